Context: an optimization exercise on an open-source flow, tuned for small area, a short achievable clock period and few clock cycles per item. The choices shown serve that exercise and are no tape-out recipe. Where RTL was checked, it was by simulation tests only, not by an equivalence proof against the original. Runs are listed by start time; runs that overlapped did not see each other's results, and the first one shown may already differ from the original design. Not every run is shown, and edits may drop behaviour that the tests do not exercise. Only the layout flow was run in runs 2 to 9, 12, 19, 20 and 22; the RTL was not checked for function there. Power and IR drop assume default switching activity.

<file path="flow/run.sh">
#!/bin/bash
# synth_recipe.tcl (not shown) runs the flow's synth.tcl, then flattens the netlist and writes it again
# the make line also repeats each setting of config.mk as NAME=value (left out here)
make -C /OpenROAD-flow-scripts/flow DESIGN_CONFIG=/design/flow/config.mk WORK_HOME=/design/flow/orfs CLKGATE_MAP_FILE= SYNTH_SCRIPT=/design/flow/synth_recipe.tcl finish
</file>
<file path="flow/config.mk">
export PLATFORM = sky130hd
export DESIGN_NAME = mx_quant
export DESIGN_NICKNAME = mx_quant
export VERILOG_FILES = /design/flow/design.v
export SDC_FILE = /design/flow/constraint.sdc
export NUM_CORES = 4
export LEC_CHECK = 0
export CAP_MARGIN = 20
export CORE_MARGIN = 2
export CORE_UTILIZATION = 40
export SLEW_MARGIN = 20
</file>
<file path="flow/design.v">
module mx_quant (
    input  wire        clk,
    input  wire        rst,         
    input  wire        in_valid,
    output wire        in_ready,
    input  wire [31:0] in_data,
    input  wire [1:0]  in_src,      
    input  wire [3:0]  in_dst,      
    output wire        out_valid,
    input  wire        out_ready,
    output wire [7:0]  out_code,
    output wire [7:0]  out_x,
    output wire [9:0]  out_qmax,
    output wire        out_last
);
    localparam [3:0] DST_E4M3 = 4'd3;
    localparam [3:0] DST_E5M2 = 4'd4;
    localparam [3:0] DST_I8   = 4'd5;
    localparam [3:0] DST_O8S  = 4'd8;
    localparam [3:0] DST_O8U  = 4'd9;
    function automatic [4:0] lzc23(input [22:0] v);
        integer i;
        reg found;
        begin
            lzc23 = 5'd23;
            found = 1'b0;
            for (i = 22; i >= 0; i = i - 1)
                if (!found && v[i]) begin
                    lzc23 = 5'd22 - i[4:0];
                    found = 1'b1;
                end
        end
    endfunction
    function automatic [36:0] unpack(input [31:0] a, input [1:0] src);
        reg        nf, zr, s;
        reg [9:0]  l0;
        reg [23:0] sig;
        reg [7:0]  e8;
        reg [22:0] m23;
        reg [4:0]  e5;
        reg [9:0]  m10;
        reg [4:0]  lz;
        begin
            nf = 1'b0; zr = 1'b0; s = 1'b0; l0 = 10'd0; sig = 24'd0;
            if (src == 2'd2) begin
                s   = a[15];
                e5  = a[14:10];
                m10 = a[9:0];
                if (e5 == 5'h1f) begin
                    nf = 1'b1;
                end else if (e5 == 5'd0 && m10 == 10'd0) begin
                    zr = 1'b1;
                end else if (e5 == 5'd0) begin
                    lz  = lzc23({m10, 13'd0});
                    l0  = -10'sd15 - {5'd0, lz};        
                    sig = {m10, 14'd0} << lz;
                end else begin
                    l0  = {5'd0, e5} - 10'd15;
                    sig = {1'b1, m10, 13'd0};
                end
            end else begin
                if (src == 2'd1) begin
                    s   = a[15];
                    e8  = a[14:7];
                    m23 = {a[6:0], 16'd0};
                end else begin
                    s   = a[31];
                    e8  = a[30:23];
                    m23 = a[22:0];
                end
                if (e8 == 8'hff) begin
                    nf = 1'b1;
                end else if (e8 == 8'd0 && m23 == 23'd0) begin
                    zr = 1'b1;
                end else if (e8 == 8'd0) begin
                    lz  = lzc23(m23);
                    l0  = -10'sd127 - {5'd0, lz};       
                    sig = {m23, 1'b0} << lz;
                end else begin
                    l0  = {2'd0, e8} - 10'd127;
                    sig = {1'b1, m23};
                end
            end
            unpack = {nf, zr, s, l0, sig};
        end
    endfunction
    reg [31:0] buffer [0:31];
    reg [4:0]  idx;
    reg        draining;
    reg [1:0]  src_r;
    reg [3:0]  dst_r;
    reg [7:0]  m_r;         
    reg        nz_r;        
    reg        nf_r;        
    wire        in_fire  = in_valid && in_ready;
    wire        out_fire = out_valid && out_ready;
    assign in_ready  = !draining;
    assign out_valid = draining;
    wire [1:0]  cur_src = (idx == 5'd0) ? in_src : src_r;
    wire [36:0] in_u    = unpack(in_data, cur_src);
    wire        in_nf   = in_u[36];
    wire        in_zr   = in_u[35];
    wire [9:0]  in_l0   = in_u[33:24];
    wire [10:0] in_mb   = {in_l0[9], in_l0} + 11'd127;    
    wire [7:0]  in_m    = in_mb[10] ? 8'd0 : in_mb[7:0];  
    wire [7:0]  m_prev  = (idx == 5'd0) ? 8'd0 : m_r;
    wire        nz_prev = (idx == 5'd0) ? 1'b0 : nz_r;
    wire        nf_prev = (idx == 5'd0) ? 1'b0 : nf_r;
    always @(posedge clk) begin
        if (rst) begin
            idx      <= 5'd0;
            draining <= 1'b0;
            src_r    <= 2'd0;
            dst_r    <= 4'd0;
            m_r      <= 8'd0;
            nz_r     <= 1'b0;
            nf_r     <= 1'b0;
        end else if (!draining) begin
            if (in_fire) begin
                buffer[idx] <= in_data;
                if (idx == 5'd0) begin
                    src_r <= in_src;
                    dst_r <= in_dst;
                end
                nf_r <= nf_prev | in_nf;
                nz_r <= nz_prev | (!in_nf && !in_zr);
                m_r  <= (!in_nf && !in_zr && in_m > m_prev) ? in_m : m_prev;
                idx  <= idx + 5'd1;
                if (idx == 5'd31)
                    draining <= 1'b1;
            end
        end else begin
            if (out_fire) begin
                idx <= idx + 5'd1;
                if (idx == 5'd31)
                    draining <= 1'b0;
            end
        end
    end
    wire       blk_z = !nf_r && !nz_r;
    wire [7:0] qm    = nf_r ? 8'hff : (blk_z ? 8'h00 : m_r);
    assign out_qmax  = {nf_r, blk_z, qm};
    reg [4:0] emax;
    always @(*) begin
        case (dst_r)
            DST_E4M3: emax = 5'd8;
            DST_E5M2: emax = 5'd15;
            default:  emax = 5'd0;
        endcase
    end
    wire [8:0] x_diff = {1'b0, m_r} - {4'd0, emax};
    wire [7:0] x_blk  = x_diff[8] ? 8'd0 : x_diff[7:0];
    wire [7:0] x_out  = nf_r ? 8'hff : (blk_z ? 8'h00 : x_blk);
    assign out_x = x_out;
    wire [31:0] el     = buffer[idx];
    wire [36:0] el_u   = unpack(el, src_r);
    wire        el_s   = el_u[34];
    wire [9:0]  el_l0  = el_u[33:24];
    wire        el_zr  = el_u[35];
    wire [23:0] el_sig = el_u[23:0];
    wire signed [11:0] l_sc = $signed({{2{el_l0[9]}}, el_l0}) + 12'sd127 - $signed({4'd0, x_blk});
    reg signed [11:0] e_eff;    
    reg signed [11:0] d_full;   
    always @(*) begin
        e_eff = 12'sd1;
        case (dst_r)
            DST_E4M3: begin
                e_eff  = (l_sc + 12'sd7 > 12'sd1) ? l_sc + 12'sd7 : 12'sd1;
                d_full = e_eff - l_sc + 12'sd13;
            end
            DST_E5M2: begin
                e_eff  = (l_sc + 12'sd15 > 12'sd1) ? l_sc + 12'sd15 : 12'sd1;
                d_full = e_eff - l_sc + 12'sd6;
            end
            DST_O8U:  d_full = 12'sd16 - l_sc;
            default:  d_full = 12'sd17 - l_sc;
        endcase
    end
    wire [4:0] d = (d_full > 12'sd26) ? 5'd26 : (d_full < 12'sd0 ? 5'd0 : d_full[4:0]);
    wire [47:0] sh      = {el_sig, 24'd0} >> d;
    wire [23:0] r_trunc = sh[47:24];
    wire        guard   = sh[23];
    wire        sticky  = |sh[22:0];
    wire        inc     = guard && (sticky || r_trunc[0]);
    wire [9:0]  r       = r_trunc[9:0] + {9'd0, inc};
    wire [11:0] e4_mag = ({e_eff[8:0], 3'd0} - 12'd8) + {2'd0, r};
    wire [11:0] e5_mag = ({1'b0, e_eff[8:0], 2'd0} - 12'd4) + {2'd0, r};
    wire [6:0]  e4_sat = (e4_mag > 12'h07e) ? 7'h7e : e4_mag[6:0];
    wire [6:0]  e5_sat = (e5_mag > 12'h07b) ? 7'h7b : e5_mag[6:0];
    wire [6:0]  i8_mag = (r > 10'd127) ? 7'd127 : r[6:0];
    wire [7:0]  i8     = el_s ? (8'd0 - {1'b0, i8_mag}) : {1'b0, i8_mag};
    wire [7:0]  o8u    = el_s ? 8'd0 : ((r > 10'd255) ? 8'd255 : r[7:0]);
    reg [7:0] code;
    always @(*) begin
        if (nf_r || blk_z) begin
            code = 8'h00;
        end else begin
            case (dst_r)
                DST_E4M3: code = {el_s, el_zr ? 7'd0 : e4_sat};
                DST_E5M2: code = {el_s, el_zr ? 7'd0 : e5_sat};
                DST_O8U:  code = o8u;
                default:  code = i8;
            endcase
        end
    end
    assign out_code = code;
    assign out_last = (idx == 5'd31);
endmodule
</file>
<file path="flow/constraint.sdc">
create_clock -name core_clock -period 22.0 [get_ports {clk}]
set_input_delay 4.4000 -clock core_clock [delete_from_list [all_inputs] [get_ports {clk}]]
set_output_delay 4.4000 -clock core_clock [all_outputs]
set_load 0.01 [all_outputs]
</file>
==> metrics.sh, run 1 <==
LAYOUT-AREA-OVERHEAD-VS-SYNTH_PCT=14.90
CTS_INSERTED_BUFFERS=97
CRIT_PATH_KIND='reg -> out'
PLACE.PORT_BUFFERS=70
POST-ROUTE-WORST-SETUP-SLACK_NS=0.6514
CTS.HOLD.BUFFERS_ADDED=0
POST_SYNTH_INST_COUNT=3857
DIE_AREA_UM2=136000
POST_SYNTH.CELL_AREA_AVG_UM2=13.80
MAX_STAGE_DELAY_NS=0.62
SYNTH-MAIN-FF-CELL='edfxtp_1'
STATUS='complete, no violations'
STDCELL_COUNT=5936
DETAILEDPLACEMENTHPWL_UM=109000
ASYNC_RESET_FF_SHARE_PCT=0
WORST-SLEW-PIN-TRANSITION_NS=1.165
POWER_PER_CELL_AREA_nW_PER_UM2=156.2
YOSYSSEQAREASHARE_PCT=58.80
CRITPATHCAPTURETYPE='output port'
CLOCKROOTBUFFER='clkbuf_16'
SETUP_VIOL=0
HOLD_VIOL_FINAL=0
NETSWITCHINGFRACTION_PCT=42.75
CLKLATENCYLATEPIN_NS=0.69
WARNINGS_SYNTHESIS=1
DRT-WIRELENGTH-PER-CELL_UM=28.99
DRT-TOTAL-WL_UM=172100
CLOCK_POWER_SHARE_PCT=18.1
IO-PIN-COUNT=71
CTS_TREE='built'
POST_ROUTE_CELLS_DRIVE_ABOVE_1_SHARE_PCT=19.48
FIRST_ITER_VIOLATIONS=4006
MIN_PERIOD_OVER_PERIOD_PCT=97.04
FIN_SETUP_TNS_NS=0
PLACER_CONGESTION_ESTIMATE=0.9488
TIMING.FINAL.MAX_SLEW_VIOLATIONS=0
SETUP.WORST_PATH.START_CLASS='flip-flop'
FINALPOWER_mW=9.548
ANTENNA_FOUND_INITIAL=2
NUMBER_OF_DESIGN_RULE_VIOLATIONS_LEFT_AFTER_DETAIL_ROUTING=0
PATH_DELAY_FAMILY='compound AO/OA/AOI/OAI gates'
FINAL.MIN_CLOCK_PERIOD_NS=21.35
SYNTH_ENABLE_FLOP_CELLS=1024
AVG_VIAS_PER_CELL=6.152
DRT-PASS1-ITER-COUNT=8
FIN_WORST_HOLD_SLACK_NS=0.5316
BUFS_AND_INVS_ON_WORST_PATH=11
CRIT_PATH_TOP_DELAY_CELL='mux4_2'
STARTING_DENSITY_OF_THE_CORE_PCT=40.37
DR_TOTAL_VIAS=36517
MAXCAPVIOLATIONS=0
DESIGN.FINAL.NETS=4271
CRIT_ARRIVAL_NS=16.95
POWER_SWITCHING_mW=4.081
MAX_CLOCK_FREQ_MHz=46.84
CLK_PATH_BUF_DEPTH=3
GLOBALROUTE.TOTALOVERFLOW=0
CTS.SINK_COUNT=1051
FINAL_DESIGN_AREA_EXCLUDING_FILLERS_UM2=61140
CLKTRANSATPATHREGS_NS=0.06
GRT_USE_TOTAL_PCT=24.70
FINISH.UTILIZATION_PCT=46.39
GRT_PASS1_VIAS=35342
CLOCK_TREE.HTREE_LEVEL_COUNT=3
CLOCK-SKEW-FINAL_NS=0.01841
SYNTHDISTINCTLIBCELLS=123
GRT_START_MAX_NET_PINS=50
YS_SEQ_ELEMENTS=1051
CORE_UM2=131800
TIMING.MAX_SLEW.REL_SLACK_PCT=21.88
INTPOWER_mW=5.467
POSTSYNTHNETCOUNT=4024
HOLD_PATH_CLASS='reg -> reg'
FLOORPLAN.DIE.WIDTH_UM=368.7
CELL_AREA_AFTER_PLACEMENT_UM2=57340
POWER.SEQUENTIAL.FRACTION_PCT=23.2
REQUIRED_TIME_AT_THE_WORST_SLACK_ENDPOINT_NS=17.60
IR_DROP_mV=0.2065
PLACEMENTROWS=133
SYNTH_AREA_UM2=53210
WORST-PATH-MAX-FANOUT=12
COMB_PWR_SHARE_PCT=58.7
ANT_NETS=0
DIE_Y_UM=368.7
LEAKAGE_POWER_nW=19.98
WIRE_LENGTH_OF_THE_FIRST_GLOBAL_ROUTING_PASS_UM=248000
PLACE_INST=5726
WORST_SLACK_AT_PLACEMENT_NS=0.7380
state kept, by name (all words and copies together) (netlist names), named ones only:
register,count
dst_r,4
m_r,8
nz_r,1
buffer,1024
nf_r,1
src_r,2
draining,1
idx,5
area by class of cell:
type,instances,area (um2)
tap,1755,2196
inverter,99,371.6
timing repair buffer,345,3099
antenna,2,5.005
sequential,1051,31300
fill,11654,70660
multi-input combinational,2510,20950
clock inverter,58,671.9
clock buffer,116,2541
cell usage after synthesis (27+ instances only):
cell	instances	area [um2]
xnor2_1	43	376.6
nor3_1	69	345.3
nand3_1	80	400.4
a31oi_1	36	225.2
buf_2	32	160.2
and2_1	37	231.5
nand2_1	264	991.0
o211ai_1	31	232.7
clkbuf_1	108	405.4
a211oi_1	31	232.7
mux2i_1	206	2062
o22ai_1	31	193.9
and3_1	33	206.5
dfxtp_1	27	540.5
nor2b_1	36	225.2
a21oi_1	182	910.9
a22oi_1	93	698.2
mux4_2	202	4549
o21ai_0	120	600.6
edfxtp_1	1024	30750
nor2_1	280	1051
ha_1	119	1489
nor4_1	33	206.5
inv_1	92	345.3
a21o_1	37	277.8
logic make-up (layout without fill, tap and decap cells):
family                     Yosys count  count (layout)  share of synthesized area [%]
DFF                               1051            1051                          58.80
other                                0               2                              0
xor gates and xnor gates            72              72                          1.227
adders and majority gates          125             125                          3.024
muxes                              444             444                          13.36
AOI/OAI and AO/OA                  867             867                          11.58
and+or+nand+nor                   1002            1002                          9.272
buffers and inverters              296             618                          2.732
cells in the final DEF, fill, tap and decap left out, drive strengths merged, types with 46 or more instances in the layout:
cell type      Yosys  layout
mux4             205     205
mux2i            213     213
nand2            267     267
nor2             283     283
a21oi            184     184
ha               119     119
clkbuf           108     120
inv               95     100
o21ai            142     142
nand3             82      82
clkdlybuf4s50      0      69
a22oi             93      93
buf               89     272
edfxtp          1024    1024
xnor2             46      46
nor3              69      69
path summary, 6_finish.rpt:
kind	startpoint	slack [ns]	cells after the start	end
min	dst_r[3]	0.53	2	dst_r[3]
min reg2reg	dst_r[3]	0.53	2	dst_r[3]
max	flip-flop	0.65	67	out_code[0]
max reg2reg	idx[2]	13.96	27	m_r[0]
worst reg2reg max path, cell delays in order (launching register included):
cell,delay (ns)
dfxtp_1,0.46
nor3_1,0.40
nand2_1,0.38
nand2_1,0.20
o21a_1,0.69
mux2i_1,0.66
nand3_1,0.13
nor2_1,0.67
nand2_1,0.10
a2111oi_0,0.58
a21oi_1,0.16
a21oi_1,0.51
ha_1,0.30
nand3_1,0.14
o41ai_1,0.26
o21ai_1,0.27
nor2b_1,0.25
ha_1,0.30
nor2b_1,0.14
o21a_1,0.12
o21ai_0,0.07
nand2b_1,0.07
a21oi_1,0.06
o21ai_0,0.13
o311ai_0,0.21
nor2_1,0.46
a32oi_1,0.18
nor2_1,0.11
metal layers:
| metal | GRT usage [%] | part of all wire, % | up-vias |
|---|---|---|---|
| li1 | - | - | 15910 |
| met1 | 33.24 | 41 | 18695 |
| met2 | 41.91 | 49 | 1589 |
| met3 | 2.995 | 6.7 | 319 |
| met4 | 7.410 | 3.3 | 4 |
| met5 | 0 | 0.017 | - |
power by group through the flow:
stage	sequential (mW)	clock (mW)	combinational, mW
CTS	2.22	1.75	5.47
detailed placement	2.26	0	5.43
finish	2.21	1.73	5.61
global route	2.22	1.82	6.19
floorplan	2.25	0	3.87
global placement	2.26	0	5.48
repair_timing:
action,in CTS,in global routing
setup buffers,0,31
setup endpoints to repair,1,7
resized for setup,1,42
pin swaps,0,7
cloned,0,3
Testbench counts, summed over its fixed seeds: cycles 12,288, blocks 192.
==> run 2: changes to the inputs <==
==> flow/design.v (replaced) <==
module mx_quant (
    input  wire        clk,
    input  wire        rst,         
    input  wire        in_valid,
    output wire        in_ready,
    input  wire [31:0] in_data,
    input  wire [1:0]  in_src,      
    input  wire [3:0]  in_dst,      
    output wire        out_valid,
    input  wire        out_ready,
    output wire [7:0]  out_code,
    output wire [7:0]  out_x,
    output wire [9:0]  out_qmax,
    output wire        out_last
);
    localparam [1:0] C_E4 = 2'd0;
    localparam [1:0] C_E5 = 2'd1;
    localparam [1:0] C_I8 = 2'd2;    
    localparam [1:0] C_U8 = 2'd3;    
    localparam integer N = 32;
    reg  [4:0]  in_idx;
    reg  [1:0]  src_in;
    reg  [1:0]  cls_in;
    wire [1:0]  dst_cls = (in_dst == 4'd3) ? C_E4 :
                          (in_dst == 4'd4) ? C_E5 :
                          (in_dst == 4'd9) ? C_U8 : C_I8;
    reg  [31:0] ir_d;
    reg  [1:0]  ir_src;
    reg  [1:0]  ir_cls;
    reg         ir_first, ir_last, ir_v;
    reg  [N-1:0] v;             
    reg  [17:0]  sr [0:N-1];
    wire        head_go;
    wire [N-1:0] en;             
    wire        ir_en    = !ir_v | en[0];
    assign      in_ready = ir_en;
    wire        in_fire  = in_valid & ir_en;
    wire        ir_move  = ir_v & en[0];
    always @(posedge clk) begin
        if (rst) begin
            in_idx <= 5'd0;
            ir_v   <= 1'b0;
        end else begin
            if (ir_en) ir_v <= in_valid;
            if (in_fire) in_idx <= in_idx + 5'd1;
        end
        if (in_fire && in_idx == 5'd0) begin
            src_in <= in_src;
            cls_in <= dst_cls;
        end
        if (ir_en) begin
            ir_d     <= in_data;
            ir_src   <= (in_idx == 5'd0) ? in_src : src_in;
            ir_cls   <= (in_idx == 5'd0) ? dst_cls : cls_in;
            ir_first <= (in_idx == 5'd0);
            ir_last  <= (in_idx == 5'd31);
        end
    end
    reg         dc_s, dc_nf, dc_zr, dc_den;
    reg  [7:0]  dc_e;           
    reg  [22:0] dc_m;           
    always @(*) begin
        dc_s = ir_d[15]; dc_nf = 1'b0; dc_zr = 1'b0; dc_den = 1'b0;
        dc_e = 8'd0; dc_m = 23'd0;
        case (ir_src)
            2'd2: begin
                dc_m  = {ir_d[9:0], 13'd0};
                dc_nf = (ir_d[14:10] == 5'h1f);
                dc_e  = {3'd0, ir_d[14:10]} + 8'd112;
                if (ir_d[14:10] == 5'd0) begin
                    dc_zr  = (ir_d[9:0] == 10'd0);
                    dc_den = !dc_zr;
                end
            end
            2'd1: begin
                dc_m  = {ir_d[6:0], 16'd0};
                dc_nf = (ir_d[14:7] == 8'hff);
                dc_e  = ir_d[14:7];
                if (ir_d[14:7] == 8'd0) begin
                    dc_zr  = (ir_d[6:0] == 7'd0);
                    dc_den = !dc_zr;
                end
            end
            default: begin
                dc_s  = ir_d[31];
                dc_m  = ir_d[22:0];
                dc_nf = (ir_d[30:23] == 8'hff);
                dc_e  = ir_d[30:23];
                if (ir_d[30:23] == 8'd0) begin
                    dc_zr  = (ir_d[22:0] == 23'd0);
                    dc_den = !dc_zr;
                end
            end
        endcase
    end
    function automatic [4:0] lzc23(input [22:0] x);
        integer i;
        reg found;
        begin
            lzc23 = 5'd0;
            found = 1'b0;
            for (i = 22; i >= 0; i = i - 1)
                if (!found && x[i]) begin
                    lzc23 = 5'd22 - i[4:0];
                    found = 1'b1;
                end
        end
    endfunction
    wire [4:0]  dc_lz   = lzc23(dc_m);
    wire [22:0] dc_nm   = dc_m << (dc_lz + 5'd1);              
    wire        dc_fp16 = (ir_src == 2'd2);
    wire [8:0]  dc_e9   = dc_den ? ((dc_fp16 ? 9'd135 : 9'd23) - {4'd0, dc_lz})
                                 : ({1'b0, dc_e} + 9'd23);
    wire [22:0] dc_f    = dc_den ? dc_nm : dc_m;
    wire [7:0]  dc_qm   = dc_den ? (dc_fp16 ? (8'd112 - {3'd0, dc_lz}) : 8'd0) : dc_e;
    wire        dc_u8   = (ir_cls == C_U8);
    wire        dc_kill = dc_zr | (dc_u8 & dc_s);
    wire [17:0] dc_pk   = {dc_kill ? 9'd0 : dc_e9,
                           dc_u8 ? dc_f[15] : dc_s,
                           dc_f[22:16],
                           dc_u8 ? |dc_f[14:0] : |dc_f[15:0]};
    function automatic [8:0] pofm(input [7:0] m, input [1:0] cls);
        begin
            case (cls)
                C_E4:    pofm = (m > 8'd8)  ? {1'b0, m} + 9'd14 : 9'd22;
                C_E5:    pofm = (m > 8'd15) ? {1'b0, m} : 9'd15;
                C_I8:    pofm = {1'b0, m} + 9'd25;
                default: pofm = {1'b0, m} + 9'd24;
            endcase
        end
    endfunction
    reg  [7:0] acc_m;
    reg  [8:0] acc_p;
    reg        acc_nz, acc_nf;
    reg  [7:0] dn_m;
    reg  [8:0] dn_p;
    reg        dn_nz, dn_nf;
    reg  [1:0] dn_cls;
    reg        rdy;             
    reg  [4:0] hd_idx;
    wire       cand   = !dc_nf & !dc_zr;
    wire [7:0] m_prev = ir_first ? 8'd0 : acc_m;
    wire [8:0] p_prev = ir_first ? pofm(8'd0, ir_cls) : acc_p;
    wire       upd    = cand & (dc_qm > m_prev);
    wire [7:0] m_new  = upd ? dc_qm : m_prev;
    wire [8:0] p_new  = upd ? pofm(dc_qm, ir_cls) : p_prev;
    wire       nz_new = (!ir_first & acc_nz) | cand;
    wire       nf_new = (!ir_first & acc_nf) | dc_nf;
    always @(posedge clk) begin
        if (ir_move) begin
            acc_m  <= m_new;
            acc_p  <= p_new;
            acc_nz <= nz_new;
            acc_nf <= nf_new;
        end
        if (ir_move && ir_last) begin
            dn_m   <= m_new;
            dn_p   <= p_new;
            dn_nz  <= nz_new;
            dn_nf  <= nf_new;
            dn_cls <= ir_cls;
        end
    end
    always @(posedge clk) begin
        if (rst) begin
            rdy    <= 1'b0;
            hd_idx <= 5'd0;
        end else begin
            if (head_go) hd_idx <= hd_idx + 5'd1;
            if (ir_move && ir_last) rdy <= 1'b1;
            else if (head_go && hd_idx == 5'd31) rdy <= 1'b0;
        end
    end
    wire [N-1:0] emp = ~v;
    wire [N-1:0] suf;
    genvar gi;
    generate
        for (gi = 0; gi < N; gi = gi + 1) begin : g_suf
            assign suf[gi] = |emp[N-1:gi];
            assign en[gi]  = suf[gi] | head_go;
        end
    endgenerate
    integer k;
    always @(posedge clk) begin
        if (rst) begin
            v <= {N{1'b0}};
        end else begin
            if (en[0]) v[0] <= ir_v;
            for (k = 1; k < N; k = k + 1)
                if (en[k]) v[k] <= v[k-1];
        end
        if (en[0]) sr[0] <= dc_pk;
        for (k = 1; k < N; k = k + 1)
            if (en[k]) sr[k] <= sr[k-1];
    end
    reg        c1_v, s_v;
    wire       c1_free = !c1_v | !s_v;
    assign     head_go = v[N-1] & rdy & c1_free;
    wire [17:0] hd     = sr[N-1];
    wire [8:0]  hd_e9  = hd[17:9];
    wire        hd_u8  = (dn_cls == C_U8);
    wire        hd_s   = hd_u8 ? 1'b0 : hd[8];
    wire [8:0]  hd_sig = {1'b1, hd[7:1], hd_u8 ? hd[8] : 1'b0};
    wire signed [10:0] t = $signed({2'b00, dn_p}) - $signed({2'b00, hd_e9});
    wire [3:0]  dmin   = (dn_cls == C_E4) ? 4'd5 : (dn_cls == C_E5) ? 4'd6 : 4'd0;
    wire signed [10:0] dmin_s = $signed({7'd0, dmin});
    wire [3:0]  dsh    = (t > 11'sd10) ? 4'd10 : ((t < dmin_s) ? dmin : t[3:0]);
    wire signed [10:0] ex_s = dmin_s - t;
    wire [4:0]  hd_ex  = (t < dmin_s) ? ex_s[4:0] : 5'd0;
    wire [17:0] hd_sh  = {hd_sig, 9'd0} >> dsh;
    wire [8:0]  hd_r   = hd_sh[17:9];
    wire        hd_g   = hd_sh[8];
    wire        hd_st  = (|hd_sh[7:0]) | hd[0];
    reg  [8:0]  c1_r;
    reg         c1_g, c1_st, c1_s, c1_kill, c1_first, c1_last;
    reg  [4:0]  c1_ex;
    reg  [1:0]  c1_cls;
    wire        c1_inc = c1_g & (c1_st | c1_r[0]);
    wire [8:0]  c1_rr  = c1_r + {8'd0, c1_inc};
    wire [7:0]  e4m    = {c1_ex[3:0], 3'd0} + {3'd0, c1_rr[4:0]};
    wire [7:0]  e5m    = {c1_ex, 2'd0} + {3'd0, c1_rr[4:0]};
    wire [6:0]  e4s    = (e4m > 8'd126) ? 7'd126 : e4m[6:0];
    wire [6:0]  e5s    = (e5m > 8'd123) ? 7'd123 : e5m[6:0];
    wire [6:0]  i8m    = (c1_rr > 9'd127) ? 7'd127 : c1_rr[6:0];
    wire [7:0]  i8c    = c1_s ? (8'd0 - {1'b0, i8m}) : {1'b0, i8m};
    wire [7:0]  u8c    = c1_rr[8] ? 8'd255 : c1_rr[7:0];
    reg  [7:0]  c1_code;
    always @(*) begin
        case (c1_cls)
            C_E4:    c1_code = {c1_s, e4s};
            C_E5:    c1_code = {c1_s, e5s};
            C_I8:    c1_code = i8c;
            default: c1_code = u8c;
        endcase
        if (c1_kill) c1_code = 8'd0;
    end
    wire       dn_z   = !dn_nf & !dn_nz;
    reg  [4:0] dn_emax;
    always @(*) begin
        case (dn_cls)
            C_E4:    dn_emax = 5'd8;
            C_E5:    dn_emax = 5'd15;
            default: dn_emax = 5'd0;
        endcase
    end
    wire [8:0] dn_xd  = {1'b0, dn_m} - {4'd0, dn_emax};
    wire [7:0] dn_x   = dn_nf ? 8'hff : (dn_z | dn_xd[8]) ? 8'h00 : dn_xd[7:0];
    wire [9:0] dn_q   = {dn_nf, dn_z, dn_nf ? 8'hff : (dn_z ? 8'h00 : dn_m)};
    reg  [7:0] o_code, s_code;
    reg  [7:0] o_x;
    reg  [9:0] o_q;
    reg        o_last, s_last, s_first, o_v;
    wire c1_move = c1_v & !s_v;
    wire o_load  = !o_v | out_ready;
    always @(posedge clk) begin
        if (rst) begin
            c1_v <= 1'b0;
            s_v  <= 1'b0;
            o_v  <= 1'b0;
        end else begin
            if (c1_free) c1_v <= head_go;
            if (o_load) begin
                o_v <= s_v | c1_v;
                s_v <= 1'b0;
            end else if (c1_move) begin
                s_v <= 1'b1;
            end
        end
        if (head_go) begin
            c1_r     <= hd_r;
            c1_g     <= hd_g;
            c1_st    <= hd_st;
            c1_s     <= hd_s;
            c1_ex    <= hd_ex;
            c1_cls   <= dn_cls;
            c1_kill  <= dn_nf | !dn_nz;
            c1_first <= (hd_idx == 5'd0);
            c1_last  <= (hd_idx == 5'd31);
        end
        if (!o_load && c1_move) begin
            s_code  <= c1_code;
            s_last  <= c1_last;
            s_first <= c1_first;
        end
        if (o_load) begin
            if (s_v) begin
                o_code <= s_code;
                o_last <= s_last;
                if (s_first) begin
                    o_x <= dn_x;
                    o_q <= dn_q;
                end
            end else begin
                o_code <= c1_code;
                o_last <= c1_last;
                if (c1_first) begin
                    o_x <= dn_x;
                    o_q <= dn_q;
                end
            end
        end
    end
    assign out_valid = o_v;
    assign out_code  = o_code;
    assign out_x     = o_x;
    assign out_qmax  = o_q;
    assign out_last  = o_last;
endmodule
==> metrics.sh, run 2 <==
SYNTH_ENABLE_FLOP_CELLS=717
CTS.SINK_COUNT=764
CTS_TREE='built'
WORST-SLEW-PIN-TRANSITION_NS=1.084
AVG_VIAS_PER_CELL=5.193
LAYOUT-AREA-OVERHEAD-VS-SYNTH_PCT=13.39
GLOBALROUTEMET3UTIL_PCT=2.485
GLOBALROUTEMET1UTIL_PCT=19.06
DRT-TOTAL-WL_UM=55060
LAYOUT_COMMONEST_CELL='edfxtp_1'
FINALPOWER_mW=4.031
GLOBALROUTE.TOTALOVERFLOW=0
CLOCK-SKEW-FINAL_NS=0.02737
TIMING.MAX_SLEW.REL_SLACK_PCT=27.55
SETUP.WORST_PATH.START_CLASS='flip-flop'
POST_CTS.REPAIR.SETUP_BUFFERS=0
CRIT_ARRIVAL_NS=4.44
POST_SYNTH.CELL_AREA_AVG_UM2=15.21
CRITICAL_PATH.REG2REG.ENDPOINT='dn_p[5]'
MIN_PERIOD_OVER_PERIOD_PCT=40.20
NUMBER_OF_DESIGN_RULE_VIOLATIONS_LEFT_AFTER_DETAIL_ROUTING=0
YOSYSMOSTFREQUENTCELL='edfxtp_1'
SYNTH.AREA.TOP_CELLS='edfxtp_1 71%, dfxtp_1 3.1%, ha_1 2.5%'
GRT_PASS1_VIAS=16151
ASYNC_RESET_FF_SHARE_PCT=0
CRIT-REG2REG-LAUNCH='ir_src[1]'
PATH_CELLS='nand2_1 -> a211oi_2 -> nand4_1 -> nor2_1 -> and3_1 -> and3_1 -> and3_1 -> nand4_1 -> clkdlybuf4s50_1'
ANTENNA_FOUND_INITIAL=1
CELL_AREA_AFTER_PLACEMENT_UM2=31880
FINAL_DESIGN_AREA_EXCLUDING_FILLERS_UM2=34300
PLACEMENTROWS=100
CRIT_PATH_KIND='reg -> out'
FINISH.UTILIZATION_PCT=45.91
SETUP_VIOL=0
PATH_DELAY_FAMILY='simple AND/OR/NAND/NOR gates'
DR_TOTAL_VIAS=16092
YOSYSSEQAREASHARE_PCT=74.30
HOLD_PATH_CLASS='reg -> reg'
CRITPATHCAPTURETYPE='output port'
REG2REG_DEPTH=21
MAXCAPVIOLATIONS=0
LARGEST_REGISTER_FF_COUNT=576
FIN_SETUP_TNS_NS=0
YS_SEQ_ELEMENTS=764
MAX_STAGE_DELAY_NS=0.65
CLOCK_TREE.HTREE_LEVEL_COUNT=3
POST_SYNTH_INST_COUNT=1988
GR-USAGE-MET2_PCT=23.12
SYNTHDISTINCTLIBCELLS=103
IR_DROP_mV=0.05833
SETUP.WORST_PATH.END='in_ready'
CLK_PATH_BUF_DEPTH=3
POST_ROUTE_CELLS_DRIVE_ABOVE_1_SHARE_PCT=9.343
POWER_PER_CELL_AREA_nW_PER_UM2=117.5
CRIT_PATH_TOP_DELAY_CELL='dfxtp_1'
DIE_AREA_UM2=77830
SYNTH_AREA_UM2=30250
WORSTSETUPSTARTPOINT='s_v'
CTS_INSERTED_BUFFERS=76
WARNINGS_SYNTHESIS=2
DRT-PASS1-ITER-COUNT=5
WORST-PATH-MAX-FANOUT=13
REQUIRED_TIME_AT_THE_WORST_SLACK_ENDPOINT_NS=17.60
FIRST_ITER_VIOLATIONS=1257
LEAKAGE_POWER_nW=12.50
PLACER_CONGESTION_ESTIMATE=0.8710
FINAL.MIN_CLOCK_PERIOD_NS=8.843
LARGEST-REGISTER='sr'
CRIT_PATH_TOP_CELL_BY_COUNT='and3_1'
REG_TOP3='sr (576), ir_d (32), v (32)'
IO-PIN-COUNT=71
MAX_CLOCK_FREQ_MHz=113.1
CORE_UM2=74700
R2R_SLACK_NS=14.59
LOGIC_DEPTH_OF_THE_WORST_SETUP_PATH_INCLUDING_BUFFERS=9
SYNTH-MAIN-FF-CELL='edfxtp_1'
CTS_RESIZED=0
MOST_FREQUENT_CELLS_IN_THE_LAYOUT='717 x edfxtp_1, 150 x nor2_1, 133 x nand2_1'
HOLD_VIOL_FINAL=0
GRT_USE_TOTAL_PCT=14.18
ANT_NETS=0
GRT.BUSIEST_LAYER='met2'
DETAILEDPLACEMENTHPWL_UM=37070
NUMBER_OF_ANTENNA_REPAIR_DIODES=0
DRT-WIRELENGTH-PER-CELL_UM=17.77
FLOORPLAN.DIE.WIDTH_UM=279.0
BUFS_AND_INVS_ON_WORST_PATH=1
POSTSYNTHNETCOUNT=2097
YOSYSTOPAREACELLSHARE_PCT=71.19
PLACE.PORT_BUFFERS=70
STATUS='complete, no violations'
CLOCKROOTBUFFER='clkbuf_16'
GRT_START_MAX_NET_PINS=75
CLKLATENCYLATEPIN_NS=0.63
NETLIST.TOP_CELL.BY_AREA='edfxtp_1'
RSZ0062_AT_GRT='false'
WIRE_LENGTH_OF_THE_FIRST_GLOBAL_ROUTING_PASS_UM=87820
CTS.HOLD.BUFFERS_ADDED=0
DESIGN.FINAL.NETS=2181
DIE_Y_UM=279.0
CLKTRANSATPATHREGS_NS=0.06
SYNTH_CELL_COUNT_LEADERS='717 x edfxtp_1, 151 x nor2_1, 133 x nand2_1'
TIMING.FINAL.MAX_SLEW_VIOLATIONS=0
STARTING_DENSITY_OF_THE_CORE_PCT=40.49
## run 2: cells by family (layout without fill, tap and decap cells)
family | after synthesis | count (layout) | share of synthesized area, %
flip-flops | 764 | 764 | 74.30
multiplexers | 62 | 62 | 2.168
AO/OA/AOI/OAI | 382 | 382 | 8.505
AND/OR/NAND/NOR | 494 | 494 | 8.208
adder cells (fa/ha/maj) | 67 | 67 | 2.921
XOR/XNOR | 52 | 52 | 1.568
buffers and inverters | 167 | 309 | 2.333
## run 2: worst min-delay path by stage
stage                           from         end  slack, ns  depth (start not counted)
after detailed placement   sr[9][11]  sr[10][11]       0.40                          0
after CTS                  sr[14][0]   sr[15][0]       0.39                          0
final                     sr[14][10]  sr[15][10]       0.40                          0
after floorplan             sr[9][0]   sr[10][0]       0.40                          0
after global routing       sr[14][0]   sr[15][0]       0.40                          0
after global placement     sr[14][2]   sr[15][2]       0.40                          0
## run 2: stage by stage
stage	hold WS [ns]	cells	worst slack, ns
5_1_grt	0.4030	3099	12.79
2_1_floorplan	0.4003	1988	13.72
3_3_place_gp	0.4005	2961	13.13
6_report	0.3981	3099	13.16
3_5_place_dp	0.4045	2961	13.03
4_1_cts	0.3890	3097	12.32
## run 2: cell type report
cell class,instances,area (um2)
clock buffers,104,2037
clock inverters,32,352.8
fillers,6364,40400
inverters,90,342.8
multi-input cells,1057,7079
flip-flops and latches,764,22470
well taps,969,1212
repair buffers,83,800.8
## run 2: per-layer routing
layer / share of wire [%] / wire length [um]
met1: 45 / 24530
met4: 2.8 / 1564
met2: 48 / 26550
met3: 4.4 / 2411
met5: 0 / 0
## run 2: power by group
part	leakage, nW	internal [mW]	switching, mW
combinational	3.33	0.222	0.377
sequential	8.02	2.09	0.120
clock	1.15	0.693	0.532
==> run 3: changes to the inputs <==
==> flow/design.v (replaced) <==
module mx_quant (
    input  wire        clk,
    input  wire        rst,         
    input  wire        in_valid,
    output wire        in_ready,
    input  wire [31:0] in_data,
    input  wire [1:0]  in_src,      
    input  wire [3:0]  in_dst,      
    output wire        out_valid,
    input  wire        out_ready,
    output wire [7:0]  out_code,
    output wire [7:0]  out_x,
    output wire [9:0]  out_qmax,
    output wire        out_last
);
    localparam [1:0] C_E4 = 2'd0;
    localparam [1:0] C_E5 = 2'd1;
    localparam [1:0] C_I8 = 2'd2;    
    localparam [1:0] C_U8 = 2'd3;    
    localparam integer N = 32;
    reg  [4:0]  in_idx;
    reg  [1:0]  src_in, cls_in;
    reg         in_rdy;
    reg         ir_v, ir_s, ir_h, ir_first, ir_last;    
    reg  [7:0]  ir_e;
    reg  [22:0] ir_m;
    reg  [1:0]  ir_cls;
    reg  [17:0] ring [0:N-1];
    reg  [5:0]  cnt;            
    reg  [4:0]  dw, dr;         
    reg  [7:0]  acc_m;
    reg  [8:0]  acc_p;
    reg         acc_nz, acc_nf;
    reg  [7:0]  dn_m;
    reg  [8:0]  dn_p;
    reg         dn_nz, dn_nf;
    reg  [1:0]  dn_cls;
    reg         rdy;            
    reg  [4:0]  hd_idx;
    reg         c1_v, s_v, o_v;
    wire        first_in = (in_idx == 5'd0);
    wire [1:0]  src_cur  = first_in ? in_src : src_in;
    wire [1:0]  dst_cls  = (in_dst == 4'd3) ? C_E4 :
                           (in_dst == 4'd4) ? C_E5 :
                           (in_dst == 4'd9) ? C_U8 : C_I8;
    wire [1:0]  cls_cur  = first_in ? dst_cls : cls_in;
    reg         al_s;
    reg  [7:0]  al_e;
    reg  [22:0] al_m;
    always @(*) begin
        case (src_cur)
            2'd2:    begin al_s = in_data[15]; al_e = {3'd0, in_data[14:10]}; al_m = {in_data[9:0], 13'd0}; end
            2'd1:    begin al_s = in_data[15]; al_e = in_data[14:7];          al_m = {in_data[6:0], 16'd0}; end
            default: begin al_s = in_data[31]; al_e = in_data[30:23];         al_m = in_data[22:0];         end
        endcase
    end
    wire in_fire = in_valid & in_rdy;
    function automatic [4:0] lzc23(input [22:0] x);
        integer i;
        reg found;
        begin
            lzc23 = 5'd0;
            found = 1'b0;
            for (i = 22; i >= 0; i = i - 1)
                if (!found && x[i]) begin
                    lzc23 = 5'd22 - i[4:0];
                    found = 1'b1;
                end
        end
    endfunction
    wire        dc_e0   = (ir_e == 8'd0);
    wire        dc_m0   = (ir_m == 23'd0);
    wire        dc_nf   = ir_h ? (ir_e[4:0] == 5'h1f) : (ir_e == 8'hff);
    wire        dc_zr   = dc_e0 & dc_m0;
    wire        dc_den  = dc_e0 & !dc_m0;
    wire [7:0]  dc_en   = ir_h ? ir_e + 8'd112 : ir_e;          
    wire [4:0]  dc_lz   = lzc23(ir_m);
    wire [22:0] dc_nm   = ir_m << (dc_lz + 5'd1);               
    wire [8:0]  dc_e9   = dc_den ? ((ir_h ? 9'd135 : 9'd23) - {4'd0, dc_lz})
                                 : ({1'b0, dc_en} + 9'd23);
    wire [22:0] dc_f    = dc_den ? dc_nm : ir_m;
    wire [7:0]  dc_qm   = dc_den ? (ir_h ? (8'd112 - {3'd0, dc_lz}) : 8'd0) : dc_en;
    wire        dc_u8   = (ir_cls == C_U8);
    wire        dc_kill = dc_zr | (dc_u8 & ir_s);
    wire [17:0] dc_pk   = {dc_kill ? 9'd0 : dc_e9,
                           dc_u8 ? dc_f[15] : ir_s,
                           dc_f[22:16],
                           dc_u8 ? |dc_f[14:0] : |dc_f[15:0]};
    function automatic [8:0] pofm(input [7:0] m, input [1:0] cls);
        begin
            case (cls)
                C_E4:    pofm = (m > 8'd8)  ? {1'b0, m} + 9'd14 : 9'd22;
                C_E5:    pofm = (m > 8'd15) ? {1'b0, m} : 9'd15;
                C_I8:    pofm = {1'b0, m} + 9'd25;
                default: pofm = {1'b0, m} + 9'd24;
            endcase
        end
    endfunction
    wire       cand   = !dc_nf & !dc_zr;
    wire [7:0] m_prev = ir_first ? 8'd0 : acc_m;
    wire [8:0] p_prev = ir_first ? pofm(8'd0, ir_cls) : acc_p;
    wire       upd    = cand & (dc_qm > m_prev);
    wire [7:0] m_new  = upd ? dc_qm : m_prev;
    wire [8:0] p_new  = upd ? pofm(dc_qm, ir_cls) : p_prev;
    wire       nz_new = (!ir_first & acc_nz) | cand;
    wire       nf_new = (!ir_first & acc_nf) | dc_nf;
    wire        c1_free = !c1_v | !s_v;
    wire        empty   = (cnt == 6'd0);
    wire        full    = cnt[5];
    wire        rd      = (dr == 5'd0) & !empty & rdy & c1_free;
    wire        wr      = ir_v & (empty | (dw == 5'd0)) & (!full | rd);
    wire        ir_en   = !ir_v | wr;           
    wire        done_in = wr & ir_last;
    wire        last_rd = rd & (hd_idx == 5'd31);
    wire [17:0] pt = ring[N-1];                 
    wire        o_load  = !o_v | out_ready;
    wire        c1_move = c1_v & !s_v;
    wire        ir_v_n  = ir_en ? in_valid : 1'b1;
    wire [5:0]  cnt_n   = cnt + {5'd0, wr} - {5'd0, rd};
    wire [4:0]  dw_n    = wr ? 5'd0 : dw - 5'd1;
    wire [4:0]  dr_n    = (wr & empty) ? 5'd31 : (rd ? 5'd0 : dr - 5'd1);
    wire        rdy_n   = done_in | (rdy & !last_rd);
    wire        c1_v_n  = c1_free ? rd : c1_v;
    wire        s_v_n   = o_load ? 1'b0 : (s_v | c1_move);
    wire        o_v_n   = o_load ? (s_v | c1_v) : o_v;
    wire [4:0]  hd_n    = hd_idx + {4'd0, rd};
    wire        empty_n = (cnt_n == 6'd0);
    wire        rd_n    = (dr_n == 5'd0) & !empty_n & rdy_n & (!c1_v_n | !s_v_n);
    wire        wr_n    = ir_v_n & (empty_n | (dw_n == 5'd0)) & (!cnt_n[5] | rd_n);
    wire        in_rdy_n = !ir_v_n | wr_n;
    always @(posedge clk) begin
        if (rst) begin
            in_idx <= 5'd0;
            in_rdy <= 1'b1;
            ir_v   <= 1'b0;
            cnt    <= 6'd0;
            rdy    <= 1'b0;
            hd_idx <= 5'd0;
            c1_v   <= 1'b0;
            s_v    <= 1'b0;
            o_v    <= 1'b0;
        end else begin
            if (in_fire) in_idx <= in_idx + 5'd1;
            in_rdy <= in_rdy_n;
            ir_v   <= ir_v_n;
            cnt    <= cnt_n;
            rdy    <= rdy_n;
            hd_idx <= hd_n;
            c1_v   <= c1_v_n;
            s_v    <= s_v_n;
            o_v    <= o_v_n;
        end
        dw <= dw_n;
        dr <= dr_n;
    end
    always @(posedge clk) begin
        if (in_fire && first_in) begin
            src_in <= in_src;
            cls_in <= dst_cls;
        end
        if (in_rdy) begin
            ir_s     <= al_s;
            ir_e     <= al_e;
            ir_m     <= al_m;
            ir_h     <= (src_cur == 2'd2);
            ir_cls   <= cls_cur;
            ir_first <= first_in;
            ir_last  <= (in_idx == 5'd31);
        end
    end
    always @(posedge clk) begin
        if (wr) begin
            acc_m  <= m_new;
            acc_p  <= p_new;
            acc_nz <= nz_new;
            acc_nf <= nf_new;
        end
        if (done_in) begin
            dn_m   <= m_new;
            dn_p   <= p_new;
            dn_nz  <= nz_new;
            dn_nf  <= nf_new;
            dn_cls <= ir_cls;
        end
    end
    integer k;
    always @(posedge clk) begin
        ring[0] <= wr ? dc_pk : pt;
        for (k = 1; k < N; k = k + 1)
            ring[k] <= ring[k-1];
    end
    wire [8:0]  pt_e9  = pt[17:9];
    wire        pt_u8  = (dn_cls == C_U8);
    wire        pt_s   = pt_u8 ? 1'b0 : pt[8];
    wire [8:0]  pt_sig = {1'b1, pt[7:1], pt_u8 ? pt[8] : 1'b0};
    wire signed [10:0] t = $signed({2'b00, dn_p}) - $signed({2'b00, pt_e9});
    wire [3:0]  dmin   = (dn_cls == C_E4) ? 4'd5 : (dn_cls == C_E5) ? 4'd6 : 4'd0;
    wire signed [10:0] dmin_s = $signed({7'd0, dmin});
    wire [3:0]  dsh    = (t > 11'sd10) ? 4'd10 : ((t < dmin_s) ? dmin : t[3:0]);
    wire signed [10:0] ex_s = dmin_s - t;
    wire [4:0]  pt_ex  = (t < dmin_s) ? ex_s[4:0] : 5'd0;
    wire [17:0] pt_sh  = {pt_sig, 9'd0} >> dsh;
    wire [8:0]  pt_r   = pt_sh[17:9];
    wire        pt_g   = pt_sh[8];
    wire        pt_st  = (|pt_sh[7:0]) | pt[0];
    reg  [8:0]  c1_r;
    reg         c1_g, c1_st, c1_s, c1_kill, c1_first, c1_last;
    reg  [4:0]  c1_ex;
    reg  [1:0]  c1_cls;
    always @(posedge clk) begin
        if (rd) begin
            c1_r     <= pt_r;
            c1_g     <= pt_g;
            c1_st    <= pt_st;
            c1_s     <= pt_s;
            c1_ex    <= pt_ex;
            c1_cls   <= dn_cls;
            c1_kill  <= dn_nf | !dn_nz;
            c1_first <= (hd_idx == 5'd0);
            c1_last  <= (hd_idx == 5'd31);
        end
    end
    wire        c1_inc = c1_g & (c1_st | c1_r[0]);
    wire [8:0]  c1_rr  = c1_r + {8'd0, c1_inc};
    wire [7:0]  e4m    = {c1_ex[3:0], 3'd0} + {3'd0, c1_rr[4:0]};
    wire [7:0]  e5m    = {c1_ex, 2'd0} + {3'd0, c1_rr[4:0]};
    wire [6:0]  e4s    = (e4m > 8'd126) ? 7'd126 : e4m[6:0];
    wire [6:0]  e5s    = (e5m > 8'd123) ? 7'd123 : e5m[6:0];
    wire [6:0]  i8m    = (c1_rr > 9'd127) ? 7'd127 : c1_rr[6:0];
    wire [7:0]  i8c    = c1_s ? (8'd0 - {1'b0, i8m}) : {1'b0, i8m};
    wire [7:0]  u8c    = c1_rr[8] ? 8'd255 : c1_rr[7:0];
    reg  [7:0]  c1_code;
    always @(*) begin
        case (c1_cls)
            C_E4:    c1_code = {c1_s, e4s};
            C_E5:    c1_code = {c1_s, e5s};
            C_I8:    c1_code = i8c;
            default: c1_code = u8c;
        endcase
        if (c1_kill) c1_code = 8'd0;
    end
    wire       dn_z   = !dn_nf & !dn_nz;
    reg  [4:0] dn_emax;
    always @(*) begin
        case (dn_cls)
            C_E4:    dn_emax = 5'd8;
            C_E5:    dn_emax = 5'd15;
            default: dn_emax = 5'd0;
        endcase
    end
    wire [8:0] dn_xd  = {1'b0, dn_m} - {4'd0, dn_emax};
    wire [7:0] dn_x   = dn_nf ? 8'hff : (dn_z | dn_xd[8]) ? 8'h00 : dn_xd[7:0];
    wire [9:0] dn_q   = {dn_nf, dn_z, dn_nf ? 8'hff : (dn_z ? 8'h00 : dn_m)};
    reg  [7:0] o_code, s_code;
    reg  [7:0] o_x;
    reg  [9:0] o_q;
    reg        o_last, s_last, s_first;
    wire       nx_first = s_v ? s_first : c1_first;
    always @(posedge clk) begin
        if (!s_v) begin
            s_code  <= c1_code;
            s_last  <= c1_last;
            s_first <= c1_first;
        end
        if (o_load) begin
            o_code <= s_v ? s_code : c1_code;
            o_last <= s_v ? s_last : c1_last;
        end
        if (o_load && nx_first) begin
            o_x <= dn_x;
            o_q <= dn_q;
        end
    end
    assign in_ready  = in_rdy;
    assign out_valid = o_v;
    assign out_code  = o_code;
    assign out_x     = o_x;
    assign out_qmax  = o_q;
    assign out_last  = o_last;
endmodule
==> metrics.sh, run 3 <==
DIE_Y_UM=248.1
WIRE_LENGTH_OF_THE_FIRST_GLOBAL_ROUTING_PASS_UM=72030
DIE_AREA_UM2=61580
GRT_START_MAX_NET_PINS=50
YOSYSTOPAREACELLSHARE_PCT=51.89
SYNTH.AREA.TOP_CELLS='dfxtp_1 52%, edfxtp_1 16%, ha_1 3.9%'
LEAKAGE_POWER_nW=11.00
MIN_PERIOD_OVER_PERIOD_PCT=29.18
LAYOUT_COMMONEST_CELL='dfxtp_1'
MAXCAPVIOLATIONS=0
CTS_TREE='built'
CTS_INSERTED_BUFFERS=71
DR_TOTAL_VIAS=13972
POST_SYNTH_INST_COUNT=1899
NUMBER_OF_DESIGN_RULE_VIOLATIONS_LEFT_AFTER_DETAIL_ROUTING=0
ASYNC_RESET_FF_SHARE_PCT=0
ANT_NETS=0
CLKTRANSATPATHREGS_NS=0.06
CLOCK_TREE.HTREE_LEVEL_COUNT=3
GRT.BUSIEST_LAYER='met2'
SYNTH_AREA_UM2=23840
FLOORPLAN.DIE.WIDTH_UM=248.1
ANTENNA_FOUND_INITIAL=0
WORST-SLEW-PIN-TRANSITION_NS=1.063
DRT-PASS1-ITER-COUNT=5
POST_CTS.REPAIR.SETUP_BUFFERS=0
WARNINGS_SYNTHESIS=2
GLOBALROUTEMET1UTIL_PCT=20.24
CORE_UM2=59020
REQUIRED_TIME_AT_THE_WORST_SLACK_ENDPOINT_NS=17.60
CLK_PATH_BUF_DEPTH=3
POST_ROUTE_CELLS_DRIVE_ABOVE_1_SHARE_PCT=9.056
SYNTH_CELL_COUNT_LEADERS='618 x dfxtp_1, 132 x nand2_1, 130 x edfxtp_1'
SYNTH-MAIN-FF-CELL='dfxtp_1'
LARGEST-REGISTER='ring'
FIRST_ITER_VIOLATIONS=772
CRIT_PATH_KIND='reg -> out'
SETUP.WORST_PATH.START_CLASS='flip-flop'
POSTSYNTHNETCOUNT=2022
DESIGN.FINAL.NETS=2118
GRT_PASS1_VIAS=13717
CTS.SINK_COUNT=748
FF_LATCH_AREA_UM2=16280
HOLD_PATH_CLASS='reg -> reg'
STATUS='complete, no violations'
CRIT_ARRIVAL_NS=2.02
REG_TOP3='ring (576), ir_m (23), o_q (10)'
GR-USAGE-MET2_PCT=22.64
IR_DROP_mV=0.08942
DRT-WIRELENGTH-PER-CELL_UM=15.85
LARGEST_REGISTER_FF_COUNT=576
TIMING.FINAL.MAX_SLEW_VIOLATIONS=0
POST_SYNTH.CELL_AREA_AVG_UM2=12.56
MOST_FREQUENT_CELLS_IN_THE_LAYOUT='617 x dfxtp_1, 132 x nand2_1, 130 x edfxtp_1'
YS_SEQ_ELEMENTS=748
POWER_PER_CELL_AREA_nW_PER_UM2=166.3
GRT_USE_TOTAL_PCT=14.83
FINALPOWER_mW=4.628
SYNTHDISTINCTLIBCELLS=87
FILLERINSTANCES=5237
STDCELL_COUNT=2827
FIN_SETUP_TNS_NS=0
HOLD_VIOL_FINAL=0
CLKLATENCYLATEPIN_NS=0.61
SYNTH_ENABLE_FLOP_CELLS=130
NUMBER_OF_ANTENNA_REPAIR_DIODES=0
MAX_CLOCK_FREQ_MHz=155.8
PLACER_CONGESTION_ESTIMATE=0.8322
GLOBALROUTE.TOTALOVERFLOW=0
CTS.HOLD.BUFFERS_ADDED=0
CLOCKROOTBUFFER='clkbuf_16'
PLACEMENTROWS=89
AVG_VIAS_PER_CELL=4.942
IO-PIN-COUNT=71
DRT-TOTAL-WL_UM=44820
YOSYSMOSTFREQUENTCELL='dfxtp_1'
NETLIST.TOP_CELL.BY_AREA='dfxtp_1'
FIN_WORST_HOLD_SLACK_NS=0.3148
MULTI_INPUT_COMB_AREA_UM2=7005
CTS_RESIZED=0
TIMING.MAX_SLEW.REL_SLACK_PCT=28.94
CLOCK-SKEW-FINAL_NS=0.01537
YOSYSSEQAREASHARE_PCT=68.26
SETUP_VIOL=0
PLACE.PORT_BUFFERS=70
FINAL.MIN_CLOCK_PERIOD_NS=6.419
LAYOUT-AREA-OVERHEAD-VS-SYNTH_PCT=16.72
STARTING_DENSITY_OF_THE_CORE_PCT=40.40
RSZ0062_AT_GRT='false'
PLACE_INST=2695
GLOBALROUTEMET3UTIL_PCT=3.458
DETAILEDPLACEMENTHPWL_UM=30600
CRITPATHCAPTURETYPE='output port'
WORST-PATH-MAX-FANOUT=43
-- run 3: cells by family after synthesis --
group / count (synthesis) / share of synthesized area (%)
and+or+nand+nor: 422 / 8.779
muxes: 63 / 3.621
buffers and inverters: 144 / 2.419
DFF: 748 / 68.26
AOI/OAI and AO/OA: 380 / 10.20
xor gates and xnor gates: 60 / 2.204
adders and majority gates: 82 / 4.513
-- run 3: final cells by class --
type | instances | share of cell area [%]
flip-flops and latches | 748 | 58.49
well taps | 773 | 3.475
clock buffers | 103 | 7.396
clock inverters | 29 | 1.421
multi-input cells | 1007 | 25.17
inverters | 82 | 1.124
repair buffers | 85 | 2.922
-- run 3: worst max-delay path, stage by stage, from the launching register on --
cell             delay [ns]
dfxtp_2                0.31
buf_4                  0.43
clkdlybuf4s50_1        0.65
-- run 3: power breakdown --
group	internal, mW	switching, mW
Sequential	1.92	0.209
Combinational	0.510	0.756
Clock	0.722	0.511
Total	3.15	1.48
-- run 3: per-stage QoR --
stage | util [%] | setup slack, ns | cell area [um2]
6_report | 47.15 | 15.58 | 27830
5_1_grt | 47.15 | 15.19 | 27830
4_1_cts | 47.13 | 15.53 | 27820
3_5_place_dp | 42.98 | 15.11 | 25360
3_3_place_gp | 42.98 | 15.20 | 25360
2_1_floorplan | - | 16.17 | 23840
-- run 3: worst paths after layout --
path	depth (start not counted)	end	startpoint	slack, ns
hold / removal	0	ring[16][9]	ring[15][9]	0.31
setup reg to reg	21	acc_p[4]	ir_m[11]	15.64
setup / recovery	2	in_ready	in_rdy	15.58
hold reg to reg	0	ring[16][9]	ring[15][9]	0.31
-- run 3: layer usage --
metal | wire length (um) | vias up
met5 | 0 | -
met4 | 1445 | 0
li1 | - | 6845
met3 | 2226 | 110
met1 | 21610 | 6727
met2 | 19540 | 290
==> run 4: changes to the inputs <==
--- a/flow/design.v
+++ b/flow/design.v
@@ -21,9 +21,9 @@
     reg  [4:0]  in_idx;
     reg  [1:0]  src_in, cls_in;
     reg         in_rdy;
-    reg         ir_v, ir_s, ir_h, ir_first, ir_last;    
-    reg  [7:0]  ir_e;
-    reg  [22:0] ir_m;
+    reg         ir_v, ir_first, ir_last;
+    reg  [31:0] ir_d;           
+    reg         ir_f, ir_b, ir_h;               
     reg  [1:0]  ir_cls;
     reg  [17:0] ring [0:N-1];
     reg  [5:0]  cnt;            
@@ -44,16 +44,6 @@
                            (in_dst == 4'd4) ? C_E5 :
                            (in_dst == 4'd9) ? C_U8 : C_I8;
     wire [1:0]  cls_cur  = first_in ? dst_cls : cls_in;
-    reg         al_s;
-    reg  [7:0]  al_e;
-    reg  [22:0] al_m;
-    always @(*) begin
-        case (src_cur)
-            2'd2:    begin al_s = in_data[15]; al_e = {3'd0, in_data[14:10]}; al_m = {in_data[9:0], 13'd0}; end
-            2'd1:    begin al_s = in_data[15]; al_e = in_data[14:7];          al_m = {in_data[6:0], 16'd0}; end
-            default: begin al_s = in_data[31]; al_e = in_data[30:23];         al_m = in_data[22:0];         end
-        endcase
-    end
     wire in_fire = in_valid & in_rdy;
     function automatic [4:0] lzc23(input [22:0] x);
         integer i;
@@ -68,22 +58,36 @@
                 end
         end
     endfunction
-    wire        dc_e0   = (ir_e == 8'd0);
-    wire        dc_m0   = (ir_m == 23'd0);
-    wire        dc_nf   = ir_h ? (ir_e[4:0] == 5'h1f) : (ir_e == 8'hff);
+    wire        dc_s    = ir_f ? ir_d[31] : ir_d[15];
+    wire [22:0] dc_m    = ({23{ir_f}} & ir_d[22:0]) |
+                          ({23{ir_b}} & {ir_d[6:0], 16'd0}) |
+                          ({23{ir_h}} & {ir_d[9:0], 13'd0});
+    wire        f_e0    = (ir_d[30:23] == 8'd0);
+    wire        b_e0    = (ir_d[14:7] == 8'd0);
+    wire        h_e0    = (ir_d[14:10] == 5'd0);
+    wire        f_m0    = (ir_d[22:0] == 23'd0);
+    wire        b_m0    = (ir_d[6:0] == 7'd0);
+    wire        h_m0    = (ir_d[9:0] == 10'd0);
+    wire        dc_e0   = (ir_f & f_e0) | (ir_b & b_e0) | (ir_h & h_e0);
+    wire        dc_m0   = (ir_f & f_m0) | (ir_b & b_m0) | (ir_h & h_m0);
+    wire        dc_nf   = (ir_f & (ir_d[30:23] == 8'hff)) | (ir_b & (ir_d[14:7] == 8'hff)) |
+                          (ir_h & (ir_d[14:10] == 5'h1f));
     wire        dc_zr   = dc_e0 & dc_m0;
     wire        dc_den  = dc_e0 & !dc_m0;
-    wire [7:0]  dc_en   = ir_h ? ir_e + 8'd112 : ir_e;          
-    wire [4:0]  dc_lz   = lzc23(ir_m);
-    wire [22:0] dc_nm   = ir_m << (dc_lz + 5'd1);               
+    wire [7:0]  h_en    = {3'd0, ir_d[14:10]} + 8'd112;
+    wire [7:0]  dc_en   = ir_f ? ir_d[30:23] : ir_b ? ir_d[14:7] : h_en;    
+    wire [4:0]  dc_lz   = lzc23(dc_m);
+    wire [22:0] dc_nm   = dc_m << (dc_lz + 5'd1);               
     wire [8:0]  dc_e9   = dc_den ? ((ir_h ? 9'd135 : 9'd23) - {4'd0, dc_lz})
                                  : ({1'b0, dc_en} + 9'd23);
-    wire [22:0] dc_f    = dc_den ? dc_nm : ir_m;
-    wire [7:0]  dc_qm   = dc_den ? (ir_h ? (8'd112 - {3'd0, dc_lz}) : 8'd0) : dc_en;
+    wire [22:0] dc_f    = dc_den ? dc_nm : dc_m;
+    wire [4:0]  h_lz    = lzc23({ir_d[9:0], 13'd0});
+    wire [7:0]  h_qm    = h_e0 ? 8'd112 - {3'd0, h_lz} : h_en;
+    wire [7:0]  dc_qm   = ir_f ? ir_d[30:23] : ir_b ? ir_d[14:7] : h_qm;
     wire        dc_u8   = (ir_cls == C_U8);
-    wire        dc_kill = dc_zr | (dc_u8 & ir_s);
+    wire        dc_kill = dc_zr | (dc_u8 & dc_s);
     wire [17:0] dc_pk   = {dc_kill ? 9'd0 : dc_e9,
-                           dc_u8 ? dc_f[15] : ir_s,
+                           dc_u8 ? dc_f[15] : dc_s,
                            dc_f[22:16],
                            dc_u8 ? |dc_f[14:0] : |dc_f[15:0]};
     function automatic [8:0] pofm(input [7:0] m, input [1:0] cls);
@@ -99,7 +103,9 @@
     wire       cand   = !dc_nf & !dc_zr;
     wire [7:0] m_prev = ir_first ? 8'd0 : acc_m;
     wire [8:0] p_prev = ir_first ? pofm(8'd0, ir_cls) : acc_p;
-    wire       upd    = cand & (dc_qm > m_prev);
+    wire       upd    = cand & ((ir_f & (ir_d[30:23] > m_prev)) |
+                                (ir_b & (ir_d[14:7] > m_prev)) |
+                                (ir_h & (h_qm > m_prev)));
     wire [7:0] m_new  = upd ? dc_qm : m_prev;
     wire [8:0] p_new  = upd ? pofm(dc_qm, ir_cls) : p_prev;
     wire       nz_new = (!ir_first & acc_nz) | cand;
@@ -158,10 +164,10 @@
             src_in <= in_src;
             cls_in <= dst_cls;
         end
-        if (in_rdy) begin
-            ir_s     <= al_s;
-            ir_e     <= al_e;
-            ir_m     <= al_m;
+        if (ir_en) begin
+            ir_d     <= in_data;
+            ir_f     <= (src_cur == 2'd0);
+            ir_b     <= (src_cur == 2'd1);
             ir_h     <= (src_cur == 2'd2);
             ir_cls   <= cls_cur;
             ir_first <= first_in;
==> metrics.sh, run 4 <==
PLACE.PORT_BUFFERS=70
POSTSYNTHNETCOUNT=2102
IR_DROP_mV=0.08070
YOSYSTOPAREACELLSHARE_PCT=51.10
CTS.HOLD.BUFFERS_ADDED=0
YOSYSSEQAREASHARE_PCT=67.47
PATH_CELLS='a222oi_1 -> nand4_2 -> nor2_1 -> nand3_1 -> a21oi_4 -> inv_2 -> ha_1 -> buf_4 -> mux2_2 -> nand3_1 -> o31ai_1 -> a2111oi_0 -> o22a_1 -> a21oi_1 -> o32a_1'
LARGEST_REGISTER_FF_COUNT=576
CLK_PATH_BUF_DEPTH=3
WORST-SLEW-PIN-TRANSITION_NS=1.198
LAYOUT-AREA-OVERHEAD-VS-SYNTH_PCT=16.21
SYNTH.AREA.TOP_CELLS='dfxtp_1 51%, edfxtp_1 16%, ha_1 4.3%'
PLACER_CONGESTION_ESTIMATE=0.8777
CTS.SINK_COUNT=750
HOLD_VIOL_FINAL=0
BUFS_AND_INVS_ON_WORST_PATH=2
LARGEST-REGISTER='ring'
MAXCAPVIOLATIONS=0
MAX_STAGE_DELAY_NS=1.14
CRIT_PATH_TOP_DELAY_CELL='a222oi_1'
WORST-PATH-MAX-FANOUT=33
TIMING.FINAL.MAX_SLEW_VIOLATIONS=0
SYNTH_ENABLE_FLOP_CELLS=132
MAX_CLOCK_FREQ_MHz=149.9
IO-PIN-COUNT=71
CORE_UM2=60130
CLKTRANSATPATHREGS_NS=0.06
DRT-WIRELENGTH-PER-CELL_UM=16.97
TIMING.MAX_SLEW.REL_SLACK_PCT=18.05
WORST_SLACK_AT_PLACEMENT_NS=15.51
ASYNC_RESET_FF_SHARE_PCT=0
R2R_SLACK_NS=15.33
MIN_PERIOD_OVER_PERIOD_PCT=30.31
DESIGN.FINAL.NETS=2189
SYNTH_CELL_COUNT_LEADERS='618 x dfxtp_1, 132 x edfxtp_1, 131 x nor2_1'
DETAILEDPLACEMENTHPWL_UM=33980
GRT_USE_TOTAL_PCT=15.67
SETUP.WORST_PATH.START_CLASS='flip-flop'
REQUIRED_TIME_AT_THE_WORST_SLACK_ENDPOINT_NS=22.50
RSZ0062_AT_GRT='false'
DIE_Y_UM=250.0
ANT_NETS=0
GRT_PASS1_VIAS=14469
CLOCKROOTBUFFER='clkbuf_16'
LAYOUT_COMMONEST_CELL='dfxtp_1'
NETLIST.TOP_CELL.BY_AREA='dfxtp_1'
CTS_TREE='built'
REG_TOP3='ring (576), ir_d (32), o_q (10)'
CLOCK_TREE.HTREE_LEVEL_COUNT=3
AVG_VIAS_PER_CELL=5.141
CLKLATENCYLATEPIN_NS=0.61
CLOCK-SKEW-FINAL_NS=0.01917
ANTENNA_FOUND_INITIAL=3
CRIT_PATH_KIND='reg -> reg'
POST_CTS.REPAIR.SETUP_BUFFERS=0
POST_SYNTH.CELL_AREA_AVG_UM2=12.30
STARTING_DENSITY_OF_THE_CORE_PCT=40.26
YOSYSMOSTFREQUENTCELL='dfxtp_1'
DRT-PASS1-ITER-COUNT=7
FLOORPLAN.DIE.WIDTH_UM=250.0
GRT_START_MAX_NET_PINS=47
SYNTH_AREA_UM2=24210
PLACEMENTROWS=90
CRITPATHCAPTURETYPE='flip-flop'
CRIT_PATH_TOP_CELL_BY_COUNT='nand3_1'
PATH_DELAY_FAMILY='compound AO/OA/AOI/OAI gates'
MOST_FREQUENT_CELLS_IN_THE_LAYOUT='618 x dfxtp_1, 132 x edfxtp_1, 131 x nor2_1'
GLOBALROUTE.TOTALOVERFLOW=0
POWER_PER_CELL_AREA_nW_PER_UM2=148.9
CRIT_ARRIVAL_NS=7.17
DIE_AREA_UM2=62510
FINAL.MIN_CLOCK_PERIOD_NS=6.669
SETUP_VIOL=0
POST_ROUTE_CELLS_DRIVE_ABOVE_1_SHARE_PCT=8.570
STATUS='complete, no violations'
POST_SYNTH_INST_COUNT=1969
NUMBER_OF_DESIGN_RULE_VIOLATIONS_LEFT_AFTER_DETAIL_ROUTING=0
FIN_SETUP_TNS_NS=0
FIRST_ITER_VIOLATIONS=1023
WIRE_LENGTH_OF_THE_FIRST_GLOBAL_ROUTING_PASS_UM=77510
CTS_RESIZED=0
CTS_INSERTED_BUFFERS=71
SYNTHDISTINCTLIBCELLS=94
YS_SEQ_ELEMENTS=750
LEAKAGE_POWER_nW=11.11
SYNTH-MAIN-FF-CELL='dfxtp_1'
DR_TOTAL_VIAS=14882
DRT-TOTAL-WL_UM=49120
POST-ROUTE-WORST-SETUP-SLACK_NS=15.33
WARNINGS_SYNTHESIS=2
HOLD_PATH_CLASS='reg -> reg'
==> run 4: cell types whose count changed after synthesis, sizes merged, moves of 7 or more <==
cell / previous run / this run
nor2: 100 / 131
a22oi: 20 / 9
a21oi: 79 / 100
clkbuf: 53 / 61
ha: 74 / 84
mux2i: 30 / 45
a222oi: 0 / 7
o21ai: 115 / 87
nand2: 132 / 119
mux4: 15 / 0
o211ai: 15 / 8
o22ai: 6 / 17
a21o: 22 / 38
nand4: 7 / 14
==> run 4: metrics by stage <==
step	area, um2	std cells	hold slack (ns)	utilization [%]	power [mW]
after global routing	28130	2894	0.3189	46.79	4.424
after detailed placement	25710	2764	0.3121	42.75	2.988
final	28140	2895	0.3118	46.79	4.190
after CTS	28110	2893	0.3097	46.75	4.223
after global placement	25710	2764	0.3097	42.75	2.969
after floorplan	24210	1969	0.3096	-	2.678
==> run 4: logic make-up (layout without fill, tap and decap cells) <==
kind of cell,after synthesis,in the layout,share of synthesized area (%)
multiplexers,61,61,2.605
flip-flops,750,750,67.47
adder cells (fa/ha/maj),92,92,4.961
buffers and inverters,154,297,2.527
XOR/XNOR,50,50,1.809
AO/OA/AOI/OAI,419,419,11.75
AND/OR/NAND/NOR,443,443,8.879
other,0,1,0
==> run 4: worst reg2reg max path: stages, from the launching register on <==
cell,delay (ns)
edfxtp_1,0.78
a222oi_1,1.14
nand4_2,0.45
nor2_1,0.39
nand3_1,0.25
a21oi_4,0.57
inv_2,0.28
ha_1,0.35
buf_4,0.34
mux2_2,0.40
nand3_1,0.08
o31ai_1,0.12
a2111oi_0,0.77
o22a_1,0.23
a21oi_1,0.07
o32a_1,0.34
==> run 4: final cells by class <==
type                    instances  area [um2]
diodes                          1       2.502
clock buffers                 102        2085
clock inverters                27       320.3
fillers                      5395       32000
inverters                      81       304.0
multi-input cells            1065        7284
flip-flops and latches        750       16340
well taps                     782       978.4
repair buffers                 87       825.8
==> run 4: path summary, 6_finish.rpt <==
kind	startpoint	endpoint	cells after the start
min	ring[17][10]	ring[18][10]	0
max	ir_b	ring[0][0]	15
min reg2reg	ring[17][10]	ring[18][10]	0
max reg2reg	ir_b	ring[0][0]	15
==> run 4: per-layer routing <==
layer / up-vias / wire length, um / GRT usage, %
met1: 7145 / 22070 / 20.45
met3: 129 / 2943 / 3.619
met4: 2 / 1789 / 6.843
li1: 7150 / - / -
met5: - / 9 / 0
met2: 456 / 22310 / 24.92
==> run 4: where the power goes <==
part	internal [mW]	switching [mW]	total, mW
clock	0.714	0.498	1.21
sequential	1.86	0.151	2.01
combinational	0.367	0.597	0.964
total	2.94	1.25	4.19
==> run 5: changes to the inputs <==
==> flow/flow/run.sh (new file) <==
#!/bin/bash
# The standard ORFS layout, asked to repair timing with extra setup margin and
# with faster buffers on the ports.
set -euo pipefail
bash standard.sh SETUP_SLACK_MARGIN=16.5 "BUFFER_PORTS_ARGS=-buffer_cell sky130_fd_sc_hd__buf_4" finish > standard.log 2>&1
==> flow/standard.sh (new file) <==
#!/bin/bash
# synth_recipe.tcl (not shown) runs the flow's synth.tcl, then flattens the netlist and writes it again
# the make line also repeats each setting of config.mk as NAME=value (left out here)
make -C /OpenROAD-flow-scripts/flow DESIGN_CONFIG=/design/flow/config.mk WORK_HOME=/design/flow/orfs CLKGATE_MAP_FILE= SYNTH_SCRIPT=/design/flow/synth_recipe.tcl "${@:-finish}"
removed: flow/run.sh
==> metrics.sh, run 5 <==
STATUS='complete, no violations'
BUFS_AND_INVS_ON_WORST_PATH=1
STDCELL_COUNT=2912
DIE_AREA_UM2=62510
AVG_VIAS_PER_CELL=5.098
POSTSYNTHNETCOUNT=2102
WIRE_LENGTH_OF_THE_FIRST_GLOBAL_ROUTING_PASS_UM=79950
CLKTRANSATPATHREGS_NS=0.06
HOLD_VIOL_FINAL=0
FRACTION_OF_THE_MAPPED_NETLIST_AREA_IN_ADDER_CELLS_PCT=4.961
WORST_HOLD_STARTPOINT='ring[11][9]'
FINAL.MIN_CLOCK_PERIOD_NS=5.603
FINAL_DESIGN_AREA_EXCLUDING_FILLERS_UM2=28210
CLK_PATH_BUF_DEPTH=3
LEAKAGE_POWER_nW=11.29
NUMBER_OF_DESIGN_RULE_VIOLATIONS_LEFT_AFTER_DETAIL_ROUTING=0
CTS_TREE='built'
CELL_AREA_AFTER_PLACEMENT_UM2=25550
YOSYSMOSTFREQUENTCELL='dfxtp_1'
GRT_USE_TOTAL_PCT=16.14
PLACE.PORT_BUFFERS=70
DRT-PASS1-ITER-COUNT=7
PATH_DELAY_FAMILY='flip-flops'
DESIGN.FINAL.NETS=2207
SYNTH_AREA_UM2=24210
DIE_Y_UM=250.0
WORST-SLEW-PIN-TRANSITION_NS=1.032
FIN_WORST_HOLD_SLACK_NS=0.3170
YOSYSTOPAREACELLSHARE_PCT=51.10
CLOCK-SKEW-FINAL_NS=0.01649
WORSTHOLDENDPOINT='ring[12][9]'
CTS_INSERTED_BUFFERS=71
CRIT_ARRIVAL_NS=1.20
LARGEST_REGISTER_FF_COUNT=576
ANT_NETS=0
LARGEST-REGISTER='ring'
GRT_PASS1_VIAS=14674
REQUIRED_TIME_AT_THE_WORST_SLACK_ENDPOINT_NS=17.60
RSZ0062_AT_GRT='true'
FIRST_ITER_VIOLATIONS=1009
CRIT_PATH_KIND='reg -> out'
TIMING.FINAL.MAX_SLEW_VIOLATIONS=0
DETAILEDPLACEMENTHPWL_UM=34770
ANTENNA_FOUND_INITIAL=0
CRITICAL_PATH.REG2REG.ENDPOINT='ring[0][0]'
YOSYS-MUX-AREA-FRACTION_PCT=2.605
POST_SYNTH_INST_COUNT=1969
REG2REG_DEPTH=18
FLOORPLAN.DIE.WIDTH_UM=250.0
SYNTH_CELL_COUNT_LEADERS='618 x dfxtp_1, 132 x edfxtp_1, 131 x nor2_1'
MAX_CLOCK_FREQ_MHz=178.5
CRIT_PATH_TOP_DELAY_CELL='edfxtp_1'
PLACER_CONGESTION_ESTIMATE=0.8423
POST_SYNTH.CELL_AREA_AVG_UM2=12.30
POWER_PER_CELL_AREA_nW_PER_UM2=149.7
CLOCK_TREE.HTREE_LEVEL_COUNT=3
WARNINGS_SYNTHESIS=2
YOSYSSEQAREASHARE_PCT=67.47
YS_SEQ_ELEMENTS=750
PLACEMENTROWS=90
CRIT-REG2REG-LAUNCH='ir_h'
PLACE_INST=2765
MAX_STAGE_DELAY_NS=0.45
MIN_PERIOD_OVER_PERIOD_PCT=25.47
ROUTED-WL-MET3_UM=2411
WORST-PATH-MAX-FANOUT=1
SYNTH-SIMPLE-AREA-SHARE_PCT=8.879
NUMBER_OF_ANTENNA_REPAIR_DIODES=0
IR_DROP_mV=0.06843
LAYOUT_COMMONEST_CELL='dfxtp_1'
HOLD_PATH_CLASS='reg -> reg'
CLKLATENCYLATEPIN_NS=0.60
SYNTH_ENABLE_FLOP_CELLS=132
CLOCKROOTBUFFER='clkbuf_16'
DRT-TOTAL-WL_UM=50180
DRT-WIRELENGTH-PER-CELL_UM=17.23
MAXCAPVIOLATIONS=0
SETUP_VIOL=0
PATH_CELLS='buf_6'
LARGEST_FAMILY_OF_LOGIC_CELLS_BY_SYNTHESIZED_AREA='compound AO/OA/AOI/OAI gates'
SYNTH-MAIN-FF-CELL='dfxtp_1'
MAXUSEDROUTINGLAYER='met4'
CTS.SINK_COUNT=750
MET2_LENGTH_UM=22480
STARTING_DENSITY_OF_THE_CORE_PCT=40.26
CORE_UM2=60130
FIN_SETUP_TNS_NS=0
R2R_SLACK_NS=16.75
DR_TOTAL_VIAS=14845
REG_TOP3='ring (576), ir_d (32), o_q (10)'
WORSTHOLDPATHCELLS=0
SYNTH_XOR_AREA_SHARE_PCT=1.809
MOST_FREQUENT_CELLS_IN_THE_LAYOUT='616 x dfxtp_1, 132 x edfxtp_1, 130 x nor2_1'
IO-PIN-COUNT=71
SYNTH.AREA.TOP_CELLS='dfxtp_1 51%, edfxtp_1 16%, ha_1 4.3%'
SETUP.WORST_PATH.START_CLASS='flip-flop'
SYNTHDISTINCTLIBCELLS=94
ASYNC_RESET_FF_SHARE_PCT=0
DETAIL_ROUTE.WIRELENGTH.MET1_UM=23570
GRT_START_MAX_NET_PINS=47
GLOBALROUTE.TOTALOVERFLOW=0
NETLIST.TOP_CELL.BY_AREA='dfxtp_1'
CRITPATHCAPTURETYPE='output port'
TIMING.MAX_SLEW.REL_SLACK_PCT=31.22
POST_ROUTE_CELLS_DRIVE_ABOVE_1_SHARE_PCT=12.77
FINISH.UTILIZATION_PCT=46.91
LAYOUT-AREA-OVERHEAD-VS-SYNTH_PCT=16.52
SYNTHESIZED_AREA_FRACTION_OCCUPIED_BY_AO_OA_AOI_AND_OAI_CELLS_PCT=11.75
-- run 5: report_power, final --
part,total [mW],internal (mW),switching (mW)
Sequential,2.01,1.86,0.147
Combinational,0.996,0.386,0.610
Clock,1.22,0.716,0.502
-- run 5: cell type report --
| type | count | area, um2 |
|---|---|---|
| fillers | 5440 | 31920 |
| flip-flops and latches | 750 | 16340 |
| multi-input cells | 1065 | 7291 |
| clock buffers | 96 | 2036 |
| well taps | 782 | 978.4 |
| repair buffers | 105 | 889.6 |
| clock inverters | 33 | 367.9 |
| inverters | 81 | 307.8 |
-- run 5: cell families (layout without fill, tap and decap cells) --
family	count (synthesis)	in the layout
compound gates	419	419
flops	750	750
mux	61	61
simple gates	443	443
fa+ha+maj	92	92
xor+xnor	50	50
buf+inv	154	315
-- run 5: timing repair --
item / in CTS / in global routing
setup buffers: 14 / 4
hold buffers: 0 / 0
gates resized for setup: 25 / 10
pin swaps: 7 / 1
endpoints found under the setup margin: 38 / 34
-- run 5: through the flow --
stage / power (mW) / setup WS, ns
floorplan: 2.678 / 16.51
detailed placement: 2.996 / 15.44
global placement: 2.982 / 15.33
finish: 4.224 / 16.40
CTS: 4.258 / 16.36
global route: 4.471 / 16.36
-- run 5: worst max path at each step --
stage,depth (start not counted),to,start
global placement,15,ring[0][0],ir_b
finish,1,out_qmax[0],o_q[0]
global route,1,out_qmax[0],o_q[0]
floorplan,2,o_q[0],out_ready
detailed placement,16,ring[0][0],ir_b
CTS,1,out_qmax[0],o_q[0]
-- run 5: routing by layer --
layer	up-vias	GRT usage [%]
met2	388	25.11
met5	-	0
met1	7154	22.25
met3	115	2.920
li1	7188	-
met4	0	6.570
==> run 6: changes to the inputs <==
==> flow/run.sh (new file) <==
#!/bin/bash
# synth_recipe.tcl (not shown) runs the flow's synth.tcl, then flattens the netlist and writes it again
# the make line also repeats each setting of config.mk as NAME=value (left out here)
make -C /OpenROAD-flow-scripts/flow DESIGN_CONFIG=/design/flow/config.mk WORK_HOME=/design/flow/orfs CLKGATE_MAP_FILE= SYNTH_SCRIPT=/design/flow/synth_recipe.tcl finish
--- a/flow/config.mk
+++ b/flow/config.mk
@@ -5,6 +5,7 @@
 export SDC_FILE = /design/flow/constraint.sdc
 export NUM_CORES = 4
 export LEC_CHECK = 0
+export ABC_CLOCK_PERIOD_IN_PS = 6000
 export CAP_MARGIN = 20
 export CORE_MARGIN = 2
 export CORE_UTILIZATION = 40
removed: flow/flow/run.sh
removed: flow/standard.sh
==> metrics.sh, run 6 <==
HOLD_PATH_CLASS='reg -> reg'
ASYNC_RESET_FF_SHARE_PCT=0
POST_SYNTH.CELL_AREA_AVG_UM2=12.30
WARNINGS_SYNTHESIS=2
LARGEST_REGISTER_FF_COUNT=576
NETSWITCHINGFRACTION_PCT=29.75
CTS_TREE='built'
SYNTH_ENABLE_FLOP_CELLS=132
CTS.SINK_COUNT=750
IR_DROP_mV=0.08070
DIE_AREA_UM2=62510
STATUS='complete, no violations'
POST_SYNTH_INST_COUNT=1969
MOST_FREQUENT_CELLS_IN_THE_LAYOUT='618 x dfxtp_1, 132 x edfxtp_1, 131 x nor2_1'
CTS.HOLD.BUFFERS_ADDED=0
YOSYSSEQAREASHARE_PCT=67.47
CLOCK-SKEW-FINAL_NS=0.01917
PLACER_CONGESTION_ESTIMATE=0.8777
HOLD_VIOL_FINAL=0
PATH_DELAY_FAMILY='compound AO/OA/AOI/OAI gates'
SETUP_VIOL=0
SYNTH.AREA.TOP_CELLS='dfxtp_1 51%, edfxtp_1 16%, ha_1 4.3%'
MAXCAPVIOLATIONS=0
WIRE_LENGTH_OF_THE_FIRST_GLOBAL_ROUTING_PASS_UM=77510
REQUIRED_TIME_AT_THE_WORST_SLACK_ENDPOINT_NS=22.50
CTS_RESIZED=0
CRIT_PATH_TOP_CELL_BY_COUNT='nand3_1'
ANTENNA_FOUND_INITIAL=3
POWER.SEQUENTIAL.FRACTION_PCT=48.1
PLACE.PORT_BUFFERS=70
LAYOUT_COMMONEST_CELL='dfxtp_1'
YS_SEQ_ELEMENTS=750
IO-PIN-COUNT=71
CTS_INSERTED_BUFFERS=71
SYNTH_AREA_UM2=24210
DESIGN.FINAL.NETS=2189
WORST-SLEW-PIN-TRANSITION_NS=1.198
DIE_Y_UM=250.0
WORST-PATH-MAX-FANOUT=33
SETUP.WORST_PATH.START_CLASS='flip-flop'
SYNTH-MAIN-FF-CELL='dfxtp_1'
DRT-PASS1-ITER-COUNT=7
MAX_STAGE_DELAY_NS=1.14
POSTSYNTHNETCOUNT=2102
TIMING.FINAL.MAX_SLEW_VIOLATIONS=0
PLACEMENTROWS=90
CLKLATENCYLATEPIN_NS=0.61
PLACE_INST=2764
CORE_UM2=60130
PATH_CELLS='a222oi_1 -> nand4_2 -> nor2_1 -> nand3_1 -> a21oi_4 -> inv_2 -> ha_1 -> buf_4 -> mux2_2 -> nand3_1 -> o31ai_1 -> a2111oi_0 -> o22a_1 -> a21oi_1 -> o32a_1'
SYNTH_CELL_COUNT_LEADERS='618 x dfxtp_1, 132 x edfxtp_1, 131 x nor2_1'
ANT_NETS=0
STDCELL_COUNT=2895
CRIT_PATH_KIND='reg -> reg'
LEAKAGE_POWER_nW=11.11
CLOCK_TREE.HTREE_LEVEL_COUNT=3
YOSYSMOSTFREQUENTCELL='dfxtp_1'
FINALPOWER_mW=4.190
CLKTRANSATPATHREGS_NS=0.06
DRT-WIRELENGTH-PER-CELL_UM=16.97
DRT-TOTAL-WL_UM=49120
LAYOUT-AREA-OVERHEAD-VS-SYNTH_PCT=16.21
NUMBER_OF_DESIGN_RULE_VIOLATIONS_LEFT_AFTER_DETAIL_ROUTING=0
YOSYSTOPAREACELLSHARE_PCT=51.10
MAX_CLOCK_FREQ_MHz=149.9
FIN_SETUP_TNS_NS=0
COMB_PWR_SHARE_PCT=23.0
GRT_START_MAX_NET_PINS=47
FIRST_ITER_VIOLATIONS=1023
INTPOWER_mW=2.943
DETAILEDPLACEMENTHPWL_UM=33980
FINAL.MIN_CLOCK_PERIOD_NS=6.669
STARTING_DENSITY_OF_THE_CORE_PCT=40.26
DR_TOTAL_VIAS=14882
CRIT_PATH_TOP_DELAY_CELL='a222oi_1'
RSZ0062_AT_GRT='false'
TIMING.MAX_SLEW.REL_SLACK_PCT=18.05
GRT_PASS1_VIAS=14469
POST_ROUTE_CELLS_DRIVE_ABOVE_1_SHARE_PCT=8.570
FLOORPLAN.DIE.WIDTH_UM=250.0
GRT_USE_TOTAL_PCT=15.67
POWER_PER_CELL_AREA_nW_PER_UM2=148.9
CLOCK_POWER_SHARE_PCT=28.9
CLOCKROOTBUFFER='clkbuf_16'
AVG_VIAS_PER_CELL=5.141
BUFS_AND_INVS_ON_WORST_PATH=2
SYNTHDISTINCTLIBCELLS=94
CLK_PATH_BUF_DEPTH=3
CRIT_ARRIVAL_NS=7.17
FIN_WORST_HOLD_SLACK_NS=0.3118
CRITPATHCAPTURETYPE='flip-flop'
REG_TOP3='ring (576), ir_d (32), o_q (10)'
POWER_SWITCHING_mW=1.246
POST_CTS.REPAIR.SETUP_BUFFERS=0
NETLIST.TOP_CELL.BY_AREA='dfxtp_1'
GLOBALROUTE.TOTALOVERFLOW=0
MIN_PERIOD_OVER_PERIOD_PCT=30.31
LARGEST-REGISTER='ring'
run 6: worst paths after layout:
| path | startpoint | end | slack, ns | cells after the start |
|---|---|---|---|---|
| worst max register to register | ir_b | ring[0][0] | 15.33 | 15 |
| worst min register to register | ring[17][10] | ring[18][10] | 0.31 | 0 |
| worst max-delay path | ir_b | ring[0][0] | 15.33 | 15 |
| worst min-delay path | ring[17][10] | ring[18][10] | 0.31 | 0 |
run 6: cells by family (layout without fill, tap and decap cells):
| family | Yosys count | in the layout | synth area share [%] |
|---|---|---|---|
| flops | 750 | 750 | 67.47 |
| simple gates | 443 | 443 | 8.879 |
| compound gates | 419 | 419 | 11.75 |
| buf+inv | 154 | 297 | 2.527 |
| fa+ha+maj | 92 | 92 | 4.961 |
| mux | 61 | 61 | 2.605 |
| xor+xnor | 50 | 50 | 1.809 |
| other cells | 0 | 1 | 0 |
run 6: area by class of cell:
class / count / area [um2]
fill: 5395 / 32000
timing repair buffer: 87 / 825.8
sequential: 750 / 16340
inverter: 81 / 304.0
clock buffer: 102 / 2085
tap: 782 / 978.4
multi-input combinational: 1065 / 7284
clock inverter: 27 / 320.3
antenna: 1 / 2.502
run 6: through the flow:
step / setup slack (ns) / area [um2] / util [%]
final: 15.33 / 28140 / 46.79
after global routing: 15.10 / 28130 / 46.79
after CTS: 15.57 / 28110 / 46.75
after detailed placement: 15.51 / 25710 / 42.75
after global placement: 15.58 / 25710 / 42.75
after floorplan: 16.33 / 24210 / -
run 6: layer usage:
metal	track usage, %	part of all wire, %	vias up
met3	3.619	6.0	129
met4	6.843	3.6	2
met5	0	0.018	-
met1	20.45	45	7145
li1	-	-	7150
met2	24.92	45	456
run 6: power groups by stage:
stage                     logic (mW)  clock network (mW)  registers [mW]
final                          0.964                1.21            2.01
after global routing            1.06                1.30            2.06
after CTS                      0.951                1.25            2.02
after detailed placement       0.944                   0            2.04
after global placement         0.933                   0            2.04
after floorplan                0.717                   0            1.96
==> run 7: changes to the inputs <==
==> flow/flow/run.sh (new file) <==
#!/bin/bash
# The standard ORFS layout, asked to repair timing with extra setup margin and
# with faster buffers on the ports.
set -euo pipefail
bash standard.sh SETUP_SLACK_MARGIN=16.5 "BUFFER_PORTS_ARGS=-buffer_cell sky130_fd_sc_hd__buf_4" finish > standard.log 2>&1
==> flow/standard.sh (new file) <==
#!/bin/bash
# synth_recipe.tcl (not shown) runs the flow's synth.tcl, then flattens the netlist and writes it again
# the make line also repeats each setting of config.mk as NAME=value (left out here)
make -C /OpenROAD-flow-scripts/flow DESIGN_CONFIG=/design/flow/config.mk WORK_HOME=/design/flow/orfs CLKGATE_MAP_FILE= SYNTH_SCRIPT=/design/flow/synth_recipe.tcl "${@:-finish}"
--- a/flow/config.mk
+++ b/flow/config.mk
@@ -5,7 +5,7 @@
 export SDC_FILE = /design/flow/constraint.sdc
 export NUM_CORES = 4
 export LEC_CHECK = 0
-export ABC_CLOCK_PERIOD_IN_PS = 6000
+export ABC_AREA = 1
 export CAP_MARGIN = 20
 export CORE_MARGIN = 2
 export CORE_UTILIZATION = 40
removed: flow/run.sh
==> metrics.sh, run 7 <==
MOST_FREQUENT_CELLS_IN_THE_LAYOUT='617 x dfxtp_1, 379 x nand2_1, 204 x inv_1'
LARGEST-REGISTER='ring'
YOSYSTOPAREACELLSHARE_PCT=51.00
NUMBER_OF_DESIGN_RULE_VIOLATIONS_LEFT_AFTER_DETAIL_ROUTING=0
FIN_WORST_HOLD_SLACK_NS=0.3066
SYNTH_AREA_UM2=24260
HOLD_PATH_CLASS='reg -> reg'
NUMBER_OF_ANTENNA_REPAIR_DIODES=0
PATH_DELAY_FAMILY='flip-flops'
LAYOUT-AREA-OVERHEAD-VS-SYNTH_PCT=16.06
WORST-PATH-MAX-FANOUT=1
IR_DROP_mV=0.08009
HOLD_VIOL_FINAL=0
DIE_Y_UM=250.3
FIN_SETUP_TNS_NS=0
STDCELL_COUNT=3195
SYNTH.AREA.TOP_CELLS='dfxtp_1 51%, edfxtp_1 16%, nand2_1 5.9%'
STARTING_DENSITY_OF_THE_CORE_PCT=40.34
POST_ROUTE_CELLS_DRIVE_ABOVE_1_SHARE_PCT=10.03
CLOCK-SKEW-FINAL_NS=0.03504
PLACE.PORT_BUFFERS=70
POST-ROUTE-WORST-SETUP-SLACK_NS=16.43
LARGEST_REGISTER_FF_COUNT=576
DRT-WIRELENGTH-PER-CELL_UM=15.74
CRIT_PATH_TOP_DELAY_CELL='edfxtp_1'
PLACER_CONGESTION_ESTIMATE=0.9006
REQUIRED_TIME_AT_THE_WORST_SLACK_ENDPOINT_NS=17.60
WARNINGS_SYNTHESIS=2
CLKLATENCYLATEPIN_NS=0.62
DESIGN.FINAL.NETS=2488
GLOBALROUTE.TOTALOVERFLOW=0
NETLIST.TOP_CELL.BY_AREA='dfxtp_1'
CRITPATHCAPTURETYPE='output port'
IO-PIN-COUNT=71
POWER_PER_CELL_AREA_nW_PER_UM2=159.7
SETUP.WORST_PATH.START_CLASS='flip-flop'
PLACEMENTROWS=90
CLOCKROOTBUFFER='clkbuf_16'
GRT_USE_TOTAL_PCT=16.20
PLACE_INST=3063
FLOORPLAN.DIE.WIDTH_UM=250.3
DRT-PASS1-ITER-COUNT=6
CLKTRANSATPATHREGS_NS=0.06
CRIT_PATH_KIND='reg -> out'
CLK_PATH_BUF_DEPTH=3
MAXCAPVIOLATIONS=0
POST_SYNTH_INST_COUNT=2246
YOSYSSEQAREASHARE_PCT=67.34
FINAL.MIN_CLOCK_PERIOD_NS=5.574
YOSYSMOSTFREQUENTCELL='dfxtp_1'
ASYNC_RESET_FF_SHARE_PCT=0
FILLERINSTANCES=5523
TIMING.FINAL.MAX_SLEW_VIOLATIONS=0
SETUP_VIOL=0
MAX_CLOCK_FREQ_MHz=179.4
DR_TOTAL_VIAS=15514
POST_SYNTH.CELL_AREA_AVG_UM2=10.80
ANT_NETS=0
GRT_START_MAX_NET_PINS=41
REG_TOP3='ring (576), ir_d (32), o_q (10)'
DRT-TOTAL-WL_UM=50280
STATUS='complete, no violations'
WIRE_LENGTH_OF_THE_FIRST_GLOBAL_ROUTING_PASS_UM=80330
MIN_PERIOD_OVER_PERIOD_PCT=25.34
BUFS_AND_INVS_ON_WORST_PATH=1
WORST_SLACK_AT_PLACEMENT_NS=16.23
MAX_STAGE_DELAY_NS=0.43
POSTSYNTHNETCOUNT=2379
SYNTH_ENABLE_FLOP_CELLS=132
DIE_AREA_UM2=62630
YS_SEQ_ELEMENTS=750
LEAKAGE_POWER_nW=12.01
CLOCK_TREE.HTREE_LEVEL_COUNT=3
ANTENNA_FOUND_INITIAL=0
SYNTHDISTINCTLIBCELLS=65
POST_CTS.REPAIR.SETUP_BUFFERS=0
CTS_INSERTED_BUFFERS=72
LAYOUT_COMMONEST_CELL='dfxtp_1'
CTS.SINK_COUNT=750
WORST-SLEW-PIN-TRANSITION_NS=1.044
CORE_UM2=60130
SYNTH-MAIN-FF-CELL='dfxtp_1'
PATH_CELLS='buf_6'
TIMING.MAX_SLEW.REL_SLACK_PCT=30.35
RSZ0062_AT_GRT='true'
CTS_TREE='built'
SYNTH_CELL_COUNT_LEADERS='618 x dfxtp_1, 380 x nand2_1, 204 x inv_1'
DETAILEDPLACEMENTHPWL_UM=36320
CRIT_ARRIVAL_NS=1.17
AVG_VIAS_PER_CELL=4.856
FIRST_ITER_VIOLATIONS=1233
GRT_PASS1_VIAS=15231
[run 7: cell count changes after synthesis, moves of 15 or more]
cell / change
nand2b_1: -16
inv_1: +126
a21o_1: -35
mux2_2: -15
clkbuf_1: -36
mux2i_1: -44
nor2_1: +18
xnor2_1: -26
nand4_1: +16
nand3_1: +125
nand2_1: +261
nor2b_1: -18
o21ai_0: +31
[run 7: layout make-up]
cell class / instances / area (um2) / area share, %
clock inverter: 28 / 351.6 / 1.249
inverter: 213 / 803.3 / 2.853
timing repair buffer: 75 / 664.4 / 2.360
multi-input combinational: 1243 / 6935 / 24.63
tap: 782 / 978.4 / 3.475
sequential: 750 / 16340 / 58.03
clock buffer: 104 / 2082 / 7.395
[run 7: final timing paths]
check,from,end,slack (ns),cells past startpoint
worst min-delay path,ring[26][5],ring[27][5],0.31,0
worst max register to register,ir_d[7],dn_m[4],17.07,20
worst min register to register,ring[26][5],ring[27][5],0.31,0
worst max-delay path,o_x[4],out_x[4],16.43,1
[run 7: report_power, final]
part           switching, mW  internal [mW]
registers              0.140           1.90
logic                  0.855          0.383
clock network          0.513          0.707
[run 7: routing by layer]
layer / GRT usage (%) / routed length [um] / up-vias / share of wire, %
met2: 25.27 / 22380 / 413 / 45
met3: 3.596 / 2569 / 105 / 5.1
li1: - / - / 7708 / -
met4: 5.800 / 1535 / 0 / 3.1
met5: 0 / 0 / - / 0
met1: 22.16 / 23790 / 7288 / 47
[run 7: kinds of logic (layout without fill, tap and decap cells)]
group | Yosys count | in the layout | synth area share (%)
adders and majority gates | 91 | 91 | 4.910
and+or+nand+nor | 800 | 800 | 14.82
AOI/OAI and AO/OA | 317 | 317 | 7.551
buffers and inverters | 253 | 420 | 4.106
muxes | 1 | 1 | 0.04126
DFF | 750 | 750 | 67.34
xor gates and xnor gates | 34 | 34 | 1.228
[run 7: per-stage QoR]
stage | total power, mW | utilization (%) | cell area, um2
floorplan | 2.923 | - | 24260
global placement | 3.268 | 42.59 | 25610
detailed placement | 3.278 | 42.59 | 25610
CTS | 4.521 | 46.79 | 28130
global route | 4.793 | 46.82 | 28150
finish | 4.496 | 46.82 | 28150
[run 7: repair_timing]
action	in CTS	in global routing
setup endpoints to repair	28	37
endpoints found under the hold margin	0	0
hold buffers	0	0
gates resized for setup	25	6
pin swaps	0	0
==> run 8: changes to the inputs <==
--- a/flow/design.v
+++ b/flow/design.v
@@ -27,7 +27,7 @@
     reg  [1:0]  ir_cls;
     reg  [17:0] ring [0:N-1];
     reg  [5:0]  cnt;            
-    reg  [4:0]  dw, dr;         
+    reg  [4:0]  dw;             
     reg  [7:0]  acc_m;
     reg  [8:0]  acc_p;
     reg         acc_nz, acc_nf;
@@ -45,6 +45,19 @@
                            (in_dst == 4'd9) ? C_U8 : C_I8;
     wire [1:0]  cls_cur  = first_in ? dst_cls : cls_in;
     wire in_fire = in_valid & in_rdy;
+    function automatic [4:0] lzc24(input [23:0] x);
+        integer i;
+        reg found;
+        begin
+            lzc24 = 5'd0;
+            found = 1'b0;
+            for (i = 23; i >= 0; i = i - 1)
+                if (!found && x[i]) begin
+                    lzc24 = 5'd23 - i[4:0];
+                    found = 1'b1;
+                end
+        end
+    endfunction
     function automatic [4:0] lzc23(input [22:0] x);
         integer i;
         reg found;
@@ -76,11 +89,21 @@
     wire        dc_den  = dc_e0 & !dc_m0;
     wire [7:0]  h_en    = {3'd0, ir_d[14:10]} + 8'd112;
     wire [7:0]  dc_en   = ir_f ? ir_d[30:23] : ir_b ? ir_d[14:7] : h_en;    
-    wire [4:0]  dc_lz   = lzc23(dc_m);
-    wire [22:0] dc_nm   = dc_m << (dc_lz + 5'd1);               
-    wire [8:0]  dc_e9   = dc_den ? ((ir_h ? 9'd135 : 9'd23) - {4'd0, dc_lz})
-                                 : ({1'b0, dc_en} + 9'd23);
-    wire [22:0] dc_f    = dc_den ? dc_nm : dc_m;
+    wire [23:0] dc_v    = {!dc_e0, dc_m};
+    wire [4:0]  dc_lz   = lzc24(dc_v);
+    wire [23:0] dc_nv   = dc_v << dc_lz;
+    wire [23:0] dc_pre;                         
+    genvar gj;
+    generate
+        for (gj = 0; gj < 24; gj = gj + 1) begin : g_pre
+            assign dc_pre[gj] = |dc_v[23:gj];
+        end
+    endgenerate
+    wire [15:0] dc_st8  = dc_v[15:0] & dc_pre[23:8];
+    wire [14:0] dc_st9  = dc_v[14:0] & dc_pre[23:9];
+    wire [8:0]  dc_e9b  = dc_e0 ? (ir_h ? 9'd136 : 9'd24) : ({1'b0, dc_en} + 9'd23);
+    wire [8:0]  dc_e9   = dc_e9b - {4'd0, dc_lz};
+    wire [22:0] dc_f    = {dc_nv[22:15], 15'd0};
     wire [4:0]  h_lz    = lzc23({ir_d[9:0], 13'd0});
     wire [7:0]  h_qm    = h_e0 ? 8'd112 - {3'd0, h_lz} : h_en;
     wire [7:0]  dc_qm   = ir_f ? ir_d[30:23] : ir_b ? ir_d[14:7] : h_qm;
@@ -89,7 +112,7 @@
     wire [17:0] dc_pk   = {dc_kill ? 9'd0 : dc_e9,
                            dc_u8 ? dc_f[15] : dc_s,
                            dc_f[22:16],
-                           dc_u8 ? |dc_f[14:0] : |dc_f[15:0]};
+                           dc_u8 ? |dc_st9 : |dc_st8};
     function automatic [8:0] pofm(input [7:0] m, input [1:0] cls);
         begin
             case (cls)
@@ -113,7 +136,7 @@
     wire        c1_free = !c1_v | !s_v;
     wire        empty   = (cnt == 6'd0);
     wire        full    = cnt[5];
-    wire        rd      = (dr == 5'd0) & !empty & rdy & c1_free;
+    wire        rd      = (dw == cnt[4:0]) & !empty & rdy & c1_free;
     wire        wr      = ir_v & (empty | (dw == 5'd0)) & (!full | rd);
     wire        ir_en   = !ir_v | wr;           
     wire        done_in = wr & ir_last;
@@ -124,14 +147,13 @@
     wire        ir_v_n  = ir_en ? in_valid : 1'b1;
     wire [5:0]  cnt_n   = cnt + {5'd0, wr} - {5'd0, rd};
     wire [4:0]  dw_n    = wr ? 5'd0 : dw - 5'd1;
-    wire [4:0]  dr_n    = (wr & empty) ? 5'd31 : (rd ? 5'd0 : dr - 5'd1);
     wire        rdy_n   = done_in | (rdy & !last_rd);
     wire        c1_v_n  = c1_free ? rd : c1_v;
     wire        s_v_n   = o_load ? 1'b0 : (s_v | c1_move);
     wire        o_v_n   = o_load ? (s_v | c1_v) : o_v;
     wire [4:0]  hd_n    = hd_idx + {4'd0, rd};
     wire        empty_n = (cnt_n == 6'd0);
-    wire        rd_n    = (dr_n == 5'd0) & !empty_n & rdy_n & (!c1_v_n | !s_v_n);
+    wire        rd_n    = (dw_n == cnt_n[4:0]) & !empty_n & rdy_n & (!c1_v_n | !s_v_n);
     wire        wr_n    = ir_v_n & (empty_n | (dw_n == 5'd0)) & (!cnt_n[5] | rd_n);
     wire        in_rdy_n = !ir_v_n | wr_n;
     always @(posedge clk) begin
@@ -157,7 +179,6 @@
             o_v    <= o_v_n;
         end
         dw <= dw_n;
-        dr <= dr_n;
     end
     always @(posedge clk) begin
         if (in_fire && first_in) begin
--- a/flow/config.mk
+++ b/flow/config.mk
@@ -9,4 +9,6 @@
 export CAP_MARGIN = 20
 export CORE_MARGIN = 2
 export CORE_UTILIZATION = 40
+export CTS_CLUSTER_DIAMETER = 120
+export CTS_CLUSTER_SIZE = 26
 export SLEW_MARGIN = 20
==> metrics.sh, run 8 <==
FIN_SETUP_TNS_NS=0
REQUIRED_TIME_AT_THE_WORST_SLACK_ENDPOINT_NS=17.60
LAYOUT-AREA-OVERHEAD-VS-SYNTH_PCT=9.987
ANTENNA_FOUND_INITIAL=0
CTS_INSERTED_BUFFERS=34
STARTING_DENSITY_OF_THE_CORE_PCT=40.39
CTS.SINK_COUNT=745
TIMING.MAX_SLEW.REL_SLACK_PCT=31.81
SETUP.WORST_PATH.START_CLASS='flip-flop'
SYNTH.AREA.TOP_CELLS='dfxtp_1 50%, edfxtp_1 16%, nand2_1 6.3%'
LAYOUT_COMMONEST_CELL='dfxtp_1'
GRT_START_MAX_NET_PINS=40
IO-PIN-COUNT=71
AVG_VIAS_PER_CELL=4.894
LARGEST-REGISTER='ring'
HOLD_VIOL_FINAL=0
MAX_CLOCK_FREQ_MHz=180.5
WARNINGS_SYNTHESIS=2
ANT_NETS=0
STATUS='complete, no violations'
SYNTH_ENABLE_FLOP_CELLS=132
ASYNC_RESET_FF_SHARE_PCT=0
CLKTRANSATPATHREGS_NS=0.10
REG2REG_DEPTH=24
LARGEST_REGISTER_FF_COUNT=576
CLOCKROOTBUFFER='clkbuf_16'
DIE_AREA_UM2=62940
DRT-PASS1-ITER-COUNT=5
CTS_RESIZED=20
CRIT_PATH_TOP_DELAY_CELL='edfxtp_1'
SYNTHDISTINCTLIBCELLS=64
CRITICAL_PATH.REG2REG.ENDPOINT='ring[0][17]'
PATH_DELAY_FAMILY='flip-flops'
LOGIC_DEPTH_OF_THE_WORST_SETUP_PATH_INCLUDING_BUFFERS=1
CORE_UM2=60360
YS_SEQ_ELEMENTS=745
FLOORPLAN.DIE.WIDTH_UM=250.9
ROUTED-WL-MET3_UM=1856
SYNTH_AREA_UM2=24380
CLOCK_TREE.HTREE_LEVEL_COUNT=2
WORST-SLEW-PIN-TRANSITION_NS=1.010
SYNTH_CELL_COUNT_LEADERS='613 x dfxtp_1, 406 x nand2_1, 231 x inv_1'
WIRE_LENGTH_OF_THE_FIRST_GLOBAL_ROUTING_PASS_UM=79030
PLACE.PORT_BUFFERS=70
WORSTSETUPSTARTPOINT='o_x[5]'
SETUP_VIOL=0
FIRST_ITER_VIOLATIONS=802
CRIT_PATH_KIND='reg -> out'
MIN_PERIOD_OVER_PERIOD_PCT=25.18
SYNTH-MAIN-FF-CELL='dfxtp_1'
SETUP.WORST_PATH.END='out_x[5]'
MAXUSEDROUTINGLAYER='met4'
BUFS_AND_INVS_ON_WORST_PATH=1
CLK_PATH_BUF_DEPTH=3
TIMING.FINAL.MAX_SLEW_VIOLATIONS=0
CTS.HOLD.BUFFERS_ADDED=0
POST_SYNTH_INST_COUNT=2289
RSZ0062_AT_GRT='true'
NETLIST.TOP_CELL.BY_AREA='dfxtp_1'
PLACER_CONGESTION_ESTIMATE=0.8818
PATH_CELLS='buf_4'
POSTSYNTHNETCOUNT=2424
MAXCAPVIOLATIONS=0
YOSYSSEQAREASHARE_PCT=66.59
FINAL.MIN_CLOCK_PERIOD_NS=5.539
POST_CTS.REPAIR.SETUP_BUFFERS=0
FINALPOWER_mW=3.586
YOSYSTOPAREACELLSHARE_PCT=50.33
MAX_STAGE_DELAY_NS=0.41
R2R_SLACK_NS=16.93
POST_ROUTE_CELLS_DRIVE_ABOVE_1_SHARE_PCT=7.459
POWER_PER_CELL_AREA_nW_PER_UM2=133.7
FINISH.UTILIZATION_PCT=44.43
DIE_Y_UM=250.9
GLOBALROUTE.TOTALOVERFLOW=0
DETAILEDPLACEMENTHPWL_UM=36000
CRIT-REG2REG-LAUNCH='ir_b'
YOSYSMOSTFREQUENTCELL='dfxtp_1'
MET2_LENGTH_UM=22370
DRT-WIRELENGTH-PER-CELL_UM=15.61
HOLD_PATH_CLASS='reg -> reg'
CLKLATENCYLATEPIN_NS=0.58
MOST_FREQUENT_CELLS_IN_THE_LAYOUT='611 x dfxtp_1, 406 x nand2_1, 231 x inv_1'
DESIGN.FINAL.NETS=2498
CLOCK-SKEW-FINAL_NS=0.03215
IR_DROP_mV=0.07006
CRIT_ARRIVAL_NS=1.14
REG_TOP3='ring (576), ir_d (32), o_q (10)'
DETAIL_ROUTE.WIRELENGTH.MET1_UM=23680
LEAKAGE_POWER_nW=11.47
DRT-TOTAL-WL_UM=49260
PLACEMENTROWS=90
GRT_PASS1_VIAS=14903
DR_TOTAL_VIAS=15445
FILLERINSTANCES=5743
CTS_TREE='built'
NUMBER_OF_DESIGN_RULE_VIOLATIONS_LEFT_AFTER_DETAIL_ROUTING=0
GRT_USE_TOTAL_PCT=15.66
POST_SYNTH.CELL_AREA_AVG_UM2=10.65
CRITPATHCAPTURETYPE='output port'
WORST-PATH-MAX-FANOUT=1
## run 8: changes by cell type after synthesis, moves of 7 or more
cell / delta
inv_1: +27
o21ai_0: -20
inv_2: +7
nand3_1: -16
nand2_1: +26
a21oi_1: -20
nor2_2: +8
## run 8: final cells by class
class / instances / area (um2) / area share (%)
Clock inverter: 4 / 46.29 / 0.1726
Sequential cell: 745 / 16240 / 60.56
Multi-Input combinational cell: 1255 / 7020 / 26.18
Antenna cell: 1 / 2.502 / 0.009332
Tap cell: 782 / 978.4 / 3.649
Timing Repair Buffer: 78 / 686.9 / 2.562
Inverter: 249 / 938.4 / 3.499
Clock buffer: 42 / 902.1 / 3.364
## run 8: metal layers
metal / GRT usage (%) / vias up
li1: - / 7693
met1: 21.70 / 7363
met2: 25.75 / 314
met3: 1.874 / 75
met4: 4.762 / 0
met5: 0 / -
## run 8: cells by family (layout without fill, tap and decap cells)
group | Yosys count | after routing | synth area share, %
AOI/OAI and AO/OA | 296 | 296 | 7.287
xor gates and xnor gates | 39 | 39 | 1.401
adders and majority gates | 93 | 93 | 4.988
buffers and inverters | 289 | 373 | 4.716
DFF | 745 | 745 | 66.59
other | 0 | 1 | 0
and+or+nand+nor | 827 | 827 | 15.02
## run 8: worst min path at each step
stage	startpoint	endpoint	slack, ns	cells after the start
after floorplan	ring[9][0]	ring[10][0]	0.31	0
after global placement	ring[16][2]	ring[17][2]	0.31	0
after detailed placement	ring[11][4]	ring[12][4]	0.31	0
after CTS	ring[24][9]	ring[25][9]	0.32	0
after global routing	ring[6][13]	ring[7][13]	0.32	0
final	ring[24][9]	ring[25][9]	0.31	0
## run 8: worst register-to-register path: cells and delay by family, from the launching register on
family | cells | cell delay (ns)
AO/OA/AOI/OAI | 4 | 0.68
adder cells (fa/ha/maj) | 2 | 0.65
buffers and inverters | 2 | 0.29
flip-flops | 1 | 0.76
AND/OR/NAND/NOR | 16 | 2.59
## run 8: metrics by stage
step / hold WS (ns) / setup slack [ns] / cell area [um2] / cells
after floorplan: 0.3096 / 16.59 / 24380 / 2289
after global placement: 0.3096 / 16.26 / 25730 / 3109
after detailed placement: 0.3121 / 16.28 / 25730 / 3109
after CTS: 0.3177 / 16.41 / 26750 / 3155
after global routing: 0.3215 / 16.41 / 26810 / 3155
final: 0.3106 / 16.46 / 26820 / 3156
## run 8: power breakdown
group          total (mW)  leakage (nW)  switching (mW)  internal, mW
logic               0.900          4.68           0.611         0.289
registers            2.00          6.33           0.131          1.87
clock network       0.687         0.461           0.392         0.295
total                3.59          11.5            1.13          2.45
==> run 9: changes to the inputs <==
--- a/flow/config.mk
+++ b/flow/config.mk
@@ -9,6 +9,6 @@
 export CAP_MARGIN = 20
 export CORE_MARGIN = 2
 export CORE_UTILIZATION = 40
-export CTS_CLUSTER_DIAMETER = 120
-export CTS_CLUSTER_SIZE = 26
+export CTS_CLUSTER_DIAMETER = 90
+export CTS_CLUSTER_SIZE = 30
 export SLEW_MARGIN = 20
==> metrics.sh, run 9 <==
SYNTH-MAIN-FF-CELL='dfxtp_1'
CLK_PATH_BUF_DEPTH=3
GRT_PASS1_VIAS=14846
PLACEMENTROWS=90
GRT_USE_TOTAL_PCT=15.68
LAYOUT_COMMONEST_CELL='dfxtp_1'
CTS_INSERTED_BUFFERS=34
POSTSYNTHNETCOUNT=2424
AVG_VIAS_PER_CELL=4.887
CRIT-REG2REG-LAUNCH='ir_b'
NUMBER_OF_DESIGN_RULE_VIOLATIONS_LEFT_AFTER_DETAIL_ROUTING=0
WORST-SLEW-PIN-TRANSITION_NS=1.027
DRT-WIRELENGTH-PER-CELL_UM=15.60
YOSYSTOPAREACELLSHARE_PCT=50.33
SETUP_VIOL=0
SYNTHDISTINCTLIBCELLS=64
POST_SYNTH.CELL_AREA_AVG_UM2=10.65
YS_SEQ_ELEMENTS=745
CRIT_ARRIVAL_NS=1.14
CLKTRANSATPATHREGS_NS=0.10
DIE_Y_UM=250.9
PATH_CELLS='buf_6'
SYNTH_AREA_UM2=24380
PLACER_CONGESTION_ESTIMATE=0.8818
FINALPOWER_mW=3.624
YOSYSSEQAREASHARE_PCT=66.59
HOLD_VIOL_FINAL=0
DETAILEDPLACEMENTHPWL_UM=36000
FLOORPLAN.DIE.WIDTH_UM=250.9
MIN_PERIOD_OVER_PERIOD_PCT=25.19
IR_DROP_mV=0.09385
REG_TOP3='ring (576), ir_d (32), o_q (10)'
CRITPATHCAPTURETYPE='output port'
ANT_NETS=0
WORST_HOLD_STARTPOINT='ring[17][9]'
LAYOUT-AREA-OVERHEAD-VS-SYNTH_PCT=10.41
TIMING.FINAL.MAX_SLEW_VIOLATIONS=0
HOLD_PATH_CLASS='reg -> reg'
CTS.SINK_COUNT=745
WARNINGS_SYNTHESIS=2
POST_SYNTH_INST_COUNT=2289
DESIGN.FINAL.NETS=2498
BUFS_AND_INVS_ON_WORST_PATH=1
WORST-PATH-MAX-FANOUT=1
FINAL.MIN_CLOCK_PERIOD_NS=5.542
GLOBALROUTE.TOTALOVERFLOW=0
SYNTH.AREA.TOP_CELLS='dfxtp_1 50%, edfxtp_1 16%, nand2_1 6.3%'
PLACE.PORT_BUFFERS=70
SETUP.WORST_PATH.START_CLASS='flip-flop'
PATH_DELAY_FAMILY='flip-flops'
CLOCKROOTBUFFER='clkbuf_16'
WIRE_LENGTH_OF_THE_FIRST_GLOBAL_ROUTING_PASS_UM=79070
RSZ0062_AT_GRT='true'
SYNTH_CELL_COUNT_LEADERS='613 x dfxtp_1, 406 x nand2_1, 231 x inv_1'
MAX_STAGE_DELAY_NS=0.42
POST_ROUTE_CELLS_DRIVE_ABOVE_1_SHARE_PCT=7.789
LEAKAGE_POWER_nW=11.52
CLKLATENCYLATEPIN_NS=0.58
CTS.HOLD.BUFFERS_ADDED=0
LARGEST-REGISTER='ring'
CLOCK-SKEW-FINAL_NS=0.01762
POWER_PER_CELL_AREA_nW_PER_UM2=134.6
TIMING.MAX_SLEW.REL_SLACK_PCT=30.79
MOST_FREQUENT_CELLS_IN_THE_LAYOUT='611 x dfxtp_1, 406 x nand2_1, 231 x inv_1'
NETLIST.TOP_CELL.BY_AREA='dfxtp_1'
LARGEST_REGISTER_FF_COUNT=576
GRT_START_MAX_NET_PINS=40
CLOCK_TREE.HTREE_LEVEL_COUNT=2
MAXCAPVIOLATIONS=0
CORE_UM2=60360
YOSYSMOSTFREQUENTCELL='dfxtp_1'
IO-PIN-COUNT=71
ANTENNA_FOUND_INITIAL=0
STARTING_DENSITY_OF_THE_CORE_PCT=40.39
ASYNC_RESET_FF_SHARE_PCT=0
DRT-PASS1-ITER-COUNT=5
MAX_CLOCK_FREQ_MHz=180.4
SYNTH_ENABLE_FLOP_CELLS=132
DIE_AREA_UM2=62940
DR_TOTAL_VIAS=15434
REQUIRED_TIME_AT_THE_WORST_SLACK_ENDPOINT_NS=17.60
FIN_SETUP_TNS_NS=0
DRT-TOTAL-WL_UM=49270
CRIT_PATH_KIND='reg -> out'
CRIT_PATH_TOP_DELAY_CELL='edfxtp_1'
STATUS='complete, no violations'
FIRST_ITER_VIOLATIONS=862
CTS_TREE='built'
WORSTSETUPSTARTPOINT='o_q[2]'
run 9: changes by cell type in the layout (fill, tap and decap cells not counted), sizes merged:
cell	previous run	this run
clkbuf	42	36
inv	242	249
clkinv	10	11
run 9: layout make-up:
cell class / count / area (um2)
Timing Repair Buffer: 78 / 690.7
Antenna cell: 1 / 2.502
Clock inverter: 12 / 167.7
Sequential cell: 745 / 16240
Fill cell: 5717 / 33440
Clock buffer: 36 / 879.6
Tap cell: 782 / 978.4
Multi-Input combinational cell: 1255 / 7020
Inverter: 249 / 938.4
run 9: where the power goes:
| group | internal (mW) | switching, mW | leakage, nW |
|---|---|---|---|
| Sequential | 1.87 | 0.131 | 6.33 |
| Clock | 0.306 | 0.421 | 0.511 |
| Combinational | 0.289 | 0.611 | 4.68 |
run 9: cells by family after synthesis:
group	synth area share [%]
adders and majority gates	4.988
and+or+nand+nor	15.02
AOI/OAI and AO/OA	7.287
buffers and inverters	4.716
DFF	66.59
xor gates and xnor gates	1.401
run 9: final timing paths:
check,end,cells after the start,slack (ns)
max,out_qmax[2],1,16.46
min,ring[18][9],0,0.33
max reg2reg,ring[0][17],24,16.93
min reg2reg,ring[18][9],0,0.33
run 9: through the flow:
stage	cell area, um2	util (%)	std cells	hold WS, ns	setup WS (ns)
2_1_floorplan	24380	-	2289	0.3096	16.59
3_5_place_dp	25730	42.64	3109	0.3121	16.28
4_1_cts	26850	44.48	3157	0.3272	16.42
3_3_place_gp	25730	42.63	3109	0.3096	16.26
6_report	26920	44.60	3158	0.3259	16.46
5_1_grt	26920	44.59	3157	0.3300	16.40
run 9: layer usage:
layer	vias up	track usage [%]	routed length, um	part of all wire, %
li1	7688	-	-	-
met1	7371	21.78	23880	48
met2	299	25.48	22270	45
met3	76	1.988	1806	3.7
met4	0	5.051	1311	2.7
met5	-	0	0	0
run 9: timing repair:
item	CTS	global route
endpoints found under the setup margin	28	38
cloned	0	0
resized for setup	18	16
pin swaps	0	0
endpoints found under the hold margin	0	0
setup buffers	0	0
==> run 10: changes to the inputs <==
--- a/flow/design.v
+++ b/flow/design.v
@@ -113,24 +113,24 @@
                            dc_u8 ? dc_f[15] : dc_s,
                            dc_f[22:16],
                            dc_u8 ? |dc_st9 : |dc_st8};
-    function automatic [8:0] pofm(input [7:0] m, input [1:0] cls);
-        begin
-            case (cls)
-                C_E4:    pofm = (m > 8'd8)  ? {1'b0, m} + 9'd14 : 9'd22;
-                C_E5:    pofm = (m > 8'd15) ? {1'b0, m} : 9'd15;
-                C_I8:    pofm = {1'b0, m} + 9'd25;
-                default: pofm = {1'b0, m} + 9'd24;
-            endcase
-        end
-    endfunction
+    reg  [4:0] k1;
+    reg  [4:0] k2;
+    always @(*) begin
+        case (ir_cls)
+            C_E4:    begin k1 = 5'd14; k2 = 5'd22; end
+            C_E5:    begin k1 = 5'd0;  k2 = 5'd15; end
+            C_I8:    begin k1 = 5'd25; k2 = 5'd25; end
+            default: begin k1 = 5'd24; k2 = 5'd24; end
+        endcase
+    end
     wire       cand   = !dc_nf & !dc_zr;
     wire [7:0] m_prev = ir_first ? 8'd0 : acc_m;
-    wire [8:0] p_prev = ir_first ? pofm(8'd0, ir_cls) : acc_p;
-    wire       upd    = cand & ((ir_f & (ir_d[30:23] > m_prev)) |
-                                (ir_b & (ir_d[14:7] > m_prev)) |
-                                (ir_h & (h_qm > m_prev)));
+    wire [8:0] p_prev = ir_first ? {4'd0, k2} : acc_p;
+    wire       upd    = cand & (dc_qm > m_prev);
+    wire [8:0] p_qm   = {1'b0, dc_qm} + {4'd0, k1};
+    wire       p_low  = (ir_cls == C_E4) ? (dc_qm < 8'd8) : (ir_cls == C_E5) ? (dc_qm < 8'd15) : 1'b0;
     wire [7:0] m_new  = upd ? dc_qm : m_prev;
-    wire [8:0] p_new  = upd ? pofm(dc_qm, ir_cls) : p_prev;
+    wire [8:0] p_new  = upd ? (p_low ? {4'd0, k2} : p_qm) : p_prev;
     wire       nz_new = (!ir_first & acc_nz) | cand;
     wire       nf_new = (!ir_first & acc_nf) | dc_nf;
     wire        c1_free = !c1_v | !s_v;
--- a/flow/config.mk
+++ b/flow/config.mk
@@ -9,6 +9,6 @@
 export CAP_MARGIN = 20
 export CORE_MARGIN = 2
 export CORE_UTILIZATION = 40
-export CTS_CLUSTER_DIAMETER = 90
-export CTS_CLUSTER_SIZE = 30
+export CTS_CLUSTER_DIAMETER = 120
+export CTS_CLUSTER_SIZE = 26
 export SLEW_MARGIN = 20
==> metrics.sh, run 10 <==
STATUS='complete, no violations'
CLOCK_TREE.HTREE_LEVEL_COUNT=2
WARNINGS_SYNTHESIS=2
NUMBER_OF_DESIGN_RULE_VIOLATIONS_LEFT_AFTER_DETAIL_ROUTING=0
WORST_HOLD_STARTPOINT='ring[20][8]'
RSZ0062_AT_GRT='true'
SYNTH_ENABLE_FLOP_CELLS=132
YS_SEQ_ELEMENTS=745
GLOBALROUTE.TOTALOVERFLOW=0
WORST-PATH-MAX-FANOUT=1
CRITPATHCAPTURETYPE='output port'
PLACEMENTROWS=89
INTPOWER_mW=2.461
GRT_START_MAX_NET_PINS=44
DRT-PASS1-ITER-COUNT=5
FIN_SETUP_TNS_NS=0
CTS_INSERTED_BUFFERS=34
STARTING_DENSITY_OF_THE_CORE_PCT=40.49
LAYOUT-AREA-OVERHEAD-VS-SYNTH_PCT=9.917
CTS_TREE='built'
CLKLATENCYLATEPIN_NS=0.59
FINAL.MIN_CLOCK_PERIOD_NS=5.520
LARGEST-REGISTER='ring'
SYNTH_CELL_COUNT_LEADERS='613 x dfxtp_1, 351 x nand2_1, 224 x inv_1'
DR_TOTAL_VIAS=14745
STDCELL_COUNT=3033
POST_CTS.REPAIR.SETUP_BUFFERS=0
REG2REG_DEPTH=25
PLACE_INST=2987
YOSYSTOPAREACELLSHARE_PCT=51.36
AVG_VIAS_PER_CELL=4.862
SYNTH_AREA_UM2=23900
PATH_CELLS='buf_6'
CTS.SINK_COUNT=745
POWER_PER_CELL_AREA_nW_PER_UM2=136.4
CLOCKROOTBUFFER='clkbuf_16'
ANTENNA_FOUND_INITIAL=0
CRITICAL_PATH.REG2REG.ENDPOINT='ring[0][16]'
MOST_FREQUENT_CELLS_IN_THE_LAYOUT='611 x dfxtp_1, 350 x nand2_1, 225 x inv_1'
LEAKAGE_POWER_nW=11.14
SETUP_VIOL=0
DETAILEDPLACEMENTHPWL_UM=34150
PLACER_CONGESTION_ESTIMATE=0.8844
IR_DROP_mV=0.09597
BUFS_AND_INVS_ON_WORST_PATH=1
SYNTH-MAIN-FF-CELL='dfxtp_1'
SETUP.WORST_PATH.START_CLASS='flip-flop'
MAX_CLOCK_FREQ_MHz=181.1
CLOCK_POWER_SHARE_PCT=19.1
WORSTHOLDENDPOINT='ring[21][8]'
COMB_PWR_SHARE_PCT=24.8
GRT_PASS1_VIAS=14226
WORST-SLEW-PIN-TRANSITION_NS=1.008
WIRE_LENGTH_OF_THE_FIRST_GLOBAL_ROUTING_PASS_UM=74320
DRT-TOTAL-WL_UM=46530
SYNTH.AREA.TOP_CELLS='dfxtp_1 51%, edfxtp_1 17%, nand2_1 5.5%'
CRIT_PATH_KIND='reg -> out'
FINALPOWER_mW=3.581
FIRST_ITER_VIOLATIONS=880
POWER.SEQUENTIAL.FRACTION_PCT=56.1
PATH_DELAY_FAMILY='flip-flops'
PLACE.PORT_BUFFERS=70
GRT_USE_TOTAL_PCT=14.85
NETLIST.TOP_CELL.BY_AREA='dfxtp_1'
SYNTHDISTINCTLIBCELLS=66
DRT-WIRELENGTH-PER-CELL_UM=15.34
FLOORPLAN.DIE.WIDTH_UM=248.4
IO-PIN-COUNT=71
CRIT_ARRIVAL_NS=1.12
CRIT_PATH_TOP_DELAY_CELL='edfxtp_1'
POST_ROUTE_CELLS_DRIVE_ABOVE_1_SHARE_PCT=8.230
CRIT-REG2REG-LAUNCH='ir_b'
NETSWITCHINGFRACTION_PCT=31.27
TIMING.MAX_SLEW.REL_SLACK_PCT=32.73
DIE_AREA_UM2=61710
NUMBER_OF_ANTENNA_REPAIR_DIODES=0
CORE_UM2=59020
POST_SYNTH_INST_COUNT=2177
CTS.HOLD.BUFFERS_ADDED=0
TIMING.FINAL.MAX_SLEW_VIOLATIONS=0
HOLD_PATH_CLASS='reg -> reg'
CLOCK-SKEW-FINAL_NS=0.03864
WORSTHOLDPATHCELLS=0
FIN_WORST_HOLD_SLACK_NS=0.3089
R2R_SLACK_NS=16.95
REG_TOP3='ring (576), ir_d (32), o_q (10)'
CTS_RESIZED=22
FINISH.UTILIZATION_PCT=44.50
LOGIC_DEPTH_OF_THE_WORST_SETUP_PATH_INCLUDING_BUFFERS=1
POST_SYNTH.CELL_AREA_AVG_UM2=10.98
CLKTRANSATPATHREGS_NS=0.10
ANT_NETS=0
CLK_PATH_BUF_DEPTH=3
POSTSYNTHNETCOUNT=2293
DESIGN.FINAL.NETS=2366
DIE_Y_UM=248.4
LAYOUT_COMMONEST_CELL='dfxtp_1'
MAXCAPVIOLATIONS=0
HOLD_VIOL_FINAL=0
MAX_STAGE_DELAY_NS=0.41
POWER_SWITCHING_mW=1.120
YOSYSMOSTFREQUENTCELL='dfxtp_1'
LARGEST_REGISTER_FF_COUNT=576
MIN_PERIOD_OVER_PERIOD_PCT=25.09
YOSYSSEQAREASHARE_PCT=67.94
ASYNC_RESET_FF_SHARE_PCT=0
REQUIRED_TIME_AT_THE_WORST_SLACK_ENDPOINT_NS=17.60
## run 10: cell types whose count changed after synthesis, sizes merged, moves of 5 or more
| cell | change |
|---|---|
| nand2 | -54 |
| a21oi | -24 |
| ha | -20 |
| inv | -10 |
| nor3 | -10 |
| o21ai | -10 |
| nand3 | +8 |
| nor2 | +8 |
| o221ai | -5 |
| o22ai | +5 |
## run 10: layout make-up
class | count | area, um2
flip-flops and latches | 745 | 16240
well taps | 773 | 967.2
multi-input cells | 1158 | 6556
inverters | 235 | 882.1
clock inverters | 4 | 45.04
fillers | 5574 | 32750
repair buffers | 76 | 671.9
clock buffers | 42 | 902.1
## run 10: how the worst max path moves through the flow
| stage | from | to |
|---|---|---|
| after floorplan | out_ready | in_rdy |
| after global placement | out_ready | in_rdy |
| after detailed placement | out_ready | in_rdy |
| after CTS | o_code[4] | out_code[4] |
| after global routing | o_code[4] | out_code[4] |
| final | o_code[4] | out_code[4] |
## run 10: stage by stage
stage,instance area (um2),worst slack (ns)
after floorplan,23900,16.59
after detailed placement,25210,16.27
final,26270,16.48
after CTS,26240,16.43
after global routing,26270,16.42
after global placement,25200,16.29
## run 10: routing by layer
layer / track usage, % / vias up / wire length, um
met3: 2.408 / 83 / 2085
met2: 24.09 / 330 / 21130
met5: 0 / - / 0
li1: - / 7312 / -
met4: 5.133 / 0 / 1284
met1: 20.16 / 7020 / 22020
## run 10: power by group through the flow
| stage | clock network [mW] | registers (mW) | logic [mW] |
|---|---|---|---|
| 5_1_grt | 0.760 | 2.06 | 1.01 |
| 4_1_cts | 0.713 | 2.02 | 0.883 |
| 3_5_place_dp | 0 | 2.04 | 0.878 |
| 3_3_place_gp | 0 | 2.04 | 0.865 |
| 2_1_floorplan | 0 | 1.98 | 0.655 |
| 6_report | 0.685 | 2.01 | 0.888 |
## run 10: cells by family (layout without fill, tap and decap cells)
family	after synthesis	count (layout)	synth area share (%)
AND/OR/NAND/NOR	784	784	15.07
flip-flops	745	745	67.94
AO/OA/AOI/OAI	261	261	6.755
buffers and inverters	274	357	4.676
adder cells (fa/ha/maj)	74	74	4.126
XOR/XNOR	39	39	1.429
Testbench counts for the RTL of run 10, summed over its fixed seeds: cycles 6,424, blocks 192.
==> run 11: changes to the inputs <==
==> flow/flow/run.sh (replaced) <==
#!/bin/bash
# The standard ORFS layout, asked to repair timing with extra setup margin and
# with faster buffers on the ports.
set -euo pipefail
bash standard.sh SETUP_SLACK_MARGIN=16.5 "BUFFER_PORTS_ARGS=-buffer_cell sky130_fd_sc_hd__buf_2" finish > standard.log 2>&1
--- a/flow/config.mk
+++ b/flow/config.mk
@@ -8,7 +8,7 @@
 export ABC_AREA = 1
 export CAP_MARGIN = 20
 export CORE_MARGIN = 2
-export CORE_UTILIZATION = 40
+export CORE_UTILIZATION = 55
 export CTS_CLUSTER_DIAMETER = 120
 export CTS_CLUSTER_SIZE = 26
 export SLEW_MARGIN = 20
==> metrics.sh, run 11 <==
STATUS='complete, no violations'
DIE_Y_UM=212.4
DRT-TOTAL-WL_UM=43820
SYNTH_AREA_UM2=23900
GRT_USE_TOTAL_PCT=19.72
BUFS_AND_INVS_ON_WORST_PATH=1
MAX_STAGE_DELAY_NS=0.41
CTS.HOLD.BUFFERS_ADDED=0
CRIT_PATH_TOP_DELAY_CELL='edfxtp_1'
WORST-PATH-MAX-FANOUT=1
MIN_PERIOD_OVER_PERIOD_PCT=25.14
WIRE_LENGTH_OF_THE_FIRST_GLOBAL_ROUTING_PASS_UM=70340
PLACEMENTROWS=76
WARNINGS_SYNTHESIS=2
WORST-SLEW-PIN-TRANSITION_NS=1.067
PLACER_CONGESTION_ESTIMATE=0.8962
ANTENNA_FOUND_INITIAL=0
IR_DROP_mV=0.1014
FIN_WORST_HOLD_SLACK_NS=0.3108
PATH_DELAY_FAMILY='flip-flops'
CELL_AREA_AFTER_PLACEMENT_UM2=24810
WORST_SLACK_AT_PLACEMENT_NS=16.29
POWER_PER_CELL_AREA_nW_PER_UM2=138.1
GRT_START_MAX_NET_PINS=44
HOLD_VIOL_FINAL=0
CLOCK_TREE.HTREE_LEVEL_COUNT=2
CRIT_ARRIVAL_NS=1.13
NUMBER_OF_DESIGN_RULE_VIOLATIONS_LEFT_AFTER_DETAIL_ROUTING=0
POST_SYNTH_INST_COUNT=2177
CTS_TREE='built'
SYNTHDISTINCTLIBCELLS=66
CLOCKROOTBUFFER='clkbuf_16'
DIE_AREA_UM2=45130
REQUIRED_TIME_AT_THE_WORST_SLACK_ENDPOINT_NS=17.60
TIMING.MAX_SLEW.REL_SLACK_PCT=28.76
LARGEST_REGISTER_FF_COUNT=576
LAYOUT_COMMONEST_CELL='dfxtp_1'
CRIT_PATH_KIND='reg -> out'
LARGEST-REGISTER='ring'
YOSYSSEQAREASHARE_PCT=67.94
AVG_VIAS_PER_CELL=5.100
CRITPATHCAPTURETYPE='output port'
YOSYSMOSTFREQUENTCELL='dfxtp_1'
SYNTH-MAIN-FF-CELL='dfxtp_1'
YS_SEQ_ELEMENTS=745
DETAILEDPLACEMENTHPWL_UM=32030
CLKLATENCYLATEPIN_NS=0.57
CLOCK-SKEW-FINAL_NS=0.02427
HOLD_PATH_CLASS='reg -> reg'
NETLIST.TOP_CELL.BY_AREA='dfxtp_1'
STARTING_DENSITY_OF_THE_CORE_PCT=55.60
MOST_FREQUENT_CELLS_IN_THE_LAYOUT='611 x dfxtp_1, 351 x nand2_1, 223 x inv_1'
YOSYSTOPAREACELLSHARE_PCT=51.36
FLOORPLAN.DIE.WIDTH_UM=212.4
MAXCAPVIOLATIONS=0
ASYNC_RESET_FF_SHARE_PCT=0
IO-PIN-COUNT=71
CLKTRANSATPATHREGS_NS=0.11
FINAL_DESIGN_AREA_EXCLUDING_FILLERS_UM2=25810
DR_TOTAL_VIAS=14554
GR-USAGE-MET2_PCT=32.32
SYNTH_ENABLE_FLOP_CELLS=132
SETUP.WORST_PATH.START_CLASS='flip-flop'
DRT-WIRELENGTH-PER-CELL_UM=15.35
CTS.SINK_COUNT=745
FINALPOWER_mW=3.566
MAX_CLOCK_FREQ_MHz=180.8
CLK_PATH_BUF_DEPTH=3
FIN_SETUP_TNS_NS=0
GRT_PASS1_VIAS=13773
PATH_CELLS='buf_2'
REG_TOP3='ring (576), ir_d (32), o_q (10)'
LEAKAGE_POWER_nW=11.07
FIRST_ITER_VIOLATIONS=1030
DESIGN.FINAL.NETS=2374
CTS_INSERTED_BUFFERS=34
DRT-PASS1-ITER-COUNT=5
POST_ROUTE_CELLS_DRIVE_ABOVE_1_SHARE_PCT=8.513
PLACE.PORT_BUFFERS=70
SYNTH.AREA.TOP_CELLS='dfxtp_1 51%, edfxtp_1 17%, nand2_1 5.5%'
ANT_NETS=0
LAYOUT-AREA-OVERHEAD-VS-SYNTH_PCT=8.032
CORE_UM2=42980
POST-ROUTE-WORST-SETUP-SLACK_NS=16.47
SETUP_VIOL=0
GLOBALROUTE.TOTALOVERFLOW=0
GLOBALROUTEMET3UTIL_PCT=2.600
TIMING.FINAL.MAX_SLEW_VIOLATIONS=0
GRT.BUSIEST_LAYER='met2'
GLOBALROUTEMET1UTIL_PCT=27.33
POSTSYNTHNETCOUNT=2293
FINAL.MIN_CLOCK_PERIOD_NS=5.530
RSZ0062_AT_GRT='true'
SYNTH_CELL_COUNT_LEADERS='613 x dfxtp_1, 351 x nand2_1, 224 x inv_1'
POST_SYNTH.CELL_AREA_AVG_UM2=10.98
-- run 11: kinds of logic after synthesis --
group,count (synthesis),share of synthesized area (%)
AND/OR/NAND/NOR,784,15.07
buffers and inverters,274,4.676
AO/OA/AOI/OAI,261,6.755
XOR/XNOR,39,1.429
flip-flops,745,67.94
adder cells (fa/ha/maj),74,4.126
-- run 11: cell type report --
cell class | count | area [um2]
Fill cell | 3642 | 17170
Sequential cell | 745 | 16240
Multi-Input combinational cell | 1158 | 6546
Clock buffer | 42 | 902.1
Inverter | 235 | 885.9
Tap cell | 585 | 732.0
Timing Repair Buffer | 83 | 454.2
Clock inverter | 3 | 43.79
Timing Repair inverter | 1 | 7.507
Antenna cell | 2 | 5.005
-- run 11: per-layer routing --
layer  share of wire [%]  up-vias
met2                  47      310
met3                 4.3       76
met1                  47     6849
li1                    -     7319
met4                 2.5        0
met5                   0        -
-- run 11: what timing repair did --
item,in CTS,in global routing
gates cloned,0,1
setup buffers,0,5
resized for setup,2,3
endpoints found under the setup margin,29,41
-- run 11: metrics by stage --
| stage | utilization (%) | instances |
|---|---|---|
| floorplan | - | 2177 |
| global placement | 57.71 | 2801 |
| detailed placement | 57.71 | 2801 |
| CTS | 59.92 | 2846 |
| global route | 60.05 | 2852 |
| finish | 60.06 | 2854 |
-- run 11: worst paths after layout --
| path | start | endpoint | slack, ns | cells after the start |
|---|---|---|---|---|
| hold / removal | ring[15][17] | ring[16][17] | 0.31 | 0 |
| setup reg to reg | ir_f | ring[0][16] | 17.02 | 21 |
| hold reg to reg | ring[15][17] | ring[16][17] | 0.31 | 0 |
| setup / recovery | o_x[4] | out_x[4] | 16.47 | 1 |
-- run 11: power by group --
group	total, mW	internal, mW	switching [mW]
logic	0.880	0.289	0.591
registers	2.01	1.88	0.127
clock network	0.681	0.295	0.386
total	3.57	2.46	1.10
==> run 12: changes to the inputs <==
--- a/flow/design.v
+++ b/flow/design.v
@@ -29,10 +29,9 @@
     reg  [5:0]  cnt;            
     reg  [4:0]  dw;             
     reg  [7:0]  acc_m;
-    reg  [8:0]  acc_p;
+    reg  [8:0]  acc_p;          
     reg         acc_nz, acc_nf;
-    reg  [7:0]  dn_m;
-    reg  [8:0]  dn_p;
+    reg  [8:0]  dn_p;           
     reg         dn_nz, dn_nf;
     reg  [1:0]  dn_cls;
     reg         rdy;            
@@ -113,24 +112,29 @@
                            dc_u8 ? dc_f[15] : dc_s,
                            dc_f[22:16],
                            dc_u8 ? |dc_st9 : |dc_st8};
-    reg  [4:0] k1;
-    reg  [4:0] k2;
-    always @(*) begin
-        case (ir_cls)
-            C_E4:    begin k1 = 5'd14; k2 = 5'd22; end
-            C_E5:    begin k1 = 5'd0;  k2 = 5'd15; end
-            C_I8:    begin k1 = 5'd25; k2 = 5'd25; end
-            default: begin k1 = 5'd24; k2 = 5'd24; end
+    function automatic [4:0] k1of(input [1:0] cls);
+        case (cls)
+            C_E4:    k1of = 5'd14;
+            C_E5:    k1of = 5'd0;
+            C_I8:    k1of = 5'd25;
+            default: k1of = 5'd24;
         endcase
-    end
+    endfunction
+    function automatic [4:0] k2of(input [1:0] cls);
+        case (cls)
+            C_E4:    k2of = 5'd22;
+            C_E5:    k2of = 5'd15;
+            C_I8:    k2of = 5'd25;
+            default: k2of = 5'd24;
+        endcase
+    endfunction
     wire       cand   = !dc_nf & !dc_zr;
     wire [7:0] m_prev = ir_first ? 8'd0 : acc_m;
-    wire [8:0] p_prev = ir_first ? {4'd0, k2} : acc_p;
+    wire [8:0] p_prev = ir_first ? {4'd0, k1of(ir_cls)} : acc_p;
     wire       upd    = cand & (dc_qm > m_prev);
-    wire [8:0] p_qm   = {1'b0, dc_qm} + {4'd0, k1};
-    wire       p_low  = (ir_cls == C_E4) ? (dc_qm < 8'd8) : (ir_cls == C_E5) ? (dc_qm < 8'd15) : 1'b0;
+    wire [8:0] p_qm   = {1'b0, dc_qm} + {4'd0, k1of(ir_cls)};
     wire [7:0] m_new  = upd ? dc_qm : m_prev;
-    wire [8:0] p_new  = upd ? (p_low ? {4'd0, k2} : p_qm) : p_prev;
+    wire [8:0] p_new  = upd ? p_qm : p_prev;
     wire       nz_new = (!ir_first & acc_nz) | cand;
     wire       nf_new = (!ir_first & acc_nf) | dc_nf;
     wire        c1_free = !c1_v | !s_v;
@@ -203,7 +207,6 @@
             acc_nf <= nf_new;
         end
         if (done_in) begin
-            dn_m   <= m_new;
             dn_p   <= p_new;
             dn_nz  <= nz_new;
             dn_nf  <= nf_new;
@@ -220,7 +223,9 @@
     wire        pt_u8  = (dn_cls == C_U8);
     wire        pt_s   = pt_u8 ? 1'b0 : pt[8];
     wire [8:0]  pt_sig = {1'b1, pt[7:1], pt_u8 ? pt[8] : 1'b0};
-    wire signed [10:0] t = $signed({2'b00, dn_p}) - $signed({2'b00, pt_e9});
+    wire [4:0]  dn_k2  = k2of(dn_cls);
+    wire [8:0]  dn_pc  = (dn_p < {4'd0, dn_k2}) ? {4'd0, dn_k2} : dn_p;
+    wire signed [10:0] t = $signed({2'b00, dn_pc}) - $signed({2'b00, pt_e9});
     wire [3:0]  dmin   = (dn_cls == C_E4) ? 4'd5 : (dn_cls == C_E5) ? 4'd6 : 4'd0;
     wire signed [10:0] dmin_s = $signed({7'd0, dmin});
     wire [3:0]  dsh    = (t > 11'sd10) ? 4'd10 : ((t < dmin_s) ? dmin : t[3:0]);
@@ -267,17 +272,10 @@
         if (c1_kill) c1_code = 8'd0;
     end
     wire       dn_z   = !dn_nf & !dn_nz;
-    reg  [4:0] dn_emax;
-    always @(*) begin
-        case (dn_cls)
-            C_E4:    dn_emax = 5'd8;
-            C_E5:    dn_emax = 5'd15;
-            default: dn_emax = 5'd0;
-        endcase
-    end
-    wire [8:0] dn_xd  = {1'b0, dn_m} - {4'd0, dn_emax};
-    wire [7:0] dn_x   = dn_nf ? 8'hff : (dn_z | dn_xd[8]) ? 8'h00 : dn_xd[7:0];
-    wire [9:0] dn_q   = {dn_nf, dn_z, dn_nf ? 8'hff : (dn_z ? 8'h00 : dn_m)};
+    wire [9:0] dn_xd  = {1'b0, dn_p} - {5'd0, dn_k2};
+    wire [8:0] dn_m   = dn_p - {4'd0, k1of(dn_cls)};
+    wire [7:0] dn_x   = dn_nf ? 8'hff : (dn_z | dn_xd[9]) ? 8'h00 : dn_xd[7:0];
+    wire [9:0] dn_q   = {dn_nf, dn_z, dn_nf ? 8'hff : (dn_z ? 8'h00 : dn_m[7:0])};
     reg  [7:0] o_code, s_code;
     reg  [7:0] o_x;
     reg  [9:0] o_q;
==> metrics.sh, run 12 <==
TIMING.MAX_SLEW.REL_SLACK_PCT=30.13
PLACE.PORT_BUFFERS=70
YOSYSMOSTFREQUENTCELL='dfxtp_1'
WORST-PATH-MAX-FANOUT=1
CLOCK_TREE.HTREE_LEVEL_COUNT=2
FINISH.UTILIZATION_PCT=61.51
SYNTHDISTINCTLIBCELLS=58
MOST_FREQUENT_CELLS_IN_THE_LAYOUT='611 x dfxtp_1, 345 x nand2_1, 219 x inv_1'
NUMBER_OF_ANTENNA_REPAIR_DIODES=0
YOSYSSEQAREASHARE_PCT=67.93
POST_ROUTE_CELLS_DRIVE_ABOVE_1_SHARE_PCT=10.77
IO-PIN-COUNT=71
AVG_VIAS_PER_CELL=5.143
CLOCKROOTBUFFER='clkbuf_16'
FILLERINSTANCES=3450
PLACER_CONGESTION_ESTIMATE=0.9130
FINAL_DESIGN_AREA_EXCLUDING_FILLERS_UM2=25920
DR_TOTAL_VIAS=14569
CRIT_ARRIVAL_NS=1.16
POSTSYNTHNETCOUNT=2300
CRITPATHCAPTURETYPE='output port'
NUMBER_OF_DESIGN_RULE_VIOLATIONS_LEFT_AFTER_DETAIL_ROUTING=0
WIRE_LENGTH_OF_THE_FIRST_GLOBAL_ROUTING_PASS_UM=70760
ANTENNA_FOUND_INITIAL=1
SYNTH-MAIN-FF-CELL='dfxtp_1'
CTS_TREE='built'
MAXCAPVIOLATIONS=0
LARGEST-REGISTER='ring'
DESIGN.FINAL.NETS=2400
CLK_PATH_BUF_DEPTH=3
FIRST_ITER_VIOLATIONS=1068
SETUP_VIOL=0
MAX_CLOCK_FREQ_MHz=180.0
SYNTH.AREA.TOP_CELLS='dfxtp_1 52%, edfxtp_1 16%, nand2_1 5.6%'
CRITICAL_PATH.REG2REG.ENDPOINT='c1_st'
ASYNC_RESET_FF_SHARE_PCT=0
POWER_PER_CELL_AREA_nW_PER_UM2=140.5
SETUP.WORST_PATH.START_CLASS='flip-flop'
MIN_PERIOD_OVER_PERIOD_PCT=25.25
MAX_STAGE_DELAY_NS=0.42
PATH_CELLS='buf_2'
SYNTH_ENABLE_FLOP_CELLS=124
CTS.SINK_COUNT=737
GRT_USE_TOTAL_PCT=19.96
WORSTHOLDENDPOINT='ring[30][7]'
LAYOUT_COMMONEST_CELL='dfxtp_1'
CELL_AREA_AFTER_PLACEMENT_UM2=24400
FIN_WORST_HOLD_SLACK_NS=0.3171
ANT_NETS=0
TIMING.FINAL.MAX_SLEW_VIOLATIONS=0
POST_SYNTH_INST_COUNT=2178
REG_TOP3='ring (576), ir_d (32), o_q (10)'
GLOBALROUTE.TOTALOVERFLOW=0
FINAL.MIN_CLOCK_PERIOD_NS=5.555
CRIT-REG2REG-LAUNCH='dn_cls[0]'
IR_DROP_mV=0.1006
FIN_SETUP_TNS_NS=0
DRT-WIRELENGTH-PER-CELL_UM=15.70
GRT_PASS1_VIAS=13983
HOLD_PATH_CLASS='reg -> reg'
GRT_START_MAX_NET_PINS=42
SYNTH_AREA_UM2=23550
CLKLATENCYLATEPIN_NS=0.59
WORSTHOLDPATHCELLS=0
REG2REG_DEPTH=33
CLKTRANSATPATHREGS_NS=0.10
DIE_AREA_UM2=44490
CORE_UM2=42130
DRT-TOTAL-WL_UM=44490
PLACEMENTROWS=75
CTS_INSERTED_BUFFERS=34
PATH_DELAY_FAMILY='flip-flops'
DETAILEDPLACEMENTHPWL_UM=30870
CRIT_PATH_KIND='reg -> out'
REQUIRED_TIME_AT_THE_WORST_SLACK_ENDPOINT_NS=17.60
LAYOUT-AREA-OVERHEAD-VS-SYNTH_PCT=10.06
LARGEST_REGISTER_FF_COUNT=576
NETLIST.TOP_CELL.BY_AREA='dfxtp_1'
RSZ0062_AT_GRT='true'
FLOORPLAN.DIE.WIDTH_UM=210.9
DRT-PASS1-ITER-COUNT=5
YOSYSTOPAREACELLSHARE_PCT=52.11
STATUS='complete, no violations'
BUFS_AND_INVS_ON_WORST_PATH=1
WORST-SLEW-PIN-TRANSITION_NS=1.047
SYNTH_CELL_COUNT_LEADERS='613 x dfxtp_1, 353 x nand2_1, 227 x inv_1'
WORST_HOLD_STARTPOINT='ring[29][7]'
CLOCK-SKEW-FINAL_NS=0.03020
CRIT_PATH_TOP_DELAY_CELL='edfxtp_1'
HOLD_VIOL_FINAL=0
YS_SEQ_ELEMENTS=737
STARTING_DENSITY_OF_THE_CORE_PCT=55.89
R2R_SLACK_NS=16.60
DIE_Y_UM=210.9
WARNINGS_SYNTHESIS=2
LEAKAGE_POWER_nW=11.12
POST_SYNTH.CELL_AREA_AVG_UM2=10.81
run 12: timing repair:
item / in CTS / in global routing
endpoints found under the setup margin: 45 / 56
endpoints found under the hold margin: 0 / 0
pin swaps: 5 / 16
hold buffers: 0 / 0
gates resized for setup: 32 / 50
cloned: 1 / 1
setup buffers: 11 / 15
run 12: layer usage:
layer / part of all wire (%) / GRT usage (%)
met1: 48 / 28.28
met2: 44 / 31.63
met3: 5.1 / 3.018
met4: 2.8 / 6.557
met5: 0.036 / 0
run 12: cell type report:
type | count | area (um2) | area share (%)
clock buffers | 48 | 924.6 | 3.568
clock inverters | 4 | 50.05 | 0.1931
inverters | 241 | 920.9 | 3.553
multi-input cells | 1162 | 6733 | 25.98
well taps | 539 | 674.4 | 2.602
flip-flops and latches | 737 | 16000 | 61.74
repair buffers | 102 | 613.1 | 2.366
run 12: cell families after synthesis:
family                   synth area share, %
buffers and inverters                  4.793
flip-flops                             67.93
AND/OR/NAND/NOR                        14.42
adder cells (fa/ha/maj)                4.538
AO/OA/AOI/OAI                          6.764
XOR/XNOR                               1.562
run 12: metrics by stage:
stage / cells / setup slack [ns] / power, mW
floorplan: 2178 / 16.58 / 2.600
global placement: 2753 / 15.73 / 2.850
detailed placement: 2753 / 15.54 / 2.863
CTS: 2817 / 16.41 / 3.599
global route: 2833 / 16.31 / 3.873
finish: 2833 / 16.44 / 3.641
run 12: worst max path at each step:
stage,startpoint,to,depth (start not counted)
global placement,dn_cls[1],c1_st,34
CTS,o_x[4],out_x[4],1
global route,dn_cls[0],c1_st,39
finish,o_x[4],out_x[4],1
floorplan,dn_cls[1],c1_st,34
detailed placement,dn_cls[1],c1_st,33
run 12: worst reg2reg max path, delay by kind of cell (launching register included):
kind | cells | cell delay, ns
AND/OR/NAND/NOR | 19 | 2.09
adder cells (fa/ha/maj) | 5 | 1.54
AO/OA/AOI/OAI | 5 | 0.62
buffers and inverters | 4 | 0.47
flip-flops | 1 | 0.44
run 12: power breakdown:
part           total, mW  switching (mW)  internal, mW  leakage (nW)
registers           1.99           0.136          1.86          6.26
clock network      0.691           0.390         0.301         0.472
logic              0.959           0.618         0.340          4.39
total               3.64            1.14          2.50          11.1
==> run 13: changes to the inputs <==
--- a/flow/design.v
+++ b/flow/design.v
@@ -21,15 +21,12 @@
     reg  [4:0]  in_idx;
     reg  [1:0]  src_in, cls_in;
     reg         in_rdy;
-    reg         ir_v, ir_first, ir_last;
+    reg         ir_v;
     reg  [31:0] ir_d;           
-    reg         ir_f, ir_b, ir_h;               
-    reg  [1:0]  ir_cls;
     reg  [17:0] ring [0:N-1];
     reg  [5:0]  cnt;            
     reg  [4:0]  dw;             
     reg  [7:0]  acc_m;
-    reg  [8:0]  acc_p;          
     reg         acc_nz, acc_nf;
     reg  [8:0]  dn_p;           
     reg         dn_nz, dn_nf;
@@ -38,12 +35,16 @@
     reg  [4:0]  hd_idx;
     reg         c1_v, s_v, o_v;
     wire        first_in = (in_idx == 5'd0);
-    wire [1:0]  src_cur  = first_in ? in_src : src_in;
     wire [1:0]  dst_cls  = (in_dst == 4'd3) ? C_E4 :
                            (in_dst == 4'd4) ? C_E5 :
                            (in_dst == 4'd9) ? C_U8 : C_I8;
-    wire [1:0]  cls_cur  = first_in ? dst_cls : cls_in;
     wire in_fire = in_valid & in_rdy;
+    wire        ir_first = (in_idx == 5'd1);
+    wire        ir_last  = (in_idx == 5'd0);
+    wire        ir_f     = (src_in == 2'd0);
+    wire        ir_b     = (src_in == 2'd1);
+    wire        ir_h     = (src_in == 2'd2);
+    wire [1:0]  ir_cls   = cls_in;
     function automatic [4:0] lzc24(input [23:0] x);
         integer i;
         reg found;
@@ -130,7 +131,7 @@
     endfunction
     wire       cand   = !dc_nf & !dc_zr;
     wire [7:0] m_prev = ir_first ? 8'd0 : acc_m;
-    wire [8:0] p_prev = ir_first ? {4'd0, k1of(ir_cls)} : acc_p;
+    wire [8:0] p_prev = {1'b0, m_prev} + {4'd0, k1of(ir_cls)};
     wire       upd    = cand & (dc_qm > m_prev);
     wire [8:0] p_qm   = {1'b0, dc_qm} + {4'd0, k1of(ir_cls)};
     wire [7:0] m_new  = upd ? dc_qm : m_prev;
@@ -191,18 +192,11 @@
         end
         if (ir_en) begin
             ir_d     <= in_data;
-            ir_f     <= (src_cur == 2'd0);
-            ir_b     <= (src_cur == 2'd1);
-            ir_h     <= (src_cur == 2'd2);
-            ir_cls   <= cls_cur;
-            ir_first <= first_in;
-            ir_last  <= (in_idx == 5'd31);
         end
     end
     always @(posedge clk) begin
         if (wr) begin
             acc_m  <= m_new;
-            acc_p  <= p_new;
             acc_nz <= nz_new;
             acc_nf <= nf_new;
         end
==> metrics.sh, run 13 <==
WIRE_LENGTH_OF_THE_FIRST_GLOBAL_ROUTING_PASS_UM=70460
WORST_HOLD_STARTPOINT='ring[6][10]'
MAXCAPVIOLATIONS=0
HOLD_PATH_CLASS='reg -> reg'
MOST_FREQUENT_CELLS_IN_THE_LAYOUT='611 x dfxtp_1, 328 x nand2_1, 217 x inv_1'
CLK_PATH_BUF_DEPTH=3
CTS_TREE='built'
CLOCKROOTBUFFER='clkbuf_16'
YOSYSMOSTFREQUENTCELL='dfxtp_1'
CRITICAL_PATH.REG2REG.ENDPOINT='c1_st'
CLOCK_TREE.HTREE_LEVEL_COUNT=1
PLACE_INST=2716
WARNINGS_SYNTHESIS=2
FINAL.MIN_CLOCK_PERIOD_NS=5.566
WORST_SLACK_AT_PLACEMENT_NS=15.64
ANTENNA_FOUND_INITIAL=0
SETUP.WORST_PATH.START_CLASS='flip-flop'
BUFS_AND_INVS_ON_WORST_PATH=1
SYNTH_AREA_UM2=22970
FIN_WORST_HOLD_SLACK_NS=0.3164
DIE_AREA_UM2=43410
STATUS='complete, no violations'
HOLD_VIOL_FINAL=0
CORE_UM2=41020
SYNTHDISTINCTLIBCELLS=60
LARGEST-REGISTER='ring'
WORST-PATH-MAX-FANOUT=1
TIMING.MAX_SLEW.REL_SLACK_PCT=31.30
CTS.HOLD.BUFFERS_ADDED=0
DRT-PASS1-ITER-COUNT=6
DRT-WIRELENGTH-PER-CELL_UM=15.88
PLACE.PORT_BUFFERS=70
ASYNC_RESET_FF_SHARE_PCT=0
CRIT_PATH_KIND='reg -> out'
REG_TOP3='ring (576), ir_d (32), o_q (10)'
POST_SYNTH_INST_COUNT=2144
NUMBER_OF_ANTENNA_REPAIR_DIODES=0
PLACEMENTROWS=74
LEAKAGE_POWER_nW=11.00
FLOORPLAN.DIE.WIDTH_UM=208.3
SETUP_VIOL=0
POST_SYNTH.CELL_AREA_AVG_UM2=10.71
YOSYSSEQAREASHARE_PCT=67.56
R2R_SLACK_NS=16.73
AVG_VIAS_PER_CELL=5.155
CLKTRANSATPATHREGS_NS=0.10
GRT_PASS1_VIAS=13548
CRITPATHCAPTURETYPE='output port'
DR_TOTAL_VIAS=14392
ANT_NETS=0
RSZ0062_AT_GRT='true'
WORSTHOLDPATHCELLS=0
PATH_CELLS='buf_2'
PLACER_CONGESTION_ESTIMATE=0.9362
LAYOUT-AREA-OVERHEAD-VS-SYNTH_PCT=9.888
MIN_PERIOD_OVER_PERIOD_PCT=25.30
LAYOUT_COMMONEST_CELL='dfxtp_1'
POSTSYNTHNETCOUNT=2266
SYNTH-MAIN-FF-CELL='dfxtp_1'
DESIGN.FINAL.NETS=2370
SYNTH.AREA.TOP_CELLS='dfxtp_1 53%, edfxtp_1 14%, nand2_1 5.5%'
WORSTHOLDENDPOINT='ring[7][10]'
YS_SEQ_ELEMENTS=721
FIRST_ITER_VIOLATIONS=1065
SYNTH_ENABLE_FLOP_CELLS=108
PATH_DELAY_FAMILY='flip-flops'
DETAILEDPLACEMENTHPWL_UM=31590
POST_ROUTE_CELLS_DRIVE_ABOVE_1_SHARE_PCT=10.35
GRT_START_MAX_NET_PINS=34
NUMBER_OF_DESIGN_RULE_VIOLATIONS_LEFT_AFTER_DETAIL_ROUTING=0
MAX_CLOCK_FREQ_MHz=179.7
IR_DROP_mV=0.1123
CLKLATENCYLATEPIN_NS=0.60
IO-PIN-COUNT=71
CTS.SINK_COUNT=721
STARTING_DENSITY_OF_THE_CORE_PCT=55.99
POWER_PER_CELL_AREA_nW_PER_UM2=135.6
CTS_INSERTED_BUFFERS=31
CRIT_PATH_TOP_DELAY_CELL='edfxtp_1'
FIN_SETUP_TNS_NS=0
DIE_Y_UM=208.3
MAX_STAGE_DELAY_NS=0.41
GRT_USE_TOTAL_PCT=20.10
YOSYSTOPAREACELLSHARE_PCT=53.44
TIMING.FINAL.MAX_SLEW_VIOLATIONS=0
CRIT-REG2REG-LAUNCH='dn_cls[0]'
DRT-TOTAL-WL_UM=44320
FINISH.UTILIZATION_PCT=61.53
POST-ROUTE-WORST-SETUP-SLACK_NS=16.43
CLOCK-SKEW-FINAL_NS=0.01435
GLOBALROUTE.TOTALOVERFLOW=0
WORST-SLEW-PIN-TRANSITION_NS=1.030
REG2REG_DEPTH=34
SYNTH_CELL_COUNT_LEADERS='613 x dfxtp_1, 334 x nand2_1, 224 x inv_1'
STDCELL_COUNT=2792
REQUIRED_TIME_AT_THE_WORST_SLACK_ENDPOINT_NS=17.60
LARGEST_REGISTER_FF_COUNT=576
CRIT_ARRIVAL_NS=1.17
NETLIST.TOP_CELL.BY_AREA='dfxtp_1'
[run 13: worst max path at each step]
stage                         start       end  slack (ns)  cells after the start
after floorplan           out_ready    o_q[0]       16.63                      2
after global placement    dn_cls[1]     c1_st       15.85                     35
after detailed placement  dn_cls[1]     c1_st       15.64                     35
after CTS                    o_x[6]  out_x[6]       16.38                      1
after global routing      dn_cls[0]     c1_st       16.30                     35
final                        o_x[6]  out_x[6]       16.43                      1
[run 13: layout make-up]
type / count / area (um2)
repair buffers: 104 / 634.4
well taps: 532 / 665.6
flip-flops and latches: 721 / 15520
fillers: 3379 / 15780
clock buffers: 42 / 817.0
inverters: 242 / 918.4
clock inverters: 3 / 68.82
multi-input cells: 1148 / 6613
[run 13: repair_timing]
item	CTS	global route
setup buffers	9	18
gates cloned	1	3
setup endpoints to repair	47	51
gates resized for setup	33	39
pin swaps	3	15
[run 13: power breakdown]
group	switching, mW	leakage (nW)	internal [mW]	total [mW]
combinational	0.542	4.46	0.309	0.851
sequential	0.125	6.11	1.80	1.93
clock	0.360	0.428	0.284	0.644
[run 13: routing by layer]
layer	routed length, um	global-route usage [%]	vias to the layer above
met5	0	0	-
met4	1114	5.036	0
met3	2391	3.245	79
met2	19750	32.41	409
met1	21070	28.45	6646
li1	-	-	7258
[run 13: cell families after synthesis]
group,after synthesis,share of synthesized area [%]
xor+xnor,40,1.525
compound gates,227,5.868
fa+ha+maj,80,4.653
flops,721,67.56
simple gates,796,15.57
mux,1,0.04359
buf+inv,279,4.783
[run 13: stage by stage]
| stage | total power [mW] | instance area (um2) |
|---|---|---|
| 3_3_place_gp | 2.694 | 23850 |
| 2_1_floorplan | 2.460 | 22970 |
| 4_1_cts | 3.405 | 24940 |
| 5_1_grt | 3.648 | 25240 |
| 6_report | 3.423 | 25240 |
| 3_5_place_dp | 2.712 | 23850 |
Testbench counts for the RTL of run 13, summed over its fixed seeds: cycles 6,424, blocks 192.
==> run 14: changes to the inputs <==
--- a/flow/config.mk
+++ b/flow/config.mk
@@ -8,7 +8,7 @@
 export ABC_AREA = 1
 export CAP_MARGIN = 20
 export CORE_MARGIN = 2
-export CORE_UTILIZATION = 55
+export CORE_UTILIZATION = 70
 export CTS_CLUSTER_DIAMETER = 120
 export CTS_CLUSTER_SIZE = 26
 export SLEW_MARGIN = 20
==> metrics.sh, run 14 <==
TIMING.FINAL.MAX_SLEW_VIOLATIONS=0
LAYOUT-AREA-OVERHEAD-VS-SYNTH_PCT=9.381
PLACE_INST=2626
MOST_FREQUENT_CELLS_IN_THE_LAYOUT='611 x dfxtp_1, 326 x nand2_1, 216 x inv_1'
FINAL.MIN_CLOCK_PERIOD_NS=5.572
SETUP_VIOL=0
FINALPOWER_mW=3.480
LOGIC_DEPTH_OF_THE_WORST_SETUP_PATH_INCLUDING_BUFFERS=1
SYNTH_ENABLE_FLOP_CELLS=108
DRT-WIRELENGTH-PER-CELL_UM=18.46
MIN_PERIOD_OVER_PERIOD_PCT=25.33
CRIT-REG2REG-LAUNCH='dn_cls[1]'
CTS.SINK_COUNT=721
CLOCK-SKEW-FINAL_NS=0.05072
CLKTRANSATPATHREGS_NS=0.11
ANT_NETS=0
MAX_STAGE_DELAY_NS=0.40
CLK_PATH_BUF_DEPTH=3
CLOCK_TREE.HTREE_LEVEL_COUNT=1
DIE_AREA_UM2=34270
STARTING_DENSITY_OF_THE_CORE_PCT=70.76
CTS.HOLD.BUFFERS_ADDED=0
FIRST_ITER_VIOLATIONS=1557
CRITPATHCAPTURETYPE='output port'
CORE_UM2=32450
WORST-SLEW-PIN-TRANSITION_NS=1.015
BUFS_AND_INVS_ON_WORST_PATH=1
WORST_SLACK_AT_PLACEMENT_NS=15.71
FINAL_DESIGN_AREA_EXCLUDING_FILLERS_UM2=25120
SYNTH_AREA_UM2=22970
CRIT_PATH_TOP_DELAY_CELL='edfxtp_1'
NETLIST.TOP_CELL.BY_AREA='dfxtp_1'
RSZ0062_AT_GRT='true'
CLOCKROOTBUFFER='clkbuf_16'
PLACE.PORT_BUFFERS=70
DRT-PASS1-ITER-COUNT=7
MAX_CLOCK_FREQ_MHz=179.5
FILLERINSTANCES=2063
WORSTSETUPSTARTPOINT='o_code[7]'
GRT_PASS1_VIAS=14707
FLOORPLAN.DIE.WIDTH_UM=185.1
SYNTH.AREA.TOP_CELLS='dfxtp_1 53%, edfxtp_1 14%, nand2_1 5.5%'
HOLD_PATH_CLASS='reg -> reg'
POST_SYNTH_INST_COUNT=2144
GLOBALROUTE.TOTALOVERFLOW=0
YOSYSMOSTFREQUENTCELL='dfxtp_1'
GRT_START_MAX_NET_PINS=34
REQUIRED_TIME_AT_THE_WORST_SLACK_ENDPOINT_NS=17.60
POSTSYNTHNETCOUNT=2266
POWER_PER_CELL_AREA_nW_PER_UM2=138.6
DIE_Y_UM=185.1
WARNINGS_SYNTHESIS=2
ASYNC_RESET_FF_SHARE_PCT=0
IR_DROP_mV=0.1172
AVG_VIAS_PER_CELL=5.671
TIMING.MAX_SLEW.REL_SLACK_PCT=31.96
GRT_USE_TOTAL_PCT=28.72
WORSTHOLDPATHCELLS=0
PATH_CELLS='buf_2'
LARGEST_REGISTER_FF_COUNT=576
SETUP.WORST_PATH.START_CLASS='flip-flop'
CELL_AREA_AFTER_PLACEMENT_UM2=23740
ANTENNA_FOUND_INITIAL=0
IO-PIN-COUNT=71
POST-ROUTE-WORST-SETUP-SLACK_NS=16.43
DR_TOTAL_VIAS=15324
HOLD_VIOL_FINAL=0
NUMBER_OF_ANTENNA_REPAIR_DIODES=0
YS_SEQ_ELEMENTS=721
LEAKAGE_POWER_nW=10.97
MAXCAPVIOLATIONS=0
YOSYSSEQAREASHARE_PCT=67.56
SYNTHDISTINCTLIBCELLS=60
POST_ROUTE_CELLS_DRIVE_ABOVE_1_SHARE_PCT=10.71
YOSYSTOPAREACELLSHARE_PCT=53.44
WORST-PATH-MAX-FANOUT=1
REG2REG_DEPTH=36
CTS_TREE='built'
DRT-TOTAL-WL_UM=49870
POST_SYNTH.CELL_AREA_AVG_UM2=10.71
LAYOUT_COMMONEST_CELL='dfxtp_1'
STDCELL_COUNT=2702
CRIT_ARRIVAL_NS=1.17
DETAILEDPLACEMENTHPWL_UM=33900
SYNTH_CELL_COUNT_LEADERS='613 x dfxtp_1, 334 x nand2_1, 224 x inv_1'
FIN_SETUP_TNS_NS=0
NUMBER_OF_DESIGN_RULE_VIOLATIONS_LEFT_AFTER_DETAIL_ROUTING=0
STATUS='complete, no violations'
PLACER_CONGESTION_ESTIMATE=0.9366
CRIT_PATH_KIND='reg -> out'
WIRE_LENGTH_OF_THE_FIRST_GLOBAL_ROUTING_PASS_UM=77030
PATH_DELAY_FAMILY='flip-flops'
SYNTH-MAIN-FF-CELL='dfxtp_1'
REG_TOP3='ring (576), ir_d (32), o_q (10)'
PLACEMENTROWS=66
CLKLATENCYLATEPIN_NS=0.62
CTS_INSERTED_BUFFERS=31
WORST_HOLD_STARTPOINT='ring[4][9]'
DESIGN.FINAL.NETS=2369
LARGEST-REGISTER='ring'
## run 14: cell types whose count changed in the layout (fill, tap and decap cells not counted), sizes merged
cell    before  now
bufinv       2    0
clkbuf      42   44
inv        242  243
nand4       52   51
## run 14: kinds of logic after synthesis
group / Yosys count / share of synthesized area (%)
AO/OA/AOI/OAI: 227 / 5.868
XOR/XNOR: 40 / 1.525
adder cells (fa/ha/maj): 80 / 4.653
buffers and inverters: 279 / 4.783
flip-flops: 721 / 67.56
multiplexers: 1 / 0.04359
AND/OR/NAND/NOR: 796 / 15.57
## run 14: area by class of cell
cell class / count / area, um2 / share of cell area, %
inverters: 242 / 920.9 / 3.666
repair buffers: 104 / 646.9 / 2.575
well taps: 442 / 553.0 / 2.202
clock buffers: 44 / 824.5 / 3.282
flip-flops and latches: 721 / 15520 / 61.78
multi-input cells: 1147 / 6638 / 26.42
clock inverters: 2 / 17.52 / 0.06973
## run 14: path summary, 6_finish.rpt
kind              slack (ns)           to
setup / recovery       16.43  out_code[7]
hold / removal          0.32   ring[5][9]
setup reg to reg       16.59        c1_st
hold reg to reg         0.32   ring[5][9]
## run 14: layer usage
layer / vias up / track usage (%) / wire, um
met5: - / 0 / 0
met4: 0 / 8.698 / 1773
met3: 178 / 3.893 / 3648
met2: 779 / 50.74 / 24340
met1: 7116 / 36.88 / 20110
li1: 7251 / - / -
## run 14: power by group
group | internal [mW] | switching (mW) | leakage [nW]
clock | 0.262 | 0.378 | 0.406
sequential | 1.80 | 0.152 | 6.11
combinational | 0.311 | 0.573 | 4.46
## run 14: repair_timing
action,CTS,global route
setup buffers,4,23
hold endpoints to repair,0,0
pin swaps,2,22
resized for setup,34,46
endpoints found under the setup margin,49,50
gates cloned,2,1
## run 14: metrics by stage
stage               util [%]  hold slack, ns
floorplan                  -          0.3096
global placement       73.14          0.3097
CTS                    76.27          0.3239
global route           77.40          0.3300
finish                 77.40          0.3226
detailed placement     73.15          0.3121
==> run 15: changes to the inputs <==
--- a/flow/config.mk
+++ b/flow/config.mk
@@ -5,10 +5,10 @@
 export SDC_FILE = /design/flow/constraint.sdc
 export NUM_CORES = 4
 export LEC_CHECK = 0
-export ABC_AREA = 1
+export ABC_AREA = 0
 export CAP_MARGIN = 20
 export CORE_MARGIN = 2
-export CORE_UTILIZATION = 70
+export CORE_UTILIZATION = 55
 export CTS_CLUSTER_DIAMETER = 120
 export CTS_CLUSTER_SIZE = 26
 export SLEW_MARGIN = 20
==> metrics.sh, run 15 <==
FIN_SETUP_TNS_NS=0
IR_DROP_mV=0.1465
CLK_PATH_BUF_DEPTH=3
POWER_PER_CELL_AREA_nW_PER_UM2=140.7
SYNTH_XOR_AREA_SHARE_PCT=2.493
LARGEST-REGISTER='ring'
ANTENNA_FOUND_INITIAL=1
SYNTH_ENABLE_FLOP_CELLS=108
PLACEMENTROWS=74
STARTING_DENSITY_OF_THE_CORE_PCT=55.81
GRT_START_MAX_NET_PINS=37
POSTSYNTHNETCOUNT=1981
YOSYS-MUX-AREA-FRACTION_PCT=2.723
POST_ROUTE_CELLS_DRIVE_ABOVE_1_SHARE_PCT=14.13
CLOCKROOTBUFFER='clkbuf_16'
DIE_AREA_UM2=43080
IO-PIN-COUNT=71
AVG_VIAS_PER_CELL=5.280
DRT-TOTAL-WL_UM=42420
SYNTH-SIMPLE-AREA-SHARE_PCT=9.460
R2R_SLACK_NS=16.26
YOSYSSEQAREASHARE_PCT=68.08
SYNTH-MAIN-FF-CELL='dfxtp_1'
FLOORPLAN.DIE.WIDTH_UM=207.6
CLOCK_TREE.HTREE_LEVEL_COUNT=2
YOSYSMOSTFREQUENTCELL='dfxtp_1'
CTS.HOLD.BUFFERS_ADDED=0
GLOBALROUTE.TOTALOVERFLOW=0
POST_SYNTH_INST_COUNT=1859
CTS_INSERTED_BUFFERS=34
CRITPATHCAPTURETYPE='flip-flop'
SYNTHESIZED_AREA_FRACTION_OCCUPIED_BY_AO_OA_AOI_AND_OAI_CELLS_PCT=9.954
STATUS='complete, no violations'
SYNTH_AREA_UM2=22790
LAYOUT_COMMONEST_CELL='dfxtp_1'
TIMING.MAX_SLEW.REL_SLACK_PCT=36.86
ANT_NETS=0
MOST_FREQUENT_CELLS_IN_THE_LAYOUT='611 x dfxtp_1, 146 x nor2_1, 111 x nand2_1'
ASYNC_RESET_FF_SHARE_PCT=0
CORE_UM2=40830
REG_TOP3='ring (576), ir_d (32), o_q (10)'
WORST-PATH-MAX-FANOUT=5
SETUP_VIOL=0
FRACTION_OF_THE_MAPPED_NETLIST_AREA_IN_ADDER_CELLS_PCT=4.689
NUMBER_OF_DESIGN_RULE_VIOLATIONS_LEFT_AFTER_DETAIL_ROUTING=0
WIRE_LENGTH_OF_THE_FIRST_GLOBAL_ROUTING_PASS_UM=68730
CRIT_PATH_KIND='reg -> reg'
FINAL.MIN_CLOCK_PERIOD_NS=5.741
REQUIRED_TIME_AT_THE_WORST_SLACK_ENDPOINT_NS=22.41
CLKLATENCYLATEPIN_NS=0.58
WARNINGS_SYNTHESIS=2
PLACE.PORT_BUFFERS=70
LEAKAGE_POWER_nW=10.39
YOSYSTOPAREACELLSHARE_PCT=53.85
TIMING.FINAL.MAX_SLEW_VIOLATIONS=0
YS_SEQ_ELEMENTS=721
DRT-WIRELENGTH-PER-CELL_UM=16.77
DR_TOTAL_VIAS=13354
CRIT_ARRIVAL_NS=6.15
SYNTH_CELL_COUNT_LEADERS='613 x dfxtp_1, 151 x nor2_1, 114 x nand2_1'
NETLIST.TOP_CELL.BY_AREA='dfxtp_1'
MAX_CLOCK_FREQ_MHz=174.2
DRT-PASS1-ITER-COUNT=5
CLOCK-SKEW-FINAL_NS=0.02816
CTS_TREE='built'
WORST-SLEW-PIN-TRANSITION_NS=0.9352
FIRST_ITER_VIOLATIONS=920
LARGEST_REGISTER_FF_COUNT=576
DETAILEDPLACEMENTHPWL_UM=28840
FIN_WORST_HOLD_SLACK_NS=0.3080
HOLD_PATH_CLASS='reg -> reg'
RSZ0062_AT_GRT='true'
MIN_PERIOD_OVER_PERIOD_PCT=26.10
CLKTRANSATPATHREGS_NS=0.11
SETUP.WORST_PATH.START_CLASS='flip-flop'
SYNTH.AREA.TOP_CELLS='dfxtp_1 54%, edfxtp_1 14%, ha_1 3.9%'
POST_SYNTH.CELL_AREA_AVG_UM2=12.26
DIE_Y_UM=207.6
GRT_USE_TOTAL_PCT=19.74
CTS.SINK_COUNT=721
DESIGN.FINAL.NETS=2101
PLACER_CONGESTION_ESTIMATE=0.8910
LARGEST_FAMILY_OF_LOGIC_CELLS_BY_SYNTHESIZED_AREA='compound AO/OA/AOI/OAI gates'
GRT_PASS1_VIAS=12976
FILLERINSTANCES=3204
LAYOUT-AREA-OVERHEAD-VS-SYNTH_PCT=11.85
HOLD_VIOL_FINAL=0
SYNTHDISTINCTLIBCELLS=87
FINALPOWER_mW=3.587
MAXCAPVIOLATIONS=0
## run 15: path summary, 6_finish.rpt
path	startpoint	endpoint	cells after the start
worst min-delay path	ring[30][17]	ring[31][17]	0
worst max register to register	dn_cls[1]	c1_st	27
worst max-delay path	dn_cls[1]	c1_st	27
worst min register to register	ring[30][17]	ring[31][17]	0
## run 15: final cells by class
cell class                 instances  area, um2  share of cell area [%]
sequential                       721      15520                   60.88
multi-input combinational        994       7053                   27.67
timing repair buffer             145      938.4                   3.681
clock buffer                      47      899.6                   3.529
inverter                          83      311.5                   1.222
clock inverter                     6      100.1                  0.3927
antenna                            1      2.502                0.009817
tap                              532      665.6                   2.611
## run 15: kinds of logic after synthesis
family / Yosys count
DFF: 721
and+or+nand+nor: 455
AOI/OAI and AO/OA: 337
buffers and inverters: 144
adders and majority gates: 80
xor gates and xnor gates: 64
muxes: 58
## run 15: per-stage QoR
step                      worst slack, ns  instances  util, %  instance area (um2)
after floorplan                     16.34       1859        -                22840
after global placement              15.38       2411    57.95                23660
after detailed placement            15.36       2411    57.95                23660
after CTS                           16.31       2504    61.69                25190
after global routing                16.04       2528    62.42                25490
final                               16.26       2529    62.43                25490
## run 15: timing repair
| item | CTS | global route |
|---|---|---|
| endpoints found under the setup margin | 40 | 47 |
| setup buffers | 40 | 24 |
| resized for setup | 53 | 27 |
| pin swaps | 30 | 26 |
## run 15: layer usage
metal  up-vias  track usage [%]  routed length, um
li1       6649                -                  -
met1      6286            28.24              20510
met2       331            30.92              18780
met3        88            3.661               2140
met4         0            5.419                981
met5         -                0                  0
## run 15: critical path, stage by stage, from the launching register on
cell and delay, ns:
edfxtp_1 0.44, inv_2 0.14, ha_4 0.16, nor2_4 0.04
or2_4 0.25, fa_2 0.37, a21o_1 0.18, a21oi_2 0.17
nor2b_2 0.07, nor3_2 0.18, nand2_2 0.14, mux2i_2 0.18
ha_2 0.20, fa_2 0.38, nand2b_1 0.22, a21oi_4 0.23
o311ai_4 0.15, a211oi_4 0.36, buf_4 0.18, a31oi_4 0.08
buf_4 0.17, o22ai_4 0.18, buf_4 0.16, nor2b_4 0.05
a22o_1 0.22, a22o_1 0.25, o21a_1 0.21, a41oi_2 0.21
## run 15: where the power goes
group | leakage [nW] | internal [mW] | switching, mW
Sequential | 6.10 | 1.81 | 0.150
Combinational | 3.82 | 0.409 | 0.529
Clock | 0.478 | 0.297 | 0.388
==> run 16: changes to the inputs <==
==> flow/config.mk (replaced) <==
export PLATFORM = sky130hd
export DESIGN_NAME = mx_quant
export DESIGN_NICKNAME = mx_quant
export VERILOG_FILES = /design/flow/design.v
export SDC_FILE = /design/flow/constraint.sdc
export NUM_CORES = 4
export LEC_CHECK = 0
export ABC_AREA = 1
export CAP_MARGIN = 0
export CORE_MARGIN = 2
export CORE_UTILIZATION = 55
export CTS_CLUSTER_DIAMETER = 100
export CTS_CLUSTER_SIZE = 30
export SLEW_MARGIN = 0
==> metrics.sh, run 16 <==
STATUS='complete, no violations'
MAX_CLOCK_FREQ_MHz=179.9
LARGEST-REGISTER='ring'
BUFS_AND_INVS_ON_WORST_PATH=1
CLKLATENCYLATEPIN_NS=0.59
REQUIRED_TIME_AT_THE_WORST_SLACK_ENDPOINT_NS=17.60
CORE_UM2=41020
FLOORPLAN.DIE.WIDTH_UM=208.3
YOSYSTOPAREACELLSHARE_PCT=53.44
R2R_SLACK_NS=16.61
SYNTH_XOR_AREA_SHARE_PCT=1.525
CLK_PATH_BUF_DEPTH=3
SETUP.WORST_PATH.END='out_x[6]'
RSZ0062_AT_GRT='true'
YOSYSSEQAREASHARE_PCT=67.56
NETLIST.TOP_CELL.BY_AREA='dfxtp_1'
MAX_STAGE_DELAY_NS=0.42
LOGIC_DEPTH_OF_THE_WORST_SETUP_PATH_INCLUDING_BUFFERS=1
POST-ROUTE-WORST-SETUP-SLACK_NS=16.44
WORST_HOLD_STARTPOINT='ring[6][17]'
CRIT_ARRIVAL_NS=1.16
FRACTION_OF_THE_MAPPED_NETLIST_AREA_IN_ADDER_CELLS_PCT=4.653
DR_TOTAL_VIAS=14386
MIN_PERIOD_OVER_PERIOD_PCT=25.27
CLOCKROOTBUFFER='clkbuf_16'
REG_TOP3='ring (576), ir_d (32), o_q (10)'
LAYOUT-AREA-OVERHEAD-VS-SYNTH_PCT=9.354
WORST-PATH-MAX-FANOUT=1
CRITPATHCAPTURETYPE='output port'
MOST_FREQUENT_CELLS_IN_THE_LAYOUT='611 x dfxtp_1, 328 x nand2_1, 218 x inv_1'
DESIGN.FINAL.NETS=2365
SYNTH_AREA_UM2=22970
AVG_VIAS_PER_CELL=5.164
PLACER_CONGESTION_ESTIMATE=0.9362
WIRE_LENGTH_OF_THE_FIRST_GLOBAL_ROUTING_PASS_UM=70280
GLOBALROUTE.TOTALOVERFLOW=0
LARGEST_FAMILY_OF_LOGIC_CELLS_BY_SYNTHESIZED_AREA='simple AND/OR/NAND/NOR gates'
FIN_SETUP_TNS_NS=0
CRIT_PATH_TOP_DELAY_CELL='edfxtp_1'
POWER_PER_CELL_AREA_nW_PER_UM2=134.5
WORST-SLEW-PIN-TRANSITION_NS=1.065
LARGEST_REGISTER_FF_COUNT=576
SYNTHDISTINCTLIBCELLS=60
SYNTH_ENABLE_FLOP_CELLS=108
PATH_CELLS='buf_2'
GRT_USE_TOTAL_PCT=20.02
DIE_Y_UM=208.3
SETUP_VIOL=0
POST_SYNTH_INST_COUNT=2144
PATH_DELAY_FAMILY='flip-flops'
CLKTRANSATPATHREGS_NS=0.10
SYNTH.AREA.TOP_CELLS='dfxtp_1 53%, edfxtp_1 14%, nand2_1 5.5%'
YOSYSMOSTFREQUENTCELL='dfxtp_1'
WORSTSETUPSTARTPOINT='o_x[6]'
HOLD_PATH_CLASS='reg -> reg'
GRT_START_MAX_NET_PINS=34
CRIT_PATH_KIND='reg -> out'
SYNTH-MAIN-FF-CELL='dfxtp_1'
ASYNC_RESET_FF_SHARE_PCT=0
DIE_AREA_UM2=43410
YOSYS-MUX-AREA-FRACTION_PCT=0.04358
GRT_PASS1_VIAS=13511
WARNINGS_SYNTHESIS=2
POST_SYNTH.CELL_AREA_AVG_UM2=10.71
TIMING.MAX_SLEW.REL_SLACK_PCT=28.59
POST_ROUTE_CELLS_DRIVE_ABOVE_1_SHARE_PCT=10.07
LEAKAGE_POWER_nW=10.95
CTS.HOLD.BUFFERS_ADDED=0
CRITICAL_PATH.REG2REG.ENDPOINT='c1_st'
PLACEMENTROWS=74
CRIT-REG2REG-LAUNCH='dn_cls[0]'
NUMBER_OF_ANTENNA_REPAIR_DIODES=0
ANT_NETS=0
WORST_SLACK_AT_PLACEMENT_NS=15.64
HOLD_VIOL_FINAL=0
REG2REG_DEPTH=35
YS_SEQ_ELEMENTS=721
FINISH.UTILIZATION_PCT=61.23
MAXCAPVIOLATIONS=0
DRT-WIRELENGTH-PER-CELL_UM=15.77
SETUP.WORST_PATH.START_CLASS='flip-flop'
CTS_INSERTED_BUFFERS=28
IR_DROP_mV=0.1062
SYNTH-SIMPLE-AREA-SHARE_PCT=15.57
ANTENNA_FOUND_INITIAL=1
FINAL.MIN_CLOCK_PERIOD_NS=5.559
STARTING_DENSITY_OF_THE_CORE_PCT=55.99
TIMING.FINAL.MAX_SLEW_VIOLATIONS=0
FIRST_ITER_VIOLATIONS=1060
DRT-TOTAL-WL_UM=43940
POSTSYNTHNETCOUNT=2266
NUMBER_OF_DESIGN_RULE_VIOLATIONS_LEFT_AFTER_DETAIL_ROUTING=0
SYNTHESIZED_AREA_FRACTION_OCCUPIED_BY_AO_OA_AOI_AND_OAI_CELLS_PCT=5.868
LAYOUT_COMMONEST_CELL='dfxtp_1'
CLOCK_TREE.HTREE_LEVEL_COUNT=1
DETAILEDPLACEMENTHPWL_UM=31590
SYNTH_CELL_COUNT_LEADERS='613 x dfxtp_1, 334 x nand2_1, 224 x inv_1'
FILLERINSTANCES=3394
CLOCK-SKEW-FINAL_NS=0.01508
CTS_TREE='built'
DRT-PASS1-ITER-COUNT=5
IO-PIN-COUNT=71
PLACE.PORT_BUFFERS=70
CTS.SINK_COUNT=721
run 16: final cells by class:
type / count / area (um2) / share of cell area, %
clock buffers: 38 / 759.5 / 3.024
clock inverters: 3 / 36.28 / 0.1445
inverters: 242 / 915.9 / 3.647
multi-input cells: 1148 / 6608 / 26.31
flip-flops and latches: 721 / 15520 / 61.80
well taps: 532 / 665.6 / 2.650
repair buffers: 102 / 609.3 / 2.426
run 16: stage by stage:
stage	cell area (um2)	hold slack [ns]	total power, mW	cells
6_report	25110	0.3229	3.377	2786
5_1_grt	25110	0.3271	3.600	2786
4_1_cts	24830	0.3284	3.360	2766
3_5_place_dp	23850	0.3121	2.712	2716
3_3_place_gp	23850	0.3097	2.694	2716
2_1_floorplan	22970	0.3096	2.460	2144
run 16: how the worst min path moves through the flow:
stage                              end  slack [ns]  depth (start not counted)
final                      ring[7][17]        0.32                          0
after global routing      ring[20][12]        0.33                          0
after CTS                 ring[18][17]        0.33                          0
after detailed placement  ring[10][12]        0.31                          0
after global placement     ring[22][0]        0.31                          0
after floorplan            ring[10][0]        0.31                          0
run 16: layer usage:
metal  global-route usage, %  routed length, um  up-vias
met3                   2.687               2367       80
met4                   5.358               1011        0
met2                   32.11              19530      376
li1                        -                  -     7230
met5                       0                  0        -
met1                   28.71              21030     6700
run 16: cells by family after synthesis:
kind of cell,Yosys count
multiplexers,1
buffers and inverters,279
AO/OA/AOI/OAI,227
AND/OR/NAND/NOR,796
flip-flops,721
XOR/XNOR,40
adder cells (fa/ha/maj),80
run 16: where the power goes:
part	switching (mW)	total [mW]	internal (mW)	leakage, nW
clock	0.358	0.604	0.246	0.386
combinational	0.541	0.848	0.306	4.46
sequential	0.124	1.93	1.80	6.11
total	1.02	3.38	2.35	11.0
run 16: repair_timing:
action / CTS / global route
gates resized for setup: 30 / 38
gates cloned: 1 / 3
setup buffers: 8 / 17
pin swaps: 2 / 14
setup endpoints to repair: 47 / 50
==> run 17: changes to the inputs <==
--- a/flow/design.v
+++ b/flow/design.v
@@ -90,8 +90,17 @@
     wire [7:0]  h_en    = {3'd0, ir_d[14:10]} + 8'd112;
     wire [7:0]  dc_en   = ir_f ? ir_d[30:23] : ir_b ? ir_d[14:7] : h_en;    
     wire [23:0] dc_v    = {!dc_e0, dc_m};
-    wire [4:0]  dc_lz   = lzc24(dc_v);
-    wire [23:0] dc_nv   = dc_v << dc_lz;
+    wire        dc_z16  = (dc_v[23:8] == 16'd0);
+    wire [23:0] dc_n16  = dc_z16 ? {dc_v[7:0], 16'd0} : dc_v;
+    wire        dc_z8   = (dc_n16[23:16] == 8'd0);
+    wire [23:0] dc_n8   = dc_z8 ? {dc_n16[15:0], 8'd0} : dc_n16;
+    wire        dc_z4   = (dc_n8[23:20] == 4'd0);
+    wire [23:0] dc_n4   = dc_z4 ? {dc_n8[19:0], 4'd0} : dc_n8;
+    wire        dc_z2   = (dc_n4[23:22] == 2'd0);
+    wire [23:0] dc_n2   = dc_z2 ? {dc_n4[21:0], 2'd0} : dc_n4;
+    wire        dc_z1   = !dc_n2[23];
+    wire [23:0] dc_nv   = dc_z1 ? {dc_n2[22:0], 1'b0} : dc_n2;
+    wire [4:0]  dc_lz   = {dc_z16, dc_z8, dc_z4, dc_z2, dc_z1};
     wire [23:0] dc_pre;                         
     genvar gj;
     generate
--- a/flow/config.mk
+++ b/flow/config.mk
@@ -9,6 +9,6 @@
 export CAP_MARGIN = 0
 export CORE_MARGIN = 2
 export CORE_UTILIZATION = 55
-export CTS_CLUSTER_DIAMETER = 100
-export CTS_CLUSTER_SIZE = 30
+export CTS_CLUSTER_DIAMETER = 90
+export CTS_CLUSTER_SIZE = 36
 export SLEW_MARGIN = 0
==> metrics.sh, run 17 <==
FLOORPLAN.DIE.WIDTH_UM=206.5
PLACEMENTROWS=74
GRT_PASS1_VIAS=12442
TIMING.MAX_SLEW.REL_SLACK_PCT=21.37
PLACE.PORT_BUFFERS=70
NUMBER_OF_ANTENNA_REPAIR_DIODES=0
COMB_PWR_SHARE_PCT=25.5
YOSYSSEQAREASHARE_PCT=68.81
CLOCK_POWER_SHARE_PCT=19.1
CLOCK-SKEW-FINAL_NS=0.04127
GRT_START_MAX_NET_PINS=39
LAYOUT-AREA-OVERHEAD-VS-SYNTH_PCT=10.87
LAYOUT_COMMONEST_CELL='dfxtp_1'
LARGEST_REGISTER_FF_COUNT=576
POWER.SEQUENTIAL.FRACTION_PCT=55.3
WARNINGS_SYNTHESIS=2
CRIT_PATH_KIND='reg -> out'
NETSWITCHINGFRACTION_PCT=31.04
MULTI_INPUT_COMB_AREA_UM2=6351
FF_LATCH_AREA_UM2=15520
GRT_USE_TOTAL_PCT=18.74
POST_ROUTE_CELLS_DRIVE_ABOVE_1_SHARE_PCT=12.83
REG_TOP3='ring (576), ir_d (32), o_q (10)'
POWER_SWITCHING_mW=1.077
DETAILEDPLACEMENTHPWL_UM=28370
MAX_STAGE_DELAY_NS=0.40
BUFS_AND_INVS_ON_WORST_PATH=1
CRIT-REG2REG-LAUNCH='dn_cls[1]'
MET2_LENGTH_UM=18160
HOLD_VIOL_FINAL=0
YOSYSMOSTFREQUENTCELL='dfxtp_1'
FINAL.MIN_CLOCK_PERIOD_NS=5.561
CORE_UM2=40650
POST_SYNTH_INST_COUNT=2005
SYNTH-MAIN-FF-CELL='dfxtp_1'
CLK_PATH_BUF_DEPTH=3
REQUIRED_TIME_AT_THE_WORST_SLACK_ENDPOINT_NS=17.60
CTS.SINK_COUNT=721
GLOBALROUTE.TOTALOVERFLOW=0
WORSTSETUPSTARTPOINT='o_q[2]'
PATH_DELAY_FAMILY='flip-flops'
CRIT_PATH_TOP_DELAY_CELL='edfxtp_1'
DRT-WIRELENGTH-PER-CELL_UM=15.02
LARGEST-REGISTER='ring'
CTS.HOLD.BUFFERS_ADDED=0
POSTSYNTHNETCOUNT=2127
RSZ0062_AT_GRT='true'
FIN_SETUP_TNS_NS=0
NETLIST.TOP_CELL.BY_AREA='dfxtp_1'
FINALPOWER_mW=3.471
NUMBER_OF_DESIGN_RULE_VIOLATIONS_LEFT_AFTER_DETAIL_ROUTING=0
POST_SYNTH.CELL_AREA_AVG_UM2=11.25
WIRE_LENGTH_OF_THE_FIRST_GLOBAL_ROUTING_PASS_UM=63370
WORST-SLEW-PIN-TRANSITION_NS=1.175
DRT-PASS1-ITER-COUNT=5
CLKLATENCYLATEPIN_NS=0.61
WORST_SLACK_AT_PLACEMENT_NS=15.72
DIE_Y_UM=206.5
ANTENNA_FOUND_INITIAL=1
AVG_VIAS_PER_CELL=4.985
POWER_PER_CELL_AREA_nW_PER_UM2=138.9
DRT-TOTAL-WL_UM=40060
MAXCAPVIOLATIONS=0
MAX_CLOCK_FREQ_MHz=179.8
SYNTHDISTINCTLIBCELLS=65
MIN_PERIOD_OVER_PERIOD_PCT=25.28
SYNTH_AREA_UM2=22550
MOST_FREQUENT_CELLS_IN_THE_LAYOUT='611 x dfxtp_1, 280 x nand2_1, 203 x inv_1'
SYNTH_ENABLE_FLOP_CELLS=108
DESIGN.FINAL.NETS=2240
HOLD_PATH_CLASS='reg -> reg'
PLACER_CONGESTION_ESTIMATE=0.9419
ASYNC_RESET_FF_SHARE_PCT=0
POST-ROUTE-WORST-SETUP-SLACK_NS=16.44
STARTING_DENSITY_OF_THE_CORE_PCT=55.47
FIRST_ITER_VIOLATIONS=816
IR_DROP_mV=0.1001
ANT_NETS=0
CLOCK_TREE.HTREE_LEVEL_COUNT=1
SETUP_VIOL=0
SYNTH_CELL_COUNT_LEADERS='613 x dfxtp_1, 290 x nand2_1, 209 x inv_1'
CLOCKROOTBUFFER='clkbuf_16'
WORST-PATH-MAX-FANOUT=1
IO-PIN-COUNT=71
INTPOWER_mW=2.394
MAXUSEDROUTINGLAYER='met5'
TIMING.FINAL.MAX_SLEW_VIOLATIONS=0
DETAIL_ROUTE.WIRELENGTH.MET1_UM=19250
ROUTED-WL-MET3_UM=1623
SETUP.WORST_PATH.START_CLASS='flip-flop'
CTS_INSERTED_BUFFERS=28
DIE_AREA_UM2=42630
PATH_CELLS='buf_2'
YOSYSTOPAREACELLSHARE_PCT=54.43
DR_TOTAL_VIAS=13296
STATUS='complete, no violations'
CRITPATHCAPTURETYPE='output port'
WORST_HOLD_STARTPOINT='ring[23][9]'
CTS_TREE='built'
LEAKAGE_POWER_nW=10.78
SYNTH.AREA.TOP_CELLS='dfxtp_1 54%, edfxtp_1 14%, nand2_1 4.8%'
FILLERINSTANCES=3296
CLKTRANSATPATHREGS_NS=0.12
YS_SEQ_ELEMENTS=721
CRIT_ARRIVAL_NS=1.16
## run 17: cell types whose count changed after synthesis, moves of 15 or more
cell	delta
nand4_1	-28
nand2_1	-44
nand2_2	+15
inv_1	-15
nor2_1	-31
nand3_1	-46
## run 17: worst register-to-register path, delay by kind of cell, from the launching register on
family	cells	cell delay, ns
fa+ha+maj	5	1.51
compound gates	5	0.59
simple gates	20	1.98
flops	1	0.46
buf+inv	5	0.62
## run 17: layout make-up
| type | instances | area share (%) |
|---|---|---|
| clock inverter | 10 | 0.8359 |
| inverter | 218 | 3.364 |
| timing repair buffer | 108 | 2.623 |
| tap | 532 | 2.663 |
| sequential | 721 | 62.09 |
| multi-input combinational | 1041 | 25.41 |
| clock buffer | 37 | 3.023 |
## run 17: path summary, 6_finish.rpt
kind | end | slack, ns | cells after the start
worst max-delay path | out_qmax[2] | 16.44 | 1
worst min-delay path | ring[24][9] | 0.31 | 0
worst max register to register | c1_st | 16.61 | 35
worst min register to register | ring[24][9] | 0.31 | 0
## run 17: timing repair
| action | in CTS | in global routing |
|---|---|---|
| setup buffers | 14 | 19 |
| cloned | 1 | 1 |
| resized for setup | 23 | 67 |
| endpoints found under the setup margin | 48 | 48 |
| pin swaps | 5 | 30 |
## run 17: routing by layer
metal / up-vias / GRT usage (%)
met5: - / 0
met4: 2 / 5.357
met3: 57 / 2.460
met2: 303 / 30.55
met1: 6147 / 26.25
li1: 6787 / -
## run 17: power by group through the flow
stage | Combinational [mW] | Sequential, mW | Clock [mW]
2_1_floorplan | 0.575 | 1.90 | 0
3_3_place_gp | 0.762 | 1.95 | 0
6_report | 0.885 | 1.92 | 0.664
5_1_grt | 0.996 | 1.96 | 0.729
4_1_cts | 0.798 | 1.93 | 0.688
3_5_place_dp | 0.759 | 1.95 | 0
## run 17: stage by stage
stage | util, % | hold WS (ns) | cells | cell area [um2]
6_report | 61.50 | 0.3113 | 2667 | 25000
5_1_grt | 61.50 | 0.3133 | 2667 | 25000
4_1_cts | 60.51 | 0.3172 | 2647 | 24600
3_5_place_dp | 57.65 | 0.3121 | 2585 | 23430
3_3_place_gp | 57.65 | 0.3099 | 2585 | 23430
2_1_floorplan | - | 0.3096 | 2005 | 22560
## run 17: logic make-up (layout without fill, tap and decap cells)
logic type	after synthesis	in the layout	synth area share (%)
flops	721	721	68.81
simple gates	670	671	13.84
compound gates	244	244	6.337
buf+inv	244	373	4.484
fa+ha+maj	80	80	4.739
xor+xnor	46	46	1.787
Testbench counts for the RTL of run 17, summed over its fixed seeds: cycles 6,424, blocks 192.
==> run 18: changes to the inputs <==
--- a/flow/config.mk
+++ b/flow/config.mk
@@ -9,6 +9,6 @@
 export CAP_MARGIN = 0
 export CORE_MARGIN = 2
 export CORE_UTILIZATION = 55
-export CTS_CLUSTER_DIAMETER = 90
-export CTS_CLUSTER_SIZE = 36
+export CTS_CLUSTER_DIAMETER = 100
+export CTS_CLUSTER_SIZE = 30
 export SLEW_MARGIN = 0
==> metrics.sh, run 18 <==
STATUS='complete, no violations'
MAXCAPVIOLATIONS=0
CLOCK-SKEW-FINAL_NS=0.03248
ANTENNA_FOUND_INITIAL=1
CRIT_PATH_TOP_DELAY_CELL='edfxtp_1'
SYNTHESIZED_AREA_FRACTION_OCCUPIED_BY_AO_OA_AOI_AND_OAI_CELLS_PCT=6.337
CTS_TREE='built'
MIN_PERIOD_OVER_PERIOD_PCT=25.15
CORE_UM2=40650
CLK_PATH_BUF_DEPTH=3
CRIT-REG2REG-LAUNCH='dn_cls[1]'
NUMBER_OF_DESIGN_RULE_VIOLATIONS_LEFT_AFTER_DETAIL_ROUTING=0
IO-PIN-COUNT=71
WIRE_LENGTH_OF_THE_FIRST_GLOBAL_ROUTING_PASS_UM=63450
FIN_SETUP_TNS_NS=0
AVG_VIAS_PER_CELL=4.971
DRT-WIRELENGTH-PER-CELL_UM=15.01
IR_DROP_mV=0.09481
R2R_SLACK_NS=16.62
DETAILEDPLACEMENTHPWL_UM=28370
PLACEMENTROWS=74
YOSYS-MUX-AREA-FRACTION_PCT=0
POST_SYNTH_INST_COUNT=2005
DRT-PASS1-ITER-COUNT=5
CLKTRANSATPATHREGS_NS=0.11
SYNTH_ENABLE_FLOP_CELLS=108
LARGEST_FAMILY_OF_LOGIC_CELLS_BY_SYNTHESIZED_AREA='simple AND/OR/NAND/NOR gates'
NUMBER_OF_ANTENNA_REPAIR_DIODES=0
REG_TOP3='ring (576), ir_d (32), o_q (10)'
CTS.SINK_COUNT=721
GLOBALROUTE.TOTALOVERFLOW=0
DESIGN.FINAL.NETS=2240
DR_TOTAL_VIAS=13244
SYNTH-MAIN-FF-CELL='dfxtp_1'
FILLERINSTANCES=3294
PATH_DELAY_FAMILY='flip-flops'
BUFS_AND_INVS_ON_WORST_PATH=1
FIRST_ITER_VIOLATIONS=817
WORST_HOLD_STARTPOINT='ring[10][7]'
FRACTION_OF_THE_MAPPED_NETLIST_AREA_IN_ADDER_CELLS_PCT=4.739
DIE_AREA_UM2=42630
SETUP_VIOL=0
SYNTH-SIMPLE-AREA-SHARE_PCT=13.84
SETUP.WORST_PATH.START_CLASS='flip-flop'
YS_SEQ_ELEMENTS=721
MAX_CLOCK_FREQ_MHz=180.7
SYNTH_CELL_COUNT_LEADERS='613 x dfxtp_1, 290 x nand2_1, 209 x inv_1'
PATH_CELLS='buf_2'
REG2REG_DEPTH=35
RSZ0062_AT_GRT='true'
SYNTH.AREA.TOP_CELLS='dfxtp_1 54%, edfxtp_1 14%, nand2_1 4.8%'
CTS_INSERTED_BUFFERS=28
DRT-TOTAL-WL_UM=39990
YOSYSTOPAREACELLSHARE_PCT=54.43
CRIT_ARRIVAL_NS=1.13
YOSYSMOSTFREQUENTCELL='dfxtp_1'
REQUIRED_TIME_AT_THE_WORST_SLACK_ENDPOINT_NS=17.60
WORSTHOLDENDPOINT='ring[11][7]'
FINAL.MIN_CLOCK_PERIOD_NS=5.534
POWER_PER_CELL_AREA_nW_PER_UM2=137.7
CLKLATENCYLATEPIN_NS=0.62
HOLD_VIOL_FINAL=0
ANT_NETS=0
POST_SYNTH.CELL_AREA_AVG_UM2=11.25
FINAL_DESIGN_AREA_EXCLUDING_FILLERS_UM2=24830
POSTSYNTHNETCOUNT=2127
LARGEST_REGISTER_FF_COUNT=576
WORST-SLEW-PIN-TRANSITION_NS=1.162
CLOCKROOTBUFFER='clkbuf_16'
FLOORPLAN.DIE.WIDTH_UM=206.5
WORST-PATH-MAX-FANOUT=1
WORSTHOLDPATHCELLS=0
PLACE.PORT_BUFFERS=70
GRT_USE_TOTAL_PCT=18.80
CRITICAL_PATH.REG2REG.ENDPOINT='c1_st'
NETLIST.TOP_CELL.BY_AREA='dfxtp_1'
GRT_PASS1_VIAS=12448
TIMING.MAX_SLEW.REL_SLACK_PCT=22.22
YOSYSSEQAREASHARE_PCT=68.81
LAYOUT_COMMONEST_CELL='dfxtp_1'
DIE_Y_UM=206.5
HOLD_PATH_CLASS='reg -> reg'
MULTI_INPUT_COMB_AREA_UM2=6347
CELL_AREA_AFTER_PLACEMENT_UM2=23430
CRIT_PATH_KIND='reg -> out'
WARNINGS_SYNTHESIS=2
ASYNC_RESET_FF_SHARE_PCT=0
FF_LATCH_AREA_UM2=15520
MAX_STAGE_DELAY_NS=0.39
SYNTHDISTINCTLIBCELLS=65
STARTING_DENSITY_OF_THE_CORE_PCT=55.47
SYNTH_XOR_AREA_SHARE_PCT=1.787
LEAKAGE_POWER_nW=10.71
SYNTH_AREA_UM2=22550
GRT_START_MAX_NET_PINS=39
MOST_FREQUENT_CELLS_IN_THE_LAYOUT='611 x dfxtp_1, 280 x nand2_1, 203 x inv_1'
LARGEST-REGISTER='ring'
CLOCK_TREE.HTREE_LEVEL_COUNT=1
POST_ROUTE_CELLS_DRIVE_ABOVE_1_SHARE_PCT=12.52
CRITPATHCAPTURETYPE='output port'
TIMING.FINAL.MAX_SLEW_VIOLATIONS=0
PLACER_CONGESTION_ESTIMATE=0.9419
LAYOUT-AREA-OVERHEAD-VS-SYNTH_PCT=10.13
run 18: cell count changes in the layout (fill, tap and decap cells not counted), sizes merged:
cell	change
clkinv	-5
inv	-2
clkbuf	+3
clkinvlp	+1
run 18: kinds of logic (layout without fill, tap and decap cells):
group | count (synthesis) | count (layout)
AOI/OAI and AO/OA | 244 | 244
adders and majority gates | 80 | 80
xor gates and xnor gates | 46 | 46
buffers and inverters | 244 | 370
DFF | 721 | 721
and+or+nand+nor | 670 | 671
run 18: power breakdown:
part | total (mW) | leakage (nW) | switching, mW | internal [mW]
Combinational | 0.884 | 4.22 | 0.555 | 0.329
Clock | 0.615 | 0.386 | 0.367 | 0.247
Sequential | 1.92 | 6.11 | 0.120 | 1.80
run 18: area by class of cell:
| class | instances | share of cell area [%] |
|---|---|---|
| Inverter | 218 | 3.376 |
| Clock buffer | 40 | 3.089 |
| Timing Repair Buffer | 108 | 2.640 |
| Tap cell | 532 | 2.681 |
| Multi-Input combinational cell | 1041 | 25.56 |
| Clock inverter | 4 | 0.1461 |
| Sequential cell | 721 | 62.50 |
run 18: routing by layer:
| layer | track usage [%] | vias up | routed length, um |
|---|---|---|---|
| met1 | 26.07 | 6111 | 19270 |
| met5 | 0 | - | 16 |
| met2 | 30.65 | 283 | 17920 |
| met3 | 2.586 | 71 | 1656 |
| met4 | 5.791 | 2 | 1122 |
| li1 | - | 6777 | - |
run 18: worst max-delay path by stage:
stage,startpoint,end,slack (ns),depth (start not counted)
global route,dn_cls[1],c1_st,16.33,36
detailed placement,dn_cls[1],c1_st,15.72,32
CTS,o_q[2],out_qmax[2],16.42,1
floorplan,dn_cls[1],c1_st,16.58,36
global placement,dn_cls[1],c1_st,15.88,32
finish,o_q[2],out_qmax[2],16.47,1
run 18: timing repair:
item	in CTS	in global routing
pin swaps	5	31
setup endpoints to repair	49	50
hold buffers	0	0
endpoints found under the hold margin	0	0
cloned	1	1
setup buffers	14	19
gates resized for setup	22	66
run 18: per-stage QoR:
step | hold WS, ns | util (%) | instances | setup WS, ns | power, mW
floorplan | 0.3096 | - | 2005 | 16.58 | 2.477
global placement | 0.3099 | 57.65 | 2585 | 15.88 | 2.709
detailed placement | 0.3121 | 57.65 | 2585 | 15.72 | 2.713
CTS | 0.3240 | 60.10 | 2644 | 16.42 | 3.366
global route | 0.3259 | 61.09 | 2664 | 16.33 | 3.640
finish | 0.3191 | 61.09 | 2664 | 16.47 | 3.420
==> run 19: changes to the inputs <==
--- a/flow/design.v
+++ b/flow/design.v
@@ -101,15 +101,6 @@
     wire        dc_z1   = !dc_n2[23];
     wire [23:0] dc_nv   = dc_z1 ? {dc_n2[22:0], 1'b0} : dc_n2;
     wire [4:0]  dc_lz   = {dc_z16, dc_z8, dc_z4, dc_z2, dc_z1};
-    wire [23:0] dc_pre;                         
-    genvar gj;
-    generate
-        for (gj = 0; gj < 24; gj = gj + 1) begin : g_pre
-            assign dc_pre[gj] = |dc_v[23:gj];
-        end
-    endgenerate
-    wire [15:0] dc_st8  = dc_v[15:0] & dc_pre[23:8];
-    wire [14:0] dc_st9  = dc_v[14:0] & dc_pre[23:9];
     wire [8:0]  dc_e9b  = dc_e0 ? (ir_h ? 9'd136 : 9'd24) : ({1'b0, dc_en} + 9'd23);
     wire [8:0]  dc_e9   = dc_e9b - {4'd0, dc_lz};
     wire [22:0] dc_f    = {dc_nv[22:15], 15'd0};
@@ -121,7 +112,7 @@
     wire [17:0] dc_pk   = {dc_kill ? 9'd0 : dc_e9,
                            dc_u8 ? dc_f[15] : dc_s,
                            dc_f[22:16],
-                           dc_u8 ? |dc_st9 : |dc_st8};
+                           dc_u8 ? |dc_nv[14:0] : |dc_nv[15:0]};
     function automatic [4:0] k1of(input [1:0] cls);
         case (cls)
             C_E4:    k1of = 5'd14;
==> metrics.sh, run 19 <==
NETLIST.TOP_CELL.BY_AREA='dfxtp_1'
YOSYSTOPAREACELLSHARE_PCT=55.36
CRIT_PATH_KIND='reg -> out'
FINALPOWER_mW=3.394
POSTSYNTHNETCOUNT=2074
CTS.HOLD.BUFFERS_ADDED=0
SYNTHDISTINCTLIBCELLS=58
LAYOUT_COMMONEST_CELL='dfxtp_1'
DESIGN.FINAL.NETS=2179
WORST-SLEW-PIN-TRANSITION_NS=1.137
PLACER_CONGESTION_ESTIMATE=0.8967
DIE_Y_UM=204.8
CLKTRANSATPATHREGS_NS=0.11
GRT_USE_TOTAL_PCT=18.13
SYNTH.AREA.TOP_CELLS='dfxtp_1 55%, edfxtp_1 15%, nand2_1 5.0%'
MIN_PERIOD_OVER_PERIOD_PCT=25.26
CORE_UM2=39730
GLOBALROUTE.TOTALOVERFLOW=0
STATUS='complete, no violations'
CRITPATHCAPTURETYPE='output port'
RSZ0062_AT_GRT='true'
PATH_CELLS='buf_2'
PLACEMENTROWS=73
POST_SYNTH_INST_COUNT=1952
SYNTH_ENABLE_FLOP_CELLS=108
YOSYSSEQAREASHARE_PCT=69.99
CLOCKROOTBUFFER='clkbuf_16'
CLKLATENCYLATEPIN_NS=0.63
WARNINGS_SYNTHESIS=2
ASYNC_RESET_FF_SHARE_PCT=0
DIE_AREA_UM2=41920
CLOCK_TREE.HTREE_LEVEL_COUNT=1
GRT_START_MAX_NET_PINS=35
REG_TOP3='ring (576), ir_d (32), o_q (10)'
NUMBER_OF_ANTENNA_REPAIR_DIODES=0
IR_DROP_mV=0.1105
LEAKAGE_POWER_nW=10.52
GRT_PASS1_VIAS=12160
TIMING.FINAL.MAX_SLEW_VIOLATIONS=0
FILLERINSTANCES=3316
ANT_NETS=0
AVG_VIAS_PER_CELL=4.948
FIN_SETUP_TNS_NS=0
LARGEST_REGISTER_FF_COUNT=576
REQUIRED_TIME_AT_THE_WORST_SLACK_ENDPOINT_NS=17.60
POST_SYNTH.CELL_AREA_AVG_UM2=11.36
SETUP_VIOL=0
TIMING.MAX_SLEW.REL_SLACK_PCT=23.89
MOST_FREQUENT_CELLS_IN_THE_LAYOUT='611 x dfxtp_1, 286 x nand2_1, 188 x inv_1'
FLOORPLAN.DIE.WIDTH_UM=204.8
LAYOUT-AREA-OVERHEAD-VS-SYNTH_PCT=10.49
DR_TOTAL_VIAS=12835
STARTING_DENSITY_OF_THE_CORE_PCT=55.79
YS_SEQ_ELEMENTS=721
WORST-PATH-MAX-FANOUT=1
PLACE_INST=2526
POWER_PER_CELL_AREA_nW_PER_UM2=138.6
FINAL.MIN_CLOCK_PERIOD_NS=5.558
DRT-PASS1-ITER-COUNT=5
FF_LATCH_AREA_UM2=15520
POST_ROUTE_CELLS_DRIVE_ABOVE_1_SHARE_PCT=12.08
CLK_PATH_BUF_DEPTH=3
NUMBER_OF_DESIGN_RULE_VIOLATIONS_LEFT_AFTER_DETAIL_ROUTING=0
PATH_DELAY_FAMILY='flip-flops'
SYNTH-MAIN-FF-CELL='dfxtp_1'
DRT-TOTAL-WL_UM=38010
WIRE_LENGTH_OF_THE_FIRST_GLOBAL_ROUTING_PASS_UM=61060
CTS.SINK_COUNT=721
ANTENNA_FOUND_INITIAL=0
CRIT_PATH_TOP_DELAY_CELL='edfxtp_1'
HOLD_VIOL_FINAL=0
CELL_AREA_AFTER_PLACEMENT_UM2=23080
MAXCAPVIOLATIONS=0
DETAILEDPLACEMENTHPWL_UM=27070
MAX_CLOCK_FREQ_MHz=179.9
BUFS_AND_INVS_ON_WORST_PATH=1
SETUP.WORST_PATH.START_CLASS='flip-flop'
CTS_TREE='built'
FINAL_DESIGN_AREA_EXCLUDING_FILLERS_UM2=24490
SYNTH_CELL_COUNT_LEADERS='613 x dfxtp_1, 297 x nand2_1, 195 x inv_1'
STDCELL_COUNT=2594
IO-PIN-COUNT=71
CLOCK-SKEW-FINAL_NS=0.02531
CTS_INSERTED_BUFFERS=28
LARGEST-REGISTER='ring'
HOLD_PATH_CLASS='reg -> reg'
CRIT_ARRIVAL_NS=1.16
MULTI_INPUT_COMB_AREA_UM2=6113
PLACE.PORT_BUFFERS=70
MAX_STAGE_DELAY_NS=0.40
FIRST_ITER_VIOLATIONS=773
DRT-WIRELENGTH-PER-CELL_UM=14.65
SYNTH_AREA_UM2=22170
YOSYSMOSTFREQUENTCELL='dfxtp_1'
-- run 19: cell count changes in the layout (fill, tap and decap cells not counted), moves of 4 or more --
cell,previous run,this run
inv_1,203,188
nor2_1,144,130
o21ai_0,80,66
buf_4,36,24
inv_2,7,15
nand2_2,23,16
a21oi_1,54,48
nand2_1,280,286
nor3_1,23,17
nand3b_1,3,8
o211ai_1,7,3
o221ai_1,0,4
o22ai_1,18,14
-- run 19: final cells by class --
class | count | share of cell area [%]
timing repair buffer | 97 | 2.427
clock inverter | 4 | 0.3270
inverter | 207 | 3.229
tap | 525 | 2.682
multi-input combinational | 1002 | 24.96
clock buffer | 38 | 3.014
sequential | 721 | 63.36
-- run 19: path summary, 6_finish.rpt --
kind               start     endpoint  slack [ns]  cells past startpoint
max               o_q[5]  out_qmax[5]       16.44                      1
max reg2reg    dn_cls[1]        c1_st       16.68                     33
min reg2reg  ring[4][11]  ring[5][11]        0.32                      0
min          ring[4][11]  ring[5][11]        0.32                      0
-- run 19: cells by family after synthesis --
kind of cell	share of synthesized area, %
compound gates	5.859
xor+xnor	1.857
fa+ha+maj	4.820
buf+inv	4.053
flops	69.99
mux	0.04516
simple gates	13.37
-- run 19: per-layer routing --
metal  vias to the layer above  part of all wire (%)  GRT usage [%]
li1                       6577                     -              -
met1                      5982                    49          26.31
met2                       225                    44          28.45
met3                        51                   4.6          3.277
met4                         0                   1.9          3.908
met5                         -                     0              0
-- run 19: power by group --
part / total [mW] / internal, mW / leakage [nW] / switching [mW]
clock: 0.617 / 0.248 / 0.395 / 0.369
sequential: 1.92 / 1.79 / 6.10 / 0.122
combinational: 0.862 / 0.320 / 4.02 / 0.542
-- run 19: repair_timing --
action / in CTS / in global routing
hold endpoints to repair: 0 / 0
setup buffers: 8 / 16
setup endpoints to repair: 45 / 48
resized for setup: 22 / 72
gates cloned: 0 / 2
pin swaps: 3 / 24
-- run 19: through the flow --
stage	worst slack, ns	hold slack, ns	utilization (%)
after floorplan	16.55	0.3096	-
after global placement	15.62	0.3098	58.10
after detailed placement	15.52	0.3121	58.10
after CTS	16.36	0.3202	60.55
after global routing	16.28	0.3178	61.64
final	16.44	0.3189	61.64
==> run 20: changes to the inputs <==
--- a/flow/config.mk
+++ b/flow/config.mk
@@ -9,6 +9,7 @@
 export CAP_MARGIN = 0
 export CORE_MARGIN = 2
 export CORE_UTILIZATION = 55
-export CTS_CLUSTER_DIAMETER = 100
-export CTS_CLUSTER_SIZE = 30
+export CTS_BUF_LIST = sky130_fd_sc_hd__clkbuf_8
+export CTS_CLUSTER_DIAMETER = 60
+export CTS_CLUSTER_SIZE = 16
 export SLEW_MARGIN = 0
==> metrics.sh, run 20 <==
WORSTHOLDENDPOINT='ring[14][10]'
CLOCK_TREE.HTREE_LEVEL_COUNT=2
REG_TOP3='ring (576), ir_d (32), o_q (10)'
CRITICAL_PATH.REG2REG.ENDPOINT='c1_st'
POST_SYNTH.CELL_AREA_AVG_UM2=11.36
REG2REG_DEPTH=34
CRIT_PATH_TOP_DELAY_CELL='edfxtp_1'
IR_DROP_mV=0.1009
SYNTH_CELL_COUNT_LEADERS='613 x dfxtp_1, 297 x nand2_1, 195 x inv_1'
DIE_AREA_UM2=41920
GRT_START_MAX_NET_PINS=35
CRIT_ARRIVAL_NS=1.21
STARTING_DENSITY_OF_THE_CORE_PCT=55.79
LARGEST-REGISTER='ring'
MAX_CLOCK_FREQ_MHz=178.2
WARNINGS_SYNTHESIS=2
R2R_SLACK_NS=16.58
CLKTRANSATPATHREGS_NS=0.10
DIE_Y_UM=204.8
TIMING.MAX_SLEW.REL_SLACK_PCT=22.61
NUMBER_OF_DESIGN_RULE_VIOLATIONS_LEFT_AFTER_DETAIL_ROUTING=0
SYNTHDISTINCTLIBCELLS=58
SYNTH_ENABLE_FLOP_CELLS=108
WIRE_LENGTH_OF_THE_FIRST_GLOBAL_ROUTING_PASS_UM=61480
DRT-WIRELENGTH-PER-CELL_UM=14.56
POST_ROUTE_CELLS_DRIVE_ABOVE_1_SHARE_PCT=12.10
YOSYSSEQAREASHARE_PCT=69.99
CLOCK-SKEW-FINAL_NS=0.03102
DRT-TOTAL-WL_UM=38210
GRT_USE_TOTAL_PCT=18.42
GLOBALROUTE.TOTALOVERFLOW=0
GLOBALROUTEMET3UTIL_PCT=3.452
PLACEMENTROWS=73
CTS_TREE='built'
LAYOUT-AREA-OVERHEAD-VS-SYNTH_PCT=10.41
ASYNC_RESET_FF_SHARE_PCT=0
SETUP_VIOL=0
CLKLATENCYLATEPIN_NS=0.67
MAX_STAGE_DELAY_NS=0.40
POST_SYNTH_INST_COUNT=1952
GRT_PASS1_VIAS=12384
GR-USAGE-MET2_PCT=28.51
PATH_DELAY_FAMILY='flip-flops'
WORSTHOLDPATHCELLS=0
POWER_PER_CELL_AREA_nW_PER_UM2=138.7
RSZ0062_AT_GRT='true'
IO-PIN-COUNT=71
CRITPATHCAPTURETYPE='output port'
GRT.BUSIEST_LAYER='met2'
SYNTH.AREA.TOP_CELLS='dfxtp_1 55%, edfxtp_1 15%, nand2_1 5.0%'
PATH_CELLS='buf_2'
ANT_NETS=0
GLOBALROUTEMET1UTIL_PCT=26.07
NUMBER_OF_ANTENNA_REPAIR_DIODES=0
SETUP.WORST_PATH.START_CLASS='flip-flop'
MIN_PERIOD_OVER_PERIOD_PCT=25.51
CLOCKROOTBUFFER='clkbuf_8'
CTS_INSERTED_BUFFERS=52
YOSYSTOPAREACELLSHARE_PCT=55.36
LEAKAGE_POWER_nW=10.62
SYNTH-MAIN-FF-CELL='dfxtp_1'
LAYOUT_COMMONEST_CELL='dfxtp_1'
FIN_SETUP_TNS_NS=0
STATUS='complete, no violations'
POSTSYNTHNETCOUNT=2074
CRIT_PATH_KIND='reg -> out'
CLK_PATH_BUF_DEPTH=3
YOSYSMOSTFREQUENTCELL='dfxtp_1'
WORST-SLEW-PIN-TRANSITION_NS=1.157
CELL_AREA_AFTER_PLACEMENT_UM2=23080
CTS.HOLD.BUFFERS_ADDED=0
PLACE.PORT_BUFFERS=70
FLOORPLAN.DIE.WIDTH_UM=204.8
LARGEST_REGISTER_FF_COUNT=576
ANTENNA_FOUND_INITIAL=0
DR_TOTAL_VIAS=13032
CORE_UM2=39730
PLACER_CONGESTION_ESTIMATE=0.8967
REQUIRED_TIME_AT_THE_WORST_SLACK_ENDPOINT_NS=17.60
NETLIST.TOP_CELL.BY_AREA='dfxtp_1'
DETAILEDPLACEMENTHPWL_UM=27070
AVG_VIAS_PER_CELL=4.965
MAXCAPVIOLATIONS=0
FIRST_ITER_VIOLATIONS=845
HOLD_PATH_CLASS='reg -> reg'
HOLD_VIOL_FINAL=0
WORST-PATH-MAX-FANOUT=1
TIMING.FINAL.MAX_SLEW_VIOLATIONS=0
SYNTH_AREA_UM2=22170
MOST_FREQUENT_CELLS_IN_THE_LAYOUT='611 x dfxtp_1, 293 x nand2_1, 204 x inv_1'
BUFS_AND_INVS_ON_WORST_PATH=1
FINAL_DESIGN_AREA_EXCLUDING_FILLERS_UM2=24470
YS_SEQ_ELEMENTS=721
FINAL.MIN_CLOCK_PERIOD_NS=5.612
DRT-PASS1-ITER-COUNT=5
WORST_HOLD_STARTPOINT='ring[13][10]'
DESIGN.FINAL.NETS=2200
CRIT-REG2REG-LAUNCH='dn_cls[0]'
CTS.SINK_COUNT=721
==> run 20: repair_timing <==
item | CTS | global route
resized for setup | 23 | 40
setup endpoints to repair | 45 | 48
pin swaps | 3 | 12
setup buffers | 9 | 12
gates cloned | 0 | 2
==> run 20: cells by family (layout without fill, tap and decap cells) <==
group                      Yosys count  count (layout)  synth area share (%)
buffers and inverters              231             377                 4.053
AOI/OAI and AO/OA                  217             217                 5.859
xor gates and xnor gates            47              47                 1.857
DFF                                721             721                 69.99
adders and majority gates           80              80                 4.820
muxes                                1               1               0.04516
and+or+nand+nor                    655             657                 13.37
==> run 20: worst max path at each step <==
stage	endpoint	start	slack, ns	cells past startpoint
after floorplan	c1_st	dn_cls[1]	16.55	34
after CTS	out_qmax[5]	o_q[5]	16.30	1
after global placement	c1_st	dn_cls[1]	15.62	35
after detailed placement	c1_st	dn_cls[1]	15.52	36
after global routing	c1_st	dn_cls[0]	16.19	34
final	out_qmax[5]	o_q[5]	16.39	1
==> run 20: metal layers <==
metal | vias to the layer above | wire length (um)
met5 | - | 0
met4 | 0 | 923
met3 | 68 | 1829
met2 | 233 | 16910
met1 | 6104 | 18550
li1 | 6627 | -
==> run 20: area by class of cell <==
type	instances	area (um2)
Multi-Input combinational cell	1002	5974
Sequential cell	721	15520
Tap cell	525	656.9
Timing Repair Buffer	94	559.3
Clock buffer	54	743.2
Inverter	207	790.8
Clock inverter	22	232.7
Fill cell	3346	15260
==> run 20: report_power, final <==
group	internal (mW)	switching, mW
Combinational	0.300	0.521
Sequential	1.79	0.121
Clock	0.277	0.382
==> run 20: through the flow <==
step / std cells / worst slack [ns] / util (%) / power (mW) / hold WS (ns)
after floorplan: 1952 / 16.55 / - / 2.453 / 0.3096
after global placement: 2526 / 15.62 / 58.10 / 2.673 / 0.3098
after detailed placement: 2526 / 15.52 / 58.10 / 2.688 / 0.3121
after CTS: 2611 / 16.30 / 60.97 / 3.392 / 0.3237
after global routing: 2625 / 16.19 / 61.60 / 3.624 / 0.3267
final: 2625 / 16.39 / 61.60 / 3.396 / 0.3212
==> run 21: changes to the inputs <==
--- a/flow/design.v
+++ b/flow/design.v
@@ -45,19 +45,6 @@
     wire        ir_b     = (src_in == 2'd1);
     wire        ir_h     = (src_in == 2'd2);
     wire [1:0]  ir_cls   = cls_in;
-    function automatic [4:0] lzc24(input [23:0] x);
-        integer i;
-        reg found;
-        begin
-            lzc24 = 5'd0;
-            found = 1'b0;
-            for (i = 23; i >= 0; i = i - 1)
-                if (!found && x[i]) begin
-                    lzc24 = 5'd23 - i[4:0];
-                    found = 1'b1;
-                end
-        end
-    endfunction
     function automatic [4:0] lzc23(input [22:0] x);
         integer i;
         reg found;
--- a/flow/config.mk
+++ b/flow/config.mk
@@ -9,7 +9,6 @@
 export CAP_MARGIN = 0
 export CORE_MARGIN = 2
 export CORE_UTILIZATION = 55
-export CTS_BUF_LIST = sky130_fd_sc_hd__clkbuf_8
-export CTS_CLUSTER_DIAMETER = 60
-export CTS_CLUSTER_SIZE = 16
+export CTS_CLUSTER_DIAMETER = 100
+export CTS_CLUSTER_SIZE = 30
 export SLEW_MARGIN = 0
==> metrics.sh, run 21 <==
CRITPATHCAPTURETYPE='output port'
IO-PIN-COUNT=71
REG_TOP3='ring (576), ir_d (32), o_q (10)'
SYNTH_CELL_COUNT_LEADERS='613 x dfxtp_1, 297 x nand2_1, 195 x inv_1'
PATH_CELLS='buf_2'
DIE_Y_UM=204.8
LARGEST-REGISTER='ring'
POSTSYNTHNETCOUNT=2074
YOSYSMOSTFREQUENTCELL='dfxtp_1'
CTS.SINK_COUNT=721
SYNTH_AREA_UM2=22170
MAX_CLOCK_FREQ_MHz=179.9
GRT_PASS1_VIAS=12160
LARGEST_REGISTER_FF_COUNT=576
GLOBALROUTEMET1UTIL_PCT=26.31
AVG_VIAS_PER_CELL=4.948
DRT-WIRELENGTH-PER-CELL_UM=14.65
PLACE.PORT_BUFFERS=70
MAX_STAGE_DELAY_NS=0.40
HOLD_VIOL_FINAL=0
PLACEMENTROWS=73
ANT_NETS=0
LAYOUT-AREA-OVERHEAD-VS-SYNTH_PCT=10.49
FINISH.UTILIZATION_PCT=61.64
TIMING.FINAL.MAX_SLEW_VIOLATIONS=0
SYNTH_ENABLE_FLOP_CELLS=108
YOSYSSEQAREASHARE_PCT=69.99
CLOCK-SKEW-FINAL_NS=0.02531
DESIGN.FINAL.NETS=2179
DRT-PASS1-ITER-COUNT=5
SYNTHDISTINCTLIBCELLS=58
CLOCK_POWER_SHARE_PCT=18.2
POWER_PER_CELL_AREA_nW_PER_UM2=138.6
NUMBER_OF_ANTENNA_REPAIR_DIODES=0
LAYOUT_COMMONEST_CELL='dfxtp_1'
INTPOWER_mW=2.361
DRT-TOTAL-WL_UM=38010
GR-USAGE-MET2_PCT=28.45
CTS_INSERTED_BUFFERS=28
MAXCAPVIOLATIONS=0
MOST_FREQUENT_CELLS_IN_THE_LAYOUT='611 x dfxtp_1, 286 x nand2_1, 188 x inv_1'
YOSYS-MUX-AREA-FRACTION_PCT=0.04516
NETSWITCHINGFRACTION_PCT=30.44
STARTING_DENSITY_OF_THE_CORE_PCT=55.79
GRT.BUSIEST_LAYER='met2'
CTS.HOLD.BUFFERS_ADDED=0
SYNTH-SIMPLE-AREA-SHARE_PCT=13.37
GRT_START_MAX_NET_PINS=35
FRACTION_OF_THE_MAPPED_NETLIST_AREA_IN_ADDER_CELLS_PCT=4.821
CRIT_ARRIVAL_NS=1.16
POST_ROUTE_CELLS_DRIVE_ABOVE_1_SHARE_PCT=12.08
POST_SYNTH_INST_COUNT=1952
CLK_PATH_BUF_DEPTH=3
CLKLATENCYLATEPIN_NS=0.63
SETUP_VIOL=0
LARGEST_FAMILY_OF_LOGIC_CELLS_BY_SYNTHESIZED_AREA='simple AND/OR/NAND/NOR gates'
CTS_TREE='built'
FLOORPLAN.DIE.WIDTH_UM=204.8
CORE_UM2=39730
STATUS='complete, no violations'
DR_TOTAL_VIAS=12835
TIMING.MAX_SLEW.REL_SLACK_PCT=23.89
POWER_SWITCHING_mW=1.033
WORST-PATH-MAX-FANOUT=1
FIN_SETUP_TNS_NS=0
SYNTH.AREA.TOP_CELLS='dfxtp_1 55%, edfxtp_1 15%, nand2_1 5.0%'
WARNINGS_SYNTHESIS=2
WIRE_LENGTH_OF_THE_FIRST_GLOBAL_ROUTING_PASS_UM=61060
POWER.SEQUENTIAL.FRACTION_PCT=56.4
FINAL.MIN_CLOCK_PERIOD_NS=5.558
FIRST_ITER_VIOLATIONS=773
WORST-SLEW-PIN-TRANSITION_NS=1.137
YS_SEQ_ELEMENTS=721
BUFS_AND_INVS_ON_WORST_PATH=1
MIN_PERIOD_OVER_PERIOD_PCT=25.26
CRIT_PATH_TOP_DELAY_CELL='edfxtp_1'
YOSYSTOPAREACELLSHARE_PCT=55.36
NETLIST.TOP_CELL.BY_AREA='dfxtp_1'
CRIT_PATH_KIND='reg -> out'
RSZ0062_AT_GRT='true'
POST_SYNTH.CELL_AREA_AVG_UM2=11.36
ANTENNA_FOUND_INITIAL=0
PATH_DELAY_FAMILY='flip-flops'
SYNTH_XOR_AREA_SHARE_PCT=1.857
LEAKAGE_POWER_nW=10.52
CLKTRANSATPATHREGS_NS=0.11
FINALPOWER_mW=3.394
PLACER_CONGESTION_ESTIMATE=0.8967
GLOBALROUTE.TOTALOVERFLOW=0
DIE_AREA_UM2=41920
DETAILEDPLACEMENTHPWL_UM=27070
GRT_USE_TOTAL_PCT=18.13
NUMBER_OF_DESIGN_RULE_VIOLATIONS_LEFT_AFTER_DETAIL_ROUTING=0
SYNTHESIZED_AREA_FRACTION_OCCUPIED_BY_AO_OA_AOI_AND_OAI_CELLS_PCT=5.859
REQUIRED_TIME_AT_THE_WORST_SLACK_ENDPOINT_NS=17.60
FILLERINSTANCES=3316
CLOCKROOTBUFFER='clkbuf_16'
GLOBALROUTEMET3UTIL_PCT=3.277
CLOCK_TREE.HTREE_LEVEL_COUNT=1
COMB_PWR_SHARE_PCT=25.4
SETUP.WORST_PATH.START_CLASS='flip-flop'
ASYNC_RESET_FF_SHARE_PCT=0
IR_DROP_mV=0.1105
HOLD_PATH_CLASS='reg -> reg'
SYNTH-MAIN-FF-CELL='dfxtp_1'
==> run 21: cell counts after synthesis <==
Identical to the previous run, type by type.
==> run 21: layout make-up <==
class	instances	area (um2)	share of cell area, %
Multi-Input combinational cell	1002	6113	24.96
Timing Repair Buffer	97	594.3	2.427
Sequential cell	721	15520	63.36
Clock inverter	4	80.08	0.3270
Inverter	207	790.8	3.229
Tap cell	525	656.9	2.682
Clock buffer	38	738.2	3.014
==> run 21: logic make-up (layout without fill, tap and decap cells) <==
kind of cell | Yosys count | after routing
flops | 721 | 721
simple gates | 655 | 657
buf+inv | 231 | 346
compound gates | 217 | 217
fa+ha+maj | 80 | 80
xor+xnor | 47 | 47
mux | 1 | 1
==> run 21: metrics by stage <==
step / instances / setup slack (ns) / hold WS, ns / cell area, um2
detailed placement: 2526 / 15.52 / 0.3121 / 23080
CTS: 2576 / 16.36 / 0.3202 / 24060
global placement: 2526 / 15.62 / 0.3098 / 23080
floorplan: 1952 / 16.55 / 0.3096 / 22180
finish: 2594 / 16.44 / 0.3189 / 24490
global route: 2594 / 16.28 / 0.3178 / 24490
==> run 21: timing repair <==
item	4_1_cts	5_1_grt
gates resized for setup	22	72
endpoints found under the setup margin	45	48
cloned	0	2
setup buffers	8	16
pin swaps	3	24
==> run 21: routing by layer <==
metal  vias up  share of wire [%]  wire [um]
li1       6577                  -          -
met1      5982                 49      18810
met2       225                 44      16720
met3        51                4.6       1741
met4         0                1.9        738
met5         -                  0          0
==> run 21: worst paths after layout <==
kind,startpoint,to,cells after the start,slack (ns)
max,o_q[5],out_qmax[5],1,16.44
min,ring[4][11],ring[5][11],0,0.32
max reg2reg,dn_cls[1],c1_st,33,16.68
min reg2reg,ring[4][11],ring[5][11],0,0.32
==> run 21: power groups by stage <==
stage / Clock, mW / Combinational [mW] / Sequential [mW]
5_1_grt: 0.689 / 0.972 / 1.96
4_1_cts: 0.638 / 0.779 / 1.92
6_report: 0.617 / 0.862 / 1.92
2_1_floorplan: 0 / 0.558 / 1.90
3_3_place_gp: 0 / 0.734 / 1.94
3_5_place_dp: 0 / 0.742 / 1.95
Testbench counts for the RTL of run 21, summed over its fixed seeds: cycles 6,424, blocks 192.
==> run 22: changes to the inputs <==
--- a/flow/design.v
+++ b/flow/design.v
@@ -217,14 +217,13 @@
     wire        pt_g   = pt_sh[8];
     wire        pt_st  = (|pt_sh[7:0]) | pt[0];
     reg  [8:0]  c1_r;
-    reg         c1_g, c1_st, c1_s, c1_kill, c1_first, c1_last;
+    reg         c1_inc, c1_s, c1_kill, c1_first, c1_last;
     reg  [4:0]  c1_ex;
     reg  [1:0]  c1_cls;
     always @(posedge clk) begin
         if (rd) begin
             c1_r     <= pt_r;
-            c1_g     <= pt_g;
-            c1_st    <= pt_st;
+            c1_inc   <= pt_g & (pt_st | pt_r[0]);    
             c1_s     <= pt_s;
             c1_ex    <= pt_ex;
             c1_cls   <= dn_cls;
@@ -233,7 +232,6 @@
             c1_last  <= (hd_idx == 5'd31);
         end
     end
-    wire        c1_inc = c1_g & (c1_st | c1_r[0]);
     wire [8:0]  c1_rr  = c1_r + {8'd0, c1_inc};
     wire [7:0]  e4m    = {c1_ex[3:0], 3'd0} + {3'd0, c1_rr[4:0]};
     wire [7:0]  e5m    = {c1_ex, 2'd0} + {3'd0, c1_rr[4:0]};
==> metrics.sh, run 22 <==
STATUS='complete, no violations'
STDCELL_COUNT=2649
FINAL.MIN_CLOCK_PERIOD_NS=5.582
NETLIST.TOP_CELL.BY_AREA='dfxtp_1'
MULTI_INPUT_COMB_AREA_UM2=6121
CLOCK_TREE.HTREE_LEVEL_COUNT=1
WORSTSETUPSTARTPOINT='o_x[4]'
WORST-SLEW-PIN-TRANSITION_NS=0.9836
DRT-PASS1-ITER-COUNT=5
LAYOUT-AREA-OVERHEAD-VS-SYNTH_PCT=10.06
PLACE_INST=2573
MAXCAPVIOLATIONS=0
CRIT_PATH_TOP_DELAY_CELL='edfxtp_1'
CLOCK_POWER_SHARE_PCT=18.0
CTS_TREE='built'
YOSYSMOSTFREQUENTCELL='dfxtp_1'
CRITICAL_PATH.REG2REG.ENDPOINT='c1_inc'
CLOCKROOTBUFFER='clkbuf_16'
SYNTH_AREA_UM2=22300
FIRST_ITER_VIOLATIONS=588
POWER_PER_CELL_AREA_nW_PER_UM2=139.4
NETSWITCHINGFRACTION_PCT=30.16
SETUP.WORST_PATH.START_CLASS='flip-flop'
FLOORPLAN.DIE.WIDTH_UM=205.3
NUMBER_OF_DESIGN_RULE_VIOLATIONS_LEFT_AFTER_DETAIL_ROUTING=0
PLACE.PORT_BUFFERS=70
MIN_PERIOD_OVER_PERIOD_PCT=25.37
DRT-WIRELENGTH-PER-CELL_UM=14.80
COMB_PWR_SHARE_PCT=25.1
SETUP_VIOL=0
TIMING.MAX_SLEW.REL_SLACK_PCT=34.35
TIMING.FINAL.MAX_SLEW_VIOLATIONS=0
CTS.SINK_COUNT=720
MAX_STAGE_DELAY_NS=0.43
FINAL_DESIGN_AREA_EXCLUDING_FILLERS_UM2=24540
LAYOUT_COMMONEST_CELL='dfxtp_1'
IR_DROP_mV=0.1048
SYNTH-MAIN-FF-CELL='dfxtp_1'
YOSYSTOPAREACELLSHARE_PCT=55.04
WIRE_LENGTH_OF_THE_FIRST_GLOBAL_ROUTING_PASS_UM=63050
PLACEMENTROWS=73
ANT_NETS=0
YOSYSSEQAREASHARE_PCT=69.45
GRT_USE_TOTAL_PCT=18.71
FIN_SETUP_TNS_NS=0
CLK_PATH_BUF_DEPTH=3
REQUIRED_TIME_AT_THE_WORST_SLACK_ENDPOINT_NS=17.60
CLOCK-SKEW-FINAL_NS=0.02333
LOGIC_DEPTH_OF_THE_WORST_SETUP_PATH_INCLUDING_BUFFERS=1
DESIGN.FINAL.NETS=2236
MOST_FREQUENT_CELLS_IN_THE_LAYOUT='611 x dfxtp_1, 321 x nand2_1, 205 x inv_1'
POST_SYNTH.CELL_AREA_AVG_UM2=11.13
MAX_CLOCK_FREQ_MHz=179.1
HOLD_PATH_CLASS='reg -> reg'
FILLERINSTANCES=3249
WORST_SLACK_AT_PLACEMENT_NS=15.44
HOLD_VIOL_FINAL=0
SETUP.WORST_PATH.END='out_x[4]'
CTS.HOLD.BUFFERS_ADDED=0
SYNTH_ENABLE_FLOP_CELLS=107
WARNINGS_SYNTHESIS=2
CRIT-REG2REG-LAUNCH='dn_cls[1]'
FF_LATCH_AREA_UM2=15490
REG_TOP3='ring (576), ir_d (32), o_q (10)'
SYNTH_CELL_COUNT_LEADERS='613 x dfxtp_1, 327 x nand2_1, 210 x inv_1'
POST_SYNTH_INST_COUNT=2003
POST_ROUTE_CELLS_DRIVE_ABOVE_1_SHARE_PCT=11.77
CLKLATENCYLATEPIN_NS=0.61
PATH_DELAY_FAMILY='flip-flops'
FINALPOWER_mW=3.422
FIN_WORST_HOLD_SLACK_NS=0.3209
STARTING_DENSITY_OF_THE_CORE_PCT=55.86
GRT_PASS1_VIAS=12734
DRT-TOTAL-WL_UM=39220
CRIT_PATH_KIND='reg -> out'
GLOBALROUTE.TOTALOVERFLOW=0
POWER.SEQUENTIAL.FRACTION_PCT=57.0
CTS_INSERTED_BUFFERS=28
NUMBER_OF_ANTENNA_REPAIR_DIODES=0
PLACER_CONGESTION_ESTIMATE=0.9057
CRITPATHCAPTURETYPE='output port'
DETAILEDPLACEMENTHPWL_UM=27940
ASYNC_RESET_FF_SHARE_PCT=0
FINISH.UTILIZATION_PCT=61.48
YS_SEQ_ELEMENTS=720
PATH_CELLS='buf_2'
POST-ROUTE-WORST-SETUP-SLACK_NS=16.42
R2R_SLACK_NS=16.77
RSZ0062_AT_GRT='true'
CRIT_ARRIVAL_NS=1.18
POSTSYNTHNETCOUNT=2126
CLKTRANSATPATHREGS_NS=0.11
SYNTHDISTINCTLIBCELLS=57
GRT_START_MAX_NET_PINS=34
LEAKAGE_POWER_nW=10.76
REG2REG_DEPTH=35
LARGEST-REGISTER='ring'
ANTENNA_FOUND_INITIAL=0
AVG_VIAS_PER_CELL=4.948
BUFS_AND_INVS_ON_WORST_PATH=1
WORST_HOLD_STARTPOINT='ring[5][12]'
CORE_UM2=39910
CELL_AREA_AFTER_PLACEMENT_UM2=23170
INTPOWER_mW=2.390
LARGEST_REGISTER_FF_COUNT=576
DIE_Y_UM=205.3
IO-PIN-COUNT=71
POWER_SWITCHING_mW=1.032
DIE_AREA_UM2=42160
SYNTH.AREA.TOP_CELLS='dfxtp_1 55%, edfxtp_1 14%, nand2_1 5.5%'
DR_TOTAL_VIAS=13107
WORST-PATH-MAX-FANOUT=1
-- run 22: changes by cell type after synthesis, moves of 7 or more --
cell	delta
o21ai_0	+7
nand3_1	-16
inv_1	+15
nand2_1	+30
nor2_1	+17
nand2_2	+8
-- run 22: area by class of cell --
type,count,share of cell area [%]
clock inverters,2,0.1479
clock buffers,39,3.110
well taps,525,2.677
flip-flops and latches,720,63.11
inverters,218,3.386
multi-input cells,1038,24.94
repair buffers,107,2.626
-- run 22: logic make-up (layout without fill, tap and decap cells) --
kind of cell               after synthesis  count (layout)  synth area share, %
buffers and inverters                  246             366                4.416
adders and majority gates               81              81                4.848
DFF                                    720             720                69.45
and+or+nand+nor                        697             698                13.91
xor gates and xnor gates                42              42                1.650
AOI/OAI and AO/OA                      216             216                5.679
muxes                                    1               1              0.04490
-- run 22: worst min path at each step --
stage / depth (start not counted) / slack (ns) / endpoint
2_1_floorplan: 0 / 0.31 / ring[10][0]
3_3_place_gp: 0 / 0.31 / ring[5][15]
3_5_place_dp: 0 / 0.31 / ring[13][7]
4_1_cts: 0 / 0.32 / ring[6][12]
5_1_grt: 0 / 0.33 / ring[8][0]
6_report: 0 / 0.32 / ring[6][12]
-- run 22: timing repair --
action / 4_1_cts / 5_1_grt
pin swaps: 6 / 20
gates resized for setup: 31 / 48
gates cloned: 0 / 1
setup buffers: 14 / 20
setup endpoints to repair: 49 / 50
-- run 22: per-layer routing --
metal  vias up  track usage [%]  share of wire, %
li1       6710                -                 -
met1      6071            25.18                47
met2       237            31.14                46
met3        89            2.439               3.6
met4         0            6.732               3.6
met5         -                0                 0
-- run 22: power by group through the flow --
stage / Clock, mW / Combinational (mW) / Sequential [mW]
after global routing: 0.678 / 0.973 / 2.00
after detailed placement: 0 / 0.743 / 1.98
final: 0.615 / 0.857 / 1.95
after global placement: 0 / 0.736 / 1.98
after CTS: 0.637 / 0.789 / 1.96
after floorplan: 0 / 0.563 / 1.93

-- static timing again, ports no longer ideal --
No port has a modelled driver above. Below, the same layouts with a new extraction and two added sets of constraints.
Step 1 assumes that a clkbuf_16 drives the clock port and a buf_2 every other input.
Step 2 adds t to the input delays and takes it off the output delays; t is the mean of the earliest and latest rising clock arrival at the registers after step 1. Input paths then give back, and output paths get back, about the clock's delay inside the block.
Three values: ideal ports, drivers, drivers and shift; two values: the first two.
run | t (ns) | slack for setup (ns) | clock arrival spread, ns | cell pins on the clock port's net
run 1 | 0.749 | 0.651 / 0.585 / 1.334 | 0.024 / 0.024 | 1
run 2 | 0.680 | 13.157 / 13.095 / 13.775 | 0.032 / 0.032 | 1
run 3 | 0.661 | 15.581 / 15.526 / 15.454 | 0.018 / 0.018 | 1
run 4 | 0.653 | 15.331 / 15.331 / 15.331 | 0.022 / 0.023 | 1
run 5 | 0.647 | 16.397 / 16.340 / 16.124 | 0.018 / 0.018 | 1
run 6 | 0.653 | 15.331 / 15.331 / 15.331 | 0.022 / 0.023 | 1
run 7 | 0.659 | 16.426 / 16.371 / 16.238 | 0.035 / 0.036 | 1
run 8 | 0.619 | 16.461 / 16.404 / 16.226 | 0.037 / 0.037 | 1
run 9 | 0.630 | 16.458 / 16.403 / 16.220 | 0.018 / 0.018 | 1
run 10 | 0.622 | 16.479 / 16.424 / 16.261 | 0.040 / 0.040 | 1
run 11 | 0.614 | 16.470 / 16.416 / 16.253 | 0.027 / 0.026 | 1
run 12 | 0.625 | 16.445 / 16.390 / 16.198 | 0.030 / 0.030 | 1
run 13 | 0.648 | 16.434 / 16.382 / 16.302 | 0.017 / 0.018 | 1
run 14 | 0.649 | 16.428 / 16.374 / 16.306 | 0.057 / 0.057 | 1
run 15 | 0.617 | 16.259 / 16.259 / 16.137 | 0.041 / 0.041 | 1
run 16 | 0.631 | 16.441 / 16.388 / 16.314 | 0.023 / 0.022 | 1
run 17 | 0.647 | 16.439 / 16.383 / 16.199 | 0.042 / 0.042 | 1
run 18 | 0.655 | 16.466 / 16.412 / 16.194 | 0.034 / 0.034 | 1
run 19 | 0.663 | 16.442 / 16.388 / 16.247 | 0.035 / 0.035 | 1
run 20 | 0.706 | 16.388 / 16.338 / 16.238 | 0.032 / 0.032 | 1
run 21 | 0.663 | 16.442 / 16.388 / 16.247 | 0.035 / 0.035 | 1
run 22 | 0.649 | 16.418 / 16.364 / 16.302 | 0.023 / 0.024 | 1
After both steps setup and hold are still met in every run listed. The setup slack of run 5, which loses most, moves by -0.057 ns with the drivers and by -0.273 ns with both steps.
